This is an optimization exercise on Yosys and OpenROAD, whose aim is small area, not a production implementation.
Where RTL was checked, it was by simulation tests only, not by an equivalence proof against the original.
The runs stand in the order in which they began. Some may have run side by side, so a run need not build on the results above it, and the first need not be the original design.
Not every run is shown, and edits may drop behaviour that the tests do not exercise.
The RTL of runs 3, 4 and 11 was laid out without a check of its function.
Power figures rest on the tool's default switching activity, not on a simulated workload.

File: design/flow/design.v
module chk_unit (
    input  wire [2:0]  alg,
    input  wire [31:0] state,
    input  wire        pending,
    input  wire [7:0]  aux_byte,
    input  wire [31:0] count,
    input  wire        do_reset,    
    input  wire        wr_ctrl,
    input  wire        wr_state,
    input  wire        wr_aux,
    input  wire        wr_count,
    input  wire        do_step,     
    input  wire        step_bit,    
    input  wire [7:0]  step_byte,   
    input  wire        step_last_bit,  
    input  wire [31:0] wdata,
    output wire        bad_alg,
    output reg  [2:0]  alg_n,
    output reg  [31:0] state_n,
    output reg         pending_n,
    output reg  [7:0]  aux_byte_n,
    output reg  [31:0] count_n,
    input  wire [2:0]  rd_sel,
    output reg  [31:0] rd_value
);
    wire is_fl   = alg[2];
    wire is_c32  = !alg[2] && alg[1];
    wire is_c16  = !alg[2] && !alg[1] && alg[0];
    wire is_c8   = !alg[2] && !alg[1] && !alg[0];
    function [15:0] add_mod65535;
        input [15:0] a;
        input [15:0] b;
        reg   [16:0] s;
        reg   [15:0] t;
        begin
            s = {1'b0, a} + {1'b0, b};
            t = s[15:0] + {15'd0, s[16]};
            add_mod65535 = (t == 16'hFFFF) ? 16'h0000 : t;
        end
    endfunction
    wire [7:0]  fl_hi = do_step ? step_byte : 8'h00;
    wire [15:0] fl_s1 = add_mod65535(state[15:0], {fl_hi, aux_byte});
    wire [15:0] fl_s2 = add_mod65535(state[31:16], fl_s1);
    wire [31:0] fl_word = {fl_s2, fl_s1};
    reg [31:0] crc_n;
    reg        fb;
    always @(*) begin
        crc_n = state;
        if (is_c32) begin
            fb = state[0] ^ step_bit;
            crc_n = {1'b0, state[31:1]} ^
                    (fb ? (alg[0] ? 32'h82F6_3B78 : 32'hEDB8_8320) : 32'd0);
        end else if (is_c16) begin
            fb = state[15] ^ step_bit;
            crc_n[15:0] = {state[14:0], 1'b0} ^ (fb ? 16'h1021 : 16'h0000);
        end else begin
            fb = state[7] ^ step_bit;
            crc_n[7:0] = {state[6:0], 1'b0} ^ (fb ? 8'h07 : 8'h00);
        end
    end
    wire       alg_ok   = (wdata[2:0] <= 3'd4);
    wire [2:0] alg_next = alg_ok ? wdata[2:0] : alg;
    assign     bad_alg  = wr_ctrl && !alg_ok;
    reg [31:0] init_value;
    always @(*) begin
        case (alg_next)
            3'd1:    init_value = 32'h0000_FFFF;
            3'd2:    init_value = 32'hFFFF_FFFF;
            3'd3:    init_value = 32'hFFFF_FFFF;
            default: init_value = 32'h0000_0000;
        endcase
    end
    wire [31:0] width_mask = is_c8 ? 32'h0000_00FF :
                             is_c16 ? 32'h0000_FFFF : 32'hFFFF_FFFF;
    always @(*) begin
        alg_n      = alg;
        state_n    = state;
        pending_n  = pending;
        aux_byte_n = aux_byte;
        count_n    = count;
        if (do_reset) begin
            alg_n      = 3'd2;
            state_n    = 32'hFFFF_FFFF;
            pending_n  = 1'b0;
            aux_byte_n = 8'h00;
            count_n    = 32'd0;
        end else if (do_step) begin
            if (is_fl) begin
                if (pending)
                    state_n = fl_word;
                else
                    aux_byte_n = step_byte;
                pending_n = !pending;
                count_n   = count + 32'd1;
            end else begin
                state_n = crc_n;
                if (step_last_bit)
                    count_n = count + 32'd1;
            end
        end else begin
            if (wr_ctrl) begin
                alg_n = alg_next;
                if (wdata[31]) begin
                    state_n    = init_value;
                    pending_n  = 1'b0;
                    aux_byte_n = 8'h00;
                    count_n    = 32'd0;
                end
            end
            if (wr_state)
                state_n = (state & ~width_mask) | (wdata & width_mask);
            if (wr_aux) begin
                pending_n  = wdata[8];
                aux_byte_n = wdata[7:0];
            end
            if (wr_count)
                count_n = wdata;
        end
    end
    always @(*) begin
        case (rd_sel)
            3'd0: rd_value = {29'd0, alg};
            3'd4: rd_value = state & width_mask;
            3'd5: rd_value = {23'd0, pending, aux_byte};
            3'd6: rd_value = is_fl ? (pending ? fl_word : state) :
                             is_c32 ? ~state : (state & width_mask);
            3'd7: rd_value = count;
            default: rd_value = 32'd0;
        endcase
    end
endmodule
module chk_block (
    input  wire        clk,
    input  wire        rst,
    input  wire        flr,
    input  wire        req_valid,
    output wire        req_ready,
    input  wire        req_write,
    input  wire        req_host,
    input  wire [7:0]  req_addr,
    input  wire [31:0] req_wdata,
    output wire        rsp_valid,
    output wire [31:0] rsp_rdata
);
    reg [8*3-1:0]  r_alg;
    reg [8*32-1:0] r_state;
    reg [7:0]      r_pend;
    reg [8*8-1:0]  r_byte;
    reg [8*32-1:0] r_count;
    reg [2:0]      ptr;             
    wire [2:0]  w_alg   = r_alg[23:21];
    wire [31:0] w_state = r_state[255:224];
    wire        w_pend  = r_pend[7];
    wire [7:0]  w_byte  = r_byte[63:56];
    wire [31:0] w_count = r_count[255:224];
    reg       sweep;
    reg       sweep_all;
    reg [2:0] sweep_cnt;
    always @(posedge clk) begin
        if (rst) begin
            sweep     <= 1'b1;
            sweep_all <= 1'b1;
            sweep_cnt <= 3'd1;
        end else if (flr) begin
            sweep     <= 1'b1;
            sweep_all <= sweep && sweep_all;
            sweep_cnt <= 3'd1;
        end else if (sweep) begin
            sweep_cnt <= sweep_cnt + 3'd1;
            if (sweep_cnt == 3'd7)
                sweep <= 1'b0;
        end
    end
    wire reset_word = rst || ((flr || sweep) && (ptr[2] || (sweep && sweep_all)));
    wire       is_status = (req_addr == 8'h00);
    wire       is_unit   = (req_addr[7:6] == 2'b01 || req_addr[7:6] == 2'b10)
                           && (req_addr[3] == 1'b0);
    wire [2:0] unit_sel  = {req_addr[7], req_addr[5:4]};
    wire [2:0] reg_sel   = req_addr[2:0];
    wire       is_feed   = (reg_sel == 3'd1 || reg_sel == 3'd2 || reg_sel == 3'd3);
    wire owned_drop = req_write && is_unit && req_host && !unit_sel[2];
    reg        busy;
    reg [2:0]  f_unit;
    reg [31:0] f_data;
    reg [1:0]  f_last;     
    reg [4:0]  f_t;        
    wire at_unit = (ptr == unit_sel);
    wire idle    = !busy && !sweep && !flr && !rst;
    assign req_ready = idle && (!is_unit || owned_drop ||
                                (req_write && is_feed) || at_unit);
    wire accept   = req_valid && req_ready;
    wire unit_wr  = accept && req_write && is_unit && !owned_drop;
    wire wr_here  = unit_wr && !is_feed;
    wire        step_here = busy && (ptr == f_unit);
    wire        w_is_fl   = w_alg[2];
    wire        w_refl    = w_alg[1];
    wire [7:0]  s_byte    = f_data[{f_t[4:3], 3'b000} +: 8];
    wire        s_bit     = s_byte[f_t[2:0] ^ {3{!w_refl}}];
    wire        s_lastbit = (f_t[2:0] == 3'd7);
    wire        f_done    = (f_t[4:3] == f_last) && (w_is_fl || s_lastbit);
    always @(posedge clk) begin
        if (rst || (flr && f_unit[2])) begin
            busy <= 1'b0;
        end else if (accept && req_write && is_unit && is_feed && !owned_drop) begin
            busy   <= 1'b1;
            f_unit <= unit_sel;
            f_data <= req_wdata;
            f_last <= (reg_sel == 3'd1) ? 2'd0 : (reg_sel == 3'd2) ? 2'd1 : 2'd3;
            f_t    <= 5'd0;
        end else if (step_here) begin
            f_t <= f_t + (w_is_fl ? 5'd8 : 5'd1);
            if (f_done)
                busy <= 1'b0;
        end
    end
    wire        bad_alg;
    wire [2:0]  n_alg;
    wire [31:0] n_state;
    wire        n_pend;
    wire [7:0]  n_byte;
    wire [31:0] n_count;
    wire [31:0] rd_unit;
    chk_unit unit (
        .alg           (w_alg),
        .state         (w_state),
        .pending       (w_pend),
        .aux_byte      (w_byte),
        .count         (w_count),
        .do_reset      (reset_word),
        .wr_ctrl       (wr_here && reg_sel == 3'd0),
        .wr_state      (wr_here && reg_sel == 3'd4),
        .wr_aux        (wr_here && reg_sel == 3'd5),
        .wr_count      (wr_here && reg_sel == 3'd7),
        .do_step       (step_here),
        .step_bit      (s_bit),
        .step_byte     (s_byte),
        .step_last_bit (s_lastbit),
        .wdata         (req_wdata),
        .bad_alg       (bad_alg),
        .alg_n         (n_alg),
        .state_n       (n_state),
        .pending_n     (n_pend),
        .aux_byte_n    (n_byte),
        .count_n       (n_count),
        .rd_sel        (reg_sel),
        .rd_value      (rd_unit)
    );
    always @(posedge clk) begin
        r_alg   <= {r_alg[20:0],    n_alg};
        r_state <= {r_state[223:0], n_state};
        r_pend  <= {r_pend[6:0],    n_pend};
        r_byte  <= {r_byte[55:0],   n_byte};
        r_count <= {r_count[223:0], n_count};
        if (rst)
            ptr <= 3'd0;
        else
            ptr <= ptr + 3'd1;
    end
    reg bad_alg_flag;
    reg unit_owned_flag;
    wire status_clr = accept && req_write && is_status;
    always @(posedge clk) begin
        if (rst) begin
            bad_alg_flag    <= 1'b0;
            unit_owned_flag <= 1'b0;
        end else begin
            if (bad_alg)
                bad_alg_flag <= 1'b1;
            else if (status_clr && req_wdata[1])
                bad_alg_flag <= 1'b0;
            if (accept && owned_drop)
                unit_owned_flag <= 1'b1;
            else if (status_clr && req_wdata[0])
                unit_owned_flag <= 1'b0;
        end
    end
    assign rsp_valid = accept && !req_write;
    assign rsp_rdata = is_status ? {30'd0, bad_alg_flag, unit_owned_flag} :
                       is_unit   ? rd_unit : 32'd0;
endmodule
File: design/flow/config.mk
export PLATFORM = sky130hd
export DESIGN_NAME = chk_block
export DESIGN_NICKNAME = chk_block
export VERILOG_FILES = /design/flow/design.v
export SDC_FILE = /design/flow/constraint.sdc
export NUM_CORES = 8
export LEC_CHECK = 0
export CAP_MARGIN = 20
export CORE_MARGIN = 2
export CORE_UTILIZATION = 30
export PLACE_DENSITY = 0.5
export SLEW_MARGIN = 20
File: design/flow/constraint.sdc
create_clock -name core_clock -period 13.0 [get_ports {clk}]
set_input_delay 2.6000 -clock core_clock [delete_from_list [all_inputs] [get_ports {clk}]]
set_output_delay 2.6000 -clock core_clock [all_outputs]
set_load 0.01 [all_outputs]
File: design/flow/run.sh
#!/bin/bash
# synth_recipe.tcl (not shown) runs the flow's synth.tcl, then flattens the netlist and writes it again
# the make line also repeats each setting of config.mk as NAME=value (left out here)
make -C /OpenROAD-flow-scripts/flow DESIGN_CONFIG=/design/flow/config.mk WORK_HOME=/design/flow/orfs CLKGATE_MAP_FILE= SYNTH_SCRIPT=/design/flow/synth_recipe.tcl finish
==> impl_metrics.ini, run 1 <==
[sta]
fin_ws_ns = -0.1017
min_period_ns = 13.10
tightest_slew_ns = 1.143
fin_tns_setup_ns = -0.6350
rsz0062_at_grt = yes
max_freq_mhz = 76.33
period_share = 1.008
max_slew_margin = 0.2383
slew_viol_final = 0
whs_ns = 0.3032
clock_skew_ns = 0.04392
hold_viol = 0
setup_viol = 12

[synthesis]
synth_area_um2 = 22430
ys_warn_count = 2
seq_area_frac_synth = 0.6088
netlist.area_leader.share = 0.5525
async_flop_share = 0
synth_cell_types = 93
syn_avg_cell_area_um2 = 11.02
netlist_instances = 2035
synth_nets = 2126
synth_top_cell_by_area = dfxtp_1
synth_seq_cells = 661
synth_area_leaders = dfxtp_1, edfxtp_1, nor2_1
synth_edf_count = 42
ys.flop_type = dfxtp_1

[clock_tree]
clockBufferDepth = 3
cts_made_buffers = 60
clock_sinks = 661
cts_tree = built
holdBufCountCts = 0
cts.clk_slew.worst_paths_ns = 0.07
htreeDepth = 2
cts_root_buf = clkbuf_16
clk_latency_ns = 0.65

[setup_path]
cp-start-kind = flip-flop
worst_setup_path_end_kind = output pin
crit_family = compound AO/OA/AOI/OAI gates
r2r_slack_ns = 2.60
critPathMaxFanout = 8
cp_common_cell = buf_4
crit_type = reg -> out
cp_num_buf_inv = 10
slowest_delay_ns = 0.50
arrival_ns = 10.50
slowest_stage = mux4_2
crit_required_ns = 10.40

[power_and_ir_drop]
total_power_w = 0.003992
p_leak_nw = 11.08
power_density_nw_per_um2 = 141.2
vdd_drop_max_mv = 0.1205

[min_path]
hp-class = reg -> reg

[drt]
antenna_left = 0
drt-initial-drc-count = 1335
route.detailed.wl_per_inst_um = 20.01
vias = 16460
remaining_drc_errors = 0
wl_um = 65640
vias_per_cell = 5.017
drtPass1Iterations = 6

[layout]
num_antenna_cells = 0
final_area_um2 = 28270
synthToLayoutAreaGrowth_pct = 26.07
fin_nets = 2351
final_layout_size_suffix_gt1_frac = 0.2068

[placement]
place_area_um2 = 25170
dp_hpwl_um = 47030
gp_congestion = 0.8843
port-buffer-count = 79

[floorplanning]
floorplan.rows = 100
die_h_um = 277.4
start_util = 0.3023
core_um2 = 74200
die_x_um = 277.4
io_pins = 80
die-area_um2 = 76960

[global_route]
grt_first_pass_wirelength_um = 98570
grt_max_degree = 65
grt_overflow = 0
antenna_found_initial = 0
grt_use_total = 0.1670
grt_pass1_vias = 15940

[status]
so_faults = setup timing
status = complete, but fails checks

[run]
cap_violations = 0
-- kinds of logic after synthesis --
logic type                 after synthesis  synth area share
DFF                                    661            0.6088
and+or+nand+nor                        538            0.1177
AOI/OAI and AO/OA                      491            0.1511
muxes                                   50           0.03057
buffers and inverters                  147           0.02538
xor gates and xnor gates               101           0.03978
adders and majority gates               47           0.02672
-- per-stage QoR --
| stage | worst slack, ns | instances | util |
|---|---|---|---|
| detailed placement | -0.5221 | 3118 | 0.3392 |
| CTS | -0.1086 | 3276 | 0.3774 |
| global route | -0.4758 | 3280 | 0.3811 |
| finish | -0.1017 | 3280 | 0.3811 |
| floorplan | 0.008116 | 2035 | - |
| global placement | -0.2535 | 3118 | 0.3392 |
-- where the power goes --
part	switching, W	internal (W)
Combinational	0.0000435	0.0000286
Sequential	0.000000917	0.00205
Clock	0.000772	0.00110
-- worst reg2reg max path: cells and delay by family, from the launching register on --
| family | cells | cell delay [ns] |
|---|---|---|
| AOI/OAI and AO/OA | 21 | 4.10 |
| and+or+nand+nor | 19 | 2.24 |
| xor gates and xnor gates | 1 | 0.14 |
| adders and majority gates | 5 | 1.29 |
| buffers and inverters | 11 | 1.54 |
| muxes | 1 | 0.51 |
| DFF | 1 | 0.39 |
-- sequential cells by signal, indices dropped and copies added, names as in the netlist --
signal,flops
busy,1
bad_alg_flag,1
f_data,32
f_unit,3
r_pend,8
sweep_cnt,3
r_byte,64
sweep_all,1
r_state,256
unit_owned_flag,1
sweep,1
r_alg,24
f_t,5
r_count,256
f_last,2
ptr,3
-- routing by layer --
| layer | global-route usage | wire [um] | part of all wire | up-vias |
|---|---|---|---|---|
| li1 | - | - | - | 7736 |
| met1 | 0.2182 | 28800 | 0.44 | 7965 |
| met2 | 0.2732 | 30190 | 0.46 | 622 |
| met3 | 0.02889 | 4175 | 0.064 | 134 |
| met4 | 0.06800 | 2477 | 0.038 | 0 |
| met5 | 0 | 0 | 0 | - |
-- area by class of cell --
type | count | area, um^2
Sequential cell | 661 | 13660
Clock inverter | 32 | 421.7
Clock buffer | 81 | 1793
Inverter | 30 | 115.1
Tap cell | 969 | 1212
Multi-Input combinational cell | 1227 | 8785
Fill cell | 7103 | 45920
Timing Repair Buffer | 280 | 2292
-- placed cells by master (no fill, tap or decap), drive strengths merged, types with 16 or more instances in the layout --
cell / synthesis / final
a211oi: 35 / 35
buf: 24 / 216
o211ai: 32 / 32
a21oi: 114 / 114
nor2b: 32 / 32
ha: 43 / 43
clkbuf: 93 / 82
o21ai: 104 / 104
nor3: 26 / 26
clkdlybuf4s50: 0 / 63
a22oi: 34 / 34
xnor2: 62 / 62
inv: 30 / 37
xor2: 39 / 39
nor2: 167 / 167
edfxtp: 42 / 42
and2: 24 / 24
o221ai: 17 / 17
a221oi: 26 / 26
nand3: 41 / 41
and3: 34 / 34
mux2i: 28 / 28
dfxtp: 619 / 619
nand2: 136 / 136
a222oi: 16 / 16
-- final timing paths --
check	startpoint	endpoint	cells after the start
setup reg to reg	f_t[3]$_SDFFCE_PP0P_	r_state[28]$_SDFF_PP1_	58
setup / recovery	f_t[3]$_SDFFCE_PP0P_	rsp_rdata[22]	57
hold / removal	r_state[21]$_SDFF_PP1_	r_state[53]$_DFF_P_	0
hold reg to reg	r_state[21]$_SDFF_PP1_	r_state[53]$_DFF_P_	0
-- cells in the mapped netlist, types with 25 or more instances --
library cell	count
dfxtp_1	619
nor2b_1	32
inv_1	30
nand2_1	136
o21ai_0	102
and3_1	34
xor2_1	39
a22oi_1	34
nor2_1	167
edfxtp_1	42
a21oi_1	111
ha_1	43
clkbuf_1	92
o211ai_1	32
nor3_1	25
xnor2_1	61
mux2i_1	28
a211oi_1	33
nand3_1	41
-- repair_timing --
| action | CTS | global route |
|---|---|---|
| hold endpoints to repair | 0 | 0 |
| resized for setup | 144 | 47 |
| endpoints found under the setup margin | 16 | 16 |
| pin swaps | 48 | 28 |
| setup buffers | 44 | 6 |
| cloned | 1 | 0 |
==> inputs of run 2 (changes only) <==
==> design/flow/design.v (replaced) <==
module chk_unit (
    input  wire [2:0]  alg,
    input  wire [31:0] state,
    input  wire [8:0]  aux,         
    input  wire [31:0] count,
    input  wire        st_right,    
    input  wire        st_split,    
    input  wire        st_left,     
    input  wire        st_ins31,
    input  wire        st_ins15,
    input  wire        crc_bit,     
    input  wire        crc_r,       
    input  wire        cnt_shift,
    input  wire        cnt_ins,
    input  wire        aux_shift,
    input  wire        aux_ins,
    input  wire        alg_load,
    input  wire [2:0]  alg_in,
    output wire [2:0]  alg_n,
    output reg  [31:0] state_n,
    output wire [8:0]  aux_n,
    output wire [31:0] count_n
);
    wire c16 = (alg[1:0] == 2'd1);           
    wire        fb_r  = crc_r & (state[0] ^ crc_bit);
    wire [31:0] rpoly = alg[0] ? 32'h82F6_3B78 : 32'hEDB8_8320;
    wire        fb_l  = (c16 ? state[15] : state[7]) ^ crc_bit;
    integer i;
    always @(*) begin
        state_n = state;
        if (st_right) begin
            state_n = {st_ins31, state[31:1]} ^ ({32{fb_r}} & {1'b0, rpoly[30:0]});
            if (st_split)
                state_n[15] = st_ins15;
        end else if (st_left) begin
            if (c16)
                state_n[15:0] = {state[14:0], 1'b0} ^ (fb_l ? 16'h1021 : 16'h0000);
            else
                state_n[7:0]  = {state[6:0], 1'b0} ^ (fb_l ? 8'h07 : 8'h00);
        end
    end
    assign count_n = cnt_shift ? {cnt_ins, count[31:1]} : count;
    assign aux_n   = aux_shift ? {aux_ins, aux[8:1]} : aux;
    assign alg_n   = alg_load ? alg_in : alg;
endmodule
module chk_block (
    input  wire        clk,
    input  wire        rst,
    input  wire        flr,
    input  wire        req_valid,
    output wire        req_ready,
    input  wire        req_write,
    input  wire        req_host,
    input  wire [7:0]  req_addr,
    input  wire [31:0] req_wdata,
    output wire        rsp_valid,
    output wire [31:0] rsp_rdata
);
    localparam [2:0] OP_CTRL  = 3'd0;
    localparam [2:0] OP_FEED  = 3'd1;
    localparam [2:0] OP_STATE = 3'd2;
    localparam [2:0] OP_AUX   = 3'd3;
    localparam [2:0] OP_COUNT = 3'd4;
    localparam [2:0] OP_RES   = 3'd5;
    reg [8*3-1:0]  r_alg;
    reg [8*32-1:0] r_state;
    reg [8*9-1:0]  r_aux;
    reg [8*32-1:0] r_count;
    reg [2:0]      ptr;
    wire [2:0]  w_alg   = r_alg[23:21];
    wire [31:0] w_state = r_state[255:224];
    wire [8:0]  w_aux   = r_aux[71:63];
    wire [31:0] w_count = r_count[255:224];
    wire w_fl   = w_alg[2];
    wire w_c32  = !w_alg[2] && w_alg[1];
    wire w_c16  = !w_alg[2] && !w_alg[1] && w_alg[0];
    wire w_c8   = !w_alg[2] && !w_alg[1] && !w_alg[0];
    wire w_pend = w_aux[8];
    reg       sw_pend;
    reg       sw_on;
    reg       sw_all;
    reg [4:0] sw_k;
    always @(posedge clk) begin
        if (rst) begin
            sw_pend <= 1'b0;
            sw_on   <= 1'b1;
            sw_all  <= 1'b1;
            sw_k    <= 5'd0;
        end else if (flr) begin
            sw_pend <= 1'b1;
            sw_all  <= sw_all && (sw_on || sw_pend);
        end else if (sw_pend && ptr == 3'd7) begin
            sw_pend <= 1'b0;
            sw_on   <= 1'b1;
            sw_k    <= 5'd0;
        end else if (sw_on && ptr == 3'd7) begin
            sw_k <= sw_k + 5'd1;
            if (sw_k == 5'd31)
                sw_on <= 1'b0;
        end
    end
    wire sw_hit = sw_on && !rst && !flr && (sw_all || ptr[2]);
    wire       is_unit  = (req_addr[7:6] == 2'b01 || req_addr[7:6] == 2'b10)
                          && (req_addr[3] == 1'b0);
    wire       is_stat  = (req_addr == 8'h00);
    wire [2:0] unit_sel = {req_addr[7], req_addr[5:4]};
    wire [2:0] reg_sel  = req_addr[2:0];
    wire       at_unit  = (ptr == unit_sel);
    wire owned_drop = req_write && is_unit && req_host && !unit_sel[2];
    reg        busy;
    reg [2:0]  op;
    reg [2:0]  f_unit;
    reg [31:0] f_data;
    reg [1:0]  f_nb;       
    reg [6:0]  vc;         
    reg        p0;         
    reg        cc;         
    reg        c1, a1, b1;  
    reg        c2, a2, b2;  
    wire quiet = !sw_pend && !sw_on && !flr && !rst;
    wire vis   = busy && (ptr == f_unit);
    wire res_hold  = !req_write && reg_sel == 3'd6 && w_fl && w_pend;
    wire res_start = quiet && !busy && req_valid && is_unit && at_unit && res_hold;
    wire res_take  = vis && op == OP_RES && vc == 7'd64 && req_valid && is_unit &&
                     at_unit && !req_write && reg_sel == 3'd6;
    assign req_ready = quiet && (!is_unit || owned_drop ||
                                 (req_write ? !busy :
                                  ((!busy && at_unit && !res_hold) || res_take)));
    wire accept  = req_valid && req_ready;
    wire unit_wr = accept && req_write && is_unit && !owned_drop && reg_sel != 3'd6;
    wire [4:0] k  = vc[4:0];
    wire [3:0] kk = vc[3:0];
    wire [2:0] pass = vc[6:4];
    wire       p_eff = (vc == 7'd0) ? w_pend : p0;
    wire [1:0] f_m   = p_eff ? ((f_nb == 2'd2) ? 2'd2 : 2'd1)
                             : ((f_nb == 2'd0) ? 2'd0 : (f_nb == 2'd1) ? 2'd1 : 2'd2);
    reg  [6:0] last;
    always @(*) begin
        case (op)
            OP_CTRL:  last = f_data[31] ? 7'd31 : 7'd0;
            OP_AUX:   last = 7'd8;
            OP_RES:   last = 7'd95;
            OP_FEED:  last = !w_fl ? 7'd31 :
                             (f_m == 2'd0) ? 7'd31 : (f_m == 2'd1) ? 7'd47 : 7'd79;
            default:  last = 7'd31;
        endcase
    end
    always @(posedge clk) begin
        if (rst || (flr && f_unit[2])) begin
            busy <= 1'b0;
        end else if (unit_wr && !busy) begin
            busy   <= 1'b1;
            op     <= (reg_sel == 3'd0) ? OP_CTRL  :
                      (reg_sel == 3'd4) ? OP_STATE :
                      (reg_sel == 3'd5) ? OP_AUX   :
                      (reg_sel == 3'd7) ? OP_COUNT : OP_FEED;
            f_unit <= unit_sel;
            f_data <= req_wdata;
            f_nb   <= (reg_sel == 3'd1) ? 2'd0 : (reg_sel == 3'd2) ? 2'd1 : 2'd2;
            vc     <= 7'd0;
        end else if (res_start) begin
            busy   <= 1'b1;
            op     <= OP_RES;
            f_unit <= unit_sel;
            f_data <= w_state;
            vc     <= 7'd0;
        end else if (vis) begin
            vc <= vc + 7'd1;
            if (vc == last)
                busy <= 1'b0;
        end
    end
    function stream;
        input [5:0] idx;
        begin
            if (idx[5:3] == 3'd0)
                stream = w_aux[0];
            else
                stream = f_data[idx - 6'd8];
        end
    endfunction
    wire fd_k = f_data[k];
    wire is_fl_op = (op == OP_FEED && w_fl) || (op == OP_RES && pass < 3'd3);
    wire [1:0] m  = (op == OP_RES) ? 2'd1 : f_m;
    wire s1_on  = is_fl_op && (pass < {m, 1'b0});
    wire s1_add = s1_on && !pass[0];
    wire s2_on  = is_fl_op && (pass != 3'd0) && (pass <= {m, 1'b0});
    wire s2_add = s2_on && pass[0];
    wire [5:0] lo  = {2'b00, (op == OP_RES) ? 1'b0 : ~p_eff} + {3'b000, pass[2:1], 1'b0};
    wire       o1  = (op == OP_RES && kk[3]) ? 1'b0 : stream({lo[2:0], 3'b000} + {2'b00, kk});
    wire x1 = w_state[0];
    wire x2 = w_state[16];
    wire kz = (kk == 4'd0);
    wire c1_in = kz ? (s1_add ? 1'b0 : c1) : c1;
    wire z1    = kz ? (a1 & (b1 ^ c1)) : a1;
    wire y1    = !s1_on ? x1 :
                 s1_add ? (x1 ^ o1 ^ c1_in) :
                 (z1 ? 1'b0 : (x1 ^ c1_in));
    wire c2_in = kz ? (s2_add ? 1'b0 : c2) : c2;
    wire z2    = kz ? (a2 & (b2 ^ c2)) : a2;
    wire y2    = !s2_on ? x2 :
                 s2_add ? (x2 ^ y1 ^ c2_in) :
                 (z2 ? 1'b0 : (x2 ^ c2_in));
    always @(posedge clk) begin
        if (vis) begin
            if (s1_on) begin
                c1 <= s1_add ? ((x1 & o1) | (x1 & c1_in) | (o1 & c1_in)) : (x1 & c1_in);
                if (s1_add) begin
                    if (kz) b1 <= y1;
                    a1 <= (kk == 4'd1) ? y1 : (a1 & y1);
                end else
                    a1 <= z1;
            end
            if (s2_on) begin
                c2 <= s2_add ? ((x2 & y1) | (x2 & c2_in) | (y1 & c2_in)) : (x2 & c2_in);
                if (s2_add) begin
                    if (kz) b2 <= y2;
                    a2 <= (kk == 4'd1) ? y2 : (a2 & y2);
                end else
                    a2 <= z2;
            end
        end
    end
    wire [2:0] alg_next = (f_data[2:0] <= 3'd4) ? f_data[2:0] : w_alg;
    wire       init_bit = (alg_next == 3'd2 || alg_next == 3'd3) ||
                          (alg_next == 3'd1 && !k[4]);
    wire       in_width = w_c8 ? (k[4:3] == 2'b00) : w_c16 ? !k[4] : 1'b1;
    wire       crc_step = (op == OP_FEED) && !w_fl && ({1'b0, k} < ({3'b000, f_nb} == 6'd0 ? 6'd8 :
                                                        {3'b000, f_nb} == 6'd1 ? 6'd16 : 6'd32));
    wire       crc_d    = f_data[k ^ {2'b00, {3{!w_c32}}}];
    wire       cnt_add  = (k == {3'b000, f_nb}) || (f_nb == 2'd2 && k == 5'd2 && 1'b0);
    wire       nbit     = (f_nb == 2'd0) ? (k == 5'd0) : (f_nb == 2'd1) ? (k == 5'd1) : (k == 5'd2);
    wire       cc_in    = (k == 5'd0) ? 1'b0 : cc;
    wire       cx       = w_count[0];
    always @(posedge clk)
        if (vis && op == OP_FEED)
            cc <= (cx & nbit) | (cx & cc_in) | (nbit & cc_in);
    always @(posedge clk)
        if (vis && vc == 7'd0)
            p0 <= w_pend;
    wire       pend_f  = p_eff ^ (f_nb == 2'd0);
    wire [2:0] f_n     = (f_nb == 2'd0) ? 3'd1 : (f_nb == 2'd1) ? 3'd2 : 3'd4;
    wire [2:0] byte_f  = f_n - {2'b00, !pend_f};
    wire       aux_fl  = (k == 5'd8) ? pend_f : stream({byte_f, k[2:0]});
    reg st_right, st_split, st_left, st_ins31, st_ins15;
    reg cnt_shift, cnt_ins, aux_shift, aux_ins, alg_load;
    reg [2:0] alg_in;
    reg crc_r, crc_bit;
    always @(*) begin
        st_right = 1'b0; st_split = 1'b0; st_left = 1'b0;
        st_ins31 = 1'b0; st_ins15 = 1'b0;
        cnt_shift = 1'b0; cnt_ins = 1'b0;
        aux_shift = 1'b0; aux_ins = 1'b0;
        alg_load = 1'b0; alg_in = alg_next;
        crc_r = 1'b0; crc_bit = crc_d;
        if (sw_hit) begin
            st_right  = 1'b1; st_ins31 = 1'b1;
            cnt_shift = 1'b1; cnt_ins  = 1'b0;
            aux_shift = (sw_k <= 5'd8); aux_ins = 1'b0;
            alg_load  = 1'b1; alg_in   = 3'd2;
        end else if (vis) begin
            case (op)
                OP_CTRL: begin
                    alg_load = (vc == 7'd0);
                    if (f_data[31]) begin
                        st_right  = 1'b1; st_ins31 = init_bit;
                        cnt_shift = 1'b1; cnt_ins  = 1'b0;
                        aux_shift = (k <= 5'd8); aux_ins = 1'b0;
                    end
                end
                OP_STATE: begin
                    st_right = 1'b1;
                    st_ins31 = in_width ? fd_k : w_state[0];
                end
                OP_AUX: begin
                    aux_shift = 1'b1; aux_ins = fd_k;
                end
                OP_COUNT: begin
                    cnt_shift = 1'b1; cnt_ins = fd_k;
                end
                OP_FEED: begin
                    cnt_shift = 1'b1;
                    cnt_ins   = cx ^ nbit ^ cc_in;
                    if (w_fl) begin
                        st_right  = 1'b1; st_split = 1'b1;
                        st_ins31  = y2;   st_ins15 = y1;
                        aux_shift = (vc <= 7'd8); aux_ins = aux_fl;
                        cnt_shift = (vc <= 7'd31);
                    end else if (crc_step) begin
                        if (w_c32) begin
                            st_right = 1'b1; crc_r = 1'b1;
                            st_ins31 = w_state[0] ^ crc_d;
                        end else
                            st_left = 1'b1;
                    end
                end
                default: begin  
                    if (pass < 3'd3) begin
                        st_right  = 1'b1; st_split = 1'b1;
                        st_ins31  = y2;   st_ins15 = y1;
                        aux_shift = (vc <= 7'd8); aux_ins = w_aux[0];
                    end else if (pass >= 3'd4) begin
                        st_right = 1'b1; st_ins31 = fd_k;
                    end
                end
            endcase
        end
    end
    wire [2:0]  n_alg;
    wire [31:0] n_state;
    wire [8:0]  n_aux;
    wire [31:0] n_count;
    chk_unit unit (
        .alg       (w_alg),
        .state     (w_state),
        .aux       (w_aux),
        .count     (w_count),
        .st_right  (st_right),
        .st_split  (st_split),
        .st_left   (st_left),
        .st_ins31  (st_ins31),
        .st_ins15  (st_ins15),
        .crc_bit   (crc_bit),
        .crc_r     (crc_r),
        .cnt_shift (cnt_shift),
        .cnt_ins   (cnt_ins),
        .aux_shift (aux_shift),
        .aux_ins   (aux_ins),
        .alg_load  (alg_load),
        .alg_in    (alg_in),
        .alg_n     (n_alg),
        .state_n   (n_state),
        .aux_n     (n_aux),
        .count_n   (n_count)
    );
    always @(posedge clk) begin
        r_alg   <= {r_alg[20:0],    n_alg};
        r_state <= {r_state[223:0], n_state};
        r_aux   <= {r_aux[62:0],    n_aux};
        r_count <= {r_count[223:0], n_count};
        if (rst)
            ptr <= 3'd0;
        else
            ptr <= ptr + 3'd1;
    end
    reg bad_alg_flag;
    reg unit_owned_flag;
    wire status_clr = accept && req_write && is_stat;
    wire bad_alg    = unit_wr && reg_sel == 3'd0 && (req_wdata[2:0] > 3'd4);
    always @(posedge clk) begin
        if (rst) begin
            bad_alg_flag    <= 1'b0;
            unit_owned_flag <= 1'b0;
        end else begin
            if (bad_alg)
                bad_alg_flag <= 1'b1;
            else if (status_clr && req_wdata[1])
                bad_alg_flag <= 1'b0;
            if (accept && owned_drop)
                unit_owned_flag <= 1'b1;
            else if (status_clr && req_wdata[0])
                unit_owned_flag <= 1'b0;
        end
    end
    wire [31:0] mask = w_c8 ? 32'h0000_00FF : w_c16 ? 32'h0000_FFFF : 32'hFFFF_FFFF;
    reg  [31:0] rd_unit;
    always @(*) begin
        case (reg_sel)
            3'd0:    rd_unit = {29'd0, w_alg};
            3'd4:    rd_unit = w_state & mask;
            3'd5:    rd_unit = {23'd0, w_aux};
            3'd6:    rd_unit = w_c32 ? ~w_state : (w_state & mask);
            3'd7:    rd_unit = w_count;
            default: rd_unit = 32'd0;
        endcase
    end
    assign rsp_valid = accept && !req_write;
    assign rsp_rdata = is_stat ? {30'd0, bad_alg_flag, unit_owned_flag} :
                       is_unit ? rd_unit : 32'd0;
endmodule
==> run 2 against run 1 <==
  * The run now finishes clean
  * Register-to-register slack better by 4.0 ns
  * Clock-buffer cell count is 5 higher
  * Global-route usage is 3.8 points lower
  * Cell area is 15% lower
  * Sequential share of layout area is 11 points higher
  * Non-clock buffer count is 182 lower
  * Critical path depth is 50 lower
  * Via count is 31% lower
==> impl_metrics.ini, run 2 <==
[power_and_ir_drop]
p_int_w = 0.003333
vdd_drop_max_mv = 0.08300
switching_power_w = 0.0008587
pwr-share-comb = 0.024
p_leak_nw = 9.071
power_density_nw_per_um2 = 174.8
power_frac_seq = 0.517
clockPowerShare = 0.459
p_sw_frac = 0.2049

[setup_path]
crit_type = in -> out
worst_setup_path_end_kind = output pin
worstReg2RegStart = vc[1]$_SDFFCE_PP0P_
r2r_slack_ns = 6.61
critPathMaxFanout = 17
arrival_ns = 5.55
r2r_end = r_state[31]$_DFF_P_
cp-start-kind = primary input
crit_required_ns = 10.40
critPathLaunch = req_addr[1]
rr_worst_depth = 25
endpoint = rsp_rdata[9]

[clock_tree]
clock_sinks = 677
cts_made_buffers = 66
ctsResizeCount = 0
clockBufferDepth = 3
cts_root_buf = clkbuf_16
htreeDepth = 3
cts.clk_slew.worst_paths_ns = 0.07
clk_latency_ns = 0.59
holdBufCountCts = 0
postCtsSetupBuffers = 0
cts_tree = built

[floorplanning]
core_um2 = 65860
floorplan.rows = 94
die_h_um = 262.2
die-area_um2 = 68770
io_pins = 80
die_x_um = 262.2
start_util = 0.3037

[synthesis]
synthTopCellsByCount = dfxtp_1, nand2_1, nor2_1
synth_area_um2 = 20010
synth_nets = 1615
ys.flop_type = dfxtp_1
synth_edf_count = 55
seq_area_frac_synth = 0.7050
yosysMostFrequentCell = dfxtp_1
async_flop_share = 0
synth_cell_types = 86
netlist.area_leader.share = 0.6224
synth_area_leaders = dfxtp_1, edfxtp_1, mux2_2
ys_warn_count = 2
synth_top_cell_by_area = dfxtp_1
netlist_instances = 1548
synth_seq_cells = 677
syn_avg_cell_area_um2 = 12.92

[status]
status = complete, no violations

[layout]
final_common_cell = dfxtp_1
largestRegisters = r_count: 256 flops, r_state: 256 flops, r_aux: 72 flops
synthToLayoutAreaGrowth_pct = 19.88
fin_nets = 1710
final_cell_mix = dfxtp_1, nand2_1, nor2_1, mux2_2, clkdlybuf4s50_1
final_area_um2 = 23980
final_layout_size_suffix_gt1_frac = 0.1483
fin_util = 0.3641

[sta]
hold_viol = 0
fin_tns_setup_ns = 0
clock_skew_ns = 0.02020
min_period_ns = 8.151
max_freq_mhz = 122.7
tightest_slew_ns = 0.9582
setup_viol = 0
max_slew_margin = 0.3612
rsz0062_at_grt = no
slew_viol_final = 0
period_share = 0.6270

[drt]
vias_per_cell = 4.471
remaining_drc_errors = 0
route.detailed.wl_per_inst_um = 17.37
wl_um = 44440
highest_layer = met4
drtPass1Iterations = 7
drt-initial-drc-count = 714
antenna_left = 0
met2_length_um = 21170
vias = 11440
route.met3.wl_um = 1840
wl_met1_um = 20230

[run]
cap_violations = 0

[global_route]
grt_use_total = 0.1286
grt_max_degree = 44
grt_overflow = 0
grt_pass1_vias = 11030
antenna_found_initial = 0
grt_first_pass_wirelength_um = 67430

[min_path]
hp-class = reg -> reg

[placement]
dp_hpwl_um = 30990
place_area_um2 = 21710
gp_congestion = 0.8417
port-buffer-count = 79
==> run 2: cell count changes after synthesis, sizes merged, moves of 31 or more <==
cell    delta
xor2      -32
o21ai     -38
mux2      +73
nor2      -68
a21oi     -61
clkbuf    -45
xnor2     -31
==> run 2: power groups by stage <==
stage / clock (W) / sequential (W) / combinational [W]
2_1_floorplan: 0 / 0.00220 / 0.0000578
3_3_place_gp: 0 / 0.00221 / 0.0000971
3_5_place_dp: 0 / 0.00222 / 0.0000980
4_1_cts: 0.00198 / 0.00217 / 0.0000987
5_1_grt: 0.00207 / 0.00217 / 0.000108
6_report: 0.00192 / 0.00217 / 0.0000988
==> run 2: worst max-delay path: stages <==
cell	delay, ns
clkdlybuf4s50_1	0.76
nor2_1	0.59
nand2_1	0.25
nor2_1	0.48
a222oi_1	0.17
nor2_1	0.14
clkdlybuf4s50_1	0.55
==> run 2: kinds of logic (layout without fill, tap and decap cells) <==
group	count (synthesis)	in the layout	synth area share
muxes	127	127	0.07962
AOI/OAI and AO/OA	225	225	0.07612
other	0	1	0
DFF	677	677	0.7050
buffers and inverters	101	246	0.02170
xor gates and xnor gates	38	38	0.01757
and+or+nand+nor	358	358	0.08525
adders and majority gates	22	22	0.01476
==> run 2: layer usage <==
| layer | vias to the layer above | GRT usage |
|---|---|---|
| met5 | - | 0 |
| met4 | 0 | 0.04853 |
| met3 | 70 | 0.02318 |
| met2 | 251 | 0.2144 |
| met1 | 5566 | 0.1658 |
| li1 | 5549 | - |
==> run 2: layout make-up <==
cell class / count / area [um^2]
Clock buffer: 86 / 1871
Multi-Input combinational cell: 770 / 5492
Sequential cell: 677 / 14100
Antenna cell: 1 / 2.502
Tap cell: 864 / 1081
Fill cell: 6312 / 41880
Inverter: 30 / 112.6
Timing Repair Buffer: 98 / 953.4
Clock inverter: 32 / 367.9
==> run 2: worst min-delay path by stage <==
stage | startpoint | end | slack, ns | cells after the start
floorplan | r_alg[7]$_DFF_P_ | r_alg[10]$_DFF_P_ | 0.31 | 0
global placement | r_count[171]$_DFF_P_ | r_count[203]$_DFF_P_ | 0.31 | 0
detailed placement | r_count[11]$_DFF_P_ | r_count[43]$_DFF_P_ | 0.31 | 0
CTS | r_count[106]$_DFF_P_ | r_count[138]$_DFF_P_ | 0.31 | 0
global route | r_state[25]$_DFF_P_ | r_state[57]$_DFF_P_ | 0.32 | 0
finish | r_count[106]$_DFF_P_ | r_count[138]$_DFF_P_ | 0.31 | 0
==> run 2: metrics by stage <==
step                      instances  hold slack, ns  setup slack (ns)  total power (W)
final                          2558          0.3100             4.849         0.004192
after global routing           2557          0.3201             4.679         0.004345
after CTS                      2556          0.3141             4.865         0.004251
after detailed placement       2438          0.3121             4.875         0.002313
after global placement         2438          0.3097             4.914         0.002311
after floorplan                1548          0.3096             6.168         0.002258
==> inputs of run 3 (changes only) <==
--- a/design/flow/design.v
+++ b/design/flow/design.v
@@ -179,7 +179,6 @@
                 stream = f_data[idx - 6'd8];
         end
     endfunction
-    wire fd_k = f_data[k];
     wire is_fl_op = (op == OP_FEED && w_fl) || (op == OP_RES && pass < 3'd3);
     wire [1:0] m  = (op == OP_RES) ? 2'd1 : f_m;
     wire s1_on  = is_fl_op && (pass < {m, 1'b0});
@@ -187,7 +186,7 @@
     wire s2_on  = is_fl_op && (pass != 3'd0) && (pass <= {m, 1'b0});
     wire s2_add = s2_on && pass[0];
     wire [5:0] lo  = {2'b00, (op == OP_RES) ? 1'b0 : ~p_eff} + {3'b000, pass[2:1], 1'b0};
-    wire       o1  = (op == OP_RES && kk[3]) ? 1'b0 : stream({lo[2:0], 3'b000} + {2'b00, kk});
+    wire       o1  = (op == OP_RES && kk[3]) ? 1'b0 : sbit;
     wire x1 = w_state[0];
     wire x2 = w_state[16];
     wire kz = (kk == 4'd0);
@@ -227,7 +226,7 @@
     wire       in_width = w_c8 ? (k[4:3] == 2'b00) : w_c16 ? !k[4] : 1'b1;
     wire       crc_step = (op == OP_FEED) && !w_fl && ({1'b0, k} < ({3'b000, f_nb} == 6'd0 ? 6'd8 :
                                                         {3'b000, f_nb} == 6'd1 ? 6'd16 : 6'd32));
-    wire       crc_d    = f_data[k ^ {2'b00, {3{!w_c32}}}];
+    wire       crc_d    = sbit;
     wire       cnt_add  = (k == {3'b000, f_nb}) || (f_nb == 2'd2 && k == 5'd2 && 1'b0);
     wire       nbit     = (f_nb == 2'd0) ? (k == 5'd0) : (f_nb == 2'd1) ? (k == 5'd1) : (k == 5'd2);
     wire       cc_in    = (k == 5'd0) ? 1'b0 : cc;
@@ -241,7 +240,13 @@
     wire       pend_f  = p_eff ^ (f_nb == 2'd0);
     wire [2:0] f_n     = (f_nb == 2'd0) ? 3'd1 : (f_nb == 2'd1) ? 3'd2 : 3'd4;
     wire [2:0] byte_f  = f_n - {2'b00, !pend_f};
-    wire       aux_fl  = (k == 5'd8) ? pend_f : stream({byte_f, k[2:0]});
+    wire       aux_fl  = (kk == 4'd8) ? pend_f : sbit;
+    wire       fl_aux  = (pass == 3'd1);
+    wire [5:0] sidx    = is_fl_op ? (fl_aux ? {byte_f, kk[2:0]}
+                                            : ({lo[2:0], 3'b000} + {2'b00, kk}))
+                                  : ({1'b0, k ^ {2'b00, {3{crc_step && !w_c32}}}} + 6'd8);
+    wire       sbit    = stream(sidx);
+    wire       fd_k    = sbit;
     reg st_right, st_split, st_left, st_ins31, st_ins15;
     reg cnt_shift, cnt_ins, aux_shift, aux_ins, alg_load;
     reg [2:0] alg_in;
@@ -284,7 +289,8 @@
                     if (w_fl) begin
                         st_right  = 1'b1; st_split = 1'b1;
                         st_ins31  = y2;   st_ins15 = y1;
-                        aux_shift = (vc <= 7'd8); aux_ins = aux_fl;
+                        aux_shift = (vc <= 7'd8) || (fl_aux && kk <= 4'd8);
+                        aux_ins   = fl_aux ? aux_fl : w_aux[0];
                         cnt_shift = (vc <= 7'd31);
                     end else if (crc_step) begin
                         if (w_c32) begin
--- a/design/flow/config.mk
+++ b/design/flow/config.mk
@@ -7,6 +7,7 @@
 export LEC_CHECK = 0
 export CAP_MARGIN = 20
 export CORE_MARGIN = 2
-export CORE_UTILIZATION = 30
-export PLACE_DENSITY = 0.5
+export CORE_UTILIZATION = 60
+export CTS_BUF_LIST = sky130_fd_sc_hd__clkbuf_4
+export PLACE_DENSITY = 0.7
 export SLEW_MARGIN = 20
==> run 3 against run 2 <==
  * Largest power group unchanged
  * Die area fell by 49%
  * Critical endpoint is now rsp_valid
  * Largest cell class unchanged
  * Global-route usage is 11 points higher
  * Utilization is 35 points higher
  * Still clean
  * Non-clock buffer count decreased by 3
  * Flip-flop and latch count is the same
  * First-iteration DRC count down 4.5%
  * Synthesized cell count increased by 4.0%
  * Sequential power rose by 6%
  * Critical path depth grew 3
  * Hold slack lost 0.011 ns
  * Synthesized area grew 0.25%
  * Combinational power grew about 20%
==> impl_metrics.ini, run 3 <==
[sta]
fin_tns_setup_ns = 0
max_freq_mhz = 119.6
setup_viol = 0
rsz0062_at_grt = no
fin_ws_ns = 4.637
slew_viol_final = 0
clock_skew_ns = 0.03972
period_share = 0.6433
tightest_slew_ns = 1.035
hold_viol = 0
min_period_ns = 8.363
max_slew_margin = 0.3099

[floorplanning]
io_pins = 80
die_x_um = 186.8
core_um2 = 32700
floorplan.rows = 66
start_util = 0.6133
die-area_um2 = 34900
die_h_um = 186.8

[setup_path]
crit_type = in -> out
crit_required_ns = 10.40
critPathMaxFanout = 33
worst_setup_path_end_kind = output pin
arrival_ns = 5.76
cp-start-kind = primary input

[synthesis]
synthTopCellsByCount = dfxtp_1, nand2_1, nor2_1
netlist.area_leader.share = 0.6209
synth_edf_count = 55
seq_area_frac_synth = 0.7032
synth_nets = 1682
synth_area_um2 = 20060
syn_avg_cell_area_um2 = 12.46
synth_area_leaders = dfxtp_1, edfxtp_1, nand2_1
synth_seq_cells = 677
synth_cell_types = 82
async_flop_share = 0
synth_top_cell_by_area = dfxtp_1
ys.flop_type = dfxtp_1
ys_warn_count = 2
yosysMostFrequentCell = dfxtp_1
netlist_instances = 1610

[global_route]
grt_max_degree = 61
grt_first_pass_wirelength_um = 65540
grt_overflow = 0
grt_pass1_vias = 12260
grt_use_total = 0.2421
antenna_found_initial = 2

[layout]
fin_cells = 2343
final_common_cell = dfxtp_1
largestRegisters = r_count: 256 flops, r_state: 256 flops, r_aux: 72 flops
fin_nets = 1854
multi_input_area_um2 = 5518
final_area_um2 = 23230
final_layout_size_suffix_gt1_frac = 0.1884
synthToLayoutAreaGrowth_pct = 15.83
final_cell_mix = dfxtp_1, clkbuf_4, nand2_1, nor2_1, clkdlybuf4s50_1
seqCellArea_um2 = 14100
num-fill-cells = 2404

[drt]
remaining_drc_errors = 0
route.detailed.wl_per_inst_um = 17.64
wl_um = 41340
antenna_left = 0
drt-initial-drc-count = 682
vias = 12260
drtPass1Iterations = 6
vias_per_cell = 5.231

[run]
cap_violations = 0

[clock_tree]
clock_sinks = 677
holdBufCountCts = 0
cts_tree = built
htreeDepth = 4
cts_made_buffers = 156
clk_latency_ns = 0.82
clockBufferDepth = 3
cts.clk_slew.worst_paths_ns = 0.07
postCtsSetupBuffers = 0
ctsResizeCount = 0
cts_root_buf = clkbuf_4

[power_and_ir_drop]
power_density_nw_per_um2 = 175.2
vdd_drop_max_mv = 0.1257
total_power_w = 0.004070
p_leak_nw = 9.484

[placement]
gp_congestion = 0.8745
place_area_um2 = 21170
pre_cts_ws_ns = 4.415
dp_hpwl_um = 27260
port-buffer-count = 79
place_inst = 2065

[min_path]
hp-class = reg -> reg

[status]
status = complete, no violations
[run 3: cell count changes after synthesis, moves of 12 or more]
cell     before  now
a21oi_1      52   75
nand2_1     118  180
or3_1        15    3
nand3_1      28   15
mux2_2       80   51
xor2_1        7   29
[run 3: kinds of logic after synthesis]
kind of cell | Yosys count | synth area share
AOI/OAI and AO/OA | 248 | 0.08348
xor gates and xnor gates | 53 | 0.02421
adders and majority gates | 26 | 0.01734
buffers and inverters | 106 | 0.02258
DFF | 677 | 0.7032
muxes | 95 | 0.05559
and+or+nand+nor | 405 | 0.09358
[run 3: worst max-delay path, cell delays in order]
cell and delay, ns:
clkdlybuf4s50_1 0.96, and3b_1 0.25, buf_4 0.35, nor2b_1 0.24
nand4_1 0.13, o32ai_1 0.31, nor2_1 0.06, nor2_1 0.14
and3b_1 0.19, clkdlybuf4s50_1 0.53
[run 3: layer usage]
metal / GRT usage / up-vias / share of wire
met5: 0 / - / 0.00092
met3: 0.05704 / 80 / 0.053
met4: 0.09707 / 2 / 0.023
met2: 0.3749 / 347 / 0.46
li1: - / 5943 / -
met1: 0.3308 / 5884 / 0.47
[run 3: worst paths after layout]
kind	from	to	slack [ns]	cells past startpoint
hold / removal	r_aux[11]$_DFF_P_	r_aux[20]$_DFF_P_	0.30	0
setup reg to reg	vc[1]$_SDFFCE_PP0P_	r_state[31]$_DFF_P_	5.36	32
hold reg to reg	r_aux[11]$_DFF_P_	r_aux[20]$_DFF_P_	0.30	0
setup / recovery	req_addr[2]	rsp_valid	4.64	10
[run 3: report_power, final]
group,leakage [nW],internal (W),switching (W),total [W]
combinational,2.68,0.0000559,0.0000634,0.000119
clock,1.20,0.000898,0.000766,0.00166
sequential,5.60,0.00222,0.0000652,0.00229
total,9.48,0.00318,0.000894,0.00407
[run 3: layout make-up]
type                    instances  area share
multi-input cells             827      0.2375
clock buffers                 238     0.07691
flip-flops and latches        677      0.6071
repair buffers                 95     0.03921
inverters                      25    0.004039
well taps                     442     0.02381
clock inverters                38     0.01131
diodes                          1   0.0001077
[run 3: stage by stage]
step	utilization	hold slack [ns]
global placement	0.6473	0.3097
CTS	0.7099	0.2914
finish	0.7104	0.2985
detailed placement	0.6473	0.3121
global route	0.7104	0.2859
floorplan	-	0.3096
==> inputs of run 4 (changes only) <==
--- a/design/flow/config.mk
+++ b/design/flow/config.mk
@@ -8,6 +8,7 @@
 export CAP_MARGIN = 20
 export CORE_MARGIN = 2
 export CORE_UTILIZATION = 60
-export CTS_BUF_LIST = sky130_fd_sc_hd__clkbuf_4
+export CTS_BUF_LIST = sky130_fd_sc_hd__clkbuf_8
+export CTS_CLUSTER_SIZE = 30
 export PLACE_DENSITY = 0.7
 export SLEW_MARGIN = 20
==> run 4 against run 3 <==
  * Still clean on timing, DRC and antenna
  * Via count decreased by 3.0%
  * Hold slack improved by 0.0061 ns
  * Final cell count decreased by 4.4%
  * Synthesized cell count stayed put
  * Routed wire length is 0.66% higher
  * Clock power is 3% higher
  * Register-to-register slack worse by 0.03 ns
==> impl_metrics.ini, run 4 <==
[status]
status = complete, no violations

[power_and_ir_drop]
power_density_nw_per_um2 = 177.2
vdd_drop_max_mv = 0.1404
p_leak_nw = 9.446

[global_route]
antenna_found_initial = 0
grt_first_pass_wirelength_um = 65360
grt_overflow = 0
grt_pass1_vias = 11820
grt_use_total = 0.2417
grt_max_degree = 61

[layout]
largestRegisters = r_count: 256 flops, r_state: 256 flops, r_aux: 72 flops
final_common_cell = dfxtp_1
fin_cells = 2241
final_cell_mix = dfxtp_1, nand2_1, clkbuf_8, nor2_1, clkdlybuf4s50_1
fin_nets = 1795
final_area_um2 = 23240
synthToLayoutAreaGrowth_pct = 15.90
num_antenna_cells = 0
final_layout_size_suffix_gt1_frac = 0.1423

[synthesis]
synth_edf_count = 55
synth_seq_cells = 677
netlist.area_leader.share = 0.6209
syn_avg_cell_area_um2 = 12.46
ys.flop_type = dfxtp_1
synth_top_cell_by_area = dfxtp_1
seq_area_frac_synth = 0.7032
synth_cell_types = 82
synth_area_leaders = dfxtp_1, edfxtp_1, nand2_1
synth_nets = 1682
yosysMostFrequentCell = dfxtp_1
async_flop_share = 0
ys_warn_count = 2
synthTopCellsByCount = dfxtp_1, nand2_1, nor2_1
netlist_instances = 1610
synth_area_um2 = 20060

[drt]
remaining_drc_errors = 0
drtPass1Iterations = 6
wl_um = 41610
drt-initial-drc-count = 930
antenna_left = 0
vias = 11880
route.detailed.wl_per_inst_um = 18.57
vias_per_cell = 5.303

[placement]
port-buffer-count = 79
place_inst = 2065
place_area_um2 = 21170
gp_congestion = 0.8745
dp_hpwl_um = 27260

[clock_tree]
clock_sinks = 677
cts_tree = built
ctsResizeCount = 0
holdBufCountCts = 0
clk_latency_ns = 0.67
cts_made_buffers = 97
cts_root_buf = clkbuf_8
clockBufferDepth = 3
htreeDepth = 3
postCtsSetupBuffers = 0
cts.clk_slew.worst_paths_ns = 0.07

[sta]
setup_viol = 0
fin_tns_setup_ns = 0
clock_skew_ns = 0.02604
period_share = 0.6440
max_slew_margin = 0.2978
min_period_ns = 8.372
max_freq_mhz = 119.4
whs_ns = 0.3047
rsz0062_at_grt = no
slew_viol_final = 0
tightest_slew_ns = 1.053
hold_viol = 0

[floorplanning]
core_um2 = 32700
io_pins = 80
die_x_um = 186.8
die-area_um2 = 34900
start_util = 0.6133
floorplan.rows = 66
die_h_um = 186.8

[setup_path]
cp_cell_sequence = clkdlybuf4s50_1, and3b_1, buf_4, nor2b_1, nand4_1, o32ai_1, nor2_1, nor2_1, and3b_1, clkdlybuf4s50_1
worstReg2RegStart = vc[1]$_SDFFCE_PP0P_
slowest_stage = clkdlybuf4s50_1
slowest_delay_ns = 0.96
critPathMaxFanout = 33
worst_setup_path_end_kind = output pin
crit_type = in -> out
crit_required_ns = 10.40
arrival_ns = 5.77
critPathLaunch = req_addr[2]
cp-start-kind = primary input

[run]
cap_violations = 0

[min_path]
hp-class = reg -> reg
worstHoldStart = r_state[122]$_DFF_P_
-- run 4: changes by cell type in the layout (fill, tap and decap cells not counted), sizes merged --
cell      previous run  this run
diode                1         0
inv                 26        56
clkinv              29        15
clkinvlp             5         2
clkbuf             238       124
-- run 4: final timing paths --
kind	end	slack (ns)	cells after the start
worst max register to register	r_state[31]$_DFF_P_	5.33	30
worst max-delay path	rsp_valid	4.63	10
worst min register to register	r_state[154]$_DFF_P_	0.30	0
worst min-delay path	r_state[154]$_DFF_P_	0.30	0
-- run 4: critical path: cells and delay by family --
family | cells | cell delay, ns
buf+inv | 3 | 1.85
compound gates | 1 | 0.31
simple gates | 6 | 1.02
-- run 4: cells by family (layout without fill, tap and decap cells) --
logic type,count (synthesis),count (layout),synth area share
compound gates,248,248,0.08348
xor+xnor,53,53,0.02421
fa+ha+maj,26,26,0.01734
buf+inv,106,295,0.02258
flops,677,677,0.7032
mux,95,95,0.05559
simple gates,405,405,0.09358
-- run 4: where the power goes --
| group | switching, W | total, W | internal, W |
|---|---|---|---|
| Clock | 0.000782 | 0.00171 | 0.000929 |
| Sequential | 0.0000657 | 0.00229 | 0.00222 |
| Combinational | 0.0000639 | 0.000120 | 0.0000559 |
| Total | 0.000911 | 0.00412 | 0.00321 |
-- run 4: stage by stage --
step,utilization,total power [W],setup slack [ns]
after floorplan,-,0.002379,4.102
after global placement,0.6473,0.002441,4.626
after detailed placement,0.6473,0.002450,4.415
after CTS,0.7104,0.004158,4.423
after global routing,0.7108,0.004272,4.376
final,0.7108,0.004120,4.628
-- run 4: final cells by class --
cell class,instances,area (um^2)
Clock buffer,124,1707
Clock inverter,51,357.8
Fill cell,2332,9458
Inverter,25,93.84
Multi-Input combinational cell,827,5518
Sequential cell,677,14100
Tap cell,442,553.0
Timing Repair Buffer,95,910.9
-- run 4: layer usage --
layer	up-vias	GRT usage	share of wire
met4	0	0.09799	0.027
li1	5752	-	-
met2	352	0.3713	0.45
met1	5701	0.3379	0.47
met3	78	0.04878	0.054
met5	-	0	0
==> inputs of run 5 (changes only) <==
--- a/design/flow/design.v
+++ b/design/flow/design.v
@@ -121,7 +121,7 @@
     wire vis   = busy && (ptr == f_unit);
     wire res_hold  = !req_write && reg_sel == 3'd6 && w_fl && w_pend;
     wire res_start = quiet && !busy && req_valid && is_unit && at_unit && res_hold;
-    wire res_take  = vis && op == OP_RES && vc == 7'd64 && req_valid && is_unit &&
+    wire res_take  = vis && op == OP_RES && vc == 7'd48 && req_valid && is_unit &&
                      at_unit && !req_write && reg_sel == 3'd6;
     assign req_ready = quiet && (!is_unit || owned_drop ||
                                  (req_write ? !busy :
@@ -162,7 +162,6 @@
             busy   <= 1'b1;
             op     <= OP_RES;
             f_unit <= unit_sel;
-            f_data <= w_state;
             vc     <= 7'd0;
         end else if (vis) begin
             vc <= vc + 7'd1;
@@ -179,14 +178,17 @@
                 stream = f_data[idx - 6'd8];
         end
     endfunction
-    wire is_fl_op = (op == OP_FEED && w_fl) || (op == OP_RES && pass < 3'd3);
-    wire [1:0] m  = (op == OP_RES) ? 2'd1 : f_m;
-    wire s1_on  = is_fl_op && (pass < {m, 1'b0});
+    wire is_res   = (op == OP_RES);
+    wire is_fl_op = (op == OP_FEED && w_fl) || is_res;
+    wire [1:0] m  = f_m;
+    wire s1_on  = is_res ? (pass <= 3'd1 || pass >= 3'd4) : (is_fl_op && (pass < {m, 1'b0}));
     wire s1_add = s1_on && !pass[0];
-    wire s2_on  = is_fl_op && (pass != 3'd0) && (pass <= {m, 1'b0});
+    wire s2_on  = is_res ? (pass != 3'd0 && pass != 3'd5)
+                         : (is_fl_op && (pass != 3'd0) && (pass <= {m, 1'b0}));
     wire s2_add = s2_on && pass[0];
-    wire [5:0] lo  = {2'b00, (op == OP_RES) ? 1'b0 : ~p_eff} + {3'b000, pass[2:1], 1'b0};
-    wire       o1  = (op == OP_RES && kk[3]) ? 1'b0 : sbit;
+    wire undo   = is_res && (pass >= 3'd3);
+    wire [5:0] lo  = is_res ? 6'd0 : ({5'b00000, ~p_eff} + {3'b000, pass[2:1], 1'b0});
+    wire       o1  = ((is_res && kk[3]) ? 1'b0 : sbit) ^ undo;
     wire x1 = w_state[0];
     wire x2 = w_state[16];
     wire kz = (kk == 4'd0);
@@ -194,12 +196,13 @@
     wire z1    = kz ? (a1 & (b1 ^ c1)) : a1;
     wire y1    = !s1_on ? x1 :
                  s1_add ? (x1 ^ o1 ^ c1_in) :
-                 (z1 ? 1'b0 : (x1 ^ c1_in));
+                 (z1 ? (undo & p0) : (x1 ^ c1_in));
+    wire o2    = y1 ^ undo;
     wire c2_in = kz ? (s2_add ? 1'b0 : c2) : c2;
     wire z2    = kz ? (a2 & (b2 ^ c2)) : a2;
     wire y2    = !s2_on ? x2 :
-                 s2_add ? (x2 ^ y1 ^ c2_in) :
-                 (z2 ? 1'b0 : (x2 ^ c2_in));
+                 s2_add ? (x2 ^ o2 ^ c2_in) :
+                 (z2 ? (undo & cc) : (x2 ^ c2_in));
     always @(posedge clk) begin
         if (vis) begin
             if (s1_on) begin
@@ -211,7 +214,7 @@
                     a1 <= z1;
             end
             if (s2_on) begin
-                c2 <= s2_add ? ((x2 & y1) | (x2 & c2_in) | (y1 & c2_in)) : (x2 & c2_in);
+                c2 <= s2_add ? ((x2 & o2) | (x2 & c2_in) | (o2 & c2_in)) : (x2 & c2_in);
                 if (s2_add) begin
                     if (kz) b2 <= y2;
                     a2 <= (kk == 4'd1) ? y2 : (a2 & y2);
@@ -232,11 +235,16 @@
     wire       cc_in    = (k == 5'd0) ? 1'b0 : cc;
     wire       cx       = w_count[0];
     always @(posedge clk)
-        if (vis && op == OP_FEED)
-            cc <= (cx & nbit) | (cx & cc_in) | (nbit & cc_in);
+        if (vis) begin
+            if (is_res) begin
+                if (pass == 3'd1)
+                    cc <= (kz ? 1'b1 : cc) & x2;
+            end else
+                cc <= (cx & nbit) | (cx & cc_in) | (nbit & cc_in);
+        end
     always @(posedge clk)
-        if (vis && vc == 7'd0)
-            p0 <= w_pend;
+        if (vis && (is_res ? (pass == 3'd0) : (vc == 7'd0)))
+            p0 <= is_res ? ((kz ? 1'b1 : p0) & x1) : w_pend;
     wire       pend_f  = p_eff ^ (f_nb == 2'd0);
     wire [2:0] f_n     = (f_nb == 2'd0) ? 3'd1 : (f_nb == 2'd1) ? 3'd2 : 3'd4;
     wire [2:0] byte_f  = f_n - {2'b00, !pend_f};
@@ -301,13 +309,10 @@
                     end
                 end
                 default: begin  
-                    if (pass < 3'd3) begin
-                        st_right  = 1'b1; st_split = 1'b1;
-                        st_ins31  = y2;   st_ins15 = y1;
-                        aux_shift = (vc <= 7'd8); aux_ins = w_aux[0];
-                    end else if (pass >= 3'd4) begin
-                        st_right = 1'b1; st_ins31 = fd_k;
-                    end
+                    st_right  = 1'b1; st_split = 1'b1;
+                    st_ins31  = y2;   st_ins15 = y1;
+                    aux_shift = (pass == 3'd0 || pass == 3'd4) && kk <= 4'd8;
+                    aux_ins   = w_aux[0];
                 end
             endcase
         end
@@ -368,19 +373,16 @@
                 unit_owned_flag <= 1'b0;
         end
     end
-    wire [31:0] mask = w_c8 ? 32'h0000_00FF : w_c16 ? 32'h0000_FFFF : 32'hFFFF_FFFF;
-    reg  [31:0] rd_unit;
-    always @(*) begin
-        case (reg_sel)
-            3'd0:    rd_unit = {29'd0, w_alg};
-            3'd4:    rd_unit = w_state & mask;
-            3'd5:    rd_unit = {23'd0, w_aux};
-            3'd6:    rd_unit = w_c32 ? ~w_state : (w_state & mask);
-            3'd7:    rd_unit = w_count;
-            default: rd_unit = 32'd0;
-        endcase
-    end
+    wire sel_s  = is_unit && (reg_sel == 3'd4 || reg_sel == 3'd6);
+    wire inv    = w_c32 && reg_sel[1];
+    wire sel_c  = is_unit && reg_sel == 3'd7;
+    wire sel_a  = is_unit && reg_sel == 3'd5;
+    wire sel_g  = is_unit && reg_sel == 3'd0;
+    wire en_mid = sel_s && !w_c8;
+    wire en_hi  = sel_s && !w_c8 && !w_c16;
+    wire [31:0] s_en  = {{16{en_hi}}, {8{en_mid}}, {8{sel_s}}};
+    wire [31:0] rd_small = {23'd0, w_aux & {9{sel_a}}} | {29'd0, w_alg & {3{sel_g}}} |
+                        {30'd0, {bad_alg_flag, unit_owned_flag} & {2{is_stat}}};
     assign rsp_valid = accept && !req_write;
-    assign rsp_rdata = is_stat ? {30'd0, bad_alg_flag, unit_owned_flag} :
-                       is_unit ? rd_unit : 32'd0;
+    assign rsp_rdata = ((w_state ^ {32{inv}}) & s_en) | (w_count & {32{sel_c}}) | rd_small;
 endmodule
--- a/design/flow/config.mk
+++ b/design/flow/config.mk
@@ -8,7 +8,8 @@
 export CAP_MARGIN = 20
 export CORE_MARGIN = 2
 export CORE_UTILIZATION = 60
-export CTS_BUF_LIST = sky130_fd_sc_hd__clkbuf_8
-export CTS_CLUSTER_SIZE = 30
+export CTS_BUF_LIST = sky130_fd_sc_hd__clkbuf_16
+export CTS_CLUSTER_DIAMETER = 60
+export CTS_CLUSTER_SIZE = 25
 export PLACE_DENSITY = 0.7
 export SLEW_MARGIN = 20
==> run 5 against run 4 <==
  * Utilization shrank 2.6 points
  * Largest cell class unchanged
  * First-iteration DRC count shrank 35%
  * Routed wire length shrank 14%
  * Sequential power shrank 5%
  * Power shrank 16%
==> impl_metrics.ini, run 5 <==
[layout]
final_cell_mix = dfxtp_1, nand2_1, clkdlybuf4s50_1, nor2_1, o21ai_0
final_common_cell = dfxtp_1
fin_cells = 1980
num_antenna_cells = 0
num-fill-cells = 2267
final_layout_size_suffix_gt1_frac = 0.09189
fin_util = 0.6850
largestRegisters = r_count: 256 flops, r_state: 256 flops, r_aux: 72 flops
fin_nets = 1634
synthToLayoutAreaGrowth_pct = 11.62
final_area_um2 = 21730

[setup_path]
critPathLaunch = req_addr[1]
slowest_stage = clkdlybuf4s50_1
cp_cell_sequence = clkdlybuf4s50_1, nand2_2, xnor2_1, nor2_1, a211oi_1, clkdlybuf4s50_1
crit_required_ns = 10.40
worst_setup_path_end_kind = output pin
critPathMaxFanout = 32
crit_type = in -> out
cp-start-kind = primary input
arrival_ns = 5.90
worstReg2RegStart = vc[0]$_SDFFCE_PP0P_
cp_common_cell = clkdlybuf4s50_1
slowest_delay_ns = 1.01

[synthesis]
netlist.area_leader.share = 0.6397
ys_warn_count = 2
async_flop_share = 0
synth_cell_types = 90
synth_seq_cells = 677
synthTopCellsByCount = dfxtp_1, nand2_1, nor2_1
yosysMostFrequentCell = dfxtp_1
synth_edf_count = 55
syn_avg_cell_area_um2 = 13.07
seq_area_frac_synth = 0.7246
synth_top_cell_by_area = dfxtp_1
synth_area_leaders = dfxtp_1, edfxtp_1, mux2_2
synth_area_um2 = 19460
ys.flop_type = dfxtp_1
synth_nets = 1561
netlist_instances = 1489

[placement]
place_area_um2 = 20600
pre_cts_ws_ns = 4.483
place_inst = 1925
dp_hpwl_um = 24130
port-buffer-count = 79
gp_congestion = 0.9228

[clock_tree]
postCtsSetupBuffers = 0
cts_made_buffers = 37
clk_latency_ns = 0.55
clockBufferDepth = 3
ctsResizeCount = 0
holdBufCountCts = 0
cts_tree = built
clock_sinks = 677
cts_root_buf = clkbuf_16
cts.clk_slew.worst_paths_ns = 0.09
htreeDepth = 2

[floorplanning]
io_pins = 80
die_x_um = 184.1
die_h_um = 184.1
core_um2 = 31720
floorplan.rows = 65
start_util = 0.6137
die-area_um2 = 33900

[sta]
period_share = 0.6538
hold_viol = 0
max_freq_mhz = 117.6
rsz0062_at_grt = no
fin_ws_ns = 4.500
clock_skew_ns = 0.01973
fin_tns_setup_ns = 0
tightest_slew_ns = 1.012
max_slew_margin = 0.3230
setup_viol = 0
slew_viol_final = 0
min_period_ns = 8.500

[power_and_ir_drop]
switching_power_w = 0.0007185
clockPowerShare = 0.350
p_leak_nw = 8.418
vdd_drop_max_mv = 0.1435
power_frac_seq = 0.627
power_density_nw_per_um2 = 159.0
p_sw_frac = 0.2080
pwr-share-comb = 0.023
p_int_w = 0.002736

[min_path]
worstHoldStart = r_aux[2]$_DFF_P_
hp-class = reg -> reg

[global_route]
grt_first_pass_wirelength_um = 56380
grt_max_degree = 62
grt_overflow = 0
antenna_found_initial = 0
grt_pass1_vias = 10320
grt_use_total = 0.2141

[drt]
wl_met1_um = 17560
route.met3.wl_um = 1480
vias_per_cell = 5.341
met2_length_um = 15780
drtPass1Iterations = 5
remaining_drc_errors = 0
route.detailed.wl_per_inst_um = 17.99
wl_um = 35620
vias = 10580
antenna_left = 0
drt-initial-drc-count = 605
highest_layer = met4

[run]
cap_violations = 0

[status]
status = complete, no violations
==> run 5: worst paths after layout <==
path	to	slack (ns)	cells past startpoint
worst max-delay path	rsp_rdata[6]	4.50	6
worst min register to register	r_aux[11]$_DFF_P_	0.32	0
worst min-delay path	r_aux[11]$_DFF_P_	0.32	0
worst max register to register	r_state[31]$_DFF_P_	5.15	31
==> run 5: worst max-delay path, delay by kind of cell <==
kind | cells | cell delay (ns)
compound gates | 1 | 0.36
xor+xnor | 1 | 0.42
buf+inv | 2 | 1.62
simple gates | 2 | 0.88
==> run 5: stage by stage <==
stage          power [W]  hold WS [ns]
3_3_place_gp    0.002289        0.3096
5_1_grt         0.003574        0.3205
4_1_cts         0.003483        0.3179
3_5_place_dp    0.002293        0.3121
6_report        0.003455        0.3207
2_1_floorplan   0.002252        0.3096
==> run 5: cells by family (layout without fill, tap and decap cells) <==
family / Yosys count / after routing / synth area share
flops: 677 / 677 / 0.7246
buf+inv: 88 / 177 / 0.01954
xor+xnor: 81 / 81 / 0.03715
fa+ha+maj: 27 / 27 / 0.01838
compound gates: 220 / 220 / 0.07662
mux: 72 / 72 / 0.04281
simple gates: 324 / 324 / 0.08093
==> run 5: power by group through the flow <==
stage | Sequential, W | Combinational (W) | Clock (W)
after floorplan | 0.00220 | 0.0000474 | 0
final | 0.00217 | 0.0000784 | 0.00121
after CTS | 0.00217 | 0.0000789 | 0.00124
after detailed placement | 0.00221 | 0.0000781 | 0
after global routing | 0.00217 | 0.0000858 | 0.00132
after global placement | 0.00221 | 0.0000770 | 0
==> run 5: layout make-up <==
| type | instances | area [um^2] | area share |
|---|---|---|---|
| tap | 402 | 503.0 | 0.02315 |
| clock inverter | 17 | 168.9 | 0.007775 |
| multi-input combinational | 724 | 5021 | 0.2311 |
| sequential | 677 | 14100 | 0.6492 |
| inverter | 36 | 135.1 | 0.006220 |
| clock buffer | 38 | 950.9 | 0.04377 |
| timing repair buffer | 86 | 843.3 | 0.03882 |
==> run 5: metal layers <==
layer | up-vias | global-route usage
met5 | - | 0
met4 | 0 | 0.06304
met3 | 64 | 0.02944
met2 | 228 | 0.3325
met1 | 5081 | 0.3150
li1 | 5202 | -
==> inputs of run 6 (changes only) <==
--- a/design/flow/config.mk
+++ b/design/flow/config.mk
@@ -8,8 +8,8 @@
 export CAP_MARGIN = 20
 export CORE_MARGIN = 2
 export CORE_UTILIZATION = 60
-export CTS_BUF_LIST = sky130_fd_sc_hd__clkbuf_16
-export CTS_CLUSTER_DIAMETER = 60
-export CTS_CLUSTER_SIZE = 25
+export CTS_BUF_LIST = sky130_fd_sc_hd__clkbuf_8
+export CTS_CLUSTER_DIAMETER = 50
+export CTS_CLUSTER_SIZE = 20
 export PLACE_DENSITY = 0.7
 export SLEW_MARGIN = 20
==> run 6 against run 5 <==
  * Maximum frequency barely moved
  * Clock power fell by 15%
  * Clock skew rose by 0.00068 ns
  * Die area did not move
  * Routed wire length fell by 1.5%
  * Cell area fell by 1.1%
  * Critical path type unchanged
  * Highest routed layer unchanged
  * Setup slack improved by 0.0057 ns
  * Critical path depth did not move
  * First-iteration DRC count rose by 19%
  * Still clean on timing, DRC and antenna
  * Combinational power barely moved
==> impl_metrics.ini, run 6 <==
[setup_path]
endpoint = rsp_rdata[7]
arrival_ns = 5.89
worst_setup_path_end_kind = output pin
cp-start-kind = primary input
slowest_delay_ns = 1.01
cp_cell_sequence = clkdlybuf4s50_1, nand2_2, xnor2_1, nor2_1, a211oi_1, clkdlybuf4s50_1
slowest_stage = clkdlybuf4s50_1
r2r_slack_ns = 5.17
cp_common_cell = clkdlybuf4s50_1
rr_worst_depth = 31
r2r_end = r_state[31]$_DFF_P_
crit_type = in -> out
critPathMaxFanout = 32
critPathLaunch = req_addr[1]
worstReg2RegStart = vc[0]$_SDFFCE_PP0P_
crit_required_ns = 10.40

[sta]
rsz0062_at_grt = no
whs_ns = 0.3121
clock_skew_ns = 0.02041
fin_ws_ns = 4.506
max_freq_mhz = 117.7
setup_viol = 0
fin_tns_setup_ns = 0
min_period_ns = 8.494
max_slew_margin = 0.3216
slew_viol_final = 0
hold_viol = 0
tightest_slew_ns = 1.014
period_share = 0.6534

[placement]
pre_cts_ws_ns = 4.483
port-buffer-count = 79
gp_congestion = 0.9228
dp_hpwl_um = 24130

[power_and_ir_drop]
p_leak_nw = 8.328
power_frac_seq = 0.661
pwr-share-comb = 0.024
p_int_w = 0.002603
power_density_nw_per_um2 = 152.4
p_sw_frac = 0.2053
switching_power_w = 0.0006724
clockPowerShare = 0.315
vdd_drop_max_mv = 0.1181

[synthesis]
synth_cell_types = 90
synth_area_leaders = dfxtp_1, edfxtp_1, mux2_2
synth_top_cell_by_area = dfxtp_1
async_flop_share = 0
ys_warn_count = 2
ys.flop_type = dfxtp_1
netlist_instances = 1489
synth_seq_cells = 677
seq_area_frac_synth = 0.7246
synth_area_um2 = 19460
synth_edf_count = 55
syn_avg_cell_area_um2 = 13.07
synth_nets = 1561
netlist.area_leader.share = 0.6397
synthTopCellsByCount = dfxtp_1, nand2_1, nor2_1
yosysMostFrequentCell = dfxtp_1

[drt]
remaining_drc_errors = 0
antenna_left = 0
drt-initial-drc-count = 719
vias_per_cell = 5.254
wl_um = 35090
vias = 10470
drtPass1Iterations = 5
route.detailed.wl_per_inst_um = 17.62

[clock_tree]
clock_sinks = 677
cts_root_buf = clkbuf_8
postCtsSetupBuffers = 0
ctsResizeCount = 0
cts.clk_slew.worst_paths_ns = 0.11
clk_latency_ns = 0.59
cts_tree = built
holdBufCountCts = 0
clockBufferDepth = 3
htreeDepth = 2
cts_made_buffers = 45

[global_route]
grt_first_pass_wirelength_um = 55410
grt_use_total = 0.2106
antenna_found_initial = 0
grt_overflow = 0
grt_pass1_vias = 10310
grt_max_degree = 62

[layout]
largestRegisters = r_count: 256 flops, r_state: 256 flops, r_aux: 72 flops
synthToLayoutAreaGrowth_pct = 10.43
final_layout_size_suffix_gt1_frac = 0.09748
final_common_cell = dfxtp_1
fin_nets = 1642
num_antenna_cells = 0
final_cell_mix = dfxtp_1, nand2_1, clkdlybuf4s50_1, nor2_1, o21ai_0

[run]
cap_violations = 0

[floorplanning]
floorplan.rows = 65
die_h_um = 184.1
die_x_um = 184.1
start_util = 0.6137
core_um2 = 31720
die-area_um2 = 33900
io_pins = 80

[min_path]
worstHoldStart = r_aux[46]$_DFF_P_
hp-class = reg -> reg

[status]
status = complete, no violations
==> run 6: cell types whose count changed in the layout (fill, tap and decap cells not counted) <==
cell	previous run	this run
bufinv_16	0	3
clkbuf_16	38	0
clkbuf_8	0	49
clkinv_1	5	3
clkinv_2	3	2
clkinvlp_4	0	2
inv_1	34	38
inv_16	1	0
inv_4	0	1
inv_6	4	1
inv_8	2	0
==> run 6: final cells by class <==
cell class | count | area, um^2
sequential | 677 | 14100
fill | 2301 | 10220
multi-input combinational | 724 | 5021
timing repair buffer | 86 | 843.3
clock buffer | 49 | 674.4
tap | 402 | 503.0
clock inverter | 18 | 214.0
inverter | 36 | 135.1
==> run 6: worst min path at each step <==
stage | end | slack (ns) | cells past startpoint
floorplan | r_alg[10]$_DFF_P_ | 0.31 | 0
global placement | r_state[194]$_DFF_P_ | 0.31 | 0
detailed placement | r_state[239]$_DFF_P_ | 0.31 | 0
CTS | r_aux[55]$_DFF_P_ | 0.31 | 0
global route | r_aux[55]$_DFF_P_ | 0.32 | 0
finish | r_aux[55]$_DFF_P_ | 0.31 | 0
==> run 6: power by group through the flow <==
stage,Sequential (W),Clock [W],Combinational [W]
floorplan,0.00220,0,0.0000474
global placement,0.00221,0,0.0000770
detailed placement,0.00221,0,0.0000781
CTS,0.00217,0.00106,0.0000791
global route,0.00217,0.00114,0.0000859
finish,0.00217,0.00103,0.0000787
==> run 6: cell families (layout without fill, tap and decap cells) <==
group | Yosys count | in the layout | share of synthesized area
DFF | 677 | 677 | 0.7246
and+or+nand+nor | 324 | 324 | 0.08093
AOI/OAI and AO/OA | 220 | 220 | 0.07662
buffers and inverters | 88 | 189 | 0.01954
xor gates and xnor gates | 81 | 81 | 0.03715
muxes | 72 | 72 | 0.04281
adders and majority gates | 27 | 27 | 0.01838
==> run 6: critical path: cells and delay by family <==
kind / cells / cell delay [ns]
buffers and inverters: 2 / 1.62
and+or+nand+nor: 2 / 0.86
xor gates and xnor gates: 1 / 0.42
AOI/OAI and AO/OA: 1 / 0.37
==> run 6: metrics by stage <==
step	cell area, um^2	total power [W]	util	instances
2_1_floorplan	19460	0.002252	-	1489
3_3_place_gp	20590	0.002289	0.6492	1925
3_5_place_dp	20600	0.002293	0.6495	1925
4_1_cts	21490	0.003306	0.6776	1992
5_1_grt	21490	0.003394	0.6777	1992
6_report	21490	0.003275	0.6777	1992
==> run 6: metal layers <==
| metal | vias up | wire length (um) | global-route usage |
|---|---|---|---|
| met5 | - | 0 | 0 |
| met4 | 0 | 814 | 0.06496 |
| met3 | 57 | 1413 | 0.03142 |
| met2 | 210 | 15530 | 0.3278 |
| met1 | 4985 | 17340 | 0.3062 |
| li1 | 5214 | - | - |
==> inputs of run 7 (changes only) <==
==> design/flow/flow/run.sh (new file) <==
#!/bin/bash
# Own flow: the standard layout, with the synthesis's ABC step run with an
# area-oriented script instead of the speed script. Everything else in the
# synthesis (synth_recipe.tcl and ORFS's synth.tcl) is unchanged, so the
# registers keep the names and cell types the standard synthesis gives them.
set -euo pipefail
W=$(pwd)
R="balance; rewrite; refactor; balance; rewrite; rewrite -z; balance; refactor -z; rewrite -z; balance"
cat > "$W/area_abc.script" <<EOS
strash
$R
$R
dch
amap
topo
EOS
cat > "$W/area_synth.tcl" <<EOS
rename abc my_orig_abc
proc abc {args} {
  set i [lsearch -exact \$args -script]
  if { \$i >= 0 } { lset args [expr {\$i + 1}] {$W/area_abc.script} }
  my_orig_abc {*}\$args
}
source {$W/synth_recipe.tcl}
EOS
sed "s#$W/synth_recipe.tcl#$W/area_synth.tcl#" standard.sh > "$W/area_standard.sh"
grep -q area_synth.tcl "$W/area_standard.sh"
bash "$W/area_standard.sh" finish > "$W/flow_make.log" 2>&1
==> design/flow/standard.sh (new file) <==
#!/bin/bash
# synth_recipe.tcl (not shown) runs the flow's synth.tcl, then flattens the netlist and writes it again
# the make line also repeats each setting of config.mk as NAME=value (left out here)
make -C /OpenROAD-flow-scripts/flow DESIGN_CONFIG=/design/flow/config.mk WORK_HOME=/design/flow/orfs CLKGATE_MAP_FILE= SYNTH_SCRIPT=/design/flow/synth_recipe.tcl "${@:-finish}"
removed: design/flow/run.sh
==> run 7 against run 6 <==
  * The flow now stops in synthesis (1_2_yosys)
==> impl_metrics.ini, run 7 <==
[synthesis]
ys_warn_count = 2

[status]
haltStage = synthesis (1_2_yosys)
status = stopped before the end
stop_error = ERROR: TCL interpreter returned an error: can't rename "abc": command doesn't exist
==> inputs of run 8 (changes only) <==
--- a/design/flow/flow/run.sh
+++ b/design/flow/flow/run.sh
@@ -15,11 +15,10 @@
 topo
 EOS
 cat > "$W/area_synth.tcl" <<EOS
-rename abc my_orig_abc
 proc abc {args} {
   set i [lsearch -exact \$args -script]
   if { \$i >= 0 } { lset args [expr {\$i + 1}] {$W/area_abc.script} }
-  my_orig_abc {*}\$args
+  yosys abc {*}\$args
 }
 source {$W/synth_recipe.tcl}
 EOS
==> run 8 against run 7 <==
  * Now clean on timing, DRC and antenna
==> impl_metrics.ini, run 8 <==
[placement]
gp_congestion = 0.8990
dp_hpwl_um = 23340
port-buffer-count = 79

[synthesis]
synth_area_leaders = dfxtp_1, edfxtp_1, o22ai_1
syn_avg_cell_area_um2 = 13.04
synth_cell_types = 42
synthTopCellsByCount = dfxtp_1, clkinv_1, o22ai_1
synth_nets = 1461
ys_warn_count = 2
yosysMostFrequentCell = dfxtp_1
netlist.area_leader.share = 0.6873
ys.flop_type = dfxtp_1
synth_seq_cells = 677
async_flop_share = 0
synth_area_um2 = 18120
netlist_instances = 1389
synth_edf_count = 55
synth_top_cell_by_area = dfxtp_1
seq_area_frac_synth = 0.7785

[sta]
max_freq_mhz = 119.8
tightest_slew_ns = 0.9939
fin_tns_setup_ns = 0
max_slew_margin = 0.3333
hold_viol = 0
setup_viol = 0
min_period_ns = 8.345
rsz0062_at_grt = no
clock_skew_ns = 0.01766
period_share = 0.6419
slew_viol_final = 0

[power_and_ir_drop]
vdd_drop_max_mv = 0.1172
switching_power_w = 0.0008096
p_leak_nw = 7.831
power_frac_seq = 0.674
p_int_w = 0.002832
p_sw_frac = 0.2223
power_density_nw_per_um2 = 178.4
clockPowerShare = 0.280
pwr-share-comb = 0.046

[floorplanning]
io_pins = 80
start_util = 0.6096
core_um2 = 29720
die-area_um2 = 31600
die_h_um = 177.8
die_x_um = 177.8
floorplan.rows = 63

[drt]
route.detailed.wl_per_inst_um = 17.74
drt-initial-drc-count = 835
drtPass1Iterations = 5
vias_per_cell = 5.367
wl_um = 34470
antenna_left = 0
vias = 10430
remaining_drc_errors = 0

[clock_tree]
cts_tree = built
postCtsSetupBuffers = 0
cts_made_buffers = 45
cts.clk_slew.worst_paths_ns = 0.11
htreeDepth = 2
holdBufCountCts = 0
cts_root_buf = clkbuf_8
ctsResizeCount = 0
clk_latency_ns = 0.60
clockBufferDepth = 3
clock_sinks = 677

[layout]
largestRegisters = r_count: 256 flops, r_state: 256 flops, r_aux: 72 flops
final_common_cell = dfxtp_1
seqCellArea_um2 = 14100
num-fill-cells = 2133
final_layout_size_suffix_gt1_frac = 0.05538
num_antenna_cells = 0
synthToLayoutAreaGrowth_pct = 12.65
fin_nets = 1602
multi_input_area_um2 = 3423
final_cell_mix = dfxtp_1, clkinv_1, o22ai_1, nor2_1, clkdlybuf4s50_1
fin_util = 0.6867

[setup_path]
slowest_delay_ns = 0.56
arrival_ns = 5.74
worstReg2RegStart = op[1]$_SDFFCE_PP0P_
critPathLaunch = req_addr[7]
cp-start-kind = primary input
r2r_end = r_state[31]$_DFF_P_
crit_type = in -> out
critPathMaxFanout = 17
crit_required_ns = 10.40
slowest_stage = clkdlybuf4s50_1
endpoint = rsp_rdata[14]
cp_cell_sequence = clkdlybuf4s50_1, clkinv_1, ha_1, nand2b_1, nor3_1, buf_4, o21ai_1, buf_4, o21ai_0, clkinv_1, o22ai_1, clkdlybuf4s50_1
r2r_slack_ns = 5.11
worst_setup_path_end_kind = output pin
rr_worst_depth = 33

[global_route]
grt_overflow = 0
antenna_found_initial = 1
grt_first_pass_wirelength_um = 52960
grt_pass1_vias = 9930
grt_max_degree = 39
grt_use_total = 0.2177

[min_path]
hp-class = reg -> reg

[status]
status = complete, no violations

[run]
cap_violations = 0
run 8: routing by layer:
metal,track usage,share of wire
met4,0.07206,0.024
met2,0.3340,0.44
met3,0.03342,0.047
met1,0.3174,0.49
met5,0,0.00038
run 8: logic make-up after synthesis:
family,after synthesis,synth area share
adders and majority gates,26,0.01920
DFF,677,0.7785
AOI/OAI and AO/OA,329,0.1218
buffers and inverters,161,0.03336
and+or+nand+nor,195,0.04669
xor gates and xnor gates,1,0.0004835
run 8: worst min path at each step:
stage | startpoint | endpoint | slack (ns) | cells past startpoint
global placement | r_count[64]$_DFF_P_ | r_count[96]$_DFF_P_ | 0.31 | 0
floorplan | r_alg[7]$_DFF_P_ | r_alg[10]$_DFF_P_ | 0.31 | 0
global route | r_aux[26]$_DFF_P_ | r_aux[35]$_DFF_P_ | 0.33 | 0
CTS | r_state[26]$_DFF_P_ | r_state[58]$_DFF_P_ | 0.32 | 0
detailed placement | r_alg[10]$_DFF_P_ | r_alg[13]$_DFF_P_ | 0.31 | 0
finish | r_count[89]$_DFF_P_ | r_count[121]$_DFF_P_ | 0.32 | 0
run 8: power groups by stage:
stage,Clock [W],Sequential (W),Combinational [W]
2_1_floorplan,0,0.00247,0.0000989
5_1_grt,0.00112,0.00248,0.000185
3_3_place_gp,0,0.00249,0.000164
6_report,0.00102,0.00245,0.000169
3_5_place_dp,0,0.00250,0.000167
4_1_cts,0.00105,0.00246,0.000168
run 8: worst max-delay path, delay by kind of cell:
family                     cells  cell delay, ns
AOI/OAI and AO/OA              3            0.53
adders and majority gates      1            0.29
buffers and inverters          6            1.95
and+or+nand+nor                2            0.37
run 8: area by class of cell:
cell class,count,area share
clock buffers,49,0.03305
well taps,390,0.02391
repair buffers,94,0.04427
flip-flops and latches,677,0.6911
multi-input cells,551,0.1677
clock inverters,21,0.01030
inverters,161,0.02961
run 8: metrics by stage:
| stage | instances | power, W | cell area, um^2 | setup WS, ns | hold slack, ns |
|---|---|---|---|---|---|
| floorplan | 1389 | 0.002568 | 18120 | 4.027 | 0.3096 |
| global placement | 1873 | 0.002653 | 19520 | 4.753 | 0.3097 |
| detailed placement | 1873 | 0.002668 | 19520 | 4.659 | 0.3121 |
| CTS | 1943 | 0.003673 | 20410 | 4.659 | 0.3229 |
| global route | 1943 | 0.003789 | 20410 | 4.342 | 0.3334 |
| finish | 1943 | 0.003641 | 20410 | 4.655 | 0.3237 |
==> inputs of run 9 (changes only) <==
--- a/design/flow/flow/run.sh
+++ b/design/flow/flow/run.sh
@@ -24,4 +24,5 @@
 EOS
 sed "s#$W/synth_recipe.tcl#$W/area_synth.tcl#" standard.sh > "$W/area_standard.sh"
 grep -q area_synth.tcl "$W/area_standard.sh"
+export CTS_ARGS="-sink_clustering_enable -repair_clock_nets -sink_clustering_size 20 -sink_clustering_max_diameter 50 -buf_list sky130_fd_sc_hd__clkbuf_8 -dont_use_dummy_load"
 bash "$W/area_standard.sh" finish > "$W/flow_make.log" 2>&1
==> run 9 against run 8 <==
  * Flip-flop and latch count did not move
  * Hold slack got worse by 0.038 ns
  * Sequential share of layout area increased by 0.91 points
  * First-iteration DRC count shrank 7.2%
  * Critical path depth unchanged
  * Global-route usage shrank 0.21 points
  * Clock-buffer cell count fell by 4
  * Clock skew increased by 0.069 ns
==> impl_metrics.ini, run 9 <==
[global_route]
grt_first_pass_wirelength_um = 52580
grt_use_total = 0.2156
grt_max_degree = 39
antenna_found_initial = 1
grt_overflow = 0
grt_pass1_vias = 9834

[placement]
place_area_um2 = 19520
gp_congestion = 0.8990
dp_hpwl_um = 23340
port-buffer-count = 79

[clock_tree]
cts_made_buffers = 45
holdBufCountCts = 0
cts.clk_slew.worst_paths_ns = 0.11
postCtsSetupBuffers = 0
clk_latency_ns = 0.60
cts_tree = built
cts_root_buf = clkbuf_8
ctsResizeCount = 0
clock_sinks = 677
clockBufferDepth = 3
htreeDepth = 2

[setup_path]
worst_setup_path_end_kind = output pin
cp_cell_sequence = clkdlybuf4s50_1, clkinv_1, ha_1, nand2b_1, nor3_1, buf_4, o21ai_1, buf_4, o21ai_0, clkinv_1, o22ai_1, clkdlybuf4s50_1
rr_worst_depth = 33
crit_required_ns = 10.40
slowest_stage = clkdlybuf4s50_1
critPathMaxFanout = 17
arrival_ns = 5.75
crit_type = in -> out
cp-start-kind = primary input
slowest_delay_ns = 0.56

[layout]
final_common_cell = dfxtp_1
final_area_um2 = 20140
final_cell_mix = dfxtp_1, clkinv_1, o22ai_1, nor2_1, clkdlybuf4s50_1
largestRegisters = r_count: 256 flops, r_state: 256 flops, r_aux: 72 flops
num_antenna_cells = 0
final_layout_size_suffix_gt1_frac = 0.04188
fin_nets = 1602
synthToLayoutAreaGrowth_pct = 11.18
fin_util = 0.6778

[power_and_ir_drop]
power_density_nw_per_um2 = 173.6
p_sw_frac = 0.2120
p_leak_nw = 7.690
pwr-share-comb = 0.048
vdd_drop_max_mv = 0.1153
power_frac_seq = 0.701
clockPowerShare = 0.250
switching_power_w = 0.0007415
p_int_w = 0.002756

[sta]
max_freq_mhz = 119.8
slew_viol_final = 0
min_period_ns = 8.350
setup_viol = 0
tightest_slew_ns = 0.9788
whs_ns = 0.2856
hold_viol = 0
period_share = 0.6423
rsz0062_at_grt = no
fin_tns_setup_ns = 0
clock_skew_ns = 0.08692
max_slew_margin = 0.3435

[drt]
remaining_drc_errors = 0
drtPass1Iterations = 6
vias = 10380
wl_um = 34240
vias_per_cell = 5.410
drt-initial-drc-count = 775
antenna_left = 0
route.detailed.wl_per_inst_um = 17.85

[floorplanning]
die_h_um = 177.8
start_util = 0.6096
io_pins = 80
die-area_um2 = 31600
floorplan.rows = 63
core_um2 = 29720
die_x_um = 177.8

[synthesis]
ys_warn_count = 2
yosysMostFrequentCell = dfxtp_1
netlist_instances = 1389
syn_avg_cell_area_um2 = 13.04
ys.flop_type = dfxtp_1
synth_top_cell_by_area = dfxtp_1
synthTopCellsByCount = dfxtp_1, clkinv_1, o22ai_1
seq_area_frac_synth = 0.7785
synth_cell_types = 42
synth_nets = 1461
synth_edf_count = 55
synth_seq_cells = 677
synth_area_um2 = 18120
async_flop_share = 0
netlist.area_leader.share = 0.6873
synth_area_leaders = dfxtp_1, edfxtp_1, o22ai_1

[min_path]
hp-class = reg -> reg
whs_path_depth = 0

[status]
status = complete, no violations

[run]
cap_violations = 0
-- run 9: cell counts after synthesis --
No cell type changed its count.
-- run 9: critical path: cells and delay by family --
kind | cells | cell delay, ns
buffers and inverters | 6 | 1.95
adders and majority gates | 1 | 0.29
AOI/OAI and AO/OA | 3 | 0.52
and+or+nand+nor | 2 | 0.37
-- run 9: power by group through the flow --
stage	combinational, W	clock (W)	sequential (W)
global placement	0.000164	0	0.00249
CTS	0.000168	0.000902	0.00246
global route	0.000185	0.000976	0.00248
floorplan	0.0000989	0	0.00247
detailed placement	0.000167	0	0.00250
finish	0.000169	0.000875	0.00245
-- run 9: kinds of logic after synthesis --
kind of cell	synth area share
compound gates	0.1218
xor+xnor	0.0004835
fa+ha+maj	0.01920
buf+inv	0.03336
flops	0.7785
simple gates	0.04669
-- run 9: metrics by stage --
step / total power, W / instances / setup WS, ns
after floorplan: 0.002568 / 1389 / 4.027
after global placement: 0.002653 / 1873 / 4.753
after detailed placement: 0.002668 / 1873 / 4.659
after CTS: 0.003526 / 1918 / 4.656
after global routing: 0.003641 / 1918 / 4.344
final: 0.003498 / 1918 / 4.650
-- run 9: area by class of cell --
cell class | instances | area [um^2]
multi-input cells | 551 | 3423
inverters | 161 | 604.3
fillers | 2167 | 9575
repair buffers | 94 | 903.4
clock buffers | 45 | 619.3
well taps | 390 | 488.0
flip-flops and latches | 677 | 14100
-- run 9: worst paths after layout --
kind	start	endpoint	slack (ns)
worst max-delay path	req_addr[7]	rsp_rdata[14]	4.65
worst min-delay path	r_count[89]$_DFF_P_	r_count[121]$_DFF_P_	0.29
worst max register to register	op[1]$_SDFFCE_PP0P_	r_state[31]$_DFF_P_	5.09
worst min register to register	r_count[89]$_DFF_P_	r_count[121]$_DFF_P_	0.29
-- run 9: layer usage --
layer	vias to the layer above	GRT usage	wire, um
met1	4881	0.3158	16820
met5	-	0	13
met4	2	0.07445	1036
met2	307	0.3278	14810
li1	5106	-	-
met3	81	0.03278	1563
==> inputs of run 10 (changes only) <==
--- a/design/flow/flow/run.sh
+++ b/design/flow/flow/run.sh
@@ -24,5 +24,6 @@
 EOS
 sed "s#$W/synth_recipe.tcl#$W/area_synth.tcl#" standard.sh > "$W/area_standard.sh"
 grep -q area_synth.tcl "$W/area_standard.sh"
+export BUFFER_PORTS_ARGS="-buffer_cell sky130_fd_sc_hd__buf_1"
 export CTS_ARGS="-sink_clustering_enable -repair_clock_nets -sink_clustering_size 20 -sink_clustering_max_diameter 50 -buf_list sky130_fd_sc_hd__clkbuf_8 -dont_use_dummy_load"
 bash "$W/area_standard.sh" finish > "$W/flow_make.log" 2>&1
==> run 10 against run 9 <==
  * Hold slack got worse by 0.022 ns
  * Global-route usage is essentially flat
  * Setup slack better by 0.41 ns
  * Combinational power is 9% lower
  * Sequential share of layout area increased by 1.8 points
  * Critical endpoint is now rsp_rdata[6]
  * Largest cell class unchanged
  * Critical path depth shrank 4
  * Highest routed layer is now met4
  * Still clean on timing, DRC and antenna
  * Routed wire length is 2.5% lower
  * Final cell count is 0.10% lower
  * Flip-flop and latch count unchanged
  * Critical path type unchanged
==> impl_metrics.ini, run 10 <==
[drt]
vias_per_cell = 5.379
drtPass1Iterations = 5
vias = 10310
drt-initial-drc-count = 842
route.detailed.wl_per_inst_um = 17.43
remaining_drc_errors = 0
antenna_left = 0
wl_um = 33390

[placement]
port-buffer-count = 79
place_inst = 1871
dp_hpwl_um = 22880
gp_congestion = 0.9278

[floorplanning]
start_util = 0.6096
core_um2 = 29720
floorplan.rows = 63
die_x_um = 177.8
die-area_um2 = 31600
io_pins = 80
die_h_um = 177.8

[global_route]
antenna_found_initial = 0
grt_use_total = 0.2151
grt_max_degree = 39
grt_first_pass_wirelength_um = 52660
grt_pass1_vias = 9983
grt_overflow = 0

[layout]
fin_nets = 1600
multi_input_area_um2 = 3430
fin_cells = 1916
fin_util = 0.6609
final_common_cell = dfxtp_1
seqCellArea_um2 = 14100
num-fill-cells = 2250
num_antenna_cells = 0
largestRegisters = r_count: 256 flops, r_state: 256 flops, r_aux: 72 flops
synthToLayoutAreaGrowth_pct = 8.405
final_layout_size_suffix_gt1_frac = 0.04128
final_cell_mix = dfxtp_1, clkinv_1, o22ai_1, nor2_1, buf_1

[synthesis]
ys_warn_count = 2
synthTopCellsByCount = dfxtp_1, clkinv_1, o22ai_1
netlist.area_leader.share = 0.6873
netlist_instances = 1389
synth_nets = 1461
synth_edf_count = 55
synth_area_um2 = 18120
synth_top_cell_by_area = dfxtp_1
seq_area_frac_synth = 0.7785
syn_avg_cell_area_um2 = 13.04
yosysMostFrequentCell = dfxtp_1
synth_cell_types = 42
synth_area_leaders = dfxtp_1, edfxtp_1, o22ai_1
ys.flop_type = dfxtp_1
async_flop_share = 0
synth_seq_cells = 677

[setup_path]
arrival_ns = 5.34
cp-start-kind = primary input
crit_type = in -> out
crit_required_ns = 10.40
critPathMaxFanout = 33
r2r_slack_ns = 5.07
worst_setup_path_end_kind = output pin

[clock_tree]
htreeDepth = 2
cts_tree = built
postCtsSetupBuffers = 0
cts_root_buf = clkbuf_8
ctsResizeCount = 0
cts.clk_slew.worst_paths_ns = 0.11
cts_made_buffers = 45
clockBufferDepth = 3
clock_sinks = 677
clk_latency_ns = 0.61
holdBufCountCts = 0

[sta]
max_freq_mhz = 126.0
hold_viol = 0
fin_tns_setup_ns = 0
min_period_ns = 7.936
slew_viol_final = 0
period_share = 0.6105
whs_ns = 0.2632
max_slew_margin = 0.3312
setup_viol = 0
rsz0062_at_grt = no
tightest_slew_ns = 0.9970
clock_skew_ns = 0.1093

[power_and_ir_drop]
pwr-share-comb = 0.044
p_sw_frac = 0.2122
power_frac_seq = 0.705
vdd_drop_max_mv = 0.1172
switching_power_w = 0.0007384
p_int_w = 0.002742
total_power_w = 0.003480
clockPowerShare = 0.251
power_density_nw_per_um2 = 177.2
p_leak_nw = 7.481

[run]
cap_violations = 0

[status]
status = complete, no violations

[min_path]
hp-class = reg -> reg
-- run 10: cell types whose count changed in the layout (fill, tap and decap cells not counted), sizes merged --
cell	previous run	this run
buf	15	92
clkdlybuf4s50	79	0
-- run 10: cell families after synthesis --
group,Yosys count,synth area share
flops,677,0.7785
compound gates,329,0.1218
buf+inv,161,0.03336
fa+ha+maj,26,0.01920
xor+xnor,1,0.0004835
simple gates,195,0.04669
-- run 10: cell type report --
type | instances | share of cell area
repair buffers | 92 | 0.02007
clock buffers | 45 | 0.03154
well taps | 390 | 0.02485
flip-flops and latches | 677 | 0.7181
multi-input cells | 551 | 0.1746
inverters | 161 | 0.03077
-- run 10: metal layers --
metal / track usage / up-vias / wire length, um
met5: 0 / - / 0
met4: 0.08163 / 0 / 1150
met3: 0.03642 / 82 / 1751
met2: 0.3272 / 290 / 14090
met1: 0.3095 / 4836 / 16400
li1: - / 5099 / -
-- run 10: power groups by stage --
stage / logic [W] / registers (W) / clock network [W]
floorplan: 0.0000989 / 0.00247 / 0
global placement: 0.000148 / 0.00249 / 0
detailed placement: 0.000151 / 0.00250 / 0
CTS: 0.000152 / 0.00246 / 0.000902
global route: 0.000170 / 0.00248 / 0.000974
finish: 0.000153 / 0.00245 / 0.000875
-- run 10: critical path: stages --
cell and delay (ns):
buf_1 0.14, clkinv_1 0.16, nor3_2 0.17, buf_4 0.37
clkinv_1 0.88, o221ai_1 0.62, o221ai_1 0.20, buf_1 0.16
-- run 10: per-stage QoR --
step                worst slack, ns  instance area [um^2]
floorplan                     4.027                 18120
global placement              5.203                 19010
detailed placement            4.957                 19010
CTS                           5.052                 19630
global route                  4.162                 19640
finish                        5.064                 19640
-- run 10: final timing paths --
check | from | end | cells after the start
setup / recovery | req_addr[1] | rsp_rdata[6] | 8
hold / removal | r_alg[18]$_DFF_P_ | r_alg[21]$_DFF_P_ | 0
setup reg to reg | op[0]$_SDFFCE_PN1P_ | r_state[31]$_DFF_P_ | 33
hold reg to reg | r_alg[18]$_DFF_P_ | r_alg[21]$_DFF_P_ | 0
==> inputs of run 11 (changes only) <==
--- a/design/flow/design.v
+++ b/design/flow/design.v
@@ -89,7 +89,7 @@
         end else if (flr) begin
             sw_pend <= 1'b1;
             sw_all  <= sw_all && (sw_on || sw_pend);
-        end else if (sw_pend && ptr == 3'd7) begin
+        end else if (sw_pend && ptr == 3'd7 && !(busy && f_unit[2])) begin
             sw_pend <= 1'b0;
             sw_on   <= 1'b1;
             sw_k    <= 5'd0;
@@ -115,17 +115,16 @@
     reg [6:0]  vc;         
     reg        p0;         
     reg        cc;         
-    reg        c1, a1, b1;  
-    reg        c2, a2, b2;  
+    reg        c1, a1;      
+    reg        c2, a2;      
+    reg        ab;          
     wire quiet = !sw_pend && !sw_on && !flr && !rst;
     wire vis   = busy && (ptr == f_unit);
     wire res_hold  = !req_write && reg_sel == 3'd6 && w_fl && w_pend;
     wire res_start = quiet && !busy && req_valid && is_unit && at_unit && res_hold;
-    wire res_take  = vis && op == OP_RES && vc == 7'd48 && req_valid && is_unit &&
-                     at_unit && !req_write && reg_sel == 3'd6;
-    assign req_ready = quiet && (!is_unit || owned_drop ||
-                                 (req_write ? !busy :
-                                  ((!busy && at_unit && !res_hold) || res_take)));
+    wire res_resp  = vis && op == OP_RES && vc == 7'd48;
+    assign req_ready = quiet && (req_write ? (!is_unit || owned_drop || !busy)
+                                           : (!busy && (!is_unit || at_unit)));
     wire accept  = req_valid && req_ready;
     wire unit_wr = accept && req_write && is_unit && !owned_drop && reg_sel != 3'd6;
     wire [4:0] k  = vc[4:0];
@@ -146,7 +145,7 @@
         endcase
     end
     always @(posedge clk) begin
-        if (rst || (flr && f_unit[2])) begin
+        if (rst || (flr && f_unit[2] && (op != OP_RES || vc > 7'd48))) begin
             busy <= 1'b0;
         end else if (unit_wr && !busy) begin
             busy   <= 1'b1;
@@ -165,10 +164,15 @@
             vc     <= 7'd0;
         end else if (vis) begin
             vc <= vc + 7'd1;
-            if (vc == last)
+            if (vc == last || (res_resp && ab))
                 busy <= 1'b0;
         end
     end
+    always @(posedge clk)
+        if (!busy)
+            ab <= 1'b0;
+        else if (flr && f_unit[2])
+            ab <= 1'b1;
     function stream;
         input [5:0] idx;
         begin
@@ -193,13 +197,13 @@
     wire x2 = w_state[16];
     wire kz = (kk == 4'd0);
     wire c1_in = kz ? (s1_add ? 1'b0 : c1) : c1;
-    wire z1    = kz ? (a1 & (b1 ^ c1)) : a1;
+    wire z1    = kz ? (a1 & (x1 ^ c1)) : a1;
     wire y1    = !s1_on ? x1 :
                  s1_add ? (x1 ^ o1 ^ c1_in) :
                  (z1 ? (undo & p0) : (x1 ^ c1_in));
     wire o2    = y1 ^ undo;
     wire c2_in = kz ? (s2_add ? 1'b0 : c2) : c2;
-    wire z2    = kz ? (a2 & (b2 ^ c2)) : a2;
+    wire z2    = kz ? (a2 & (x2 ^ c2)) : a2;
     wire y2    = !s2_on ? x2 :
                  s2_add ? (x2 ^ o2 ^ c2_in) :
                  (z2 ? (undo & cc) : (x2 ^ c2_in));
@@ -207,18 +211,16 @@
         if (vis) begin
             if (s1_on) begin
                 c1 <= s1_add ? ((x1 & o1) | (x1 & c1_in) | (o1 & c1_in)) : (x1 & c1_in);
-                if (s1_add) begin
-                    if (kz) b1 <= y1;
+                if (s1_add)
                     a1 <= (kk == 4'd1) ? y1 : (a1 & y1);
-                end else
+                else
                     a1 <= z1;
             end
             if (s2_on) begin
                 c2 <= s2_add ? ((x2 & o2) | (x2 & c2_in) | (o2 & c2_in)) : (x2 & c2_in);
-                if (s2_add) begin
-                    if (kz) b2 <= y2;
+                if (s2_add)
                     a2 <= (kk == 4'd1) ? y2 : (a2 & y2);
-                end else
+                else
                     a2 <= z2;
             end
         end
@@ -250,10 +252,12 @@
     wire [2:0] byte_f  = f_n - {2'b00, !pend_f};
     wire       aux_fl  = (kk == 4'd8) ? pend_f : sbit;
     wire       fl_aux  = (pass == 3'd1);
-    wire [5:0] sidx    = is_fl_op ? (fl_aux ? {byte_f, kk[2:0]}
-                                            : ({lo[2:0], 3'b000} + {2'b00, kk}))
-                                  : ({1'b0, k ^ {2'b00, {3{crc_step && !w_c32}}}} + 6'd8);
-    wire       sbit    = stream(sidx);
+    wire [1:0] lo_m1   = lo[1:0] - 2'd1 + {1'b0, kk[3]};
+    wire [1:0] bf_m1   = byte_f[1:0] - 2'd1;
+    wire [4:0] fidx    = is_fl_op ? (fl_aux ? {bf_m1, kk[2:0]} : {lo_m1, kk[2:0]})
+                                  : (k ^ {2'b00, {3{crc_step && !w_c32}}});
+    wire       use_aux = is_fl_op && (fl_aux ? (byte_f == 3'd0) : (lo[2:0] == 3'd0 && !kk[3]));
+    wire       sbit    = use_aux ? w_aux[0] : f_data[fidx];
     wire       fd_k    = sbit;
     reg st_right, st_split, st_left, st_ins31, st_ins15;
     reg cnt_shift, cnt_ins, aux_shift, aux_ins, alg_load;
@@ -373,16 +377,17 @@
                 unit_owned_flag <= 1'b0;
         end
     end
-    wire sel_s  = is_unit && (reg_sel == 3'd4 || reg_sel == 3'd6);
-    wire inv    = w_c32 && reg_sel[1];
-    wire sel_c  = is_unit && reg_sel == 3'd7;
-    wire sel_a  = is_unit && reg_sel == 3'd5;
-    wire sel_g  = is_unit && reg_sel == 3'd0;
+    wire rq     = !res_resp;
+    wire sel_s  = (rq && is_unit && (reg_sel == 3'd4 || reg_sel == 3'd6)) || res_resp;
+    wire inv    = rq && w_c32 && reg_sel[1];
+    wire sel_c  = rq && is_unit && reg_sel == 3'd7;
+    wire sel_a  = rq && is_unit && reg_sel == 3'd5;
+    wire sel_g  = rq && is_unit && reg_sel == 3'd0;
     wire en_mid = sel_s && !w_c8;
     wire en_hi  = sel_s && !w_c8 && !w_c16;
     wire [31:0] s_en  = {{16{en_hi}}, {8{en_mid}}, {8{sel_s}}};
     wire [31:0] rd_small = {23'd0, w_aux & {9{sel_a}}} | {29'd0, w_alg & {3{sel_g}}} |
-                        {30'd0, {bad_alg_flag, unit_owned_flag} & {2{is_stat}}};
-    assign rsp_valid = accept && !req_write;
+                        {30'd0, {bad_alg_flag, unit_owned_flag} & {2{rq && is_stat}}};
+    assign rsp_valid = (accept && !req_write && !res_start) || res_resp;
     assign rsp_rdata = ((w_state ^ {32{inv}}) & s_en) | (w_count & {32{sel_c}}) | rd_small;
 endmodule
==> run 11 against run 10 <==
  * Register-to-register slack is essentially flat
  * Power is essentially flat
  * Synthesized area shrank 0.19%
  * Maximum frequency shrank 1.6%
  * Cell area shrank 0.11%
  * Setup slack lost 0.13 ns
  * Sequential power is essentially flat
  * Die area shrank 0.18%
  * Still clean on timing, DRC and antenna
  * Non-clock buffer count is the same
  * Sequential share of layout area shrank 0.12 points
==> impl_metrics.ini, run 11 <==
[setup_path]
worstReg2RegStart = f_nb[0]$_SDFFCE_PN0P_
r2r_end = r_state[31]$_DFF_P_
critPathMaxFanout = 16
arrival_ns = 5.46
r2r_slack_ns = 5.06
cp_cell_sequence = buf_1, clkinv_1, ha_1, nand2b_1, nor2_1, a21oi_1, clkinv_1, nand2_1, o32ai_1, buf_1
rr_worst_depth = 35
slowest_stage = nand2_1
crit_type = in -> out
crit_required_ns = 10.40
slowest_delay_ns = 0.71
cp-start-kind = primary input
worst_setup_path_end_kind = output pin

[synthesis]
seq_area_frac_synth = 0.7777
synth_top_cell_by_area = dfxtp_1
synth_cell_types = 44
synth_seq_cells = 676
synthTopCellsByCount = dfxtp_1, clkinv_1, nor2_1
syn_avg_cell_area_um2 = 12.87
synth_area_leaders = dfxtp_1, edfxtp_1, o22ai_1
async_flop_share = 0
netlist.area_leader.share = 0.6897
ys_warn_count = 2
synth_edf_count = 53
synth_area_um2 = 18080
ys.flop_type = dfxtp_1
synth_nets = 1469
netlist_instances = 1405
yosysMostFrequentCell = dfxtp_1

[min_path]
holdPathEnd = r_count[61]$_DFF_P_
hp-class = reg -> reg
worstHoldStart = r_count[29]$_DFF_P_
whs_path_depth = 0

[sta]
max_freq_mhz = 124.0
slew_viol_final = 0
setup_viol = 0
rsz0062_at_grt = no
min_period_ns = 8.063
whs_ns = 0.2852
tightest_slew_ns = 1.011
max_slew_margin = 0.3219
hold_viol = 0
period_share = 0.6202
fin_tns_setup_ns = 0
clock_skew_ns = 0.08280

[power_and_ir_drop]
vdd_drop_max_mv = 0.08737
p_leak_nw = 7.414
total_power_w = 0.003480
power_density_nw_per_um2 = 177.4

[global_route]
grt_pass1_vias = 10020
antenna_found_initial = 1
grt_use_total = 0.2173
grt_first_pass_wirelength_um = 52470
grt_overflow = 0
grt_max_degree = 38

[layout]
final_common_cell = dfxtp_1
synthToLayoutAreaGrowth_pct = 8.483
num-fill-cells = 2272
seqCellArea_um2 = 14060
fin_nets = 1607
final_cell_mix = dfxtp_1, clkinv_1, nor2_1, o22ai_1, buf_1
final_layout_size_suffix_gt1_frac = 0.03958
multi_input_area_um2 = 3426
num_antenna_cells = 0
fin_util = 0.6619
largestRegisters = r_count: 256 flops, r_state: 256 flops, r_aux: 72 flops

[placement]
dp_hpwl_um = 23490
gp_congestion = 0.9184
port-buffer-count = 79

[run]
cap_violations = 0

[status]
status = complete, no violations

[drt]
drt-initial-drc-count = 660
antenna_left = 0
vias = 10490
wl_um = 33680
route.detailed.wl_per_inst_um = 17.44
drtPass1Iterations = 8
remaining_drc_errors = 0
vias_per_cell = 5.433

[floorplanning]
die_x_um = 177.6
core_um2 = 29640
die-area_um2 = 31540
die_h_um = 177.6
floorplan.rows = 63
start_util = 0.6101
io_pins = 80

[clock_tree]
cts_root_buf = clkbuf_8
clk_latency_ns = 0.58
clockBufferDepth = 3
holdBufCountCts = 0
cts.clk_slew.worst_paths_ns = 0.11
postCtsSetupBuffers = 0
cts_tree = built
ctsResizeCount = 0
htreeDepth = 2
cts_made_buffers = 44
clock_sinks = 676
run 11: cell types whose count changed in the layout (fill, tap and decap cells not counted), sizes merged, moves of 5 or more:
cell    before  now
a22oi       54   25
nor2        97  122
o32ai        9   26
ha          23   15
nand2       37   45
or4          0    8
nor3        23   17
o221ai      19   24
run 11: logic make-up (layout without fill, tap and decap cells):
group,Yosys count,after routing,synth area share
compound gates,318,318,0.1201
fa+ha+maj,18,18,0.01370
buf+inv,165,301,0.03425
flops,676,676,0.7777
simple gates,228,228,0.05425
run 11: worst max-delay path by stage:
stage | start | endpoint | slack (ns) | depth (start not counted)
2_1_floorplan | req_addr[1] | rsp_rdata[8] | 2.90 | 6
3_3_place_gp | req_addr[1] | rsp_rdata[8] | 4.84 | 9
6_report | req_addr[7] | rsp_rdata[25] | 4.94 | 10
5_1_grt | f_nb[0]$_SDFFCE_PN0P_ | r_state[31]$_DFF_P_ | 4.40 | 35
4_1_cts | req_addr[7] | rsp_rdata[25] | 5.01 | 10
3_5_place_dp | req_addr[7] | rsp_rdata[25] | 5.05 | 10
run 11: area by class of cell:
class                   instances  share of cell area
flip-flops and latches        676              0.7169
repair buffers                 92             0.02111
clock buffers                  44             0.03087
inverters                     165             0.03157
multi-input cells             564              0.1746
well taps                     390             0.02488
run 11: where the power goes:
part	total, W	switching, W	internal (W)
Sequential	0.00246	0.0000786	0.00238
Clock	0.000860	0.000555	0.000306
Combinational	0.000162	0.000107	0.0000550
Total	0.00348	0.000740	0.00274
run 11: critical path, delay by kind of cell:
| family | cells | cell delay [ns] |
|---|---|---|
| adder cells (fa/ha/maj) | 1 | 0.28 |
| AND/OR/NAND/NOR | 3 | 1.02 |
| buffers and inverters | 4 | 0.86 |
| AO/OA/AOI/OAI | 2 | 0.69 |
run 11: stage by stage:
| step | area, um^2 | worst slack (ns) | std cells |
|---|---|---|---|
| 4_1_cts | 19620 | 5.010 | 1931 |
| 6_report | 19620 | 4.937 | 1931 |
| 5_1_grt | 19620 | 4.402 | 1931 |
| 2_1_floorplan | 18080 | 2.899 | 1405 |
| 3_5_place_dp | 19010 | 5.054 | 1887 |
| 3_3_place_gp | 18980 | 4.840 | 1886 |
run 11: layer usage:
metal | vias up | part of all wire | GRT usage
met2 | 319 | 0.43 | 0.3343
met3 | 82 | 0.056 | 0.03899
met1 | 4930 | 0.48 | 0.3081
met4 | 2 | 0.034 | 0.08333
li1 | 5159 | - | -
met5 | - | 0.00039 | 0
==> inputs of run 12 (changes only) <==
--- a/design/flow/design.v
+++ b/design/flow/design.v
@@ -133,17 +133,9 @@
     wire       p_eff = (vc == 7'd0) ? w_pend : p0;
     wire [1:0] f_m   = p_eff ? ((f_nb == 2'd2) ? 2'd2 : 2'd1)
                              : ((f_nb == 2'd0) ? 2'd0 : (f_nb == 2'd1) ? 2'd1 : 2'd2);
-    reg  [6:0] last;
-    always @(*) begin
-        case (op)
-            OP_CTRL:  last = f_data[31] ? 7'd31 : 7'd0;
-            OP_AUX:   last = 7'd8;
-            OP_RES:   last = 7'd95;
-            OP_FEED:  last = !w_fl ? 7'd31 :
-                             (f_m == 2'd0) ? 7'd31 : (f_m == 2'd1) ? 7'd47 : 7'd79;
-            default:  last = 7'd31;
-        endcase
-    end
+    wire [2:0] last_pass = (op == OP_RES) ? 3'd5 :
+                           (op == OP_FEED && w_fl && f_m != 2'd0) ? {f_m == 2'd2, f_m == 2'd1, 1'b0} : 3'd1;
+    wire       last = (kk == 4'd15) && (pass == last_pass);
     always @(posedge clk) begin
         if (rst || (flr && f_unit[2] && (op != OP_RES || vc > 7'd48))) begin
             busy <= 1'b0;
@@ -164,7 +156,7 @@
             vc     <= 7'd0;
         end else if (vis) begin
             vc <= vc + 7'd1;
-            if (vc == last || (res_resp && ab))
+            if (last || (res_resp && ab))
                 busy <= 1'b0;
         end
     end
@@ -290,7 +282,7 @@
                     st_ins31 = in_width ? fd_k : w_state[0];
                 end
                 OP_AUX: begin
-                    aux_shift = 1'b1; aux_ins = fd_k;
+                    aux_shift = (k <= 5'd8); aux_ins = fd_k;
                 end
                 OP_COUNT: begin
                     cnt_shift = 1'b1; cnt_ins = fd_k;
==> run 12 against run 11 <==
  * Still clean
  * Setup slack improved by 0.084 ns
  * Clock skew rose by 0.025 ns
  * First-iteration DRC count fell by 4.8%
  * Register-to-register slack barely moved
  * Flip-flop and latch count did not move
  * Final cell count rose by 0.26%
  * Critical path depth rose by 2
  * Utilization barely moved
  * Die area fell by 0.17%
  * Via count fell by 0.64%
  * Sequential power barely moved
  * Clock-buffer cell count rose by 2
  * Largest power group unchanged
==> impl_metrics.ini, run 12 <==
[clock_tree]
ctsResizeCount = 0
cts_made_buffers = 46
clk_latency_ns = 0.62
htreeDepth = 2
holdBufCountCts = 0
cts_tree = built
cts_root_buf = clkbuf_8
clock_sinks = 676
postCtsSetupBuffers = 0
cts.clk_slew.worst_paths_ns = 0.11
clockBufferDepth = 3

[min_path]
holdPathEnd = r_alg[5]$_DFF_P_
hp-class = reg -> reg
worstHoldStart = r_alg[2]$_DFF_P_
whs_path_depth = 0

[drt]
vias = 10430
route.detailed.wl_per_inst_um = 17.44
drtPass1Iterations = 5
vias_per_cell = 5.385
antenna_left = 0
wl_um = 33760
remaining_drc_errors = 0
drt-initial-drc-count = 628

[setup_path]
r2r_slack_ns = 5.06
crit_type = in -> out
cp-start-kind = primary input
crit_family = compound AO/OA/AOI/OAI gates
slowest_delay_ns = 0.81
worstReg2RegStart = vc[4]$_SDFFCE_PP0P_
cp_num_buf_inv = 3
r2r_end = r_state[31]$_DFF_P_
arrival_ns = 5.38
slowest_stage = a21oi_1
critPathMaxFanout = 10
cp_cell_sequence = buf_1, clkinv_1, ha_1, nand2b_1, nor2_1, a21oi_1, or2_0, o21a_1, a221oi_1, nor2_1, o21ai_0, buf_1
crit_required_ns = 10.40
rr_worst_depth = 31
worst_setup_path_end_kind = output pin

[synthesis]
yosysMostFrequentCell = dfxtp_1
synth_seq_cells = 676
synthAdderAreaFrac = 0.01373
synth_nets = 1472
netlist.area_leader.share = 0.6910
async_flop_share = 0
syn_avg_cell_area_um2 = 12.82
synthXorXnorAreaFrac = 0
ys_warn_count = 2
synth_comb_area_leader = compound AO/OA/AOI/OAI gates
ys.flop_type = dfxtp_1
synth_area_um2 = 18050
seq_area_frac_synth = 0.7791
synth-simple-area-share = 0.05677
synth_area_leaders = dfxtp_1, edfxtp_1, o22ai_1
synth_compound_area_frac = 0.1160
synthTopCellsByCount = dfxtp_1, clkinv_1, nor2_1
synth.mux.area_fraction = 0
synth_cell_types = 45
netlist_instances = 1408
synth_edf_count = 53
synth_top_cell_by_area = dfxtp_1

[placement]
place_area_um2 = 18980
port-buffer-count = 79
dp_hpwl_um = 22890
pre_cts_ws_ns = 5.046
gp_congestion = 0.9151

[sta]
fin_ws_ns = 5.021
tightest_slew_ns = 1.023
rsz0062_at_grt = no
max_freq_mhz = 125.3
whs_ns = 0.2692
slew_viol_final = 0
min_period_ns = 7.979
max_slew_margin = 0.3181
hold_viol = 0
period_share = 0.6138
fin_tns_setup_ns = 0
setup_viol = 0
clock_skew_ns = 0.1078

[floorplanning]
core_um2 = 29640
die-area_um2 = 31490
floorplan.rows = 63
die_x_um = 177.4
io_pins = 80
start_util = 0.6090
die_h_um = 177.4

[global_route]
grt_overflow = 0
grt_pass1_vias = 10080
grt_max_degree = 38
grt_use_total = 0.2174
antenna_found_initial = 0
grt_first_pass_wirelength_um = 53210

[layout]
final_common_cell = dfxtp_1
final_area_um2 = 19610
num-fill-cells = 2337
final_cell_mix = dfxtp_1, clkinv_1, nor2_1, o22ai_1, buf_1
num_antenna_cells = 0
fin_nets = 1612
final_layout_size_suffix_gt1_frac = 0.04204
largestRegisters = r_count: 256 flops, r_state: 256 flops, r_aux: 72 flops
synthToLayoutAreaGrowth_pct = 8.637

[power_and_ir_drop]
p_leak_nw = 7.410
vdd_drop_max_mv = 0.09439
power_density_nw_per_um2 = 178.3

[status]
status = complete, no violations

[run]
cap_violations = 0
==> run 12: how the worst max path moves through the flow <==
stage               slack [ns]             endpoint  cells after the start                start
floorplan                 2.91         rsp_rdata[2]                      6          req_addr[1]
global placement          4.87         rsp_rdata[8]                      9          req_addr[1]
detailed placement        5.05         rsp_rdata[8]                     12          req_addr[7]
CTS                       5.03         rsp_rdata[8]                     12          req_addr[7]
global route              4.43  r_state[31]$_DFF_P_                     31  vc[4]$_SDFFCE_PP0P_
finish                    5.02         rsp_rdata[8]                     12          req_addr[7]
==> run 12: area by class of cell <==
cell class | instances | area (um^2) | share of cell area
sequential | 676 | 14060 | 0.7172
multi-input combinational | 567 | 3391 | 0.1729
clock buffer | 46 | 633.1 | 0.03229
inverter | 165 | 619.3 | 0.03159
tap | 390 | 488.0 | 0.02489
timing repair buffer | 92 | 414.1 | 0.02112
==> run 12: cell families (layout without fill, tap and decap cells) <==
kind of cell / count (synthesis) / in the layout
buf+inv: 165 / 303
flops: 676 / 676
compound gates: 314 / 314
simple gates: 235 / 235
fa+ha+maj: 18 / 18
==> run 12: layer usage <==
metal / GRT usage / share of wire / routed length (um)
met1: 0.3142 / 0.48 / 16220
met2: 0.3404 / 0.44 / 14970
met3: 0.03042 / 0.049 / 1653
met4: 0.07070 / 0.027 / 919
met5: 0 / 0 / 0
==> run 12: power by group <==
part | internal [W] | leakage, nW | total [W] | switching (W)
combinational | 0.0000539 | 1.37 | 0.000154 | 0.0000999
sequential | 0.00237 | 5.71 | 0.00245 | 0.0000797
clock | 0.000318 | 0.331 | 0.000888 | 0.000569
total | 0.00275 | 7.41 | 0.00350 | 0.000749
==> run 12: metrics by stage <==
step | total power [W] | util | std cells
2_1_floorplan | 0.002567 | - | 1408
3_3_place_gp | 0.002637 | 0.6393 | 1889
3_5_place_dp | 0.002655 | 0.6402 | 1890
4_1_cts | 0.003522 | 0.6616 | 1936
5_1_grt | 0.003635 | 0.6616 | 1936
6_report | 0.003495 | 0.6616 | 1936
==> inputs of run 13 (changes only) <==
==> design/flow/run.sh (new file) <==
#!/bin/bash
# synth_recipe.tcl (not shown) runs the flow's synth.tcl, then flattens the netlist and writes it again
# the make line also repeats each setting of config.mk as NAME=value (left out here)
make -C /OpenROAD-flow-scripts/flow DESIGN_CONFIG=/design/flow/config.mk WORK_HOME=/design/flow/orfs CLKGATE_MAP_FILE= SYNTH_SCRIPT=/design/flow/synth_recipe.tcl finish
removed: design/flow/flow/run.sh
removed: design/flow/standard.sh
==> run 13 against run 12 <==
  * Still clean on timing, DRC and antenna
  * Clock skew fell by 0.080 ns
  * Hold slack improved by 0.045 ns
  * Synthesized cell count rose by 4.4%
  * Power fell by 6.9%
  * Sequential power fell by 12%
  * Clock-buffer cell count did not move
  * Final cell count rose by 1.5%
  * Setup slack got worse by 0.41 ns
  * Routed wire length rose by 1.0%
  * Critical path depth fell by 3
  * Synthesized area rose by 5.9%
  * Critical path type unchanged
==> impl_metrics.ini, run 13 <==
[clock_tree]
htreeDepth = 2
cts.clk_slew.worst_paths_ns = 0.11
postCtsSetupBuffers = 0
cts_made_buffers = 45
clk_latency_ns = 0.61
cts_root_buf = clkbuf_8
holdBufCountCts = 0
clockBufferDepth = 3
cts_tree = built
ctsResizeCount = 0
clock_sinks = 676

[synthesis]
synth_nets = 1534
ys_warn_count = 2
ys.flop_type = dfxtp_1
yosysMostFrequentCell = dfxtp_1
synth_seq_cells = 676
synth_top_cell_by_area = dfxtp_1
netlist.area_leader.share = 0.6525
synth_cell_types = 79
synth_area_um2 = 19110
synth_edf_count = 53
netlist_instances = 1470
async_flop_share = 0
synthTopCellsByCount = dfxtp_1, nand2_1, nor2_1
syn_avg_cell_area_um2 = 13.00
synth_area_leaders = dfxtp_1, edfxtp_1, mux2_2
seq_area_frac_synth = 0.7357

[setup_path]
crit_type = in -> out
slowest_stage = clkdlybuf4s50_1
cp-start-kind = primary input
arrival_ns = 5.79
crit_required_ns = 10.40
cp_cell_sequence = clkdlybuf4s50_1, inv_1, ha_1, nor2b_1, nand2_1, o21a_1, or2_2, o21ai_0, clkdlybuf4s50_1
cp_common_cell = clkdlybuf4s50_1
critPathMaxFanout = 16
cp_num_buf_inv = 3
crit_family = buffers and inverters
slowest_delay_ns = 0.59
worst_setup_path_end_kind = output pin

[sta]
max_slew_margin = 0.3478
hold_viol = 0
min_period_ns = 8.390
max_freq_mhz = 119.2
fin_tns_setup_ns = 0
tightest_slew_ns = 0.9747
setup_viol = 0
clock_skew_ns = 0.02771
period_share = 0.6453
whs_ns = 0.3143
rsz0062_at_grt = no
slew_viol_final = 0

[placement]
gp_congestion = 0.8822
dp_hpwl_um = 23490
place_inst = 1900
port-buffer-count = 79

[layout]
final_common_cell = dfxtp_1
final_cell_mix = dfxtp_1, nand2_1, nor2_1, o21ai_0, clkdlybuf4s50_1
fin_cells = 1966
largestRegisters = r_count: 256 flops, r_state: 256 flops, r_aux: 72 flops
synthToLayoutAreaGrowth_pct = 10.53
num_antenna_cells = 0
final_layout_size_suffix_gt1_frac = 0.09335
fin_nets = 1610

[floorplanning]
core_um2 = 31470
io_pins = 80
die_x_um = 182.5
start_util = 0.6073
floorplan.rows = 65
die_h_um = 182.5
die-area_um2 = 33300

[min_path]
hp-class = reg -> reg

[drt]
antenna_left = 0
wl_um = 34100
drtPass1Iterations = 6
remaining_drc_errors = 0
drt-initial-drc-count = 641
vias_per_cell = 5.257
route.detailed.wl_per_inst_um = 17.35
vias = 10340

[global_route]
grt_use_total = 0.2070
antenna_found_initial = 0
grt_overflow = 0
grt_pass1_vias = 9986
grt_first_pass_wirelength_um = 53650
grt_max_degree = 41

[status]
status = complete, no violations

[run]
cap_violations = 0

[power_and_ir_drop]
vdd_drop_max_mv = 0.1014
p_leak_nw = 8.076
power_density_nw_per_um2 = 154.0
-- run 13: cell count changes in the layout (fill, tap and decap cells not counted), moves of 43 or more --
cell / change
nand2_1: +82
o22ai_1: -111
buf_1: -79
nor2_1: -43
clkinv_1: -163
clkdlybuf4s50_1: +79
mux2_2: +48
-- run 13: per-layer routing --
layer | track usage | vias to the layer above | share of wire
met5 | 0 | - | 0
met4 | 0.06000 | 0 | 0.019
met3 | 0.03432 | 55 | 0.048
met2 | 0.3452 | 236 | 0.47
met1 | 0.2804 | 4885 | 0.47
li1 | - | 5160 | -
-- run 13: per-stage QoR --
| step | power (W) | setup slack (ns) | utilization | cell area [um^2] |
|---|---|---|---|---|
| 2_1_floorplan | 0.002235 | 5.969 | - | 19110 |
| 3_3_place_gp | 0.002271 | 4.618 | 0.6420 | 20210 |
| 3_5_place_dp | 0.002273 | 4.488 | 0.6420 | 20210 |
| 4_1_cts | 0.003285 | 4.470 | 0.6699 | 21090 |
| 5_1_grt | 0.003378 | 4.485 | 0.6712 | 21130 |
| 6_report | 0.003253 | 4.610 | 0.6712 | 21130 |
-- run 13: power breakdown --
group	switching [W]	internal, W
combinational	0.0000356	0.0000360
clock	0.000622	0.000407
sequential	0.0000181	0.00213
total	0.000675	0.00258
-- run 13: final timing paths --
kind,start,depth (start not counted),to,slack [ns]
worst max-delay path,req_addr[7],9,rsp_rdata[19],4.61
worst max register to register,vc[1]$_SDFFCE_PP0P_,25,r_state[31]$_DFF_P_,5.35
worst min-delay path,r_state[32]$_DFF_P_,0,r_state[64]$_DFF_P_,0.31
worst min register to register,r_state[32]$_DFF_P_,0,r_state[64]$_DFF_P_,0.31
-- run 13: logic make-up (layout without fill, tap and decap cells) --
group | Yosys count | after routing | share of synthesized area
DFF | 676 | 676 | 0.7357
muxes | 73 | 73 | 0.04137
and+or+nand+nor | 331 | 331 | 0.08267
xor gates and xnor gates | 60 | 60 | 0.02749
buffers and inverters | 80 | 174 | 0.01859
AOI/OAI and AO/OA | 231 | 231 | 0.08064
adders and majority gates | 19 | 19 | 0.01348
-- run 13: final cells by class --
cell class                      instances  area, um^2
Multi-Input combinational cell        714        4728
Tap cell                              402       503.0
Fill cell                            2331       10350
Clock inverter                         19       245.2
Sequential cell                       676       14060
Inverter                               22       82.58
Clock buffer                           46       633.1
Timing Repair Buffer                   87       870.8
==> inputs of run 14 (changes only) <==
--- a/design/flow/design.v
+++ b/design/flow/design.v
@@ -39,7 +39,7 @@
                 state_n[7:0]  = {state[6:0], 1'b0} ^ (fb_l ? 8'h07 : 8'h00);
         end
     end
-    assign count_n = cnt_shift ? {cnt_ins, count[31:1]} : count;
+    assign count_n = {cnt_ins, count[31:1]};    
     assign aux_n   = aux_shift ? {aux_ins, aux[8:1]} : aux;
     assign alg_n   = alg_load ? alg_in : alg;
 endmodule
@@ -62,6 +62,7 @@
     localparam [2:0] OP_AUX   = 3'd3;
     localparam [2:0] OP_COUNT = 3'd4;
     localparam [2:0] OP_RES   = 3'd5;
+    localparam [2:0] OP_CRD   = 3'd6;    
     reg [8*3-1:0]  r_alg;
     reg [8*32-1:0] r_state;
     reg [8*9-1:0]  r_aux;
@@ -76,27 +77,30 @@
     wire w_c16  = !w_alg[2] && !w_alg[1] && w_alg[0];
     wire w_c8   = !w_alg[2] && !w_alg[1] && !w_alg[0];
     wire w_pend = w_aux[8];
+    reg [4:0] ph;
     reg       sw_pend;
     reg       sw_on;
     reg       sw_all;
-    reg [4:0] sw_k;
+    wire frame_end = (ptr == 3'd7);
+    wire ph_end    = frame_end && (ph == 5'd31);
+    wire sw_block;    
     always @(posedge clk) begin
         if (rst) begin
+            ph      <= 5'd0;
             sw_pend <= 1'b0;
             sw_on   <= 1'b1;
             sw_all  <= 1'b1;
-            sw_k    <= 5'd0;
-        end else if (flr) begin
-            sw_pend <= 1'b1;
-            sw_all  <= sw_all && (sw_on || sw_pend);
-        end else if (sw_pend && ptr == 3'd7 && !(busy && f_unit[2])) begin
-            sw_pend <= 1'b0;
-            sw_on   <= 1'b1;
-            sw_k    <= 5'd0;
-        end else if (sw_on && ptr == 3'd7) begin
-            sw_k <= sw_k + 5'd1;
-            if (sw_k == 5'd31)
-                sw_on <= 1'b0;
+        end else begin
+            if (frame_end)
+                ph <= ph + 5'd1;
+            if (flr) begin
+                sw_pend <= 1'b1;
+                sw_all  <= sw_all && (sw_on || sw_pend);
+            end else if (ph_end && !sw_block) begin
+                sw_pend <= 1'b0;
+            end
+            if (ph_end)
+                sw_on <= sw_pend && !flr && !sw_block;
         end
     end
     wire sw_hit = sw_on && !rst && !flr && (sw_all || ptr[2]);
@@ -120,9 +124,14 @@
     reg        ab;          
     wire quiet = !sw_pend && !sw_on && !flr && !rst;
     wire vis   = busy && (ptr == f_unit);
+    wire wait0 = (op == OP_FEED || op == OP_COUNT) && vc == 7'd0 && ph != 5'd0;
+    assign sw_block = busy && f_unit[2];
     wire res_hold  = !req_write && reg_sel == 3'd6 && w_fl && w_pend;
     wire res_start = quiet && !busy && req_valid && is_unit && at_unit && res_hold;
     wire res_resp  = vis && op == OP_RES && vc == 7'd48;
+    wire crd_start = quiet && !busy && req_valid && is_unit && at_unit &&
+                     !req_write && reg_sel == 3'd7 && ph != 5'd0;
+    wire crd_resp  = vis && op == OP_CRD && ph == 5'd0;
     assign req_ready = quiet && (req_write ? (!is_unit || owned_drop || !busy)
                                            : (!busy && (!is_unit || at_unit)));
     wire accept  = req_valid && req_ready;
@@ -137,7 +146,7 @@
                            (op == OP_FEED && w_fl && f_m != 2'd0) ? {f_m == 2'd2, f_m == 2'd1, 1'b0} : 3'd1;
     wire       last = (kk == 4'd15) && (pass == last_pass);
     always @(posedge clk) begin
-        if (rst || (flr && f_unit[2] && (op != OP_RES || vc > 7'd48))) begin
+        if (rst || (flr && f_unit[2] && op != OP_CRD && (op != OP_RES || vc > 7'd48))) begin
             busy <= 1'b0;
         end else if (unit_wr && !busy) begin
             busy   <= 1'b1;
@@ -149,14 +158,14 @@
             f_data <= req_wdata;
             f_nb   <= (reg_sel == 3'd1) ? 2'd0 : (reg_sel == 3'd2) ? 2'd1 : 2'd2;
             vc     <= 7'd0;
-        end else if (res_start) begin
+        end else if (res_start || crd_start) begin
             busy   <= 1'b1;
-            op     <= OP_RES;
+            op     <= res_start ? OP_RES : OP_CRD;
             f_unit <= unit_sel;
             vc     <= 7'd0;
-        end else if (vis) begin
+        end else if (vis && !wait0) begin
             vc <= vc + 7'd1;
-            if (last || (res_resp && ab))
+            if (last || (res_resp && ab) || crd_resp)
                 busy <= 1'b0;
         end
     end
@@ -200,7 +209,7 @@
                  s2_add ? (x2 ^ o2 ^ c2_in) :
                  (z2 ? (undo & cc) : (x2 ^ c2_in));
     always @(posedge clk) begin
-        if (vis) begin
+        if (vis && !wait0) begin
             if (s1_on) begin
                 c1 <= s1_add ? ((x1 & o1) | (x1 & c1_in) | (o1 & c1_in)) : (x1 & c1_in);
                 if (s1_add)
@@ -229,7 +238,7 @@
     wire       cc_in    = (k == 5'd0) ? 1'b0 : cc;
     wire       cx       = w_count[0];
     always @(posedge clk)
-        if (vis) begin
+        if (vis && !wait0) begin
             if (is_res) begin
                 if (pass == 3'd1)
                     cc <= (kz ? 1'b1 : cc) & x2;
@@ -258,16 +267,16 @@
     always @(*) begin
         st_right = 1'b0; st_split = 1'b0; st_left = 1'b0;
         st_ins31 = 1'b0; st_ins15 = 1'b0;
-        cnt_shift = 1'b0; cnt_ins = 1'b0;
+        cnt_shift = 1'b1; cnt_ins = w_count[0];
         aux_shift = 1'b0; aux_ins = 1'b0;
         alg_load = 1'b0; alg_in = alg_next;
         crc_r = 1'b0; crc_bit = crc_d;
         if (sw_hit) begin
             st_right  = 1'b1; st_ins31 = 1'b1;
             cnt_shift = 1'b1; cnt_ins  = 1'b0;
-            aux_shift = (sw_k <= 5'd8); aux_ins = 1'b0;
+            aux_shift = 1'b1; aux_ins = 1'b0;
             alg_load  = 1'b1; alg_in   = 3'd2;
-        end else if (vis) begin
+        end else if (vis && !wait0) begin
             case (op)
                 OP_CTRL: begin
                     alg_load = (vc == 7'd0);
@@ -295,7 +304,7 @@
                         st_ins31  = y2;   st_ins15 = y1;
                         aux_shift = (vc <= 7'd8) || (fl_aux && kk <= 4'd8);
                         aux_ins   = fl_aux ? aux_fl : w_aux[0];
-                        cnt_shift = (vc <= 7'd31);
+                        if (vc > 7'd31) cnt_ins = w_count[0];
                     end else if (crc_step) begin
                         if (w_c32) begin
                             st_right = 1'b1; crc_r = 1'b1;
@@ -304,6 +313,7 @@
                             st_left = 1'b1;
                     end
                 end
+                OP_CRD: ;
                 default: begin  
                     st_right  = 1'b1; st_split = 1'b1;
                     st_ins31  = y2;   st_ins15 = y1;
@@ -369,10 +379,10 @@
                 unit_owned_flag <= 1'b0;
         end
     end
-    wire rq     = !res_resp;
+    wire rq     = !res_resp && !crd_resp;
     wire sel_s  = (rq && is_unit && (reg_sel == 3'd4 || reg_sel == 3'd6)) || res_resp;
     wire inv    = rq && w_c32 && reg_sel[1];
-    wire sel_c  = rq && is_unit && reg_sel == 3'd7;
+    wire sel_c  = (rq && is_unit && reg_sel == 3'd7) || crd_resp;
     wire sel_a  = rq && is_unit && reg_sel == 3'd5;
     wire sel_g  = rq && is_unit && reg_sel == 3'd0;
     wire en_mid = sel_s && !w_c8;
@@ -380,6 +390,6 @@
     wire [31:0] s_en  = {{16{en_hi}}, {8{en_mid}}, {8{sel_s}}};
     wire [31:0] rd_small = {23'd0, w_aux & {9{sel_a}}} | {29'd0, w_alg & {3{sel_g}}} |
                         {30'd0, {bad_alg_flag, unit_owned_flag} & {2{rq && is_stat}}};
-    assign rsp_valid = (accept && !req_write && !res_start) || res_resp;
+    assign rsp_valid = (accept && !req_write && !res_start && !crd_start) || res_resp || crd_resp;
     assign rsp_rdata = ((w_state ^ {32{inv}}) & s_en) | (w_count & {32{sel_c}}) | rd_small;
 endmodule
==> design/flow/flow/run.sh (new file) <==
#!/bin/bash
# Own flow: the standard layout, with the synthesis's ABC step run with an
# area-oriented script instead of the speed script. Everything else in the
# synthesis (synth_recipe.tcl and ORFS's synth.tcl) is unchanged, so the
# registers keep the names and cell types the standard synthesis gives them.
set -euo pipefail
W=$(pwd)
R="balance; rewrite; refactor; balance; rewrite; rewrite -z; balance; refactor -z; rewrite -z; balance"
cat > "$W/area_abc.script" <<EOS
strash
$R
$R
dch
amap
topo
EOS
cat > "$W/area_synth.tcl" <<EOS
proc abc {args} {
  set i [lsearch -exact \$args -script]
  if { \$i >= 0 } { lset args [expr {\$i + 1}] {$W/area_abc.script} }
  yosys abc {*}\$args
}
source {$W/synth_recipe.tcl}
EOS
sed "s#$W/synth_recipe.tcl#$W/area_synth.tcl#" standard.sh > "$W/area_standard.sh"
grep -q area_synth.tcl "$W/area_standard.sh"
export BUFFER_PORTS_ARGS="-buffer_cell sky130_fd_sc_hd__buf_1"
export CTS_ARGS="-sink_clustering_enable -repair_clock_nets -sink_clustering_size 20 -sink_clustering_max_diameter 50 -buf_list sky130_fd_sc_hd__clkbuf_8 -dont_use_dummy_load"
bash "$W/area_standard.sh" finish > "$W/flow_make.log" 2>&1
==> design/flow/standard.sh (new file) <==
#!/bin/bash
# synth_recipe.tcl (not shown) runs the flow's synth.tcl, then flattens the netlist and writes it again
# the make line also repeats each setting of config.mk as NAME=value (left out here)
make -C /OpenROAD-flow-scripts/flow DESIGN_CONFIG=/design/flow/config.mk WORK_HOME=/design/flow/orfs CLKGATE_MAP_FILE= SYNTH_SCRIPT=/design/flow/synth_recipe.tcl "${@:-finish}"
removed: design/flow/run.sh
==> run 14 against run 13 <==
  * Clock skew grew 0.075 ns
  * Synthesized area down 7.4%
  * Via count fell by 3.0%
  * Clock-buffer cell count decreased by 2
  * Die area down 7.2%
==> impl_metrics.ini, run 14 <==
[floorplanning]
start_util = 0.6134
die-area_um2 = 30890
core_um2 = 28860
io_pins = 80
die_x_um = 175.8
die_h_um = 175.8
floorplan.rows = 62

[setup_path]
worst_setup_path_end_kind = output pin
r2r_end = r_state[31]$_DFF_P_
rr_worst_depth = 29
arrival_ns = 5.80
critPathMaxFanout = 16
worstReg2RegStart = f_nb[0]$_SDFFCE_PN0P_
cp-start-kind = primary input
r2r_slack_ns = 5.27
crit_type = in -> out
crit_required_ns = 10.40

[layout]
final_common_cell = dfxtp_1
fin_nets = 1542
num_antenna_cells = 0
synthToLayoutAreaGrowth_pct = 8.496
largestRegisters = r_count: 256 flops, r_state: 256 flops, r_aux: 72 flops
final_layout_size_suffix_gt1_frac = 0.03932
final_area_um2 = 19210
final_cell_mix = dfxtp_1, clkinv_1, o22ai_1, nor2_1, buf_1

[synthesis]
synth_area_um2 = 17700
synth_seq_cells = 676
syn_avg_cell_area_um2 = 13.19
ys.flop_type = dfxtp_1
seq_area_frac_synth = 0.7945
synth_cell_types = 44
synth_area_leaders = dfxtp_1, edfxtp_1, o22ai_1
yosysMostFrequentCell = dfxtp_1
synth_edf_count = 53
netlist.area_leader.share = 0.7046
synth_top_cell_by_area = dfxtp_1
synthTopCellsByCount = dfxtp_1, clkinv_1, o22ai_1
synth_nets = 1407
netlist_instances = 1342
async_flop_share = 0
ys_warn_count = 2

[drt]
vias_per_cell = 5.394
antenna_left = 0
remaining_drc_errors = 0
vias = 10030
drtPass1Iterations = 5
drt-initial-drc-count = 738
route.detailed.wl_per_inst_um = 17.37
wl_um = 32300

[sta]
hold_viol = 0
fin_ws_ns = 4.596
max_slew_margin = 0.2685
min_period_ns = 8.404
period_share = 0.6465
slew_viol_final = 0
clock_skew_ns = 0.1027
rsz0062_at_grt = no
tightest_slew_ns = 1.070
setup_viol = 0
fin_tns_setup_ns = 0
whs_ns = 0.2061
max_freq_mhz = 119.0

[clock_tree]
clk_latency_ns = 0.60
holdBufCountCts = 0
clock_sinks = 676
htreeDepth = 2
postCtsSetupBuffers = 0
clockBufferDepth = 3
ctsResizeCount = 0
cts_root_buf = clkbuf_8
cts.clk_slew.worst_paths_ns = 0.11
cts_tree = built
cts_made_buffers = 44

[min_path]
worstHoldStart = r_alg[9]$_DFF_P_
hp-class = reg -> reg
whs_path_depth = 0
holdPathEnd = r_alg[12]$_DFF_P_

[placement]
port-buffer-count = 79
dp_hpwl_um = 21970
gp_congestion = 0.9226
place_area_um2 = 18580
pre_cts_ws_ns = 4.521

[status]
status = complete, no violations

[global_route]
antenna_found_initial = 0
grt_overflow = 0
grt_max_degree = 37
grt_first_pass_wirelength_um = 51000
grt_pass1_vias = 9804
grt_use_total = 0.2121

[run]
cap_violations = 0

[power_and_ir_drop]
total_power_w = 0.003284
power_density_nw_per_um2 = 171.0
vdd_drop_max_mv = 0.1325
p_leak_nw = 7.149
run 14: cell types whose count changed in the layout (fill, tap and decap cells not counted), sizes merged, moves of 12 or more:
cell           previous run  this run
clkdlybuf4s50            79         0
inv                      32         0
o21ai                    88        70
xor2                     19         0
xnor2                    41         0
o211ai                   20         2
nand3                    22        10
mux2                     48         0
buf                       8        88
o22ai                     8       102
nand2                   112        57
mux2i                    25         0
clkinv                    5       132
run 14: cells by family after synthesis:
logic type,count (synthesis),synth area share
AOI/OAI and AO/OA,301,0.1114
adders and majority gates,19,0.01470
buffers and inverters,132,0.02799
DFF,676,0.7945
and+or+nand+nor,214,0.05146
run 14: critical path, stage by stage:
cell and delay, ns:
buf_1 0.12, clkinv_1 0.11, ha_1 0.29, nand2b_1 0.18, or3_1 0.44, o22ai_1 0.67, nand2_1 0.70, o21ai_0 0.49
buf_1 0.19
run 14: where the power goes:
group          internal [W]  switching [W]
Sequential          0.00224      0.0000506
Clock              0.000305       0.000558
Combinational     0.0000441      0.0000814
Total               0.00259       0.000690
run 14: layout make-up:
class                      count  area [um^2]
clock buffer                  44        605.6
fill                        2202         9652
inverter                     132        495.5
multi-input combinational    534         3172
sequential                   676        14060
tap                          384        480.5
timing repair buffer          89        389.1
run 14: metrics by stage:
step | cells | util
global placement | 1814 | 0.6437
detailed placement | 1814 | 0.6437
global route | 1859 | 0.6655
floorplan | 1342 | -
CTS | 1858 | 0.6647
finish | 1859 | 0.6655
run 14: layer usage:
metal  GRT usage  up-vias  share of wire
li1            -     4915              -
met1      0.3114     4713           0.49
met2      0.3148      325           0.42
met3     0.03853       75          0.062
met4     0.08230        0          0.030
met5           0        -              0
run 14: how the worst max path moves through the flow:
stage                startpoint            end  slack [ns]  cells after the start
floorplan           req_addr[1]   rsp_rdata[3]        2.93                      6
finish              req_addr[7]  rsp_rdata[16]        4.60                      9
CTS                 req_addr[7]  rsp_rdata[16]        4.52                      9
detailed placement  req_addr[7]  rsp_rdata[16]        4.52                      9
global route        req_addr[7]  rsp_rdata[16]        4.31                      9
global placement    req_addr[7]  rsp_rdata[16]        4.60                      9
==> inputs of run 15 (changes only) <==
--- a/design/flow/flow/run.sh
+++ b/design/flow/flow/run.sh
@@ -25,5 +25,5 @@
 sed "s#$W/synth_recipe.tcl#$W/area_synth.tcl#" standard.sh > "$W/area_standard.sh"
 grep -q area_synth.tcl "$W/area_standard.sh"
 export BUFFER_PORTS_ARGS="-buffer_cell sky130_fd_sc_hd__buf_1"
-export CTS_ARGS="-sink_clustering_enable -repair_clock_nets -sink_clustering_size 20 -sink_clustering_max_diameter 50 -buf_list sky130_fd_sc_hd__clkbuf_8 -dont_use_dummy_load"
+export CTS_ARGS="-sink_clustering_enable -repair_clock_nets -sink_clustering_size 32 -sink_clustering_max_diameter 40 -buf_list sky130_fd_sc_hd__clkbuf_16 -dont_use_dummy_load"
 bash "$W/area_standard.sh" finish > "$W/flow_make.log" 2>&1
==> run 15 against run 14 <==
  * Largest power group unchanged
  * Synthesized cell count unchanged
  * Synthesized area stayed put
  * Critical path type unchanged
  * Combinational power about the same
  * Clock power grew 48%
  * First-iteration DRC count down 3.9%
  * Die area is the same
  * Sequential power about the same
  * Maximum frequency increased by 0.35%
  * Setup slack improved by 0.030 ns
  * Cell area grew 3.1%
  * Sequential share of layout area shrank 2.2 points
==> impl_metrics.ini, run 15 <==
[global_route]
grt_util_met1 = 0.3134
grtUsageMet3 = 0.03961
use_met2 = 0.3243
top_usage_layer = met2
grt_overflow = 0
grt_pass1_vias = 9823
grt_max_degree = 37
grt_use_total = 0.2151
grt_first_pass_wirelength_um = 51670
antenna_found_initial = 0

[sta]
max_slew_margin = 0.2493
tightest_slew_ns = 1.098
rsz0062_at_grt = no
fin_tns_setup_ns = 0
fin_ws_ns = 4.626
clock_skew_ns = 0.07925
max_freq_mhz = 119.4
period_share = 0.6442
min_period_ns = 8.374
setup_viol = 0
hold_viol = 0
slew_viol_final = 0

[power_and_ir_drop]
clockPowerShare = 0.345
vdd_drop_max_mv = 0.1472
total_power_w = 0.003698
p_leak_nw = 7.425
p_sw_frac = 0.2020
switching_power_w = 0.0007471
p_int_w = 0.002951
pwr-share-comb = 0.034
power_density_nw_per_um2 = 186.8
power_frac_seq = 0.621

[drt]
remaining_drc_errors = 0
drt-initial-drc-count = 709
antenna_left = 0
vias = 10100
wl_um = 32850
drtPass1Iterations = 5
vias_per_cell = 5.419
route.detailed.wl_per_inst_um = 17.63

[clock_tree]
postCtsSetupBuffers = 0
ctsResizeCount = 0
clockBufferDepth = 3
holdBufCountCts = 0
cts_root_buf = clkbuf_16
cts_made_buffers = 49
clock_sinks = 676
clk_latency_ns = 0.57
cts.clk_slew.worst_paths_ns = 0.07
cts_tree = built
htreeDepth = 2

[setup_path]
crit_required_ns = 10.40
worst_setup_path_end_kind = output pin
arrival_ns = 5.77
worstReg2RegStart = vc[4]$_SDFFCE_PP0P_
r2r_end = r_state[31]$_DFF_P_
critPathLaunch = req_addr[7]
cp-start-kind = primary input
rr_worst_depth = 27
r2r_slack_ns = 5.31
critPathMaxFanout = 16
crit_type = in -> out

[floorplanning]
die-area_um2 = 30890
core_um2 = 28860
die_h_um = 175.8
io_pins = 80
start_util = 0.6134
die_x_um = 175.8
floorplan.rows = 62

[synthesis]
synth_cell_types = 44
synth_compound_area_frac = 0.1114
synth_area_um2 = 17700
synthXorXnorAreaFrac = 0
synth-simple-area-share = 0.05146
ys_warn_count = 2
synth_area_leaders = dfxtp_1, edfxtp_1, o22ai_1
ys.flop_type = dfxtp_1
synthTopCellsByCount = dfxtp_1, clkinv_1, o22ai_1
netlist_instances = 1342
synth_nets = 1407
netlist.area_leader.share = 0.7046
synth.mux.area_fraction = 0
synth_seq_cells = 676
synthAdderAreaFrac = 0.01470
synth_edf_count = 53
async_flop_share = 0
yosysMostFrequentCell = dfxtp_1
synth_comb_area_leader = compound AO/OA/AOI/OAI gates
synth_top_cell_by_area = dfxtp_1
syn_avg_cell_area_um2 = 13.19
seq_area_frac_synth = 0.7945

[placement]
pre_cts_ws_ns = 4.521
port-buffer-count = 79
gp_congestion = 0.9226
place_inst = 1814
dp_hpwl_um = 21970

[layout]
final_cell_mix = dfxtp_1, clkinv_1, o22ai_1, nor2_1, buf_1
num_antenna_cells = 0
synthToLayoutAreaGrowth_pct = 11.86
final_layout_size_suffix_gt1_frac = 0.04260
final_common_cell = dfxtp_1
fin_nets = 1546
fin_cells = 1863
largestRegisters = r_count: 256 flops, r_state: 256 flops, r_aux: 72 flops

[min_path]
worstHoldStart = r_count[32]$_DFF_P_
whs_path_depth = 0
holdPathEnd = r_count[64]$_DFF_P_
hp-class = reg -> reg

[status]
status = complete, no violations

[run]
cap_violations = 0
[run 15: cell counts after synthesis]
Identical to the previous run, type by type.
[run 15: how the worst max path moves through the flow]
stage / slack, ns / end / cells after the start
global placement: 4.60 / rsp_rdata[16] / 9
floorplan: 2.93 / rsp_rdata[3] / 6
global route: 4.31 / rsp_rdata[16] / 9
finish: 4.63 / rsp_rdata[16] / 9
detailed placement: 4.52 / rsp_rdata[16] / 9
CTS: 4.51 / rsp_rdata[16] / 9
[run 15: per-stage QoR]
step	utilization	instance area, um^2	hold WS [ns]
detailed placement	0.6437	18580	0.3121
global route	0.6862	19800	0.2726
CTS	0.6862	19800	0.2660
global placement	0.6437	18580	0.3095
floorplan	-	17700	0.3096
finish	0.6862	19800	0.2596
[run 15: power groups by stage]
stage	logic [W]	registers (W)	clock network, W
2_1_floorplan	0.0000793	0.00232	0
3_3_place_gp	0.000119	0.00234	0
3_5_place_dp	0.000122	0.00234	0
4_1_cts	0.000123	0.00230	0.00130
5_1_grt	0.000137	0.00231	0.00138
6_report	0.000124	0.00230	0.00128
[run 15: cell families after synthesis]
group                      after synthesis
DFF                                    676
AOI/OAI and AO/OA                      301
and+or+nand+nor                        214
buffers and inverters                  132
adders and majority gates               19
[run 15: worst max-delay path, stage by stage]
cell and delay (ns):
buf_1 0.12, clkinv_1 0.11, ha_1 0.29, nand2b_1 0.18, or3_1 0.44, o22ai_1 0.66, nand2_1 0.71, o21ai_0 0.47
buf_1 0.19
[run 15: cell type report]
cell class	count	area [um^2]
sequential	676	14060
fill	2102	9056
multi-input combinational	534	3172
clock buffer	49	1226
inverter	132	495.5
tap	384	480.5
timing repair buffer	88	364.1
[run 15: per-layer routing]
layer  vias to the layer above  share of wire
li1                       4936              -
met1                      4758           0.48
met2                       326           0.43
met3                        75          0.062
met4                         0          0.030
met5                         -              0
==> inputs of run 16 (changes only) <==
--- a/design/flow/flow/run.sh
+++ b/design/flow/flow/run.sh
@@ -25,5 +25,5 @@
 sed "s#$W/synth_recipe.tcl#$W/area_synth.tcl#" standard.sh > "$W/area_standard.sh"
 grep -q area_synth.tcl "$W/area_standard.sh"
 export BUFFER_PORTS_ARGS="-buffer_cell sky130_fd_sc_hd__buf_1"
-export CTS_ARGS="-sink_clustering_enable -repair_clock_nets -sink_clustering_size 32 -sink_clustering_max_diameter 40 -buf_list sky130_fd_sc_hd__clkbuf_16 -dont_use_dummy_load"
+export CTS_ARGS="-sink_clustering_enable -repair_clock_nets -sink_clustering_size 20 -sink_clustering_max_diameter 50 -buf_list \"sky130_fd_sc_hd__clkbuf_4 sky130_fd_sc_hd__clkbuf_8\" -dont_use_dummy_load"
 bash "$W/area_standard.sh" finish > "$W/flow_make.log" 2>&1
==> run 16 against run 15 <==
  * Flip-flop and latch count is the same
  * First-iteration DRC count grew 4.1%
  * Clock power shrank 33%
  * Via count shrank 0.66%
==> impl_metrics.ini, run 16 <==
[synthesis]
ys.flop_type = dfxtp_1
synth_top_cell_by_area = dfxtp_1
yosysMostFrequentCell = dfxtp_1
synth_edf_count = 53
syn_avg_cell_area_um2 = 13.19
synthTopCellsByCount = dfxtp_1, clkinv_1, o22ai_1
synth_area_leaders = dfxtp_1, edfxtp_1, o22ai_1
synth_area_um2 = 17700
synth_nets = 1407
ys_warn_count = 2
synth_seq_cells = 676
synth_cell_types = 44
seq_area_frac_synth = 0.7945
netlist.area_leader.share = 0.7046
async_flop_share = 0
netlist_instances = 1342

[layout]
final_common_cell = dfxtp_1
num_antenna_cells = 0
final_layout_size_suffix_gt1_frac = 0.03932
synthToLayoutAreaGrowth_pct = 8.496
final_cell_mix = dfxtp_1, clkinv_1, o22ai_1, nor2_1, buf_1
fin_nets = 1542
fin_cells = 1859
largestRegisters = r_count: 256 flops, r_state: 256 flops, r_aux: 72 flops

[sta]
rsz0062_at_grt = no
fin_ws_ns = 4.596
min_period_ns = 8.404
clock_skew_ns = 0.1027
setup_viol = 0
tightest_slew_ns = 1.070
slew_viol_final = 0
max_freq_mhz = 119.0
max_slew_margin = 0.2685
hold_viol = 0
period_share = 0.6465
fin_tns_setup_ns = 0

[setup_path]
cp_num_buf_inv = 3
slowest_stage = nand2_1
crit_required_ns = 10.40
slowest_delay_ns = 0.70
crit_type = in -> out
cp-start-kind = primary input
worst_setup_path_end_kind = output pin
cp_cell_sequence = buf_1, clkinv_1, ha_1, nand2b_1, or3_1, o22ai_1, nand2_1, o21ai_0, buf_1
crit_family = simple AND/OR/NAND/NOR gates
arrival_ns = 5.80
cp_common_cell = buf_1
critPathMaxFanout = 16

[drt]
wl_um = 32300
drtPass1Iterations = 5
antenna_left = 0
vias = 10030
drt-initial-drc-count = 738
route.detailed.wl_per_inst_um = 17.37
remaining_drc_errors = 0
vias_per_cell = 5.394

[power_and_ir_drop]
p_leak_nw = 7.149
vdd_drop_max_mv = 0.1325
power_density_nw_per_um2 = 171.0

[floorplanning]
die-area_um2 = 30890
die_x_um = 175.8
io_pins = 80
floorplan.rows = 62
die_h_um = 175.8
core_um2 = 28860
start_util = 0.6134

[clock_tree]
cts_tree = built
clock_sinks = 676
clk_latency_ns = 0.60
clockBufferDepth = 3
cts.clk_slew.worst_paths_ns = 0.11
cts_made_buffers = 44
postCtsSetupBuffers = 0
htreeDepth = 2
ctsResizeCount = 0
holdBufCountCts = 0
cts_root_buf = clkbuf_8

[placement]
port-buffer-count = 79
gp_congestion = 0.9226
pre_cts_ws_ns = 4.521
dp_hpwl_um = 21970
place_inst = 1814

[global_route]
grt_use_total = 0.2121
grt_max_degree = 37
grt_overflow = 0
grt_first_pass_wirelength_um = 51000
grt_pass1_vias = 9804
antenna_found_initial = 0

[status]
status = complete, no violations

[min_path]
hp-class = reg -> reg

[run]
cap_violations = 0
[run 16: cell counts after synthesis]
Identical to the previous run, type by type.
[run 16: stage by stage]
stage / utilization / power (W) / hold WS (ns) / area (um^2)
global placement: 0.6437 / 0.002456 / 0.3095 / 18580
finish: 0.6655 / 0.003284 / 0.2061 / 19210
detailed placement: 0.6437 / 0.002465 / 0.3121 / 18580
floorplan: - / 0.002401 / 0.3096 / 17700
global route: 0.6655 / 0.003417 / 0.1939 / 19210
CTS: 0.6647 / 0.003311 / 0.2122 / 19180
[run 16: layout make-up]
type                            instances  area (um^2)
Timing Repair Buffer                   89        389.1
Sequential cell                       676        14060
Tap cell                              384        480.5
Inverter                              132        495.5
Multi-Input combinational cell        534         3172
Clock buffer                           44        605.6
Fill cell                            2202         9652
[run 16: path summary, 6_finish.rpt]
kind	slack (ns)	startpoint	cells past startpoint	end
worst min-delay path	0.21	r_alg[9]$_DFF_P_	0	r_alg[12]$_DFF_P_
worst max-delay path	4.60	req_addr[7]	9	rsp_rdata[16]
worst max register to register	5.27	f_nb[0]$_SDFFCE_PN0P_	29	r_state[31]$_DFF_P_
worst min register to register	0.21	r_alg[9]$_DFF_P_	0	r_alg[12]$_DFF_P_
[run 16: worst reg2reg max path: cells and delay by family, from the launching register on]
| kind | cells | cell delay, ns |
|---|---|---|
| fa+ha+maj | 3 | 1.23 |
| simple gates | 4 | 0.86 |
| compound gates | 17 | 3.72 |
| buf+inv | 5 | 1.32 |
| flops | 1 | 0.42 |
[run 16: power breakdown]
| group | leakage [nW] | internal, W | switching (W) | total, W |
|---|---|---|---|---|
| logic | 1.22 | 0.0000441 | 0.0000814 | 0.000126 |
| clock network | 0.316 | 0.000305 | 0.000558 | 0.000863 |
| registers | 5.61 | 0.00224 | 0.0000506 | 0.00230 |
[run 16: logic make-up after synthesis]
group                    count (synthesis)  synth area share
flip-flops                             676            0.7945
AND/OR/NAND/NOR                        214           0.05146
AO/OA/AOI/OAI                          301            0.1114
adder cells (fa/ha/maj)                 19           0.01470
buffers and inverters                  132           0.02799
[run 16: layer usage]
layer  vias to the layer above  global-route usage  wire length (um)
li1                       4915                   -                 -
met1                      4713              0.3114             15670
met2                       325              0.3148             13670
met3                        75             0.03853              2002
met4                         0             0.08230               960
met5                         -                   0                 0
==> inputs of run 17 (changes only) <==
--- a/design/flow/flow/run.sh
+++ b/design/flow/flow/run.sh
@@ -5,11 +5,11 @@
 # registers keep the names and cell types the standard synthesis gives them.
 set -euo pipefail
 W=$(pwd)
-R="balance; rewrite; refactor; balance; rewrite; rewrite -z; balance; refactor -z; rewrite -z; balance"
 cat > "$W/area_abc.script" <<EOS
 strash
-$R
-$R
+&get -n
+&deepsyn -T 60
+&put
 dch
 amap
 topo
@@ -25,5 +25,5 @@
 sed "s#$W/synth_recipe.tcl#$W/area_synth.tcl#" standard.sh > "$W/area_standard.sh"
 grep -q area_synth.tcl "$W/area_standard.sh"
 export BUFFER_PORTS_ARGS="-buffer_cell sky130_fd_sc_hd__buf_1"
-export CTS_ARGS="-sink_clustering_enable -repair_clock_nets -sink_clustering_size 20 -sink_clustering_max_diameter 50 -buf_list \"sky130_fd_sc_hd__clkbuf_4 sky130_fd_sc_hd__clkbuf_8\" -dont_use_dummy_load"
+export CTS_ARGS="-sink_clustering_enable -repair_clock_nets -sink_clustering_size 20 -sink_clustering_max_diameter 50 -buf_list sky130_fd_sc_hd__clkbuf_8 -dont_use_dummy_load"
 bash "$W/area_standard.sh" finish > "$W/flow_make.log" 2>&1
==> run 17 against run 16 <==
  * Highest routed layer unchanged
  * Final cell count is 1.9% lower
  * Clock power up 2%
  * Global-route usage shrank 0.055 points
  * Critical path depth rose by 1
  * Critical path type unchanged
  * Routed wire length is 1.5% lower
==> impl_metrics.ini, run 17 <==
[status]
status = complete, no violations

[floorplanning]
die-area_um2 = 30660
die_x_um = 175.1
core_um2 = 28780
io_pins = 80
start_util = 0.6103
die_h_um = 175.1
floorplan.rows = 62

[power_and_ir_drop]
total_power_w = 0.003282
p_leak_nw = 7.155
vdd_drop_max_mv = 0.1242
power_density_nw_per_um2 = 172.4

[drt]
highest_layer = met4
drtPass1Iterations = 5
vias = 9528
vias_per_cell = 5.224
wl_um = 31820
remaining_drc_errors = 0
wl_met1_um = 15560
route.met3.wl_um = 1305
route.detailed.wl_per_inst_um = 17.45
antenna_left = 0
drt-initial-drc-count = 703
met2_length_um = 13850

[setup_path]
arrival_ns = 5.60
worstReg2RegStart = vc[3]$_SDFFCE_PP0P_
critPathLaunch = req_addr[7]
slowest_delay_ns = 0.63
endpoint = rsp_rdata[15]
r2r_end = r_state[31]$_DFF_P_
crit_family = buffers and inverters
critPathMaxFanout = 16
cp-start-kind = primary input
cp_cell_sequence = buf_1, clkinv_1, ha_1, nand2b_1, or3_1, nor4_1, clkinv_1, buf_8, o221ai_1, buf_1
rr_worst_depth = 28
worst_setup_path_end_kind = output pin
r2r_slack_ns = 5.41
slowest_stage = clkinv_1
crit_type = in -> out
crit_cells = 10
cp_num_buf_inv = 5
crit_required_ns = 10.40

[layout]
largestRegisters = r_count: 256 flops, r_state: 256 flops, r_aux: 72 flops
final_common_cell = dfxtp_1
final_layout_size_suffix_gt1_frac = 0.03750
num_antenna_cells = 0
synthToLayoutAreaGrowth_pct = 8.356
final_cell_mix = dfxtp_1, clkinv_1, nor2_1, buf_1, o21ai_0
fin_nets = 1507

[placement]
port-buffer-count = 79
gp_congestion = 0.9364
dp_hpwl_um = 22380

[clock_tree]
postCtsSetupBuffers = 0
clock_sinks = 676
cts_tree = built
clk_latency_ns = 0.59
htreeDepth = 2
cts.clk_slew.worst_paths_ns = 0.11
cts_made_buffers = 46
ctsResizeCount = 0
clockBufferDepth = 3
holdBufCountCts = 0
cts_root_buf = clkbuf_8

[sta]
tightest_slew_ns = 0.8940
rsz0062_at_grt = no
period_share = 0.6307
min_period_ns = 8.199
hold_viol = 0
fin_tns_setup_ns = 0
setup_viol = 0
max_slew_margin = 0.4018
slew_viol_final = 0
clock_skew_ns = 0.08072
max_freq_mhz = 122.0

[synthesis]
ys_warn_count = 2
ys.flop_type = dfxtp_1
synth_area_leaders = dfxtp_1, edfxtp_1, clkinv_1
synth_edf_count = 53
synth_area_um2 = 17570
synth_nets = 1375
synth_seq_cells = 676
synthTopCellsByCount = dfxtp_1, clkinv_1, nor2_1
yosysMostFrequentCell = dfxtp_1
async_flop_share = 0
netlist.area_leader.share = 0.7100
synth_cell_types = 46
syn_avg_cell_area_um2 = 13.41
netlist_instances = 1310
seq_area_frac_synth = 0.8006
synth_top_cell_by_area = dfxtp_1

[global_route]
antenna_found_initial = 0
grt_max_degree = 35
grt_first_pass_wirelength_um = 49900
grt_pass1_vias = 9340
grt_overflow = 0
grt_use_total = 0.2115

[min_path]
hp-class = reg -> reg

[run]
cap_violations = 0
## run 17: final cells by class
class                      count  area (um^2)
sequential                   676        14060
fill                        2178         9747
multi-input combinational    519         3083
clock buffer                  46        633.1
tap                          384        480.5
inverter                     115        431.7
timing repair buffer          84        341.6
## run 17: worst min path at each step
stage | slack (ns) | cells past startpoint | to | startpoint
6_report | 0.26 | 0 | r_count[123]$_DFF_P_ | r_count[91]$_DFF_P_
5_1_grt | 0.27 | 0 | r_count[123]$_DFF_P_ | r_count[91]$_DFF_P_
4_1_cts | 0.26 | 0 | r_count[123]$_DFF_P_ | r_count[91]$_DFF_P_
3_5_place_dp | 0.31 | 0 | r_alg[20]$_DFF_P_ | r_alg[17]$_DFF_P_
3_3_place_gp | 0.31 | 0 | r_alg[17]$_DFF_P_ | r_alg[14]$_DFF_P_
2_1_floorplan | 0.31 | 0 | r_alg[10]$_DFF_P_ | r_alg[7]$_DFF_P_
## run 17: metrics by stage
| step | utilization | hold slack [ns] | worst slack, ns | instances | area [um^2] |
|---|---|---|---|---|---|
| 6_report | 0.6613 | 0.2609 | 4.801 | 1824 | 19030 |
| 5_1_grt | 0.6613 | 0.2712 | 4.501 | 1824 | 19030 |
| 4_1_cts | 0.6604 | 0.2616 | 4.440 | 1823 | 19010 |
| 3_5_place_dp | 0.6384 | 0.3121 | 4.454 | 1777 | 18370 |
| 3_3_place_gp | 0.6384 | 0.3096 | 4.518 | 1777 | 18370 |
| 2_1_floorplan | - | 0.3096 | 5.635 | 1310 | 17570 |
## run 17: where the power goes
group          total [W]  internal, W  switching, W
Sequential       0.00231      0.00225     0.0000538
Combinational  0.0000947    0.0000320     0.0000627
Clock           0.000881     0.000318      0.000563
Total            0.00328      0.00260      0.000680
## run 17: cell families after synthesis
| kind of cell | Yosys count | synth area share |
|---|---|---|
| adder cells (fa/ha/maj) | 19 | 0.01482 |
| flip-flops | 676 | 0.8006 |
| AND/OR/NAND/NOR | 230 | 0.05755 |
| buffers and inverters | 115 | 0.02457 |
| AO/OA/AOI/OAI | 270 | 0.1024 |
## run 17: routing by layer
layer,up-vias,track usage
met5,-,0
met4,0,0.08056
met3,88,0.03481
met2,218,0.3274
met1,4485,0.3015
li1,4737,-
==> inputs of run 18 (changes only) <==
--- a/design/flow/flow/run.sh
+++ b/design/flow/flow/run.sh
@@ -25,5 +25,5 @@
 sed "s#$W/synth_recipe.tcl#$W/area_synth.tcl#" standard.sh > "$W/area_standard.sh"
 grep -q area_synth.tcl "$W/area_standard.sh"
 export BUFFER_PORTS_ARGS="-buffer_cell sky130_fd_sc_hd__buf_1"
-export CTS_ARGS="-sink_clustering_enable -repair_clock_nets -sink_clustering_size 20 -sink_clustering_max_diameter 50 -buf_list sky130_fd_sc_hd__clkbuf_8 -dont_use_dummy_load"
+export CTS_ARGS="-sink_clustering_enable -repair_clock_nets -sink_clustering_size 20 -sink_clustering_max_diameter 50 -buf_list sky130_fd_sc_hd__clkbuf_4 -sink_clustering_buffer sky130_fd_sc_hd__clkbuf_8 -dont_use_dummy_load"
 bash "$W/area_standard.sh" finish > "$W/flow_make.log" 2>&1
==> run 18 against run 17 <==
  * Clock-buffer cell count did not move
  * Hold slack got worse by 0.010 ns
  * Sequential share of layout area rose by 0.10 points
  * Register-to-register slack got worse by 0.03 ns
  * Non-clock buffer count did not move
  * Flip-flop and latch count did not move
  * Largest cell class unchanged
  * Largest power group unchanged
==> impl_metrics.ini, run 18 <==
[status]
status = complete, no violations

[min_path]
whs_path_depth = 0
hp-class = reg -> reg

[sta]
setup_viol = 0
max_freq_mhz = 121.8
fin_tns_setup_ns = 0
rsz0062_at_grt = no
tightest_slew_ns = 0.9049
min_period_ns = 8.209
slew_viol_final = 0
hold_viol = 0
period_share = 0.6314
fin_ws_ns = 4.791
clock_skew_ns = 0.09375
max_slew_margin = 0.3945

[floorplanning]
floorplan.rows = 62
core_um2 = 28780
io_pins = 80
die-area_um2 = 30660
die_x_um = 175.1
start_util = 0.6103
die_h_um = 175.1

[clock_tree]
cts_root_buf = clkbuf_4
holdBufCountCts = 0
cts.clk_slew.worst_paths_ns = 0.11
clockBufferDepth = 3
clk_latency_ns = 0.75
ctsResizeCount = 0
htreeDepth = 2
clock_sinks = 676
postCtsSetupBuffers = 0
cts_made_buffers = 46
cts_tree = built

[drt]
vias_per_cell = 5.237
vias = 9562
drtPass1Iterations = 5
remaining_drc_errors = 0
route.detailed.wl_per_inst_um = 17.42
drt-initial-drc-count = 757
wl_um = 31810
antenna_left = 0

[layout]
fin_cells = 1826
largestRegisters = r_count: 256 flops, r_state: 256 flops, r_aux: 72 flops
fin_util = 0.6604
synthToLayoutAreaGrowth_pct = 8.206
fin_nets = 1507
final_layout_size_suffix_gt1_frac = 0.03750
final_cell_mix = dfxtp_1, clkinv_1, nor2_1, buf_1, o21ai_0
num-fill-cells = 2186
final_common_cell = dfxtp_1
final_area_um2 = 19010

[setup_path]
arrival_ns = 5.61
crit_required_ns = 10.40
worstReg2RegStart = vc[3]$_SDFFCE_PP0P_
critPathLaunch = req_addr[7]
crit_type = in -> out
worst_setup_path_end_kind = output pin
r2r_slack_ns = 5.38
rr_worst_depth = 28
endpoint = rsp_rdata[15]
r2r_end = r_state[31]$_DFF_P_
critPathMaxFanout = 16
cp-start-kind = primary input

[synthesis]
synth_edf_count = 53
synth_area_um2 = 17570
synth_cell_types = 46
netlist_instances = 1310
netlist.area_leader.share = 0.7100
synth_nets = 1375
ys.flop_type = dfxtp_1
seq_area_frac_synth = 0.8006
synth_area_leaders = dfxtp_1, edfxtp_1, clkinv_1
synthTopCellsByCount = dfxtp_1, clkinv_1, nor2_1
syn_avg_cell_area_um2 = 13.41
async_flop_share = 0
synth_seq_cells = 676
yosysMostFrequentCell = dfxtp_1
synth_top_cell_by_area = dfxtp_1
ys_warn_count = 2

[global_route]
grt_max_degree = 35
grt_first_pass_wirelength_um = 49890
grt_use_total = 0.2114
grt_overflow = 0
grt_pass1_vias = 9339
antenna_found_initial = 1

[power_and_ir_drop]
p_leak_nw = 7.142
vdd_drop_max_mv = 0.1244
power_density_nw_per_um2 = 171.4

[placement]
dp_hpwl_um = 22380
port-buffer-count = 79
pre_cts_ws_ns = 4.454
gp_congestion = 0.9364
place_area_um2 = 18370
place_inst = 1777

[run]
cap_violations = 0
==> run 18: cell counts after synthesis <==
Identical to the previous run, type by type.
==> run 18: metrics by stage <==
step,power [W],hold slack (ns)
after floorplan,0.002387,0.3096
after global placement,0.002437,0.3096
after detailed placement,0.002447,0.3121
after CTS,0.003288,0.2514
after global routing,0.003389,0.2676
final,0.003257,0.2505
==> run 18: kinds of logic after synthesis <==
kind of cell,share of synthesized area
adder cells (fa/ha/maj),0.01482
AO/OA/AOI/OAI,0.1024
flip-flops,0.8006
buffers and inverters,0.02457
AND/OR/NAND/NOR,0.05755
==> run 18: worst max-delay path, cell delays in order <==
cell      delay, ns
buf_1          0.10
clkinv_1       0.14
ha_1           0.31
nand2b_1       0.13
or3_1          0.46
nor4_1         0.37
clkinv_1       0.63
buf_8          0.37
o221ai_1       0.28
buf_1          0.20
==> run 18: worst min-delay path by stage <==
| stage | from | end | slack, ns |
|---|---|---|---|
| after detailed placement | r_alg[17]$_DFF_P_ | r_alg[20]$_DFF_P_ | 0.31 |
| final | r_count[91]$_DFF_P_ | r_count[123]$_DFF_P_ | 0.25 |
| after floorplan | r_alg[7]$_DFF_P_ | r_alg[10]$_DFF_P_ | 0.31 |
| after global routing | r_state[10]$_DFF_P_ | r_state[42]$_DFF_P_ | 0.27 |
| after CTS | r_count[91]$_DFF_P_ | r_count[123]$_DFF_P_ | 0.25 |
| after global placement | r_alg[14]$_DFF_P_ | r_alg[17]$_DFF_P_ | 0.31 |
==> run 18: final cells by class <==
class | instances | area, um^2 | share of cell area
antenna | 2 | 5.005 | 0.0002633
sequential | 676 | 14060 | 0.7399
inverter | 115 | 431.7 | 0.02271
tap | 384 | 480.5 | 0.02528
timing repair buffer | 84 | 341.6 | 0.01797
multi-input combinational | 519 | 3083 | 0.1622
clock buffer | 46 | 601.8 | 0.03166
==> run 18: metal layers <==
| metal | part of all wire | GRT usage | routed length (um) | vias up |
|---|---|---|---|---|
| met2 | 0.44 | 0.3274 | 13890 | 223 |
| met1 | 0.49 | 0.3015 | 15530 | 4526 |
| met5 | 0 | 0 | 0 | - |
| met4 | 0.033 | 0.07951 | 1049 | 0 |
| met3 | 0.042 | 0.03460 | 1347 | 75 |
| li1 | - | - | - | 4738 |
==> run 18: power by group <==
part           internal, W  leakage [nW]  switching, W  total [W]
Sequential         0.00225          5.63     0.0000537    0.00231
Clock             0.000297         0.318      0.000560   0.000857
Combinational    0.0000320          1.19     0.0000628  0.0000949
==> inputs of run 19 (changes only) <==
==> design/flow/run.sh (new file) <==
#!/bin/bash
# synth_recipe.tcl (not shown) runs the flow's synth.tcl, then flattens the netlist and writes it again
# the make line also repeats each setting of config.mk as NAME=value (left out here)
make -C /OpenROAD-flow-scripts/flow DESIGN_CONFIG=/design/flow/config.mk WORK_HOME=/design/flow/orfs CLKGATE_MAP_FILE= SYNTH_SCRIPT=/design/flow/synth_recipe.tcl finish
removed: design/flow/flow/run.sh
removed: design/flow/standard.sh
==> run 19 against run 18 <==
  * Sequential share of layout area down 6.6 points
  * Flip-flop and latch count unchanged
  * Power fell by 0.21%
  * Maximum frequency is 1.7% lower
  * Critical endpoint is now rsp_rdata[11]
==> impl_metrics.ini, run 19 <==
[synthesis]
synth_cell_types = 89
ys_warn_count = 2
synth_area_leaders = dfxtp_1, edfxtp_1, xnor2_1
synth_nets = 1499
synth_seq_cells = 676
netlist_instances = 1434
synth_edf_count = 53
ys.flop_type = dfxtp_1
synth_area_um2 = 18910
async_flop_share = 0
synth_top_cell_by_area = dfxtp_1
netlist.area_leader.share = 0.6595
seq_area_frac_synth = 0.7437
synthTopCellsByCount = dfxtp_1, nand2_1, nor2_1
syn_avg_cell_area_um2 = 13.19
yosysMostFrequentCell = dfxtp_1

[power_and_ir_drop]
vdd_drop_max_mv = 0.09405
p_leak_nw = 7.942
power_density_nw_per_um2 = 155.6

[setup_path]
critPathMaxFanout = 5
rr_worst_depth = 26
r2r_end = r_state[31]$_DFF_P_
worst_setup_path_end_kind = output pin
arrival_ns = 5.75
worstReg2RegStart = vc[0]$_SDFFCE_PP0P_
crit_type = in -> out
critPathLaunch = req_addr[7]
endpoint = rsp_rdata[11]
cp-start-kind = primary input
r2r_slack_ns = 5.67
crit_required_ns = 10.40

[clock_tree]
clock_sinks = 676
clk_latency_ns = 0.59
cts_root_buf = clkbuf_8
htreeDepth = 2
clockBufferDepth = 3
cts.clk_slew.worst_paths_ns = 0.11
cts_tree = built
postCtsSetupBuffers = 0
cts_made_buffers = 45
ctsResizeCount = 0
holdBufCountCts = 0

[global_route]
antenna_found_initial = 0
grt_use_total = 0.2038
grt_max_degree = 49
use_met2 = 0.3272
grt_overflow = 0
grtUsageMet3 = 0.03049
grt_pass1_vias = 10110
top_usage_layer = met2
grt_first_pass_wirelength_um = 52940
grt_util_met1 = 0.2840

[layout]
synthToLayoutAreaGrowth_pct = 10.43
seqCellArea_um2 = 14060
final_layout_size_suffix_gt1_frac = 0.07927
fin_nets = 1585
num_antenna_cells = 0
final_common_cell = dfxtp_1
final_cell_mix = dfxtp_1, nand2_1, clkdlybuf4s50_1, nor2_1, o21ai_0
largestRegisters = r_count: 256 flops, r_state: 256 flops, r_aux: 72 flops
num-fill-cells = 2298
multi_input_area_um2 = 4516

[sta]
hold_viol = 0
max_slew_margin = 0.2944
fin_ws_ns = 4.649
rsz0062_at_grt = no
max_freq_mhz = 119.7
tightest_slew_ns = 1.058
setup_viol = 0
fin_tns_setup_ns = 0
period_share = 0.6424
slew_viol_final = 0
min_period_ns = 8.351
clock_skew_ns = 0.02601

[floorplanning]
die_h_um = 181.5
die_x_um = 181.5
die-area_um2 = 32950
core_um2 = 31310
start_util = 0.6040
floorplan.rows = 65
io_pins = 80

[status]
status = complete, no violations

[placement]
port-buffer-count = 79
gp_congestion = 0.9022
dp_hpwl_um = 22500
pre_cts_ws_ns = 4.650

[min_path]
hp-class = reg -> reg
worstHoldStart = r_state[95]$_DFF_P_

[drt]
antenna_left = 0
wl_um = 33110
vias_per_cell = 5.237
drtPass1Iterations = 6
vias = 10170
route.detailed.wl_per_inst_um = 17.06
drt-initial-drc-count = 704
remaining_drc_errors = 0

[run]
cap_violations = 0
-- run 19: power breakdown --
| group | switching [W] | internal, W |
|---|---|---|
| sequential | 0.0000248 | 0.00215 |
| clock | 0.000609 | 0.000383 |
| combinational | 0.0000416 | 0.0000419 |
-- run 19: worst min path at each step --
stage,endpoint,slack [ns],cells after the start
after floorplan,r_alg[10]$_DFF_P_,0.31,0
after global placement,r_state[108]$_DFF_P_,0.31,0
after detailed placement,r_alg[9]$_DFF_P_,0.31,0
after CTS,r_state[43]$_DFF_P_,0.30,0
after global routing,r_state[127]$_DFF_P_,0.28,0
final,r_state[127]$_DFF_P_,0.30,0
-- run 19: critical path, stage by stage --
cell             delay (ns)
clkdlybuf4s50_1        0.53
inv_1                  0.06
ha_1                   0.28
nor2b_1                0.27
nand2_1                0.11
nor3b_1                0.49
o22ai_1                0.38
buf_4                  0.29
o21ai_0                0.18
clkdlybuf4s50_1        0.56
-- run 19: routing by layer --
metal / routed length, um / share of wire
met2: 14800 / 0.45
met3: 1431 / 0.043
met5: 0 / 0
met1: 16020 / 0.48
met4: 867 / 0.026
-- run 19: kinds of logic (layout without fill, tap and decap cells) --
kind of cell,Yosys count,count (layout),synth area share
DFF,676,676,0.7437
and+or+nand+nor,307,307,0.07788
AOI/OAI and AO/OA,230,230,0.08105
xor gates and xnor gates,77,77,0.03639
buffers and inverters,76,181,0.01859
muxes,49,49,0.02865
adders and majority gates,19,19,0.01376
-- run 19: cell type report --
cell class,instances,share of cell area
clock buffers,50,0.03295
flip-flops and latches,676,0.6734
repair buffers,88,0.04110
well taps,402,0.02408
inverters,27,0.004853
multi-input cells,682,0.2162
clock inverters,16,0.007369
-- run 19: metrics by stage --
stage          total power [W]  std cells  utilization  cell area [um^2]  hold WS, ns
4_1_cts               0.003281       1941       0.6670             20880       0.3013
6_report              0.003250       1941       0.6670             20880       0.3037
2_1_floorplan         0.002262       1434            -             18910       0.3096
3_5_place_dp          0.002306       1875       0.6401             20040       0.3121
5_1_grt               0.003369       1941       0.6670             20880       0.2798
3_3_place_gp          0.002302       1875       0.6401             20040       0.3097
==> inputs of run 20 (changes only) <==
==> design/flow/flow/run.sh (new file) <==
#!/bin/bash
# Own flow: the standard layout, with the synthesis's ABC step run with an
# area-oriented script instead of the speed script. Everything else in the
# synthesis (synth_recipe.tcl and ORFS's synth.tcl) is unchanged, so the
# registers keep the names and cell types the standard synthesis gives them.
set -euo pipefail
W=$(pwd)
cat > "$W/area_abc.script" <<EOS
strash
&get -n
&deepsyn -T 60
&put
dch
amap
topo
EOS
cat > "$W/area_synth.tcl" <<EOS
proc abc {args} {
  set i [lsearch -exact \$args -script]
  if { \$i >= 0 } { lset args [expr {\$i + 1}] {$W/area_abc.script} }
  yosys abc {*}\$args
}
source {$W/synth_recipe.tcl}
EOS
sed "s#$W/synth_recipe.tcl#$W/area_synth.tcl#" standard.sh > "$W/area_standard.sh"
grep -q area_synth.tcl "$W/area_standard.sh"
export BUFFER_PORTS_ARGS="-buffer_cell sky130_fd_sc_hd__buf_1"
export CTS_ARGS="-sink_clustering_enable -repair_clock_nets -sink_clustering_size 20 -sink_clustering_max_diameter 50 -buf_list sky130_fd_sc_hd__clkbuf_8 -dont_use_dummy_load"
bash "$W/area_standard.sh" finish > "$W/flow_make.log" 2>&1
==> design/flow/standard.sh (new file) <==
#!/bin/bash
# synth_recipe.tcl (not shown) runs the flow's synth.tcl, then flattens the netlist and writes it again
# the make line also repeats each setting of config.mk as NAME=value (left out here)
make -C /OpenROAD-flow-scripts/flow DESIGN_CONFIG=/design/flow/config.mk WORK_HOME=/design/flow/orfs CLKGATE_MAP_FILE= SYNTH_SCRIPT=/design/flow/synth_recipe.tcl "${@:-finish}"
--- a/design/flow/config.mk
+++ b/design/flow/config.mk
@@ -7,9 +7,9 @@
 export LEC_CHECK = 0
 export CAP_MARGIN = 20
 export CORE_MARGIN = 2
-export CORE_UTILIZATION = 60
+export CORE_UTILIZATION = 70
 export CTS_BUF_LIST = sky130_fd_sc_hd__clkbuf_8
 export CTS_CLUSTER_DIAMETER = 50
 export CTS_CLUSTER_SIZE = 20
-export PLACE_DENSITY = 0.7
+export PLACE_DENSITY = 0.85
 export SLEW_MARGIN = 20
removed: design/flow/run.sh
==> run 20 against run 19 <==
  * Non-clock buffer count down 4
  * Final cell count fell by 9.3%
  * Sequential share of layout area is 7.0 points higher
  * Hold slack got worse by 0.015 ns
  * Register-to-register slack lost 0.90 ns
  * Utilization is 11 points higher
  * Routed wire length is 14% higher
  * Clock-buffer cell count down 7
  * Critical endpoint is now r_state[13]$_DFF_P_
  * Highest routed layer unchanged
==> impl_metrics.ini, run 20 <==
[status]
status = complete, no violations

[layout]
fin_nets = 1504
final_common_cell = dfxtp_1
final_layout_size_suffix_gt1_frac = 0.03619
largestRegisters = r_count: 256 flops, r_state: 256 flops, r_aux: 72 flops
num-fill-cells = 1370
synthToLayoutAreaGrowth_pct = 7.650
fin_cells = 1761
num_antenna_cells = 0
final_area_um2 = 18910
final_cell_mix = dfxtp_1, clkinv_1, nor2_1, buf_1, o21ai_0

[placement]
place_inst = 1718
gp_congestion = 0.9817
port-buffer-count = 79
place_area_um2 = 18310
dp_hpwl_um = 25720
pre_cts_ws_ns = 4.318

[clock_tree]
cts_root_buf = clkbuf_8
ctsResizeCount = 0
cts.clk_slew.worst_paths_ns = 0.12
postCtsSetupBuffers = 0
clk_latency_ns = 0.58
cts_tree = built
htreeDepth = 2
clockBufferDepth = 3
clock_sinks = 676
cts_made_buffers = 43
holdBufCountCts = 0

[synthesis]
async_flop_share = 0
synth_area_leaders = dfxtp_1, edfxtp_1, clkinv_1
synth_top_cell_by_area = dfxtp_1
syn_avg_cell_area_um2 = 13.41
synth-simple-area-share = 0.05755
synth_comb_area_leader = compound AO/OA/AOI/OAI gates
yosysMostFrequentCell = dfxtp_1
synth_compound_area_frac = 0.1024
synth_nets = 1375
synth.mux.area_fraction = 0
netlist.area_leader.share = 0.7100
seq_area_frac_synth = 0.8006
synthTopCellsByCount = dfxtp_1, clkinv_1, nor2_1
synth_cell_types = 46
synthAdderAreaFrac = 0.01482
synth_area_um2 = 17570
synthXorXnorAreaFrac = 0
synth_edf_count = 53
synth_seq_cells = 676
netlist_instances = 1310
ys.flop_type = dfxtp_1
ys_warn_count = 2

[sta]
min_period_ns = 8.227
clock_skew_ns = 0.07125
tightest_slew_ns = 1.040
hold_viol = 0
max_freq_mhz = 121.5
whs_ns = 0.2886
setup_viol = 0
slew_viol_final = 0
max_slew_margin = 0.3044
fin_ws_ns = 4.773
period_share = 0.6329
rsz0062_at_grt = no
fin_tns_setup_ns = 0

[global_route]
grt_pass1_vias = 10210
grt_max_degree = 35
grt_overflow = 0
antenna_found_initial = 0
grt_first_pass_wirelength_um = 56990
grt_use_total = 0.2878

[setup_path]
worst_setup_path_end_kind = flip-flop
cp_cell_sequence = ha_1, o21a_1, nor2_1, o21ai_0, nor2_1, clkinv_1, o22ai_1, clkinv_1, nor2_1, a32o_1, a2111oi_0, o21a_1, nor4_1, nor3_1, a21oi_1, clkinv_1, a2111oi_0, nand3_1, nor2_1, nor2_1, clkinv_1, o21ai_0, a21oi_1
slowest_delay_ns = 0.81
cp_common_cell = nor2_1
cp-start-kind = flip-flop
arrival_ns = 8.71
critPathMaxFanout = 14
slowest_stage = edfxtp_1
crit_required_ns = 13.48
crit_type = reg -> reg

[drt]
route.detailed.wl_per_inst_um = 21.42
drtPass1Iterations = 7
vias_per_cell = 5.731
remaining_drc_errors = 0
wl_um = 37720
antenna_left = 0
vias = 10090
drt-initial-drc-count = 954

[floorplanning]
core_um2 = 24460
die_h_um = 162.4
io_pins = 80
die-area_um2 = 26380
die_x_um = 162.4
floorplan.rows = 57
start_util = 0.7181

[power_and_ir_drop]
p_leak_nw = 7.132
vdd_drop_max_mv = 0.1591
power_density_nw_per_um2 = 174.0

[min_path]
hp-class = reg -> reg

[run]
cap_violations = 0
==> run 20: cell count changes after synthesis, moves of 23 or more <==
cell	previous run	this run
clkinv_1	4	115
xnor2_1	68	0
nand2_1	113	53
nor2_1	76	108
mux2i_1	29	0
o22ai_1	4	33
clkbuf_1	27	0
inv_1	23	0
==> run 20: cell type report <==
| cell class | instances | area (um^2) | area share |
|---|---|---|---|
| Inverter | 115 | 431.7 | 0.02283 |
| Clock buffer | 43 | 591.8 | 0.03130 |
| Tap cell | 324 | 405.4 | 0.02144 |
| Sequential cell | 676 | 14060 | 0.7437 |
| Multi-Input combinational cell | 519 | 3083 | 0.1630 |
| Timing Repair Buffer | 84 | 334.1 | 0.01767 |
==> run 20: critical path: cells and delay by family (launching register included) <==
kind / cells / cell delay [ns]
buffers and inverters: 4 / 1.30
adder cells (fa/ha/maj): 1 / 0.35
AO/OA/AOI/OAI: 10 / 2.84
AND/OR/NAND/NOR: 8 / 2.83
flip-flops: 1 / 0.81
==> run 20: kinds of logic after synthesis <==
family,Yosys count
buffers and inverters,115
AND/OR/NAND/NOR,230
AO/OA/AOI/OAI,270
flip-flops,676
adder cells (fa/ha/maj),19
==> run 20: report_power, final <==
group	leakage (nW)	switching (W)	internal [W]
Clock	0.309	0.000572	0.000299
Sequential	5.63	0.0000658	0.00225
Combinational	1.19	0.0000680	0.0000321
==> run 20: worst paths after layout <==
path                   startpoint  cells after the start              endpoint  slack [ns]
min reg2reg  r_state[111]$_DFF_P_                      0  r_state[143]$_DFF_P_        0.29
min          r_state[111]$_DFF_P_                      0  r_state[143]$_DFF_P_        0.29
max           vc[4]$_SDFFCE_PP0P_                     23   r_state[13]$_DFF_P_        4.77
max reg2reg   vc[4]$_SDFFCE_PP0P_                     23   r_state[13]$_DFF_P_        4.77
==> run 20: routing by layer <==
layer / up-vias / track usage / wire [um]
li1: 4726 / - / -
met1: 4891 / 0.3846 / 16240
met2: 407 / 0.4892 / 18280
met3: 69 / 0.04686 / 2256
met4: 0 / 0.08850 / 949
met5: - / 0 / 0
==> run 20: stage by stage <==
step | total power, W | util
after detailed placement | 0.002459 | 0.7483
after global routing | 0.003389 | 0.7730
after global placement | 0.002435 | 0.7483
final | 0.003290 | 0.7730
after floorplan | 0.002387 | -
after CTS | 0.003296 | 0.7725
==> inputs of run 21 (changes only) <==
--- a/design/flow/design.v
+++ b/design/flow/design.v
@@ -230,11 +230,10 @@
     wire       init_bit = (alg_next == 3'd2 || alg_next == 3'd3) ||
                           (alg_next == 3'd1 && !k[4]);
     wire       in_width = w_c8 ? (k[4:3] == 2'b00) : w_c16 ? !k[4] : 1'b1;
-    wire       crc_step = (op == OP_FEED) && !w_fl && ({1'b0, k} < ({3'b000, f_nb} == 6'd0 ? 6'd8 :
-                                                        {3'b000, f_nb} == 6'd1 ? 6'd16 : 6'd32));
+    wire       crc_step = (op == OP_FEED) && !w_fl &&
+                          (f_nb[1] || (f_nb[0] ? !k[4] : (k[4:3] == 2'b00)));
     wire       crc_d    = sbit;
-    wire       cnt_add  = (k == {3'b000, f_nb}) || (f_nb == 2'd2 && k == 5'd2 && 1'b0);
-    wire       nbit     = (f_nb == 2'd0) ? (k == 5'd0) : (f_nb == 2'd1) ? (k == 5'd1) : (k == 5'd2);
+    wire       nbit     = (k == {3'b000, f_nb});
     wire       cc_in    = (k == 5'd0) ? 1'b0 : cc;
     wire       cx       = w_count[0];
     always @(posedge clk)
--- a/design/flow/flow/run.sh
+++ b/design/flow/flow/run.sh
@@ -25,5 +25,5 @@
 sed "s#$W/synth_recipe.tcl#$W/area_synth.tcl#" standard.sh > "$W/area_standard.sh"
 grep -q area_synth.tcl "$W/area_standard.sh"
 export BUFFER_PORTS_ARGS="-buffer_cell sky130_fd_sc_hd__buf_1"
-export CTS_ARGS="-sink_clustering_enable -repair_clock_nets -sink_clustering_size 20 -sink_clustering_max_diameter 50 -buf_list sky130_fd_sc_hd__clkbuf_8 -dont_use_dummy_load"
+export CTS_ARGS="-sink_clustering_enable -repair_clock_nets -sink_clustering_size 20 -sink_clustering_max_diameter 50 -buf_list sky130_fd_sc_hd__clkbuf_4 -sink_clustering_buffer sky130_fd_sc_hd__clkbuf_8 -dont_use_dummy_load"
 bash "$W/area_standard.sh" finish > "$W/flow_make.log" 2>&1
==> run 21 against run 20 <==
  * Register-to-register slack gained 0.46 ns
  * Die area fell by 0.56%
  * Setup slack worse by 0.74 ns
  * Synthesized cell count fell by 2.7%
  * Flip-flop and latch count stayed put
  * Combinational power down 19%
  * First-iteration DRC count rose by 3.0%
  * Global-route usage decreased by 2.9 points
  * Critical endpoint is now rsp_rdata[25]
==> impl_metrics.ini, run 21 <==
[floorplanning]
die_x_um = 162.0
die_h_um = 162.0
die-area_um2 = 26230
floorplan.rows = 57
io_pins = 80
start_util = 0.7161
core_um2 = 24390

[setup_path]
cp-start-kind = primary input
worst_setup_path_end_kind = output pin
cp_common_cell = clkinv_1
crit_family = buffers and inverters
cp_cell_sequence = buf_1, clkinv_1, ha_1, nor2b_1, clkinv_1, or2_0, or3_1, nor4_1, clkinv_1, buf_16, o21ai_0, buf_1
crit_required_ns = 10.40
r2r_slack_ns = 5.23
slowest_delay_ns = 0.76
crit_type = in -> out
cp_num_buf_inv = 6
arrival_ns = 6.37
slowest_stage = clkinv_1
critPathMaxFanout = 19

[synthesis]
ys.flop_type = dfxtp_1
ys_warn_count = 2
synth_cell_types = 44
synth_seq_cells = 676
async_flop_share = 0
synth_area_um2 = 17470
netlist.area_leader.share = 0.7141
seq_area_frac_synth = 0.8052
synth_top_cell_by_area = dfxtp_1
yosysMostFrequentCell = dfxtp_1
synth_area_leaders = dfxtp_1, edfxtp_1, clkinv_1
synth_nets = 1340
synth_edf_count = 53
syn_avg_cell_area_um2 = 13.71
synthTopCellsByCount = dfxtp_1, clkinv_1, nor2_1
netlist_instances = 1274

[clock_tree]
ctsResizeCount = 0
clockBufferDepth = 3
htreeDepth = 2
cts_made_buffers = 43
cts_tree = built
clk_latency_ns = 0.75
clock_sinks = 676
holdBufCountCts = 0
cts.clk_slew.worst_paths_ns = 0.11
cts_root_buf = clkbuf_4
postCtsSetupBuffers = 0

[power_and_ir_drop]
power_density_nw_per_um2 = 170.9
p_leak_nw = 7.122
vdd_drop_max_mv = 0.1384

[sta]
fin_tns_setup_ns = 0
tightest_slew_ns = 0.9460
clock_skew_ns = 0.1358
hold_viol = 0
min_period_ns = 8.972
setup_viol = 0
rsz0062_at_grt = no
max_slew_margin = 0.3530
slew_viol_final = 0
max_freq_mhz = 111.5
period_share = 0.6902

[drt]
route.detailed.wl_per_inst_um = 19.24
remaining_drc_errors = 0
wl_um = 33240
drtPass1Iterations = 6
vias_per_cell = 5.646
antenna_left = 0
vias = 9757
drt-initial-drc-count = 983

[global_route]
grt_max_degree = 37
grt_first_pass_wirelength_um = 52050
grt_pass1_vias = 9720
grt_overflow = 0
grt_use_total = 0.2585
antenna_found_initial = 1

[status]
status = complete, no violations

[layout]
final_layout_size_suffix_gt1_frac = 0.03706
fin_nets = 1471
synthToLayoutAreaGrowth_pct = 7.780
final_cell_mix = dfxtp_1, clkinv_1, nor2_1, buf_1, o21ai_0
largestRegisters = r_count: 256 flops, r_state: 256 flops, r_aux: 72 flops
fin_util = 0.7718
final_common_cell = dfxtp_1

[min_path]
hp-class = reg -> reg

[placement]
dp_hpwl_um = 22650
gp_congestion = 0.9554
port-buffer-count = 79

[run]
cap_violations = 0
[run 21: kinds of logic after synthesis]
| kind of cell | share of synthesized area |
|---|---|
| fa+ha+maj | 0.01562 |
| simple gates | 0.05022 |
| flops | 0.8052 |
| buf+inv | 0.02343 |
| compound gates | 0.1055 |
[run 21: path summary, 6_finish.rpt]
kind / start / end / depth (start not counted)
worst max-delay path: req_addr[7] / rsp_rdata[25] / 12
worst max register to register: vc[4]$_SDFFCE_PP0P_ / r_state[31]$_DFF_P_ / 33
worst min-delay path: r_state[91]$_DFF_P_ / r_state[123]$_DFF_P_ / 0
worst min register to register: r_state[91]$_DFF_P_ / r_state[123]$_DFF_P_ / 0
[run 21: metal layers]
layer,GRT usage,vias up,routed length [um]
met5,0,-,0
met4,0.09332,0,887
met3,0.03779,87,2038
met2,0.4221,352,15370
met1,0.3578,4668,14950
li1,-,4650,-
[run 21: stage by stage]
step / hold slack [ns] / instance area, um^2 / std cells / power, W / worst slack (ns)
global route: 0.2481 / 18820 / 1728 / 0.003324 / 3.751
global placement: 0.3095 / 18230 / 1682 / 0.002402 / 4.144
detailed placement: 0.3121 / 18230 / 1682 / 0.002419 / 3.784
floorplan: 0.3096 / 17470 / 1274 / 0.002361 / 3.543
CTS: 0.2411 / 18790 / 1725 / 0.003231 / 3.790
finish: 0.2486 / 18820 / 1728 / 0.003217 / 4.028
[run 21: power breakdown]
| part | switching (W) | internal [W] | total (W) |
|---|---|---|---|
| clock network | 0.000563 | 0.000278 | 0.000841 |
| registers | 0.0000587 | 0.00224 | 0.00230 |
| logic | 0.0000531 | 0.0000281 | 0.0000812 |
[run 21: final cells by class]
cell class	count	area, um^2
flip-flops and latches	676	14060
fillers	1422	5567
multi-input cells	489	3017
clock buffers	43	560.5
inverters	109	409.1
well taps	324	405.4
repair buffers	86	366.6
diodes	1	2.502
[run 21: worst register-to-register path, delay by kind of cell, from the launching register on]
family | cells | cell delay [ns]
compound gates | 17 | 3.56
flops | 1 | 0.61
fa+ha+maj | 3 | 1.26
buf+inv | 4 | 1.27
simple gates | 9 | 1.00
==> inputs of run 22 (changes only) <==
--- a/design/flow/design.v
+++ b/design/flow/design.v
@@ -39,7 +39,7 @@
                 state_n[7:0]  = {state[6:0], 1'b0} ^ (fb_l ? 8'h07 : 8'h00);
         end
     end
-    assign count_n = {cnt_ins, count[31:1]};    
+    assign count_n = cnt_shift ? {cnt_ins, count[31:1]} : count;
     assign aux_n   = aux_shift ? {aux_ins, aux[8:1]} : aux;
     assign alg_n   = alg_load ? alg_in : alg;
 endmodule
@@ -62,7 +62,6 @@
     localparam [2:0] OP_AUX   = 3'd3;
     localparam [2:0] OP_COUNT = 3'd4;
     localparam [2:0] OP_RES   = 3'd5;
-    localparam [2:0] OP_CRD   = 3'd6;    
     reg [8*3-1:0]  r_alg;
     reg [8*32-1:0] r_state;
     reg [8*9-1:0]  r_aux;
@@ -77,30 +76,27 @@
     wire w_c16  = !w_alg[2] && !w_alg[1] && w_alg[0];
     wire w_c8   = !w_alg[2] && !w_alg[1] && !w_alg[0];
     wire w_pend = w_aux[8];
-    reg [4:0] ph;
     reg       sw_pend;
     reg       sw_on;
     reg       sw_all;
-    wire frame_end = (ptr == 3'd7);
-    wire ph_end    = frame_end && (ph == 5'd31);
-    wire sw_block;    
+    reg [4:0] sw_k;
     always @(posedge clk) begin
         if (rst) begin
-            ph      <= 5'd0;
             sw_pend <= 1'b0;
             sw_on   <= 1'b1;
             sw_all  <= 1'b1;
-        end else begin
-            if (frame_end)
-                ph <= ph + 5'd1;
-            if (flr) begin
-                sw_pend <= 1'b1;
-                sw_all  <= sw_all && (sw_on || sw_pend);
-            end else if (ph_end && !sw_block) begin
-                sw_pend <= 1'b0;
-            end
-            if (ph_end)
-                sw_on <= sw_pend && !flr && !sw_block;
+            sw_k    <= 5'd0;
+        end else if (flr) begin
+            sw_pend <= 1'b1;
+            sw_all  <= sw_all && (sw_on || sw_pend);
+        end else if (sw_pend && ptr == 3'd7 && !(busy && f_unit[2])) begin
+            sw_pend <= 1'b0;
+            sw_on   <= 1'b1;
+            sw_k    <= 5'd0;
+        end else if (sw_on && ptr == 3'd7) begin
+            sw_k <= sw_k + 5'd1;
+            if (sw_k == 5'd31)
+                sw_on <= 1'b0;
         end
     end
     wire sw_hit = sw_on && !rst && !flr && (sw_all || ptr[2]);
@@ -124,16 +120,14 @@
     reg        ab;          
     wire quiet = !sw_pend && !sw_on && !flr && !rst;
     wire vis   = busy && (ptr == f_unit);
-    wire wait0 = (op == OP_FEED || op == OP_COUNT) && vc == 7'd0 && ph != 5'd0;
-    assign sw_block = busy && f_unit[2];
     wire res_hold  = !req_write && reg_sel == 3'd6 && w_fl && w_pend;
     wire res_start = quiet && !busy && req_valid && is_unit && at_unit && res_hold;
     wire res_resp  = vis && op == OP_RES && vc == 7'd48;
-    wire crd_start = quiet && !busy && req_valid && is_unit && at_unit &&
-                     !req_write && reg_sel == 3'd7 && ph != 5'd0;
-    wire crd_resp  = vis && op == OP_CRD && ph == 5'd0;
+    wire late_op = (op == OP_RES);
     assign req_ready = quiet && (req_write ? (!is_unit || owned_drop || !busy)
-                                           : (!busy && (!is_unit || at_unit)));
+                                           : (!busy || !late_op) &&
+                                             (!is_unit || (at_unit &&
+                                              (!busy || (unit_sel != f_unit && !res_hold)))));
     wire accept  = req_valid && req_ready;
     wire unit_wr = accept && req_write && is_unit && !owned_drop && reg_sel != 3'd6;
     wire [4:0] k  = vc[4:0];
@@ -144,9 +138,10 @@
                              : ((f_nb == 2'd0) ? 2'd0 : (f_nb == 2'd1) ? 2'd1 : 2'd2);
     wire [2:0] last_pass = (op == OP_RES) ? 3'd5 :
                            (op == OP_FEED && w_fl && f_m != 2'd0) ? {f_m == 2'd2, f_m == 2'd1, 1'b0} : 3'd1;
-    wire       last = (kk == 4'd15) && (pass == last_pass);
+    wire       last = ((kk == 4'd15) && (pass == last_pass)) ||
+                      (op == OP_AUX && vc == 7'd8) || (op == OP_CTRL && !f_data[31]);
     always @(posedge clk) begin
-        if (rst || (flr && f_unit[2] && op != OP_CRD && (op != OP_RES || vc > 7'd48))) begin
+        if (rst || (flr && f_unit[2] && (op != OP_RES || vc > 7'd48))) begin
             busy <= 1'b0;
         end else if (unit_wr && !busy) begin
             busy   <= 1'b1;
@@ -158,14 +153,14 @@
             f_data <= req_wdata;
             f_nb   <= (reg_sel == 3'd1) ? 2'd0 : (reg_sel == 3'd2) ? 2'd1 : 2'd2;
             vc     <= 7'd0;
-        end else if (res_start || crd_start) begin
+        end else if (res_start) begin
             busy   <= 1'b1;
-            op     <= res_start ? OP_RES : OP_CRD;
+            op     <= OP_RES;
             f_unit <= unit_sel;
             vc     <= 7'd0;
-        end else if (vis && !wait0) begin
+        end else if (vis) begin
             vc <= vc + 7'd1;
-            if (last || (res_resp && ab) || crd_resp)
+            if (last || (res_resp && ab))
                 busy <= 1'b0;
         end
     end
@@ -209,7 +204,7 @@
                  s2_add ? (x2 ^ o2 ^ c2_in) :
                  (z2 ? (undo & cc) : (x2 ^ c2_in));
     always @(posedge clk) begin
-        if (vis && !wait0) begin
+        if (vis) begin
             if (s1_on) begin
                 c1 <= s1_add ? ((x1 & o1) | (x1 & c1_in) | (o1 & c1_in)) : (x1 & c1_in);
                 if (s1_add)
@@ -237,7 +232,7 @@
     wire       cc_in    = (k == 5'd0) ? 1'b0 : cc;
     wire       cx       = w_count[0];
     always @(posedge clk)
-        if (vis && !wait0) begin
+        if (vis) begin
             if (is_res) begin
                 if (pass == 3'd1)
                     cc <= (kz ? 1'b1 : cc) & x2;
@@ -266,16 +261,16 @@
     always @(*) begin
         st_right = 1'b0; st_split = 1'b0; st_left = 1'b0;
         st_ins31 = 1'b0; st_ins15 = 1'b0;
-        cnt_shift = 1'b1; cnt_ins = w_count[0];
+        cnt_shift = 1'b0; cnt_ins = 1'b0;
         aux_shift = 1'b0; aux_ins = 1'b0;
         alg_load = 1'b0; alg_in = alg_next;
         crc_r = 1'b0; crc_bit = crc_d;
         if (sw_hit) begin
             st_right  = 1'b1; st_ins31 = 1'b1;
             cnt_shift = 1'b1; cnt_ins  = 1'b0;
-            aux_shift = 1'b1; aux_ins = 1'b0;
+            aux_shift = (sw_k <= 5'd8); aux_ins = 1'b0;
             alg_load  = 1'b1; alg_in   = 3'd2;
-        end else if (vis && !wait0) begin
+        end else if (vis) begin
             case (op)
                 OP_CTRL: begin
                     alg_load = (vc == 7'd0);
@@ -303,7 +298,7 @@
                         st_ins31  = y2;   st_ins15 = y1;
                         aux_shift = (vc <= 7'd8) || (fl_aux && kk <= 4'd8);
                         aux_ins   = fl_aux ? aux_fl : w_aux[0];
-                        if (vc > 7'd31) cnt_ins = w_count[0];
+                        cnt_shift = (vc <= 7'd31);
                     end else if (crc_step) begin
                         if (w_c32) begin
                             st_right = 1'b1; crc_r = 1'b1;
@@ -312,7 +307,6 @@
                             st_left = 1'b1;
                     end
                 end
-                OP_CRD: ;
                 default: begin  
                     st_right  = 1'b1; st_split = 1'b1;
                     st_ins31  = y2;   st_ins15 = y1;
@@ -378,10 +372,10 @@
                 unit_owned_flag <= 1'b0;
         end
     end
-    wire rq     = !res_resp && !crd_resp;
+    wire rq     = !res_resp;
     wire sel_s  = (rq && is_unit && (reg_sel == 3'd4 || reg_sel == 3'd6)) || res_resp;
     wire inv    = rq && w_c32 && reg_sel[1];
-    wire sel_c  = (rq && is_unit && reg_sel == 3'd7) || crd_resp;
+    wire sel_c  = rq && is_unit && reg_sel == 3'd7;
     wire sel_a  = rq && is_unit && reg_sel == 3'd5;
     wire sel_g  = rq && is_unit && reg_sel == 3'd0;
     wire en_mid = sel_s && !w_c8;
@@ -389,6 +383,6 @@
     wire [31:0] s_en  = {{16{en_hi}}, {8{en_mid}}, {8{sel_s}}};
     wire [31:0] rd_small = {23'd0, w_aux & {9{sel_a}}} | {29'd0, w_alg & {3{sel_g}}} |
                         {30'd0, {bad_alg_flag, unit_owned_flag} & {2{rq && is_stat}}};
-    assign rsp_valid = (accept && !req_write && !res_start && !crd_start) || res_resp || crd_resp;
+    assign rsp_valid = (accept && !req_write && !res_start) || res_resp;
     assign rsp_rdata = ((w_state ^ {32{inv}}) & s_en) | (w_count & {32{sel_c}}) | rd_small;
 endmodule
--- a/design/flow/flow/run.sh
+++ b/design/flow/flow/run.sh
@@ -25,5 +25,5 @@
 sed "s#$W/synth_recipe.tcl#$W/area_synth.tcl#" standard.sh > "$W/area_standard.sh"
 grep -q area_synth.tcl "$W/area_standard.sh"
 export BUFFER_PORTS_ARGS="-buffer_cell sky130_fd_sc_hd__buf_1"
-export CTS_ARGS="-sink_clustering_enable -repair_clock_nets -sink_clustering_size 20 -sink_clustering_max_diameter 50 -buf_list sky130_fd_sc_hd__clkbuf_4 -sink_clustering_buffer sky130_fd_sc_hd__clkbuf_8 -dont_use_dummy_load"
+export CTS_ARGS="-sink_clustering_enable -repair_clock_nets -sink_clustering_size 20 -sink_clustering_max_diameter 50 -buf_list sky130_fd_sc_hd__clkbuf_8 -dont_use_dummy_load"
 bash "$W/area_standard.sh" finish > "$W/flow_make.log" 2>&1
--- a/design/flow/config.mk
+++ b/design/flow/config.mk
@@ -7,9 +7,9 @@
 export LEC_CHECK = 0
 export CAP_MARGIN = 20
 export CORE_MARGIN = 2
-export CORE_UTILIZATION = 70
+export CORE_UTILIZATION = 60
 export CTS_BUF_LIST = sky130_fd_sc_hd__clkbuf_8
 export CTS_CLUSTER_DIAMETER = 50
 export CTS_CLUSTER_SIZE = 20
-export PLACE_DENSITY = 0.85
+export PLACE_DENSITY = 0.7
 export SLEW_MARGIN = 20
==> run 22 against run 21 <==
  * Via count rose by 3.2%
  * Non-clock buffer count rose by 1
  * Synthesized cell count rose by 7.3%
  * Still clean on timing, DRC and antenna
  * First-iteration DRC count fell by 37%
  * Power rose by 7.2%
  * Setup slack got worse by 0.28 ns
  * Cell area rose by 2.4%
  * Final cell count rose by 9.3%
  * Register-to-register slack got worse by 0.35 ns
  * Global-route usage fell by 5.1 points
  * Largest power group unchanged
  * Largest cell class unchanged
  * Clock-buffer cell count rose by 1
  * Clock power rose by 2%
  * Highest routed layer unchanged
==> impl_metrics.ini, run 22 <==
[status]
status = complete, no violations

[clock_tree]
cts_made_buffers = 44
postCtsSetupBuffers = 0
cts_tree = built
holdBufCountCts = 0
clockBufferDepth = 3
cts.clk_slew.worst_paths_ns = 0.11
clock_sinks = 676
htreeDepth = 2
cts_root_buf = clkbuf_8
clk_latency_ns = 0.60
ctsResizeCount = 0

[setup_path]
critPathMaxFanout = 27
cp-start-kind = primary input
worst_setup_path_end_kind = output pin
crit_required_ns = 10.40
arrival_ns = 6.65
crit_type = in -> out

[synthesis]
seq_area_frac_synth = 0.7901
netlist.area_leader.share = 0.7007
synth_area_um2 = 17800
synth_edf_count = 53
yosysMostFrequentCell = dfxtp_1
synth_area_leaders = dfxtp_1, edfxtp_1, clkinv_1
synth-simple-area-share = 0.05448
synth.mux.area_fraction = 0
synthXorXnorAreaFrac = 0
synthTopCellsByCount = dfxtp_1, clkinv_1, nor2_1
synthAdderAreaFrac = 0.01462
async_flop_share = 0
ys_warn_count = 2
synth_nets = 1432
synth_comb_area_leader = compound AO/OA/AOI/OAI gates
synth_cell_types = 40
ys.flop_type = dfxtp_1
synth_top_cell_by_area = dfxtp_1
synth_compound_area_frac = 0.1077
netlist_instances = 1367
syn_avg_cell_area_um2 = 13.02
synth_seq_cells = 676

[floorplanning]
die_h_um = 176.2
die_x_um = 176.2
io_pins = 80
floorplan.rows = 63
die-area_um2 = 31060
start_util = 0.6054
core_um2 = 29400

[global_route]
grt_use_total = 0.2079
grt_pass1_vias = 9694
antenna_found_initial = 0
grt_overflow = 0
grt_first_pass_wirelength_um = 49960
grt_max_degree = 34

[placement]
gp_congestion = 0.8890
port-buffer-count = 79
place_area_um2 = 18660
pre_cts_ws_ns = 3.923
dp_hpwl_um = 22640
place_inst = 1844

[power_and_ir_drop]
pwr-share-comb = 0.038
p_sw_frac = 0.2094
power_density_nw_per_um2 = 179.1
switching_power_w = 0.0007224
p_int_w = 0.002728
p_leak_nw = 7.335
power_frac_seq = 0.713
vdd_drop_max_mv = 0.09164
clockPowerShare = 0.249

[sta]
slew_viol_final = 0
fin_ws_ns = 3.747
rsz0062_at_grt = no
setup_viol = 0
hold_viol = 0
clock_skew_ns = 0.07865
max_freq_mhz = 108.1
min_period_ns = 9.253
whs_ns = 0.2814
period_share = 0.7118
max_slew_margin = 0.2969
tightest_slew_ns = 1.048
fin_tns_setup_ns = 0

[min_path]
hp-class = reg -> reg

[drt]
remaining_drc_errors = 0
vias = 10070
drtPass1Iterations = 5
wl_um = 32230
drt-initial-drc-count = 621
antenna_left = 0
vias_per_cell = 5.334
route.detailed.wl_per_inst_um = 17.07

[layout]
synthToLayoutAreaGrowth_pct = 8.259
fin_nets = 1565
final_area_um2 = 19270
final_layout_size_suffix_gt1_frac = 0.03471
final_cell_mix = dfxtp_1, clkinv_1, nor2_1, o22ai_1, buf_1
fin_cells = 1888
num-fill-cells = 2241
num_antenna_cells = 0
largestRegisters = r_count: 256 flops, r_state: 256 flops, r_aux: 72 flops
final_common_cell = dfxtp_1

[run]
cap_violations = 0
[run 22: per-stage QoR]
stage          utilization  total power [W]
2_1_floorplan            -         0.002558
3_3_place_gp        0.6339         0.002622
3_5_place_dp        0.6348         0.002641
4_1_cts             0.6554         0.003487
5_1_grt             0.6554         0.003598
6_report            0.6554         0.003451
[run 22: per-layer routing]
metal	vias up	global-route usage	wire length (um)
met5	-	0	0
met4	0	0.08471	1094
li1	4939	-	-
met3	72	0.03488	1636
met1	4765	0.2899	15230
met2	294	0.3263	14280
[run 22: worst paths after layout]
| check | cells past startpoint | to | startpoint | slack [ns] |
|---|---|---|---|---|
| worst max-delay path | 14 | rsp_rdata[1] | req_addr[7] | 3.75 |
| worst min-delay path | 0 | r_alg[15]$_DFF_P_ | r_alg[12]$_DFF_P_ | 0.28 |
| worst max register to register | 32 | r_state[31]$_DFF_P_ | vc[0]$_SDFFCE_PP0P_ | 4.88 |
| worst min register to register | 0 | r_alg[15]$_DFF_P_ | r_alg[12]$_DFF_P_ | 0.28 |
[run 22: logic make-up (layout without fill, tap and decap cells)]
kind of cell | count (synthesis) | in the layout
AOI/OAI and AO/OA | 282 | 282
adders and majority gates | 19 | 19
buffers and inverters | 157 | 288
DFF | 676 | 676
and+or+nand+nor | 233 | 233
[run 22: layout make-up]
| type | count | area (um^2) | share of cell area |
|---|---|---|---|
| tap | 390 | 488.0 | 0.02532 |
| clock buffer | 44 | 605.6 | 0.03143 |
| multi-input combinational | 534 | 3147 | 0.1633 |
| sequential | 676 | 14060 | 0.7298 |
| inverter | 157 | 589.3 | 0.03058 |
| timing repair buffer | 87 | 376.6 | 0.01954 |
[run 22: worst max-delay path: stages]
cell and delay [ns]:
buf_1 0.12, clkinv_1 0.17, ha_1 0.31, nor2b_1 0.42, clkinv_1 0.18, nor2_1 0.16
nand2_1 0.12, o21ai_0 0.72, nor2_1 0.27, clkinv_1 0.65, o22ai_1 0.16, a221oi_1 0.32
o221ai_1 0.25, buf_1 0.18
[run 22: power groups by stage]
stage / clock network (W) / registers (W) / logic, W
after CTS: 0.000892 / 0.00247 / 0.000130
after floorplan: 0 / 0.00247 / 0.0000835
after global placement: 0 / 0.00250 / 0.000126
final: 0.000859 / 0.00246 / 0.000130
after detailed placement: 0 / 0.00251 / 0.000129
after global routing: 0.000964 / 0.00249 / 0.000144
==> inputs of run 23 (changes only) <==
--- a/design/flow/design.v
+++ b/design/flow/design.v
@@ -57,7 +57,7 @@
     output wire [31:0] rsp_rdata
 );
     localparam [2:0] OP_CTRL  = 3'd0;
-    localparam [2:0] OP_FEED  = 3'd1;
+    localparam [2:0] OP_FEED  = 3'd1;    
     localparam [2:0] OP_STATE = 3'd2;
     localparam [2:0] OP_AUX   = 3'd3;
     localparam [2:0] OP_COUNT = 3'd4;
@@ -111,7 +111,6 @@
     reg [2:0]  op;
     reg [2:0]  f_unit;
     reg [31:0] f_data;
-    reg [1:0]  f_nb;       
     reg [6:0]  vc;         
     reg        p0;         
     reg        cc;         
@@ -130,6 +129,8 @@
                                               (!busy || (unit_sel != f_unit && !res_hold)))));
     wire accept  = req_valid && req_ready;
     wire unit_wr = accept && req_write && is_unit && !owned_drop && reg_sel != 3'd6;
+    wire       is_feed = (op == OP_FEED) || (op[2:1] == 2'b11);
+    wire [1:0] f_nb    = {op == 3'd7, op == 3'd6};
     wire [4:0] k  = vc[4:0];
     wire [3:0] kk = vc[3:0];
     wire [2:0] pass = vc[6:4];
@@ -137,7 +138,7 @@
     wire [1:0] f_m   = p_eff ? ((f_nb == 2'd2) ? 2'd2 : 2'd1)
                              : ((f_nb == 2'd0) ? 2'd0 : (f_nb == 2'd1) ? 2'd1 : 2'd2);
     wire [2:0] last_pass = (op == OP_RES) ? 3'd5 :
-                           (op == OP_FEED && w_fl && f_m != 2'd0) ? {f_m == 2'd2, f_m == 2'd1, 1'b0} : 3'd1;
+                           (is_feed && w_fl && f_m != 2'd0) ? {f_m == 2'd2, f_m == 2'd1, 1'b0} : 3'd1;
     wire       last = ((kk == 4'd15) && (pass == last_pass)) ||
                       (op == OP_AUX && vc == 7'd8) || (op == OP_CTRL && !f_data[31]);
     always @(posedge clk) begin
@@ -148,10 +149,10 @@
             op     <= (reg_sel == 3'd0) ? OP_CTRL  :
                       (reg_sel == 3'd4) ? OP_STATE :
                       (reg_sel == 3'd5) ? OP_AUX   :
-                      (reg_sel == 3'd7) ? OP_COUNT : OP_FEED;
+                      (reg_sel == 3'd7) ? OP_COUNT :
+                      (reg_sel == 3'd1) ? OP_FEED  : {2'b11, reg_sel[0]};
             f_unit <= unit_sel;
             f_data <= req_wdata;
-            f_nb   <= (reg_sel == 3'd1) ? 2'd0 : (reg_sel == 3'd2) ? 2'd1 : 2'd2;
             vc     <= 7'd0;
         end else if (res_start) begin
             busy   <= 1'b1;
@@ -179,7 +180,7 @@
         end
     endfunction
     wire is_res   = (op == OP_RES);
-    wire is_fl_op = (op == OP_FEED && w_fl) || is_res;
+    wire is_fl_op = (is_feed && w_fl) || is_res;
     wire [1:0] m  = f_m;
     wire s1_on  = is_res ? (pass <= 3'd1 || pass >= 3'd4) : (is_fl_op && (pass < {m, 1'b0}));
     wire s1_add = s1_on && !pass[0];
@@ -225,7 +226,7 @@
     wire       init_bit = (alg_next == 3'd2 || alg_next == 3'd3) ||
                           (alg_next == 3'd1 && !k[4]);
     wire       in_width = w_c8 ? (k[4:3] == 2'b00) : w_c16 ? !k[4] : 1'b1;
-    wire       crc_step = (op == OP_FEED) && !w_fl &&
+    wire       crc_step = is_feed && !w_fl &&
                           (f_nb[1] || (f_nb[0] ? !k[4] : (k[4:3] == 2'b00)));
     wire       crc_d    = sbit;
     wire       nbit     = (k == {3'b000, f_nb});
@@ -290,7 +291,7 @@
                 OP_COUNT: begin
                     cnt_shift = 1'b1; cnt_ins = fd_k;
                 end
-                OP_FEED: begin
+                OP_FEED, 3'd6, 3'd7: begin
                     cnt_shift = 1'b1;
                     cnt_ins   = cx ^ nbit ^ cc_in;
                     if (w_fl) begin
==> run 23 against run 22 <==
  * Critical endpoint is now rsp_rdata[9]
  * Largest power group unchanged
  * Final cell count is 0.58% lower
  * Sequential power hardly changed
  * Cell area is 0.18% lower
  * Critical path depth is 5 lower
==> impl_metrics.ini, run 23 <==
[synthesis]
synth_nets = 1424
synth_area_um2 = 17740
yosysMostFrequentCell = dfxtp_1
async_flop_share = 0
synthTopCellsByCount = dfxtp_1, clkinv_1, nor2_1
syn_avg_cell_area_um2 = 13.05
ys.flop_type = dfxtp_1
seq_area_frac_synth = 0.7896
netlist_instances = 1359
netlist.area_leader.share = 0.7032
ys_warn_count = 2
synth_seq_cells = 674
synth_edf_count = 51
synth_top_cell_by_area = dfxtp_1
synth_area_leaders = dfxtp_1, edfxtp_1, clkinv_1
synth_cell_types = 45

[sta]
whs_ns = 0.2583
max_slew_margin = 0.3271
tightest_slew_ns = 1.003
hold_viol = 0
max_freq_mhz = 113.5
clock_skew_ns = 0.09163
period_share = 0.6775
min_period_ns = 8.807
setup_viol = 0
slew_viol_final = 0
fin_tns_setup_ns = 0
rsz0062_at_grt = no

[floorplanning]
start_util = 0.6129
die_x_um = 175.9
floorplan.rows = 62
die-area_um2 = 30950
io_pins = 80
core_um2 = 28940
die_h_um = 175.9

[run]
cap_violations = 0

[power_and_ir_drop]
vdd_drop_max_mv = 0.1120
total_power_w = 0.003473
p_leak_nw = 7.323
power_density_nw_per_um2 = 180.6

[setup_path]
arrival_ns = 6.21
r2r_end = r_state[13]$_DFF_P_
cp_cell_sequence = buf_1, clkinv_1, ha_1, nand2b_1, or3_1, nor2_1, clkinv_1, o21ai_0, buf_1
crit_required_ns = 10.40
critPathMaxFanout = 25
worst_setup_path_end_kind = output pin
rr_worst_depth = 24
r2r_slack_ns = 4.73
cp-start-kind = primary input
worstReg2RegStart = op[2]$_SDFFCE_PN1P_
cp_num_buf_inv = 4
slowest_stage = clkinv_1
slowest_delay_ns = 1.01
crit_type = in -> out
crit_family = buffers and inverters

[min_path]
hp-class = reg -> reg
worstHoldStart = r_alg[15]$_DFF_P_
whs_path_depth = 0
holdPathEnd = r_alg[18]$_DFF_P_

[clock_tree]
clk_latency_ns = 0.60
clock_sinks = 674
cts_root_buf = clkbuf_8
ctsResizeCount = 0
holdBufCountCts = 0
cts_made_buffers = 45
cts_tree = built
postCtsSetupBuffers = 0
htreeDepth = 2
cts.clk_slew.worst_paths_ns = 0.11
clockBufferDepth = 3

[drt]
vias = 10100
antenna_left = 0
drt-initial-drc-count = 628
wl_um = 34160
drtPass1Iterations = 7
remaining_drc_errors = 0
vias_per_cell = 5.380
route.detailed.wl_per_inst_um = 18.20

[layout]
largestRegisters = r_count: 256 flops, r_state: 256 flops, r_aux: 72 flops
final_common_cell = dfxtp_1
final_layout_size_suffix_gt1_frac = 0.03751
fin_cells = 1877
num_antenna_cells = 0
synthToLayoutAreaGrowth_pct = 8.452
fin_nets = 1560
final_cell_mix = dfxtp_1, clkinv_1, nor2_1, buf_1, o22ai_1

[placement]
port-buffer-count = 79
gp_congestion = 0.9189
dp_hpwl_um = 23960
place_inst = 1832

[global_route]
antenna_found_initial = 0
grt_pass1_vias = 9643
grt_overflow = 0
grt_first_pass_wirelength_um = 52430
grt_use_total = 0.2207
grt_max_degree = 34

[status]
status = complete, no violations
==> run 23: changes by cell type after synthesis, moves of 5 or more <==
cell      before  now
clkinv_1     157  152
nand2_1       65   54
o22ai_1       85   76
o221ai_1      49   36
nor3_1        12   18
nand4_1        6    0
a211oi_1      13    8
o21ai_0       45   51
==> run 23: per-layer routing <==
| layer | global-route usage | routed length (um) | vias to the layer above |
|---|---|---|---|
| li1 | - | - | 4932 |
| met1 | 0.3191 | 16400 | 4807 |
| met2 | 0.3509 | 15290 | 303 |
| met3 | 0.03381 | 1811 | 56 |
| met4 | 0.05957 | 652 | 0 |
| met5 | 0 | 0 | - |
==> run 23: kinds of logic after synthesis <==
family                   Yosys count  synth area share
AO/OA/AOI/OAI                    277            0.1067
adder cells (fa/ha/maj)           19           0.01467
flip-flops                       674            0.7896
buffers and inverters            152           0.03217
AND/OR/NAND/NOR                  237           0.05686
==> run 23: metrics by stage <==
| step | setup WS [ns] | utilization | area, um^2 |
|---|---|---|---|
| floorplan | 5.490 | - | 17740 |
| global placement | 4.439 | 0.6424 | 18590 |
| detailed placement | 4.316 | 0.6433 | 18620 |
| CTS | 4.302 | 0.6648 | 19230 |
| global route | 3.951 | 0.6648 | 19230 |
| finish | 4.193 | 0.6648 | 19230 |
==> run 23: how the worst max path moves through the flow <==
stage | endpoint | startpoint | cells past startpoint | slack, ns
global route | rsp_rdata[9] | req_addr[7] | 9 | 3.95
global placement | rsp_rdata[9] | req_addr[7] | 9 | 4.44
detailed placement | rsp_rdata[9] | req_addr[7] | 9 | 4.32
CTS | rsp_rdata[9] | req_addr[7] | 9 | 4.30
floorplan | rsp_rdata[16] | req_addr[7] | 7 | 5.49
finish | rsp_rdata[9] | req_addr[7] | 9 | 4.19
==> run 23: worst register-to-register path, cell delays in order, from the launching register on <==
cell,delay [ns]
edfxtp_1,0.45
clkinv_1,0.21
nor2_1,0.28
clkinv_1,0.28
a21oi_1,0.22
o21ai_0,0.18
nor2_1,0.33
clkinv_1,0.28
o22ai_1,0.67
nand2_1,0.42
o22ai_1,0.27
nor4_1,0.06
nor2_1,0.14
nor2_1,0.05
nor4_1,0.38
o21ai_0,0.13
o21ai_0,0.31
clkinv_1,0.42
a2111oi_0,0.63
nand2_1,0.46
nor2_1,0.76
clkinv_1,0.39
nand2_1,0.47
o21ai_0,0.15
a21oi_1,0.25
==> run 23: report_power, final <==
group | switching, W | total (W) | internal [W]
combinational | 0.0000909 | 0.000137 | 0.0000466
sequential | 0.0000900 | 0.00246 | 0.00237
clock | 0.000560 | 0.000872 | 0.000312
total | 0.000741 | 0.00347 | 0.00273
==> run 23: layout make-up <==
class / count / area [um^2]
Fill cell: 2152 / 9701
Sequential cell: 674 / 14000
Multi-Input combinational cell: 533 / 3169
Timing Repair Buffer: 89 / 391.6
Clock buffer: 45 / 619.3
Tap cell: 384 / 480.5
Inverter: 152 / 570.5
==> inputs of run 24 (changes only) <==
--- a/design/flow/config.mk
+++ b/design/flow/config.mk
@@ -7,9 +7,9 @@
 export LEC_CHECK = 0
 export CAP_MARGIN = 20
 export CORE_MARGIN = 2
-export CORE_UTILIZATION = 60
+export CORE_UTILIZATION = 70
 export CTS_BUF_LIST = sky130_fd_sc_hd__clkbuf_8
 export CTS_CLUSTER_DIAMETER = 50
 export CTS_CLUSTER_SIZE = 20
-export PLACE_DENSITY = 0.7
+export PLACE_DENSITY = 0.85
 export SLEW_MARGIN = 20
==> run 24 against run 23 <==
  * Largest cell class unchanged
  * Setup slack better by 0.19 ns
  * Still clean
  * Sequential share of layout area grew 0.44 points
  * Critical endpoint is now rsp_rdata[2]
  * Non-clock buffer count unchanged
  * Synthesized cell count stayed put
  * Synthesized area unchanged
  * Highest routed layer unchanged
  * Clock skew increased by 0.011 ns
  * Routed wire length up 11%
  * Power is 0.51% higher
==> impl_metrics.ini, run 24 <==
[synthesis]
netlist.area_leader.share = 0.7032
ys.flop_type = dfxtp_1
synth_nets = 1424
async_flop_share = 0
syn_avg_cell_area_um2 = 13.05
synth_area_um2 = 17740
netlist_instances = 1359
synth_top_cell_by_area = dfxtp_1
synth_edf_count = 51
yosysMostFrequentCell = dfxtp_1
ys_warn_count = 2
synth_area_leaders = dfxtp_1, edfxtp_1, clkinv_1
synth_seq_cells = 674
synth_cell_types = 45
seq_area_frac_synth = 0.7896
synthTopCellsByCount = dfxtp_1, clkinv_1, nor2_1

[clock_tree]
cts_tree = built
holdBufCountCts = 0
postCtsSetupBuffers = 0
clock_sinks = 674
htreeDepth = 2
clk_latency_ns = 0.60
cts.clk_slew.worst_paths_ns = 0.12
ctsResizeCount = 0
cts_made_buffers = 43
clockBufferDepth = 3
cts_root_buf = clkbuf_8

[placement]
dp_hpwl_um = 25990
place_area_um2 = 18530
gp_congestion = 0.9799
place_inst = 1778
port-buffer-count = 79

[layout]
fin_util = 0.7637
final_layout_size_suffix_gt1_frac = 0.03689
final_common_cell = dfxtp_1
fin_nets = 1558
multi_input_area_um2 = 3169
seqCellArea_um2 = 14000
num_antenna_cells = 0
final_cell_mix = dfxtp_1, clkinv_1, nor2_1, buf_1, o22ai_1
fin_cells = 1821
largestRegisters = r_count: 256 flops, r_state: 256 flops, r_aux: 72 flops
final_area_um2 = 19120
num-fill-cells = 1534
synthToLayoutAreaGrowth_pct = 7.803

[global_route]
grt_overflow = 0
grt_use_total = 0.2866
antenna_found_initial = 0
grt_max_degree = 35
grt_first_pass_wirelength_um = 57280
grt_pass1_vias = 10280

[setup_path]
crit_cells = 9
r2r_slack_ns = 4.81
critPathLaunch = req_addr[7]
slowest_stage = clkinv_1
arrival_ns = 6.02
cp_cell_sequence = buf_1, clkinv_1, ha_1, nand2b_1, or3_1, nor2_1, clkinv_1, o221ai_1, buf_1
crit_type = in -> out
r2r_end = r_state[13]$_DFF_P_
cp_num_buf_inv = 4
endpoint = rsp_rdata[2]
crit_required_ns = 10.40
cp-start-kind = primary input
worst_setup_path_end_kind = output pin
slowest_delay_ns = 0.95
crit_family = buffers and inverters
worstReg2RegStart = op[1]$_SDFFCE_PP0P_
rr_worst_depth = 24
critPathMaxFanout = 25

[power_and_ir_drop]
p_leak_nw = 7.308
power_density_nw_per_um2 = 182.6
vdd_drop_max_mv = 0.1471

[floorplanning]
start_util = 0.7084
core_um2 = 25040
io_pins = 80
floorplan.rows = 58
die_h_um = 163.2
die-area_um2 = 26630
die_x_um = 163.2

[sta]
rsz0062_at_grt = no
setup_viol = 0
max_freq_mhz = 116.1
slew_viol_final = 0
period_share = 0.6628
max_slew_margin = 0.3534
fin_tns_setup_ns = 0
tightest_slew_ns = 0.9640
min_period_ns = 8.616
hold_viol = 0
clock_skew_ns = 0.1023

[drt]
wl_um = 37760
route.detailed.wl_per_inst_um = 20.74
vias = 10510
remaining_drc_errors = 0
drt-initial-drc-count = 1118
antenna_left = 0
vias_per_cell = 5.771
drtPass1Iterations = 6

[min_path]
hp-class = reg -> reg

[status]
status = complete, no violations

[run]
cap_violations = 0
[run 24: cell count changes in the layout (fill, tap and decap cells not counted)]
cell,change
clkbuf_8,-2
buf_4,+1
o21ai_0,-1
buf_16,-1
inv_2,+1
o21ai_1,+1
clkinv_1,-1
[run 24: area by class of cell]
cell class / instances / share of cell area
clock buffers: 43 / 0.03095
flip-flops and latches: 674 / 0.7324
multi-input cells: 533 / 0.1658
well taps: 330 / 0.02160
repair buffers: 89 / 0.01944
inverters: 152 / 0.02984
[run 24: how the worst min path moves through the flow]
stage / slack, ns / startpoint / cells past startpoint / endpoint
finish: 0.25 / r_state[35]$_DFF_P_ / 0 / r_state[67]$_DFF_P_
global placement: 0.31 / r_aux[42]$_DFF_P_ / 0 / r_aux[51]$_DFF_P_
floorplan: 0.31 / r_alg[7]$_DFF_P_ / 0 / r_alg[10]$_DFF_P_
detailed placement: 0.31 / r_alg[5]$_DFF_P_ / 0 / r_alg[8]$_DFF_P_
global route: 0.26 / r_state[35]$_DFF_P_ / 0 / r_state[67]$_DFF_P_
CTS: 0.25 / r_state[35]$_DFF_P_ / 0 / r_state[67]$_DFF_P_
[run 24: metal layers]
layer / track usage / share of wire / wire length, um / vias up
met2: 0.4904 / 0.49 / 18570 / 463
met1: 0.3815 / 0.42 / 15740 / 5035
li1: - / - / - / 4920
met4: 0.08166 / 0.025 / 958 / 0
met3: 0.04571 / 0.066 / 2494 / 91
met5: 0 / 0 / 0 / -
[run 24: worst reg2reg max path: cells and delay by family (launching register included)]
kind,cells,cell delay [ns]
DFF,1,0.43
buffers and inverters,5,1.48
AOI/OAI and AO/OA,10,3.25
and+or+nand+nor,9,2.94
[run 24: kinds of logic after synthesis]
logic type                 synth area share
AOI/OAI and AO/OA                    0.1067
adders and majority gates           0.01467
buffers and inverters               0.03217
DFF                                  0.7896
and+or+nand+nor                     0.05686
[run 24: power by group]
part	internal, W	switching (W)
sequential	0.00238	0.000108
clock	0.000299	0.000567
combinational	0.0000468	0.0000949
total	0.00272	0.000770
[run 24: stage by stage]
step | power, W | setup slack (ns) | hold slack (ns)
after floorplan | 0.002555 | 5.490 | 0.3096
after global placement | 0.002625 | 4.646 | 0.3095
after detailed placement | 0.002661 | 4.460 | 0.3121
after CTS | 0.003506 | 4.457 | 0.2453
after global routing | 0.003611 | 4.197 | 0.2553
final | 0.003491 | 4.384 | 0.2514
==> inputs of run 25 (changes only) <==
--- a/design/flow/flow/run.sh
+++ b/design/flow/flow/run.sh
@@ -25,5 +25,5 @@
 sed "s#$W/synth_recipe.tcl#$W/area_synth.tcl#" standard.sh > "$W/area_standard.sh"
 grep -q area_synth.tcl "$W/area_standard.sh"
 export BUFFER_PORTS_ARGS="-buffer_cell sky130_fd_sc_hd__buf_1"
-export CTS_ARGS="-sink_clustering_enable -repair_clock_nets -sink_clustering_size 20 -sink_clustering_max_diameter 50 -buf_list sky130_fd_sc_hd__clkbuf_8 -dont_use_dummy_load"
+export CTS_ARGS="-sink_clustering_enable -repair_clock_nets -sink_clustering_size 22 -sink_clustering_max_diameter 55 -buf_list sky130_fd_sc_hd__clkbuf_8 -dont_use_dummy_load"
 bash "$W/area_standard.sh" finish > "$W/flow_make.log" 2>&1
==> run 25 against run 24 <==
  * Utilization shrank 0.22 points
  * Maximum frequency shrank 0.19%
  * Highest routed layer unchanged
  * Largest cell class unchanged
  * Routed wire length shrank 5.3%
  * Die area is the same
  * Synthesized area is the same
  * Largest power group unchanged
  * Synthesized cell count is the same
  * Clock power shrank 5.0%
  * Critical path depth is the same
  * Combinational power is essentially flat
  * Sequential power is essentially flat
  * Setup slack lost 0.017 ns
  * Non-clock buffer count is the same
==> impl_metrics.ini, run 25 <==
[clock_tree]
cts_tree = built
cts_made_buffers = 39
cts_root_buf = clkbuf_8
holdBufCountCts = 0
ctsResizeCount = 0
cts.clk_slew.worst_paths_ns = 0.11
htreeDepth = 2
clock_sinks = 674
clockBufferDepth = 3
clk_latency_ns = 0.60
postCtsSetupBuffers = 0

[drt]
route.detailed.wl_per_inst_um = 19.69
drtPass1Iterations = 8
wl_met1_um = 15190
wl_um = 35770
highest_layer = met4
drt-initial-drc-count = 1156
met2_length_um = 17250
antenna_left = 0
vias = 10380
remaining_drc_errors = 0
vias_per_cell = 5.710
route.met3.wl_um = 2465

[sta]
max_freq_mhz = 115.8
period_share = 0.6641
min_period_ns = 8.633
slew_viol_final = 0
fin_tns_setup_ns = 0
rsz0062_at_grt = no
clock_skew_ns = 0.1271
max_slew_margin = 0.3562
setup_viol = 0
hold_viol = 0
tightest_slew_ns = 0.9597

[power_and_ir_drop]
p_sw_frac = 0.2164
vdd_drop_max_mv = 0.1492
p_leak_nw = 7.279
switching_power_w = 0.0007441
p_int_w = 0.002694
power_frac_seq = 0.720
clockPowerShare = 0.239
power_density_nw_per_um2 = 180.3
pwr-share-comb = 0.041

[synthesis]
synthTopCellsByCount = dfxtp_1, clkinv_1, nor2_1
synth_area_um2 = 17740
ys.flop_type = dfxtp_1
syn_avg_cell_area_um2 = 13.05
synth_area_leaders = dfxtp_1, edfxtp_1, clkinv_1
synth_seq_cells = 674
netlist_instances = 1359
async_flop_share = 0
synth_nets = 1424
yosysMostFrequentCell = dfxtp_1
netlist.area_leader.share = 0.7032
synth_top_cell_by_area = dfxtp_1
seq_area_frac_synth = 0.7896
synth_cell_types = 45
synth_edf_count = 51
ys_warn_count = 2

[placement]
gp_congestion = 0.9799
dp_hpwl_um = 25990
place_inst = 1778
port-buffer-count = 79

[floorplanning]
core_um2 = 25040
die_h_um = 163.2
io_pins = 80
start_util = 0.7084
die_x_um = 163.2
die-area_um2 = 26630
floorplan.rows = 58

[global_route]
grt_overflow = 0
antenna_found_initial = 0
grt_use_total = 0.2704
grt_pass1_vias = 9956
grt_max_degree = 35
grt_first_pass_wirelength_um = 54250

[layout]
fin_util = 0.7615
final_common_cell = dfxtp_1
final_layout_size_suffix_gt1_frac = 0.03430
fin_nets = 1554
num-fill-cells = 1541
fin_cells = 1817
num_antenna_cells = 0
synthToLayoutAreaGrowth_pct = 7.492
final_cell_mix = dfxtp_1, clkinv_1, nor2_1, buf_1, o22ai_1
largestRegisters = r_count: 256 flops, r_state: 256 flops, r_aux: 72 flops

[setup_path]
crit_required_ns = 10.40
cp-start-kind = primary input
critPathMaxFanout = 25
crit_type = in -> out
worst_setup_path_end_kind = output pin
arrival_ns = 6.03

[min_path]
hp-class = reg -> reg

[run]
cap_violations = 0

[status]
status = complete, no violations
[run 25: changes by cell type in the layout (fill, tap and decap cells not counted), sizes merged]
cell and change:
clkbuf -4
[run 25: area by class of cell]
| class | instances | area [um^2] | share of cell area |
|---|---|---|---|
| repair buffers | 89 | 371.6 | 0.01949 |
| multi-input cells | 533 | 3169 | 0.1662 |
| flip-flops and latches | 674 | 14000 | 0.7345 |
| well taps | 330 | 412.9 | 0.02166 |
| clock buffers | 39 | 536.8 | 0.02816 |
| inverters | 152 | 570.5 | 0.02993 |
[run 25: per-layer routing]
layer | vias up | global-route usage
met5 | - | 0
met2 | 446 | 0.4614
met4 | 0 | 0.07482
li1 | 4917 | -
met1 | 4925 | 0.3642
met3 | 87 | 0.04012
[run 25: power groups by stage]
stage	clock network, W	logic, W	registers [W]
after floorplan	0	0.0000840	0.00247
after global placement	0	0.000130	0.00250
after detailed placement	0	0.000137	0.00252
after CTS	0.000836	0.000138	0.00248
after global routing	0.000903	0.000152	0.00250
final	0.000823	0.000140	0.00247
[run 25: cell families after synthesis]
logic type,share of synthesized area
adder cells (fa/ha/maj),0.01467
buffers and inverters,0.03217
AO/OA/AOI/OAI,0.1067
flip-flops,0.7896
AND/OR/NAND/NOR,0.05686
[run 25: worst paths after layout]
check | to | from | cells past startpoint | slack (ns)
setup reg to reg | r_state[11]$_DFF_P_ | op[1]$_SDFFCE_PP0P_ | 24 | 4.96
setup / recovery | rsp_rdata[2] | req_addr[7] | 9 | 4.37
hold / removal | r_state[34]$_DFF_P_ | r_state[2]$_DFF_P_ | 0 | 0.23
hold reg to reg | r_state[34]$_DFF_P_ | r_state[2]$_DFF_P_ | 0 | 0.23
[run 25: through the flow]
stage	power [W]	instance area, um^2	setup slack [ns]	hold slack (ns)
final	0.003438	19060	4.367	0.2330
after global routing	0.003555	19060	4.216	0.2223
after CTS	0.003452	19060	4.468	0.2311
after detailed placement	0.002661	18530	4.460	0.3121
after global placement	0.002625	18530	4.646	0.3095
after floorplan	0.002555	17740	5.490	0.3096
[run 25: worst max-delay path, stage by stage]
cell and delay [ns]:
buf_1 0.15, clkinv_1 0.15, ha_1 0.30, nand2b_1 0.17, or3_1 0.41, nor2_1 0.50
clkinv_1 0.94, o221ai_1 0.61, buf_1 0.19
==> inputs of run 26 (changes only) <==
--- a/design/flow/flow/run.sh
+++ b/design/flow/flow/run.sh
@@ -25,5 +25,5 @@
 sed "s#$W/synth_recipe.tcl#$W/area_synth.tcl#" standard.sh > "$W/area_standard.sh"
 grep -q area_synth.tcl "$W/area_standard.sh"
 export BUFFER_PORTS_ARGS="-buffer_cell sky130_fd_sc_hd__buf_1"
-export CTS_ARGS="-sink_clustering_enable -repair_clock_nets -sink_clustering_size 22 -sink_clustering_max_diameter 55 -buf_list sky130_fd_sc_hd__clkbuf_8 -dont_use_dummy_load"
+export CTS_ARGS="-sink_clustering_enable -repair_clock_nets -sink_clustering_size 20 -sink_clustering_max_diameter 65 -buf_list sky130_fd_sc_hd__clkbuf_8 -dont_use_dummy_load"
 bash "$W/area_standard.sh" finish > "$W/flow_make.log" 2>&1
==> run 26 against run 25 <==
  * Critical endpoint unchanged
  * Synthesized cell count unchanged
  * Synthesized area unchanged
  * Sequential share of layout area decreased by 0.053 points
  * Power is 0.64% higher
==> impl_metrics.ini, run 26 <==
[setup_path]
worst_setup_path_end_kind = output pin
cp-start-kind = primary input
rr_worst_depth = 24
arrival_ns = 6.02
cp_cell_sequence = buf_1, clkinv_1, ha_1, nand2b_1, or3_1, nor2_1, clkinv_1, o221ai_1, buf_1
slowest_delay_ns = 0.94
crit_type = in -> out
cp_num_buf_inv = 4
r2r_slack_ns = 4.92
worstReg2RegStart = op[1]$_SDFFCE_PP0P_
critPathMaxFanout = 25
slowest_stage = clkinv_1
crit_cells = 9
crit_family = buffers and inverters
crit_required_ns = 10.40
r2r_end = r_state[11]$_DFF_P_

[min_path]
worstHoldStart = r_state[35]$_DFF_P_
whs_path_depth = 0
hp-class = reg -> reg
holdPathEnd = r_state[67]$_DFF_P_

[clock_tree]
postCtsSetupBuffers = 0
clockBufferDepth = 3
holdBufCountCts = 0
ctsResizeCount = 0
cts_made_buffers = 40
clock_sinks = 674
cts_tree = built
clk_latency_ns = 0.58
cts.clk_slew.worst_paths_ns = 0.11
cts_root_buf = clkbuf_8
htreeDepth = 2

[placement]
dp_hpwl_um = 25990
gp_congestion = 0.9799
port-buffer-count = 79
pre_cts_ws_ns = 4.460
place_area_um2 = 18530

[sta]
max_freq_mhz = 116.0
tightest_slew_ns = 0.9507
rsz0062_at_grt = no
whs_ns = 0.3106
clock_skew_ns = 0.08002
hold_viol = 0
max_slew_margin = 0.3623
setup_viol = 0
min_period_ns = 8.621
slew_viol_final = 0
fin_tns_setup_ns = 0
period_share = 0.6631
fin_ws_ns = 4.379

[layout]
final_cell_mix = dfxtp_1, clkinv_1, nor2_1, buf_1, o22ai_1
final_layout_size_suffix_gt1_frac = 0.03495
largestRegisters = r_count: 256 flops, r_state: 256 flops, r_aux: 72 flops
final_common_cell = dfxtp_1
fin_nets = 1555
seqCellArea_um2 = 14000
fin_util = 0.7620
final_area_um2 = 19080
num-fill-cells = 1527
num_antenna_cells = 0
multi_input_area_um2 = 3169
synthToLayoutAreaGrowth_pct = 7.570

[drt]
vias_per_cell = 5.762
vias = 10480
route.detailed.wl_per_inst_um = 20.46
drtPass1Iterations = 10
wl_um = 37200
antenna_left = 0
drt-initial-drc-count = 1041
remaining_drc_errors = 0

[synthesis]
synth_area_um2 = 17740
synth_seq_cells = 674
netlist_instances = 1359
ys.flop_type = dfxtp_1
netlist.area_leader.share = 0.7032
async_flop_share = 0
yosysMostFrequentCell = dfxtp_1
synth_top_cell_by_area = dfxtp_1
syn_avg_cell_area_um2 = 13.05
seq_area_frac_synth = 0.7896
synth_edf_count = 51
synthTopCellsByCount = dfxtp_1, clkinv_1, nor2_1
ys_warn_count = 2
synth_area_leaders = dfxtp_1, edfxtp_1, clkinv_1
synth_cell_types = 45
synth_nets = 1424

[floorplanning]
die_x_um = 163.2
die_h_um = 163.2
io_pins = 80
core_um2 = 25040
start_util = 0.7084
floorplan.rows = 58
die-area_um2 = 26630

[global_route]
grt_first_pass_wirelength_um = 56520
grt_pass1_vias = 10330
antenna_found_initial = 0
grt_overflow = 0
grt_use_total = 0.2825
grt_max_degree = 35

[power_and_ir_drop]
power_density_nw_per_um2 = 181.4
vdd_drop_max_mv = 0.1455
p_leak_nw = 7.286

[run]
cap_violations = 0

[status]
status = complete, no violations
## run 26: how the worst max path moves through the flow
| stage | startpoint | to | slack, ns |
|---|---|---|---|
| after floorplan | req_addr[7] | rsp_rdata[16] | 5.49 |
| after global routing | req_addr[7] | rsp_rdata[2] | 4.21 |
| final | req_addr[7] | rsp_rdata[2] | 4.38 |
| after CTS | req_addr[7] | rsp_rdata[2] | 4.48 |
| after detailed placement | req_addr[7] | rsp_rdata[2] | 4.46 |
| after global placement | req_addr[7] | rsp_rdata[2] | 4.65 |
## run 26: area by class of cell
type,count,share of cell area
flip-flops and latches,674,0.7340
multi-input cells,533,0.1661
inverters,152,0.02991
clock buffers,40,0.02886
well taps,330,0.02164
repair buffers,89,0.01948
## run 26: routing by layer
| metal | up-vias | wire length [um] | global-route usage |
|---|---|---|---|
| li1 | 4919 | - | - |
| met1 | 5054 | 15710 | 0.3737 |
| met2 | 419 | 18250 | 0.4852 |
| met3 | 83 | 2293 | 0.04596 |
| met4 | 0 | 951 | 0.08045 |
| met5 | - | 0 | 0 |
## run 26: cells by family after synthesis
| logic type | synth area share |
|---|---|
| AO/OA/AOI/OAI | 0.1067 |
| adder cells (fa/ha/maj) | 0.01467 |
| flip-flops | 0.7896 |
| buffers and inverters | 0.03217 |
| AND/OR/NAND/NOR | 0.05686 |
## run 26: power by group
part	total (W)	internal (W)	switching [W]
Combinational	0.000142	0.0000468	0.0000951
Sequential	0.00248	0.00237	0.000105
Clock	0.000838	0.000280	0.000558
## run 26: through the flow
step           std cells  total power, W
2_1_floorplan       1359        0.002555
3_5_place_dp        1778        0.002661
3_3_place_gp        1778        0.002625
6_report            1818        0.003460
5_1_grt             1818        0.003580
4_1_cts             1818        0.003475

==> static timing again, ports no longer ideal <==
In the flow no input, the clock included, has a driving cell. The finished layouts below were timed again as built, in two steps. Step 1 sets driving cells, clkbuf_16 on the clock port and buf_2 on the other inputs (assumed; they add their load-dependent delay and slew). Step 2 adds t to the input delays and takes it off the output delays; t is the mean of the earliest and latest rising clock arrival at the registers after step 1. Input paths then give back, and output paths get back, about the clock's delay inside the block. Slacks: no drivers / after step 1 / after step 2; pairs: no drivers / after step 1.
| run | t (ns) | setup slack, ns | hold WS [ns] | worst setup path at the end | clock arrival spread, ns |
|---|---|---|---|---|---|
| run 1 | 0.684 | -0.102 / -0.165 / 0.520 | 0.303 / 0.303 / 0.303 | register to output | 0.047 / 0.047 |
| run 2 | 0.637 | 4.849 / 4.825 / 4.825 | 0.310 / 0.310 / 0.310 | input to output | 0.021 / 0.022 |
| run 3 | 0.849 | 4.637 / 4.606 / 4.606 | 0.299 / 0.299 / 0.299 | input to output | 0.051 / 0.052 |
| run 4 | 0.706 | 4.628 / 4.597 / 4.597 | 0.305 / 0.305 / 0.305 | input to output | 0.031 / 0.031 |
| run 5 | 0.595 | 4.500 / 4.449 / 4.449 | 0.321 / 0.321 / 0.321 | input to output | 0.023 / 0.023 |
| run 6 | 0.627 | 4.506 / 4.456 / 4.456 | 0.312 / 0.312 / 0.312 | input to output | 0.020 / 0.021 |
| run 8 | 0.645 | 4.655 / 4.632 / 4.632 | 0.324 / 0.324 / 0.324 | input to output | 0.019 / 0.019 |
| run 9 | 0.611 | 4.650 / 4.627 / 4.627 | 0.286 / 0.286 / 0.286 | input to output | 0.088 / 0.087 |
| run 10 | 0.610 | 5.064 / 5.042 / 5.042 | 0.263 / 0.263 / 0.263 | input to output | 0.111 / 0.111 |
| run 11 | 0.585 | 4.937 / 4.914 / 4.914 | 0.285 / 0.285 / 0.285 | input to output | 0.083 / 0.083 |
| run 12 | 0.616 | 5.021 / 5.000 / 5.000 | 0.269 / 0.269 / 0.269 | input to output | 0.109 / 0.109 |
| run 13 | 0.641 | 4.610 / 4.588 / 4.588 | 0.314 / 0.314 / 0.314 | input to output | 0.029 / 0.029 |
| run 14 | 0.592 | 4.596 / 4.574 / 4.574 | 0.206 / 0.206 / 0.206 | input to output | 0.103 / 0.103 |
| run 15 | 0.585 | 4.626 / 4.603 / 4.603 | 0.260 / 0.260 / 0.260 | input to output | 0.091 / 0.092 |
| run 16 | 0.592 | 4.596 / 4.574 / 4.574 | 0.206 / 0.206 / 0.206 | input to output | 0.103 / 0.103 |
| run 17 | 0.603 | 4.801 / 4.775 / 4.775 | 0.261 / 0.261 / 0.261 | input to output | 0.081 / 0.081 |
| run 18 | 0.740 | 4.791 / 4.766 / 4.766 | 0.251 / 0.251 / 0.251 | input to output | 0.095 / 0.094 |
| run 19 | 0.629 | 4.649 / 4.620 / 4.620 | 0.304 / 0.304 / 0.304 | input to output | 0.026 / 0.027 |
| run 20 | 0.592 | 4.773 / 4.773 / 4.773 | 0.289 / 0.289 / 0.289 | register to register | 0.075 / 0.076 |
| run 21 | 0.729 | 4.028 / 4.005 / 4.005 | 0.249 / 0.249 / 0.249 | input to output | 0.136 / 0.136 |
| run 22 | 0.604 | 3.747 / 3.724 / 3.724 | 0.281 / 0.281 / 0.281 | input to output | 0.080 / 0.080 |
| run 23 | 0.604 | 4.193 / 4.171 / 4.171 | 0.258 / 0.258 / 0.258 | input to output | 0.092 / 0.092 |
| run 24 | 0.594 | 4.384 / 4.359 / 4.359 | 0.251 / 0.251 / 0.251 | input to output | 0.103 / 0.104 |
| run 25 | 0.589 | 4.367 / 4.343 / 4.343 | 0.233 / 0.233 / 0.233 | input to output | 0.127 / 0.127 |
| run 26 | 0.584 | 4.379 / 4.354 / 4.354 | 0.311 / 0.311 / 0.311 | input to output | 0.080 / 0.080 |
For run 5, which loses most, drivers alone change the setup slack by -0.051 ns; drivers and shift together by -0.051 ns.
